This is an optimization exercise on Yosys and OpenROAD, whose aim is small area, not a production implementation. Where RTL was checked, it was by simulation tests only, not by an equivalence proof against the original. The runs stand in the order in which they began. Some may have run side by side, so a run need not build on the results above it, and the first need not be the original design. Some runs may be left out. An edit can pass the tests and still lose a function that they never use. The RTL of run 1 was laid out without a check of its function.

$ cat flow/run.sh
#!/bin/bash
# synth_recipe.tcl (not shown) runs the flow's synth.tcl, then flattens the netlist and writes it again
# the make line also repeats each setting of config.mk as NAME=value (left out here)
make -C /OpenROAD-flow-scripts/flow DESIGN_CONFIG=/design/flow/config.mk WORK_HOME=/design/flow/orfs CLKGATE_MAP_FILE= SYNTH_SCRIPT=/design/flow/synth_recipe.tcl finish
$ cat flow/config.mk
export PLATFORM = sky130hd
export DESIGN_NAME = jomen_matcher
export DESIGN_NICKNAME = jomen_matcher
export VERILOG_FILES = /design/flow/design.v
export SDC_FILE = /design/flow/constraint.sdc
export NUM_CORES = 4
export LEC_CHECK = 0
export CAP_MARGIN = 20
export CORE_MARGIN = 2
export CORE_UTILIZATION = 40
export SLEW_MARGIN = 20
$ cat flow/design.v
module gf32_mul (
    input  wire [4:0] a,
    input  wire [4:0] b,
    output wire [4:0] p
);
    wire [8:0] full;
    assign full = ({9{b[0]}} & {4'b0, a})
                ^ ({9{b[1]}} & {3'b0, a, 1'b0})
                ^ ({9{b[2]}} & {2'b0, a, 2'b0})
                ^ ({9{b[3]}} & {1'b0, a, 3'b0})
                ^ ({9{b[4]}} & {a, 4'b0});
    assign p[0] = full[0] ^ full[5] ^ full[8];
    assign p[1] = full[1] ^ full[6];
    assign p[2] = full[2] ^ full[5] ^ full[7] ^ full[8];
    assign p[3] = full[3] ^ full[6] ^ full[8];
    assign p[4] = full[4] ^ full[7];
endmodule
module gf32_inv (
    input  wire [4:0] a,
    output reg  [4:0] y
);
    always @(*) begin
        case (a)
            5'd0:  y = 5'd0;
            5'd1:  y = 5'd1;
            5'd2:  y = 5'd18;
            5'd3:  y = 5'd28;
            5'd4:  y = 5'd9;
            5'd5:  y = 5'd23;
            5'd6:  y = 5'd14;
            5'd7:  y = 5'd12;
            5'd8:  y = 5'd22;
            5'd9:  y = 5'd4;
            5'd10: y = 5'd25;
            5'd11: y = 5'd16;
            5'd12: y = 5'd7;
            5'd13: y = 5'd15;
            5'd14: y = 5'd6;
            5'd15: y = 5'd13;
            5'd16: y = 5'd11;
            5'd17: y = 5'd24;
            5'd18: y = 5'd2;
            5'd19: y = 5'd29;
            5'd20: y = 5'd30;
            5'd21: y = 5'd26;
            5'd22: y = 5'd8;
            5'd23: y = 5'd5;
            5'd24: y = 5'd17;
            5'd25: y = 5'd10;
            5'd26: y = 5'd21;
            5'd27: y = 5'd31;
            5'd28: y = 5'd3;
            5'd29: y = 5'd19;
            5'd30: y = 5'd20;
            default: y = 5'd27;
        endcase
    end
endmodule
module bch31_decoder (
    input  wire        clk,
    input  wire        rst,
    input  wire        in_valid,
    input  wire [30:0] in_word,
    input  wire [1:0]  in_limit,
    input  wire        in_tag,        
    output reg         out_valid,
    output reg         out_ok,        
    output reg  [30:0] out_word,      
    output reg  [1:0]  out_errors,    
    output reg         out_tag
);
    localparam [154:0] ALPHA_POW = {
        5'd18, 5'd9,  5'd22, 5'd11, 5'd23, 5'd25, 5'd30, 5'd15,
        5'd21, 5'd24, 5'd12, 5'd6,  5'd3,  5'd19, 5'd27, 5'd31,
        5'd29, 5'd28, 5'd14, 5'd7,  5'd17, 5'd26, 5'd13, 5'd20,
        5'd10, 5'd5,  5'd16, 5'd8,  5'd4,  5'd2,  5'd1
    };
    wire [4:0] s1_terms [0:30];
    wire [4:0] s3_terms [0:30];
    wire [4:0] s5_terms [0:30];
    genvar i;
    generate
        for (i = 0; i < 31; i = i + 1) begin : g_syn
            assign s1_terms[i] = in_word[i] ? ALPHA_POW[5*((i*1) % 31) +: 5] : 5'd0;
            assign s3_terms[i] = in_word[i] ? ALPHA_POW[5*((i*3) % 31) +: 5] : 5'd0;
            assign s5_terms[i] = in_word[i] ? ALPHA_POW[5*((i*5) % 31) +: 5] : 5'd0;
        end
    endgenerate
    reg [4:0] s1_next, s3_next, s5_next;
    integer k;
    always @(*) begin
        s1_next = 5'd0;
        s3_next = 5'd0;
        s5_next = 5'd0;
        for (k = 0; k < 31; k = k + 1) begin
            s1_next = s1_next ^ s1_terms[k];
            s3_next = s3_next ^ s3_terms[k];
            s5_next = s5_next ^ s5_terms[k];
        end
    end
    reg        syn_valid;
    reg [4:0]  s1, s3, s5;
    reg [30:0] syn_word;
    reg [1:0]  syn_limit;
    reg        syn_tag;
    always @(posedge clk) begin
        if (rst)
            syn_valid <= 1'b0;
        else
            syn_valid <= in_valid;
        s1        <= s1_next;
        s3        <= s3_next;
        s5        <= s5_next;
        syn_word  <= in_word;
        syn_limit <= in_limit;
        syn_tag   <= in_tag;
    end
    wire [4:0] s1_sq, s1_cube, s1_4, s1_5;
    gf32_mul u_sq   (.a(s1),    .b(s1), .p(s1_sq));
    gf32_mul u_cube (.a(s1_sq), .b(s1), .p(s1_cube));
    gf32_mul u_p4   (.a(s1_sq), .b(s1_sq), .p(s1_4));
    gf32_mul u_p5   (.a(s1_4),  .b(s1), .p(s1_5));
    wire [4:0] d_val = s1_cube ^ s3;
    wire [4:0] s1sq_s3;
    gf32_mul u_n (.a(s1_sq), .b(s3), .p(s1sq_s3));
    wire [4:0] n_val = s1sq_s3 ^ s5;
    wire [4:0] d_inv;
    gf32_inv u_dinv (.a(d_val), .y(d_inv));
    wire [4:0] sig1 = s1;
    wire [4:0] n_over_d;
    gf32_mul u_sig2 (.a(n_val), .b(d_inv), .p(n_over_d));
    wire [4:0] sig2 = (d_val != 5'd0) ? n_over_d : 5'd0;
    wire [4:0] s1_sig2;
    gf32_mul u_sig3 (.a(s1), .b(sig2), .p(s1_sig2));
    wire [4:0] sig3 = (d_val != 5'd0) ? (d_val ^ s1_sig2) : 5'd0;
    wire [1:0] degree = (sig3 != 5'd0) ? 2'd3 :
                        (sig2 != 5'd0) ? 2'd2 :
                        (sig1 != 5'd0) ? 2'd1 : 2'd0;
    wire [30:0] err_mask;
    generate
        for (i = 0; i < 31; i = i + 1) begin : g_chien
            wire [4:0] x1 = ALPHA_POW[5*(((31 - i) * 1) % 31) +: 5];
            wire [4:0] x2 = ALPHA_POW[5*(((31 - i) * 2) % 31) +: 5];
            wire [4:0] x3 = ALPHA_POW[5*(((31 - i) * 3) % 31) +: 5];
            wire [4:0] t1, t2, t3;
            gf32_mul u_t1 (.a(sig1), .b(x1), .p(t1));
            gf32_mul u_t2 (.a(sig2), .b(x2), .p(t2));
            gf32_mul u_t3 (.a(sig3), .b(x3), .p(t3));
            assign err_mask[i] = ((5'd1 ^ t1 ^ t2 ^ t3) == 5'd0);
        end
    endgenerate
    reg [5:0] roots;
    always @(*) begin
        roots = 6'd0;
        for (k = 0; k < 31; k = k + 1)
            roots = roots + {5'd0, err_mask[k]};
    end
    wire syn_zero   = (s1 == 5'd0) && (s3 == 5'd0) && (s5 == 5'd0);
    wire consistent = (d_val != 5'd0) || (s5 == s1_5);
    wire located    = (degree != 2'd0) && consistent && (roots == {4'd0, degree});
    wire in_limit_ok = (degree <= syn_limit);
    wire dec_ok     = syn_zero || (located && in_limit_ok);
    always @(posedge clk) begin
        if (rst)
            out_valid <= 1'b0;
        else
            out_valid <= syn_valid;
        out_ok     <= dec_ok;
        out_word   <= syn_word ^ (syn_zero ? 31'd0 : err_mask);
        out_errors <= syn_zero ? 2'd0 : degree;
        out_tag    <= syn_tag;
    end
endmodule
module jomen_framer (
    input  wire        clk,
    input  wire        rst,
    input  wire        drop,
    input  wire        chip_valid,
    input  wire        chip,
    input  wire [5:0]  cfg_sync,
    input  wire        cfg_sync_tol,
    output reg         sync_found,    
    output reg         word_valid,    
    output reg  [30:0] word,          
    output reg         word_sync_err  
);
    localparam [1:0] ST_SEARCH = 2'd0,
                     ST_SYNC   = 2'd1,
                     ST_CODE   = 2'd2;
    reg [1:0]  state;
    reg [30:0] hist;         
    reg [4:0]  nchips;       
    reg [5:0]  since_align;  
    reg        have_cand;
    reg [4:0]  cand_errs;
    reg [1:0]  cand_left;    
    reg [1:0]  cand_age;     
    reg [4:0]  code_cnt;     
    reg [15:0] sync_word;
    always @(*) begin
        sync_word = cfg_sync[5] ? 16'h112D : 16'h111E;
        if (cfg_sync[4]) sync_word = sync_word ^ 16'hFFFF;
        if (cfg_sync[3]) sync_word = sync_word ^ 16'h00FF;
        if (cfg_sync[2]) sync_word = sync_word ^ 16'h0F0F;
        if (cfg_sync[1]) sync_word = sync_word ^ 16'h3333;
        if (cfg_sync[0]) sync_word = sync_word ^ 16'h5555;
    end
    wire [30:0] hist_next = {hist[29:0], chip};
    wire [4:0]  nchips_next = (nchips == 5'd16) ? nchips : nchips + 5'd1;
    wire [15:0] diff = hist_next[15:0] ^ sync_word;
    reg  [4:0]  errs;
    integer k;
    always @(*) begin
        errs = 5'd0;
        for (k = 0; k < 16; k = k + 1)
            errs = errs + {4'd0, diff[k]};
    end
    wire        full16  = (nchips_next == 5'd16);
    wire [5:0]  pos     = since_align + 6'd1;
    wire        pos_match = full16 && (errs <= {4'd0, cfg_sync_tol});
    always @(posedge clk) begin
        sync_found <= 1'b0;
        word_valid <= 1'b0;
        if (rst || drop) begin
            state     <= ST_SEARCH;
            nchips    <= 5'd0;
            have_cand <= 1'b0;
        end else if (chip_valid) begin
            hist   <= hist_next;
            nchips <= nchips_next;
            case (state)
                ST_SEARCH: begin
                    if (nchips_next >= 5'd8 && hist_next[7:0] == 8'b10101010) begin
                        state       <= ST_SYNC;
                        since_align <= 6'd0;
                        have_cand   <= 1'b0;
                    end
                end
                ST_SYNC: begin
                    since_align <= pos;
                    if (!have_cand) begin
                        if (pos_match && pos <= 6'd40) begin
                            have_cand <= 1'b1;
                            cand_errs <= errs;
                            cand_left <= 2'd2;
                            cand_age  <= 2'd0;
                        end else if (pos >= 6'd40) begin
                            state  <= ST_SEARCH;
                            nchips <= 5'd0;
                        end
                    end else begin
                        if (full16 && errs < cand_errs) begin
                            cand_errs <= errs;
                            cand_age  <= 2'd0;
                        end else begin
                            cand_age  <= cand_age + 2'd1;
                        end
                        cand_left <= cand_left - 2'd1;
                        if (cand_left == 2'd1) begin
                            state      <= ST_CODE;
                            sync_found <= 1'b1;
                            have_cand  <= 1'b0;
                            if (full16 && errs < cand_errs) begin
                                code_cnt      <= 5'd0;
                                word_sync_err <= (errs != 5'd0);
                            end else begin
                                code_cnt      <= {3'd0, cand_age} + 5'd1;
                                word_sync_err <= (cand_errs != 5'd0);
                            end
                        end
                    end
                end
                default: begin  
                    code_cnt <= code_cnt + 5'd1;
                    if (code_cnt == 5'd30) begin
                        word_valid <= 1'b1;
                        word       <= hist_next;
                        state      <= ST_SEARCH;
                        nchips     <= 5'd0;
                    end
                end
            endcase
        end
    end
endmodule
module jomen_matcher (
    input  wire        clk,
    input  wire        rst,           
    input  wire        drop,          
    input  wire        chip_valid,    
    input  wire        chip,
    input  wire [5:0]  cfg_sync,      
    input  wire        cfg_sync_tol,  
    input  wire [1:0]  cfg_correct,   
    output wire        sync_found,
    output wire        word_valid,
    output wire        word_ok,
    output wire [12:0] word_code,
    output wire [2:0]  word_reason,
    output wire [1:0]  word_errors,
    output wire        word_sync_err
);
    wire        frm_valid;
    wire [30:0] frm_word;
    wire        frm_sync_err;
    jomen_framer u_framer (
        .clk           (clk),
        .rst           (rst),
        .drop          (drop),
        .chip_valid    (chip_valid),
        .chip          (chip),
        .cfg_sync      (cfg_sync),
        .cfg_sync_tol  (cfg_sync_tol),
        .sync_found    (sync_found),
        .word_valid    (frm_valid),
        .word          (frm_word),
        .word_sync_err (frm_sync_err)
    );
    reg  [1:0] limit_q;
    always @(posedge clk)
        if (chip_valid)
            limit_q <= cfg_correct;
    wire [30:0] fixed;
    bch31_decoder u_dec (
        .clk        (clk),
        .rst        (rst),
        .in_valid   (frm_valid),
        .in_word    (frm_word),
        .in_limit   (limit_q),
        .in_tag     (frm_sync_err),
        .out_valid  (word_valid),
        .out_ok     (word_ok),
        .out_word   (fixed),
        .out_errors (word_errors),
        .out_tag    (word_sync_err)
    );
    assign word_code   = fixed[27:15];
    assign word_reason = fixed[30:28];
endmodule
$ cat flow/constraint.sdc
create_clock -name core_clock -period 20.0 [get_ports {clk}]
set_input_delay 4.0000 -clock core_clock [delete_from_list [all_inputs] [get_ports {clk}]]
set_output_delay 4.0000 -clock core_clock [all_outputs]
set_load 0.01 [all_outputs]
==> results of run 1 <==
-- synthesized netlist by cell type (all sizes together), types with 32 or more instances --
cell type	n	share of area (%)
xnor2	520	29
xor2	166	9.4
edfxtp	84	16
nor2	79	2.0
nand2	75	1.8
ha	73	5.7
dfxtp	66	8.3
inv	64	1.5
nand3	49	1.5
a21oi	36	1.2
buf	35	1.2
fa	33	4.2
o21ai	32	1.0
-- how the worst min path moves through the flow --
| stage | from | end | slack, ps | cells after the start |
|---|---|---|---|---|
| 6_report | u_dec.syn_tag | u_dec.out_tag | 330 | 0 |
| 4_1_cts | u_dec.syn_tag | u_dec.out_tag | 340 | 0 |
| 3_3_place_gp | u_dec.syn_tag | u_dec.out_tag | 320 | 0 |
| 3_5_place_dp | u_dec.syn_tag | u_dec.out_tag | 320 | 0 |
| 5_1_grt | u_dec.syn_tag | u_dec.out_tag | 350 | 0 |
| 2_1_floorplan | u_dec.syn_tag | u_dec.out_tag | 310 | 0 |
-- per-stage QoR --
step           instance area, sq um  cells  utilization, %  setup WS (ps)  hold slack [ps]
2_1_floorplan                 15900   1609               -           6250              310
3_3_place_gp                  16800   2129            42.5           5520              318
3_5_place_dp                  16800   2129            42.5           5190              318
4_1_cts                       17400   2161            44.2           5160              336
5_1_grt                       17500   2162            44.3           4340              347
6_report                      17500   2162            44.3           5120              331
-- per-layer routing --
| metal | up-vias | wire (um) | track usage, % |
|---|---|---|---|
| met5 | - | 0 | 0 |
| met4 | 0 | 2130 | 10.2 |
| li1 | 5324 | - | - |
| met1 | 5564 | 19700 | 29.9 |
| met2 | 417 | 20900 | 36.6 |
| met3 | 109 | 3040 | 3.64 |
-- flip-flops by register name, summed over array words and instances, names as in the netlist, 2 cells and up --
name / cells
u_framer.word: 31
u_framer.hist: 30
u_dec.out_word: 16
u_dec.syn_word: 16
u_framer.since_align: 6
u_dec.s1: 5
u_dec.s3: 5
u_dec.s5: 5
u_framer.cand_errs: 5
u_framer.code_cnt: 5
u_framer.nchips: 5
limit_q: 2
u_dec.out_errors: 2
u_dec.syn_limit: 2
u_framer.cand_age: 2
u_framer.cand_left: 2
u_framer.state: 2
-- kinds of logic (layout without fill, tap and decap cells) --
logic type	count (synthesis)	in the layout
simple gates	351	351
mux	32	32
compound gates	122	122
fa+ha+maj	106	106
xor+xnor	720	720
buf+inv	128	156
flops	150	150
-- worst max-delay path: cells and delay by family (launching register included) --
kind            cells  cell delay (ps)
simple gates        3              830
flops               1              300
buf+inv            11             1630
compound gates      3             1110
xor+xnor           11             3650
fa+ha+maj          13             6010
mux                 3             1210
-- layout make-up --
| type | count | share of cell area, % |
|---|---|---|
| Multi-Input combinational cell | 1331 | 65.9 |
| Inverter | 65 | 1.41 |
| Timing Repair Buffer | 59 | 3.15 |
| Sequential cell | 150 | 22.0 |
| Clock inverter | 15 | 1.32 |
| Tap cell | 525 | 3.76 |
| Clock buffer | 17 | 2.43 |
==> flow_metrics.tcl, run 1 <==
set metrics [dict create \
    ys_seq_area_share_pct 24.2 \
    drv_cap 0 \
    cp.required_ps 20340 \
    hold_viol_final 0 \
    status "no timing/DRC/antenna violations" \
    antenna_found_initial 0 \
    regArea_sq_um 3840 \
    syn_inst 1609 \
    synthXorXnorAreaFrac_pct 43.8 \
    hpwlAfterDp_mm 35.6 \
    multi_input_area_sq_um 11500 \
    final_cell_mix "507 x xnor2_1, 162 x xor2_1, 84 x edfxtp_1" \
    fin_skew_ps 12.1 \
    synth_seq_cells 150 \
    critPathLaunch "u_dec.s1[3]" \
    vias 11400 \
    yosys.area_share.simple_pct 11.3 \
    worst_pin_slew_ps 1040 \
    numCtsBuffers 17 \
    h-tree-depth 4 \
    cp-start-kind "flop" \
    r2r_end "u_dec.out_ok" \
    start_util_pct 40.3 \
    fin_crit_sh_pct 74.4 \
    grt_max_degree 35 \
    die_width_um 203 \
    io_pins 36 \
    die_h_um 203 \
    rrSetupSlack_ps 5120 \
    antenna_cells 0 \
    postCtsHoldBufs 0 \
    grt_pass1_vias 11600 \
    firstDrtPassIters 5 \
    synth_comb_area_leader "XOR/XNOR gates" \
    clockBufferDepth 2 \
    synth_edf_count 84 \
    grt-ovfl-total 0 \
    rows 73 \
    arrival_ps 15220 \
    clock_latency_ps 430 \
    yosysUniqueCellTypes 86 \
    hp-class "reg2reg" \
    syn_area_sq_um 15900 \
    slew_viol_final 0 \
    yosysWarningCount 4 \
    cts_setup_buffers 0 \
    cp_slowest_cell "a2111oi_0" \
    maxSlewHeadroom_pct 30.1 \
    postCtsResizedCells 0 \
    clock-sinks 150 \
    clk_pin_slew_ps 70 \
    cp-endpoint "u_dec.out_ok" \
    first_iter_violations 877 \
    syn_nets 1729 \
    cpMostUsedCell "inv_1" \
    path_max_fanout 31 \
    rsz0062_at_grt "false" \
    area_delta_synth_final_pct 9.99 \
    routed_wirelength_mm 45.8 \
    drive_gt1_share_pct 7.33 \
    nets 1744 \
    layout_commonest_cell "xnor2_1" \
    finalSetupViolCount 0 \
    gp_congestion 0.996 \
    fillCellCount 3834 \
    synth_adder_area_share_pct 9.91 \
    grt_first_pass_wirelength_mm 70.6 \
    drc_errors 0 \
    ant_nets 0 \
    setup_tns_ps 0 \
    coreArea_sq_um 39500 \
    worstSetupPathType "reg2reg" \
    critical_path.max_stage_delay_ps 910 \
    viasPerCell 5.28 \
    io_buffers 35 \
    max_freq_ghz 0.0672 \
    die-area_sq_um 41300 \
    r2r_cells 44 \
    track_usage_pct 22.7 \
    cts_root_buf "clkbuf_16" \
    syn_avg_cell_area_sq_um 9.87 \
    wl_per_cell_um 21.2 \
    synth_top_flop_cell "edfxtp_1" \
    regToRegStartpoint "u_dec.s1[3]" \
    muxShareOfSynthArea_pct 2.50 \
    cts_tree "done" \
    period_minus_slack_ps 14880 \
    synthArstFlopShare_pct 0 \
    crit_path_end_kind "flop" \
    synth_compound_area_share_pct 4.93 \
]
Power of run 1 is not shown: the default activity estimate is doubtful for this run.
==> run 2, diff against run 1 <==
==> flow/design.v (replaced) <==
module gf32_mul (
    input  wire [4:0] a,
    input  wire [4:0] b,
    output wire [4:0] p
);
    wire [8:0] full;
    assign full = ({9{b[0]}} & {4'b0, a})
                ^ ({9{b[1]}} & {3'b0, a, 1'b0})
                ^ ({9{b[2]}} & {2'b0, a, 2'b0})
                ^ ({9{b[3]}} & {1'b0, a, 3'b0})
                ^ ({9{b[4]}} & {a, 4'b0});
    assign p[0] = full[0] ^ full[5] ^ full[8];
    assign p[1] = full[1] ^ full[6];
    assign p[2] = full[2] ^ full[5] ^ full[7] ^ full[8];
    assign p[3] = full[3] ^ full[6] ^ full[8];
    assign p[4] = full[4] ^ full[7];
endmodule
module gf32_inv (
    input  wire [4:0] a,
    output reg  [4:0] y
);
    always @(*) begin
        case (a)
            5'd0:  y = 5'd0;
            5'd1:  y = 5'd1;
            5'd2:  y = 5'd18;
            5'd3:  y = 5'd28;
            5'd4:  y = 5'd9;
            5'd5:  y = 5'd23;
            5'd6:  y = 5'd14;
            5'd7:  y = 5'd12;
            5'd8:  y = 5'd22;
            5'd9:  y = 5'd4;
            5'd10: y = 5'd25;
            5'd11: y = 5'd16;
            5'd12: y = 5'd7;
            5'd13: y = 5'd15;
            5'd14: y = 5'd6;
            5'd15: y = 5'd13;
            5'd16: y = 5'd11;
            5'd17: y = 5'd24;
            5'd18: y = 5'd2;
            5'd19: y = 5'd29;
            5'd20: y = 5'd30;
            5'd21: y = 5'd26;
            5'd22: y = 5'd8;
            5'd23: y = 5'd5;
            5'd24: y = 5'd17;
            5'd25: y = 5'd10;
            5'd26: y = 5'd21;
            5'd27: y = 5'd31;
            5'd28: y = 5'd3;
            5'd29: y = 5'd19;
            5'd30: y = 5'd20;
            default: y = 5'd27;
        endcase
    end
endmodule
module bch31_decoder (
    input  wire [4:0]  s1,
    input  wire [4:0]  s3,
    input  wire [4:0]  s5,
    input  wire [1:0]  limit,
    output wire        ok,
    output wire [1:0]  errors,
    output wire [15:0] mask       
);
    function [9:0] tab_d;
        input [4:0] x;
        case (x)
            5'd0: tab_d = 10'd0;
            5'd1: tab_d = 10'd0;
            5'd2: tab_d = 10'd691;
            5'd3: tab_d = 10'd193;
            5'd4: tab_d = 10'd359;
            5'd5: tab_d = 10'd386;
            5'd6: tab_d = 10'd884;
            5'd7: tab_d = 10'd471;
            5'd8: tab_d = 10'd58;
            5'd9: tab_d = 10'd664;
            5'd10: tab_d = 10'd85;
            5'd11: tab_d = 10'd305;
            5'd12: tab_d = 10'd552;
            5'd13: tab_d = 10'd444;
            5'd14: tab_d = 10'd139;
            5'd15: tab_d = 10'd579;
            5'd16: tab_d = 10'd718;
            5'd17: tab_d = 10'd772;
            5'd18: tab_d = 10'd332;
            5'd19: tab_d = 10'd525;
            5'd20: tab_d = 10'd745;
            5'd21: tab_d = 10'd911;
            5'd22: tab_d = 10'd965;
            5'd23: tab_d = 10'd637;
            5'd24: tab_d = 10'd251;
            5'd25: tab_d = 10'd938;
            5'd26: tab_d = 10'd112;
            5'd27: tab_d = 10'd857;
            5'd28: tab_d = 10'd830;
            5'd29: tab_d = 10'd498;
            5'd30: tab_d = 10'd278;
            5'd31: tab_d = 10'd166;
            default: tab_d = 10'd0;
        endcase
    endfunction
    function [4:0] tab_log;
        input [4:0] x;
        case (x)
            5'd0: tab_log = 5'd0;
            5'd1: tab_log = 5'd0;
            5'd2: tab_log = 5'd1;
            5'd3: tab_log = 5'd18;
            5'd4: tab_log = 5'd2;
            5'd5: tab_log = 5'd5;
            5'd6: tab_log = 5'd19;
            5'd7: tab_log = 5'd11;
            5'd8: tab_log = 5'd3;
            5'd9: tab_log = 5'd29;
            5'd10: tab_log = 5'd6;
            5'd11: tab_log = 5'd27;
            5'd12: tab_log = 5'd20;
            5'd13: tab_log = 5'd8;
            5'd14: tab_log = 5'd12;
            5'd15: tab_log = 5'd23;
            5'd16: tab_log = 5'd4;
            5'd17: tab_log = 5'd10;
            5'd18: tab_log = 5'd30;
            5'd19: tab_log = 5'd17;
            5'd20: tab_log = 5'd7;
            5'd21: tab_log = 5'd22;
            5'd22: tab_log = 5'd28;
            5'd23: tab_log = 5'd26;
            5'd24: tab_log = 5'd21;
            5'd25: tab_log = 5'd25;
            5'd26: tab_log = 5'd9;
            5'd27: tab_log = 5'd16;
            5'd28: tab_log = 5'd13;
            5'd29: tab_log = 5'd14;
            5'd30: tab_log = 5'd24;
            5'd31: tab_log = 5'd15;
            default: tab_log = 5'd0;
        endcase
    endfunction
    function [4:0] tab_exp;
        input [4:0] x;
        case (x)
            5'd0: tab_exp = 5'd1;
            5'd1: tab_exp = 5'd2;
            5'd2: tab_exp = 5'd4;
            5'd3: tab_exp = 5'd8;
            5'd4: tab_exp = 5'd16;
            5'd5: tab_exp = 5'd5;
            5'd6: tab_exp = 5'd10;
            5'd7: tab_exp = 5'd20;
            5'd8: tab_exp = 5'd13;
            5'd9: tab_exp = 5'd26;
            5'd10: tab_exp = 5'd17;
            5'd11: tab_exp = 5'd7;
            5'd12: tab_exp = 5'd14;
            5'd13: tab_exp = 5'd28;
            5'd14: tab_exp = 5'd29;
            5'd15: tab_exp = 5'd31;
            5'd16: tab_exp = 5'd27;
            5'd17: tab_exp = 5'd19;
            5'd18: tab_exp = 5'd3;
            5'd19: tab_exp = 5'd6;
            5'd20: tab_exp = 5'd12;
            5'd21: tab_exp = 5'd24;
            5'd22: tab_exp = 5'd21;
            5'd23: tab_exp = 5'd15;
            5'd24: tab_exp = 5'd30;
            5'd25: tab_exp = 5'd25;
            5'd26: tab_exp = 5'd23;
            5'd27: tab_exp = 5'd11;
            5'd28: tab_exp = 5'd22;
            5'd29: tab_exp = 5'd9;
            5'd30: tab_exp = 5'd18;
            5'd31: tab_exp = 5'd1;
            default: tab_exp = 5'd0;
        endcase
    endfunction
    function [10:0] tab_root;
        input [4:0] x;
        case (x)
            5'd0: tab_root = 11'd0;
            5'd1: tab_root = 11'd0;
            5'd2: tab_root = 11'd0;
            5'd3: tab_root = 11'd0;
            5'd4: tab_root = 11'd0;
            5'd5: tab_root = 11'd0;
            5'd6: tab_root = 11'd0;
            5'd7: tab_root = 11'd1290;
            5'd8: tab_root = 11'd0;
            5'd9: tab_root = 11'd0;
            5'd10: tab_root = 11'd0;
            5'd11: tab_root = 11'd0;
            5'd12: tab_root = 11'd0;
            5'd13: tab_root = 11'd0;
            5'd14: tab_root = 11'd1690;
            5'd15: tab_root = 11'd0;
            5'd16: tab_root = 11'd0;
            5'd17: tab_root = 11'd0;
            5'd18: tab_root = 11'd0;
            5'd19: tab_root = 11'd1188;
            5'd20: tab_root = 11'd0;
            5'd21: tab_root = 11'd0;
            5'd22: tab_root = 11'd0;
            5'd23: tab_root = 11'd0;
            5'd24: tab_root = 11'd0;
            5'd25: tab_root = 11'd1602;
            5'd26: tab_root = 11'd0;
            5'd27: tab_root = 11'd0;
            5'd28: tab_root = 11'd1077;
            5'd29: tab_root = 11'd0;
            5'd30: tab_root = 11'd0;
            5'd31: tab_root = 11'd0;
            default: tab_root = 11'd0;
        endcase
    endfunction
    function [4:0] add31;
        input [4:0] a, b;
        reg [5:0] s;
        begin
            s = {1'b0, a} + {1'b0, b};
            add31 = s[4:0] + {4'd0, s[5]};
        end
    endfunction
    wire [4:0] s1_2, s1_3, s1_4, s1_5;
    gf32_mul u_sq (.a(s1),   .b(s1),   .p(s1_2));
    gf32_mul u_p4 (.a(s1_2), .b(s1_2), .p(s1_4));
    gf32_mul u_p3 (.a(s1_2), .b(s1),   .p(s1_3));
    gf32_mul u_p5 (.a(s1_4), .b(s1),   .p(s1_5));
    wire [4:0] d = s1_3 ^ s3;
    wire [4:0] e = s1_5 ^ s5;
    wire [9:0]  td    = tab_d(d);
    wire [4:0]  log_k = add31(tab_log(e), td[4:0]);
    wire [10:0] rt    = tab_root(log_k);
    wire [4:0]  y1    = tab_exp(add31(td[9:5], rt[9:5]));
    wire [4:0]  y2    = tab_exp(add31(td[9:5], rt[4:0]));
    wire d0  = (d == 5'd0);
    wire e0  = (e == 5'd0);
    wire zs  = (s1 == 5'd0) && (s3 == 5'd0) && (s5 == 5'd0);
    wire [4:0] x1 = d0 ? s1 : (y1 ^ s1);
    wire [4:0] x2 = d0 ? 5'd0 : (y2 ^ s1);
    wire [4:0] x3 = d0 ? 5'd0 : (y1 ^ y2 ^ s1);
    wire x0 = (x1 == 5'd0) | (x2 == 5'd0) | (x3 == 5'd0);
    wire [1:0] nerr = zs ? 2'd0 : d0 ? 2'd1 : x0 ? 2'd2 : 2'd3;
    wire located = zs | (d0 ? e0 : (~e0 & rt[10]));
    assign ok     = located && (nerr <= limit);
    assign errors = nerr;
    genvar i;
    generate
        for (i = 0; i < 16; i = i + 1) begin : g_pos
            localparam [4:0] XI = tab_exp(i + 15);
            assign mask[i] = (x1 == XI) | (x2 == XI) | (x3 == XI);
        end
    endgenerate
endmodule
module jomen_framer (
    input  wire        clk,
    input  wire        rst,
    input  wire        drop,
    input  wire        chip_valid,
    input  wire        chip,
    input  wire [5:0]  cfg_sync,
    input  wire        cfg_sync_tol,
    output reg         sync_found,    
    output wire        done,          
    output wire [15:0] msg,           
    output reg  [4:0]  s1,
    output reg  [4:0]  s3,
    output reg  [4:0]  s5,
    output reg         sync_err       
);
    localparam [2:0] ST_SEARCH = 3'd0,
                     ST_SYNC   = 3'd1,
                     ST_CANDA  = 3'd2,
                     ST_CANDB  = 3'd3,
                     ST_CODE   = 3'd4;
    reg [2:0]  state;
    reg [15:0] hist;         
    reg [4:0]  nchips;       
    reg [5:0]  cnt;          
    assign msg = hist;
    reg [15:0] sync_word;
    always @(*) begin
        sync_word = cfg_sync[5] ? 16'h112D : 16'h111E;
        if (cfg_sync[4]) sync_word = sync_word ^ 16'hFFFF;
        if (cfg_sync[3]) sync_word = sync_word ^ 16'h00FF;
        if (cfg_sync[2]) sync_word = sync_word ^ 16'h0F0F;
        if (cfg_sync[1]) sync_word = sync_word ^ 16'h3333;
        if (cfg_sync[0]) sync_word = sync_word ^ 16'h5555;
    end
    wire [15:0] hist_next = {hist[14:0], chip};
    wire [15:0] diff = hist_next ^ sync_word;
    reg  any_d, two_d;
    integer k;
    always @(*) begin
        any_d = 1'b0;
        two_d = 1'b0;
        for (k = 0; k < 16; k = k + 1) begin
            two_d = two_d | (any_d & diff[k]);
            any_d = any_d | diff[k];
        end
    end
    wire zero_d = ~any_d;
    wire one_d  = any_d & ~two_d;
    wire full16  = (nchips[4] | (nchips[3:0] == 4'd15));
    wire go      = chip_valid & ~rst & ~drop;
    wire better  = zero_d & sync_err;
    wire cand    = full16 & (zero_d | (one_d & cfg_sync_tol)) & (cnt <= 6'd39);
    assign done = go && (state == ST_CODE) && (cnt == 6'd30);
    wire [4:0] s1_m, s3_m, s5_m;
    gf32_mul u_m1 (.a(s1), .b(5'd2),  .p(s1_m));
    gf32_mul u_m3 (.a(s3), .b(5'd8),  .p(s3_m));
    gf32_mul u_m5 (.a(s5), .b(5'd5),  .p(s5_m));
    wire acc_clear = (state == ST_SYNC) || better;
    always @(posedge clk) begin
        sync_found <= 1'b0;
        if (rst || drop) begin
            state  <= ST_SEARCH;
            nchips <= 5'd0;
        end else if (chip_valid) begin
            if (!(state == ST_CODE && cnt[4]))
                hist <= hist_next;
            nchips <= full16 ? 5'd16 : nchips + 5'd1;
            if (acc_clear) begin
                s1 <= 5'd0;
                s3 <= 5'd0;
                s5 <= 5'd0;
            end else if (state != ST_SEARCH) begin
                s1 <= s1_m ^ {4'd0, chip};
                s3 <= s3_m ^ {4'd0, chip};
                s5 <= s5_m ^ {4'd0, chip};
            end
            case (state)
                ST_SEARCH: begin
                    if (nchips >= 5'd7 && hist_next[7:0] == 8'b10101010) begin
                        state <= ST_SYNC;
                        cnt   <= 6'd0;
                    end
                end
                ST_SYNC: begin
                    cnt <= cnt + 6'd1;
                    if (cand) begin
                        state    <= ST_CANDA;
                        sync_err <= ~zero_d;
                        cnt      <= 6'd0;
                    end else if (cnt == 6'd39) begin
                        state  <= ST_SEARCH;
                        nchips <= 5'd0;
                    end
                end
                ST_CANDA, ST_CANDB: begin
                    state <= (state == ST_CANDA) ? ST_CANDB : ST_CODE;
                    if (state == ST_CANDB)
                        sync_found <= 1'b1;
                    if (better) begin
                        sync_err <= 1'b0;
                        cnt      <= 6'd0;
                    end else begin
                        cnt      <= cnt + 6'd1;
                    end
                end
                default: begin  
                    cnt <= cnt + 6'd1;
                    if (cnt == 6'd30) begin
                        state  <= ST_SEARCH;
                        nchips <= 5'd0;
                    end
                end
            endcase
        end
    end
endmodule
module jomen_matcher (
    input  wire        clk,
    input  wire        rst,           
    input  wire        drop,          
    input  wire        chip_valid,    
    input  wire        chip,
    input  wire [5:0]  cfg_sync,      
    input  wire        cfg_sync_tol,  
    input  wire [1:0]  cfg_correct,   
    output wire        sync_found,
    output wire        word_valid,
    output wire        word_ok,
    output wire [12:0] word_code,
    output wire [2:0]  word_reason,
    output wire [1:0]  word_errors,
    output wire        word_sync_err
);
    wire [15:0] msg;
    wire [4:0]  s1, s3, s5;
    wire        done;
    jomen_framer u_framer (
        .clk           (clk),
        .rst           (rst),
        .drop          (drop),
        .chip_valid    (chip_valid),
        .chip          (chip),
        .cfg_sync      (cfg_sync),
        .cfg_sync_tol  (cfg_sync_tol),
        .sync_found    (sync_found),
        .done          (done),
        .msg           (msg),
        .s1            (s1),
        .s3            (s3),
        .s5            (s5),
        .sync_err      (word_sync_err)
    );
    reg  [1:0] limit_q;
    always @(posedge clk)
        if (chip_valid)
            limit_q <= cfg_correct;
    reg v0, v1, v2;
    always @(posedge clk) begin
        v0 <= done;
        v1 <= v0 & ~rst;
        v2 <= v1 & ~rst;
    end
    assign word_valid = v2;
    wire [15:0] mask;
    bch31_decoder u_dec (
        .s1     (s1),
        .s3     (s3),
        .s5     (s5),
        .limit  (limit_q),
        .ok     (word_ok),
        .errors (word_errors),
        .mask   (mask)
    );
    wire [15:0] fixed = msg ^ mask;
    assign word_code   = fixed[12:0];
    assign word_reason = fixed[15:13];
endmodule
--- a/flow/config.mk
+++ b/flow/config.mk
@@ -5,6 +5,7 @@
 export SDC_FILE = /design/flow/constraint.sdc
 export NUM_CORES = 4
 export LEC_CHECK = 0
+export ABC_AREA = 1
 export CAP_MARGIN = 20
 export CORE_MARGIN = 2
 export CORE_UTILIZATION = 40
==> run 2 against run 1 <==
  * Still clean
  * Critical endpoint is now word_ok
  * Non-clock buffer count shrank 23
  * Fmax down 0.99%
  * Critical path depth increased by 15
  * Sequential share of layout area fell by 4.4 points
  * Synthesized area is 53% lower
  * Sequential cell count shrank 98
==> flow_metrics.tcl, run 2 <==
set metrics [dict create \
    synth_area_leaders "edfxtp_1 16%, nand2_1 13%, ha_1 10%, xor2_1 7.6%, inv_1 7.3%" \
    status "no timing/DRC/antenna violations" \
    maxSlewHeadroom_pct 31.0 \
    grt-ovfl-total 0 \
    routed_wirelength_mm 18.2 \
    largest_register_ffs 16 \
    critical_path.max_stage_delay_ps 710 \
    crit_path_end_kind "output port" \
    yosysTopAreaCell "edfxtp_1" \
    cp.required_ps 16000 \
    antenna_cells 0 \
    cts_root_buf "clkbuf_16" \
    clk_pin_slew_ps 70 \
    area_delta_synth_final_pct 9.27 \
    cts_setup_buffers 0 \
    biggestRegsByFlops "u_framer.hist: 16 flops, u_framer.cnt: 6 flops" \
    synth_edf_count 40 \
    worst_pin_slew_ps 1030 \
    period_minus_slack_ps 15020 \
    syn_area_sq_um 7490 \
    rows 50 \
    final_cell_mix "263 x nand2_1, 145 x inv_1, 130 x nor2_1" \
    grt_max_degree 21 \
    h-tree-depth 2 \
    io_pins 36 \
    yosysWarningCount 3 \
    grt_first_pass_wirelength_mm 30.8 \
    synthArstFlopShare_pct 0 \
    hold_viol_final 0 \
    yosysUniqueCellTypes 57 \
    cp-start-kind "flop" \
    die_h_um 141 \
    first_iter_violations 549 \
    die_width_um 141 \
    wl_per_cell_um 13.0 \
    viasPerCell 5.05 \
    start_util_pct 40.4 \
    drv_cap 0 \
    clock_latency_ps 300 \
    fin_crit_sh_pct 75.1 \
    cts_tree "done" \
    vias 7080 \
    coreArea_sq_um 18500 \
    drive_gt1_share_pct 6.94 \
    r2r_cells 14 \
    drc_errors 0 \
    path_max_fanout 12 \
    ant_nets 0 \
    rsz0062_at_grt "false" \
    synth_top_flop_cell "edfxtp_1" \
    ys_seq_area_share_pct 19.3 \
    cpMostUsedCell "nand2_1" \
    final_area_sq_um 8180 \
    arrival_ps 11020 \
    syn_avg_cell_area_sq_um 6.54 \
    synth_seq_cells 52 \
    nets 1244 \
    grt_pass1_vias 6465 \
    worstSetupPathType "reg2out" \
    synthTopCellsByCount "263 x nand2_1, 145 x inv_1, 130 x nor2_1" \
    postCtsResizedCells 0 \
    max_freq_ghz 0.0666 \
    largest-register "u_framer.hist" \
    layout_commonest_cell "nand2_1" \
    hold-path-cell-count 2 \
    synth.most_common_cell "nand2_1" \
    io_buffers 35 \
    syn_inst 1145 \
    setup_tns_ps 0 \
    cp_slowest_cell "edfxtp_1" \
    fin_skew_ps 6.97 \
    synth_top_area_share_pct 16.0 \
    hpwlAfterDp_mm 14.8 \
    numCtsBuffers 5 \
    clock-sinks 52 \
    antenna_found_initial 0 \
    hp-class "reg2reg" \
    track_usage_pct 18.5 \
    clockBufferDepth 2 \
    syn_nets 1223 \
    postCtsHoldBufs 0 \
    finalSetupViolCount 0 \
    die-area_sq_um 19800 \
    firstDrtPassIters 5 \
    slew_viol_final 0 \
    placed_area_sq_um 8010 \
    gp_congestion 0.921 \
]
-- run 2: cell types whose count changed after synthesis, sizes merged, moves of 27 or more --
cell and delta:
edfxtp -44, o21ai +43, dfxtp -54, nor2 +63
fa -30, nand2 +207, nand3 +49, xnor3 -27
mux2i -29, xor2 -94, xnor2 -487, inv +96
-- run 2: critical path, delay by kind of cell, from the launching register on --
kind            cells  cell delay (ps)
xor+xnor            5             1440
compound gates     10             1360
buf+inv            10             1680
simple gates       25             2790
fa+ha+maj           9             2740
flops               1              710
-- run 2: cells by family (layout without fill, tap and decap cells) --
group / after synthesis / after routing / share of synthesized area (%)
AND/OR/NAND/NOR: 575 / 575 / 33.7
buffers and inverters: 185 / 207 / 9.89
AO/OA/AOI/OAI: 164 / 164 / 12.8
XOR/XNOR: 105 / 105 / 13.3
adder cells (fa/ha/maj): 64 / 64 / 11.0
flip-flops: 52 / 52 / 19.3
-- run 2: cell type report --
cell class	count	area (sq um)
fillers	1916	10300
multi-input cells	908	5310
clock inverters	3	45.0
flip-flops and latches	52	1440
well taps	234	293
clock buffers	5	125
inverters	163	614
repair buffers	36	358
-- run 2: metal layers --
metal / part of all wire [%] / vias up / track usage (%) / routed length (um)
met3: 4.4 / 12 / 2.28 / 805
met5: 0 / - / 0 / 0
li1: - / 3752 / - / -
met2: 45 / 174 / 29.8 / 8110
met4: 0.70 / 0 / 3.16 / 128
met1: 50 / 3142 / 27.0 / 9140
-- run 2: path summary, 6_finish.rpt --
kind | endpoint | slack [ps] | startpoint
setup / recovery | word_ok | 4980 | u_framer.s1[3]
hold / removal | v2 | 410 | v1
setup reg to reg | u_framer.s3[3] | 16780 | u_framer.hist[3]
hold reg to reg | v2 | 410 | v1
-- run 2: stage by stage --
stage                     util, %  hold WS (ps)  setup WS (ps)  std cells
after floorplan                 -           388           7470       1145
after global placement       43.3           404           5480       1393
after detailed placement     43.3           401           5440       1393
after CTS                    44.2           413           5080       1401
after global routing         44.2           431           3680       1401
final                        44.2           408           4980       1401
Power of run 2 is not shown: the default activity estimate is doubtful for this run.
==> run 3, diff against run 2 <==
==> flow/design.v (replaced) <==
module gf32_mul (
    input  wire [4:0] a,
    input  wire [4:0] b,
    output wire [4:0] p
);
    wire [8:0] full;
    assign full = ({9{b[0]}} & {4'b0, a})
                ^ ({9{b[1]}} & {3'b0, a, 1'b0})
                ^ ({9{b[2]}} & {2'b0, a, 2'b0})
                ^ ({9{b[3]}} & {1'b0, a, 3'b0})
                ^ ({9{b[4]}} & {a, 4'b0});
    assign p[0] = full[0] ^ full[5] ^ full[8];
    assign p[1] = full[1] ^ full[6];
    assign p[2] = full[2] ^ full[5] ^ full[7] ^ full[8];
    assign p[3] = full[3] ^ full[6] ^ full[8];
    assign p[4] = full[4] ^ full[7];
endmodule
module gf32_inv (
    input  wire [4:0] a,
    output reg  [4:0] y
);
    always @(*) begin
        case (a)
            5'd0:  y = 5'd0;
            5'd1:  y = 5'd1;
            5'd2:  y = 5'd18;
            5'd3:  y = 5'd28;
            5'd4:  y = 5'd9;
            5'd5:  y = 5'd23;
            5'd6:  y = 5'd14;
            5'd7:  y = 5'd12;
            5'd8:  y = 5'd22;
            5'd9:  y = 5'd4;
            5'd10: y = 5'd25;
            5'd11: y = 5'd16;
            5'd12: y = 5'd7;
            5'd13: y = 5'd15;
            5'd14: y = 5'd6;
            5'd15: y = 5'd13;
            5'd16: y = 5'd11;
            5'd17: y = 5'd24;
            5'd18: y = 5'd2;
            5'd19: y = 5'd29;
            5'd20: y = 5'd30;
            5'd21: y = 5'd26;
            5'd22: y = 5'd8;
            5'd23: y = 5'd5;
            5'd24: y = 5'd17;
            5'd25: y = 5'd10;
            5'd26: y = 5'd21;
            5'd27: y = 5'd31;
            5'd28: y = 5'd3;
            5'd29: y = 5'd19;
            5'd30: y = 5'd20;
            default: y = 5'd27;
        endcase
    end
endmodule
module bch31_decoder (
    input  wire [4:0]  s1,
    input  wire [4:0]  s3,
    input  wire [4:0]  s5,
    input  wire [1:0]  limit,
    output wire        ok,
    output wire [1:0]  errors,
    output wire [15:0] mask       
);
    function [4:0] pow3;
        input [4:0] x;
        reg [31:0] h;
        begin
            h = 32'd1 << x;
            pow3[0] = |(h & 32'hfcc0566a);
            pow3[1] = |(h & 32'h2d872d78);
            pow3[2] = |(h & 32'hb24de8e8);
            pow3[3] = |(h & 32'h9699333c);
            pow3[4] = |(h & 32'hcaf6a360);
        end
    endfunction
    function [4:0] pow5;
        input [4:0] x;
        reg [31:0] h;
        begin
            h = 32'd1 << x;
            pow5[0] = |(h & 32'h6c6cc936);
            pow5[1] = |(h & 32'h4bee2d88);
            pow5[2] = |(h & 32'ha50f99cc);
            pow5[3] = |(h & 32'hf5c963a0);
            pow5[4] = |(h & 32'h8474b7b8);
        end
    endfunction
    function [4:0] pow19;
        input [4:0] x;
        reg [31:0] h;
        begin
            h = 32'd1 << x;
            pow19[0] = |(h & 32'h6fe15982);
            pow19[1] = |(h & 32'hb5346b8c);
            pow19[2] = |(h & 32'h406d73f4);
            pow19[3] = |(h & 32'h8dbd96c0);
            pow19[4] = |(h & 32'h5e3b2f10);
        end
    endfunction
    function [4:0] pow21;
        input [4:0] x;
        reg [31:0] h;
        begin
            h = 32'd1 << x;
            pow21[0] = |(h & 32'hfa1d90d2);
            pow21[1] = |(h & 32'h28fa9978);
            pow21[2] = |(h & 32'he9b326b0);
            pow21[3] = |(h & 32'h761a2aec);
            pow21[4] = |(h & 32'h396f7884);
        end
    endfunction
    function [10:0] tab_root;
        input [4:0] x;
        reg [31:0] h;
        begin
            h = 32'd1 << x;
            tab_root[0] = |(h & 32'h20100000);
            tab_root[1] = |(h & 32'h20000000);
            tab_root[2] = |(h & 32'h22000000);
            tab_root[3] = |(h & 32'h00400000);
            tab_root[4] = |(h & 32'h20500040);
            tab_root[5] = |(h & 32'h02100040);
            tab_root[6] = |(h & 32'h02400000);
            tab_root[7] = |(h & 32'h20100040);
            tab_root[8] = |(h & 32'h20100000);
            tab_root[9] = |(h & 32'h00000000);
            tab_root[10] = |(h & 32'h22500040);
        end
    endfunction
    localparam [154:0] EXPT = {5'd18, 5'd9, 5'd22, 5'd11, 5'd23, 5'd25, 5'd30, 5'd15, 5'd21, 5'd24, 5'd12, 5'd6, 5'd3, 5'd19, 5'd27, 5'd31, 5'd29, 5'd28, 5'd14, 5'd7, 5'd17, 5'd26, 5'd13, 5'd20, 5'd10, 5'd5, 5'd16, 5'd8, 5'd4, 5'd2, 5'd1};
    wire [4:0] d = pow3(s1) ^ s3;
    wire [4:0] e = pow5(s1) ^ s5;
    wire [4:0] k, y1, y2;
    gf32_mul u_k (.a(e), .b(pow19(d)), .p(k));
    wire [10:0] rt = tab_root(k);
    wire [4:0]  lam = pow21(d);
    gf32_mul u_y1 (.a(lam), .b(rt[9:5]), .p(y1));
    gf32_mul u_y2 (.a(lam), .b(rt[4:0]), .p(y2));
    wire d0  = (d == 5'd0);
    wire e0  = (e == 5'd0);
    wire zs  = (s1 == 5'd0) && (s3 == 5'd0) && (s5 == 5'd0);
    wire [4:0] x1 = d0 ? s1 : (y1 ^ s1);
    wire [4:0] x2 = d0 ? 5'd0 : (y2 ^ s1);
    wire [4:0] x3 = d0 ? 5'd0 : (y1 ^ y2 ^ s1);
    wire x0 = (x1 == 5'd0) | (x2 == 5'd0) | (x3 == 5'd0);
    wire [1:0] nerr = zs ? 2'd0 : d0 ? 2'd1 : x0 ? 2'd2 : 2'd3;
    wire located = zs | (d0 ? e0 : rt[10]);
    assign ok     = located && (nerr <= limit);
    assign errors = nerr;
    genvar i;
    generate
        for (i = 0; i < 16; i = i + 1) begin : g_pos
            localparam [4:0] XI = EXPT[5*(i+15) +: 5];
            assign mask[i] = (x1 == XI) | (x2 == XI) | (x3 == XI);
        end
    endgenerate
endmodule
module jomen_framer (
    input  wire        clk,
    input  wire        rst,
    input  wire        drop,
    input  wire        chip_valid,
    input  wire        chip,
    input  wire [5:0]  cfg_sync,
    input  wire        cfg_sync_tol,
    output wire        sync_found,    
    output wire        word_valid,    
    output wire [15:0] msg,           
    output reg  [4:0]  s1,
    output reg  [4:0]  s3,
    output reg  [4:0]  s5,
    output reg         sync_err       
);
    localparam [2:0] ST_SEARCH = 3'd0,
                     ST_SYNC   = 3'd1,
                     ST_CANDA  = 3'd2,
                     ST_CANDB  = 3'd3,
                     ST_SF     = 3'd4,
                     ST_CODE1  = 3'd5,
                     ST_CODE2  = 3'd6,
                     ST_POST   = 3'd7;
    localparam [5:0] L0 = 6'd1, L15 = 6'd41, L30 = 6'd50, L33 = 6'd18, L39 = 6'd55;
    reg [2:0]  state;
    reg [15:0] hist;         
    reg [5:0]  cnt;
    assign msg = hist;
    assign sync_found = (state == ST_SF);
    assign word_valid = (state == ST_POST) && (cnt == L33);
    wire [5:0] cnt_step = {cnt[4:0], cnt[5] ^ cnt[4]};
    reg [15:0] sync_word;
    always @(*) begin
        sync_word = cfg_sync[5] ? 16'h112D : 16'h111E;
        if (cfg_sync[4]) sync_word = sync_word ^ 16'hFFFF;
        if (cfg_sync[3]) sync_word = sync_word ^ 16'h00FF;
        if (cfg_sync[2]) sync_word = sync_word ^ 16'h0F0F;
        if (cfg_sync[1]) sync_word = sync_word ^ 16'h3333;
        if (cfg_sync[0]) sync_word = sync_word ^ 16'h5555;
    end
    wire [15:0] hist_next = {hist[14:0], chip};
    wire [15:0] diff = hist_next ^ sync_word;
    reg  any_d, two_d;
    integer k;
    always @(*) begin
        any_d = 1'b0;
        two_d = 1'b0;
        for (k = 0; k < 16; k = k + 1) begin
            two_d = two_d | (any_d & diff[k]);
            any_d = any_d | diff[k];
        end
    end
    wire zero_d = ~any_d;
    wire one_d  = any_d & ~two_d;
    wire seen7  = (s1 == 5'd16) | (s1 == 5'd4) | (s1 == 5'd9) | (s1 == 5'd19) |
                  (s1 == 5'd2)  | (s1 == 5'd5) | (s1 == 5'd11) | (s1 == 5'd23) |
                  (s1 == 5'd10) | (s1 == 5'd21);
    wire seen15 = (s1 == 5'd10) | (s1 == 5'd21);
    wire seen16 = (s1 == 5'd21);
    wire go       = chip_valid & ~rst & ~drop;
    wire counting = (state == ST_SEARCH) | (state == ST_SYNC);
    wire in_cand  = (state == ST_CANDA) | (state == ST_CANDB);
    wire in_word  = in_cand | (state == ST_CODE1) | (state == ST_CODE2);
    wire better   = zero_d & sync_err;
    wire cand     = seen15 & (zero_d | (one_d & cfg_sync_tol));
    wire align    = seen7 & (hist_next[7:0] == 8'b10101010);
    wire post_end = (state == ST_POST) & (cnt == L33);
    wire drop_now = rst | (drop & (state != ST_POST));
    wire [4:0] s1_m, s3_m, s5_m;
    gf32_mul u_m1 (.a(s1), .b(5'd2),  .p(s1_m));
    gf32_mul u_m3 (.a(s3), .b(5'd8),  .p(s3_m));
    gf32_mul u_m5 (.a(s5), .b(5'd5),  .p(s5_m));
    wire restart  = go & (((state == ST_SYNC) & cand) | (in_cand & better));
    wire s1_clear = drop_now | post_end | restart |
                    (go & (state == ST_SYNC) & ~cand & (cnt == L39));
    wire s1_step  = go & (counting ? ~seen16 : in_word);
    wire x1       = counting | chip;
    always @(posedge clk) begin
        if (s1_clear)
            s1 <= 5'd0;
        else if (s1_step)
            s1 <= s1_m ^ {4'd0, x1};
        if (restart) begin
            s3 <= 5'd0;
            s5 <= 5'd0;
        end else if (go & in_word) begin
            s3 <= s3_m ^ {4'd0, chip};
            s5 <= s5_m ^ {4'd0, chip};
        end
        if (go && state != ST_CODE2)
            hist <= hist_next;
    end
    always @(posedge clk) begin
        if (drop_now) begin
            state <= ST_SEARCH;
        end else begin
            case (state)
                ST_SEARCH: begin
                    if (chip_valid && align) begin
                        state <= ST_SYNC;
                        cnt   <= L0;
                    end
                end
                ST_SYNC: begin
                    if (chip_valid) begin
                        cnt <= cnt_step;
                        if (cand) begin
                            state    <= ST_CANDA;
                            sync_err <= ~zero_d;
                            cnt      <= L0;
                        end else if (cnt == L39) begin
                            state <= ST_SEARCH;
                        end
                    end
                end
                ST_CANDA, ST_CANDB: begin
                    if (chip_valid) begin
                        state <= (state == ST_CANDA) ? ST_CANDB : ST_SF;
                        if (better) begin
                            sync_err <= 1'b0;
                            cnt      <= L0;
                        end else begin
                            cnt      <= cnt_step;
                        end
                    end
                end
                ST_SF: state <= ST_CODE1;
                ST_CODE1, ST_CODE2: begin
                    if (chip_valid) begin
                        cnt <= cnt_step;
                        if (state == ST_CODE1 && cnt == L15)
                            state <= ST_CODE2;
                        if (cnt == L30)
                            state <= ST_POST;
                    end
                end
                default: begin  
                    cnt <= cnt_step;
                    if (cnt == L33)
                        state <= ST_SEARCH;
                end
            endcase
        end
    end
endmodule
module jomen_matcher (
    input  wire        clk,
    input  wire        rst,           
    input  wire        drop,          
    input  wire        chip_valid,    
    input  wire        chip,
    input  wire [5:0]  cfg_sync,      
    input  wire        cfg_sync_tol,  
    input  wire [1:0]  cfg_correct,   
    output wire        sync_found,
    output wire        word_valid,
    output wire        word_ok,
    output wire [12:0] word_code,
    output wire [2:0]  word_reason,
    output wire [1:0]  word_errors,
    output wire        word_sync_err
);
    wire [15:0] msg;
    wire [4:0]  s1, s3, s5;
    jomen_framer u_framer (
        .clk           (clk),
        .rst           (rst),
        .drop          (drop),
        .chip_valid    (chip_valid),
        .chip          (chip),
        .cfg_sync      (cfg_sync),
        .cfg_sync_tol  (cfg_sync_tol),
        .sync_found    (sync_found),
        .word_valid    (word_valid),
        .msg           (msg),
        .s1            (s1),
        .s3            (s3),
        .s5            (s5),
        .sync_err      (word_sync_err)
    );
    reg  [1:0] limit_q;
    always @(posedge clk)
        if (chip_valid)
            limit_q <= cfg_correct;
    wire [15:0] mask;
    bch31_decoder u_dec (
        .s1     (s1),
        .s3     (s3),
        .s5     (s5),
        .limit  (limit_q),
        .ok     (word_ok),
        .errors (word_errors),
        .mask   (mask)
    );
    wire [15:0] fixed = msg ^ mask;
    assign word_code   = fixed[12:0];
    assign word_reason = fixed[15:13];
endmodule
==> flow/flow/run.sh (new file) <==
#!/bin/bash
# Layout flow: the standard ORFS flow, except that synthesis maps the
# logic with an area-oriented ABC script (deep AIG optimisation, then area
# recovery in the mapper) and without Yosys's adder extraction, and port
# buffers use the smallest buffer cell. Everything else (registers, their
# names and cell types, floorplan, power grid, CTS, routing) is the standard
# flow's. Each tool's output goes to a log file in this folder.
set -euo pipefail
W=$PWD
FLOWDIR=$W/flow

# Synthesis script: ORFS's synth.tcl with only the ABC script replaced.
sed -e "s#log_cmd abc {\*}\$abc_args#log_cmd abc {*}[lreplace \$abc_args 1 1 $FLOWDIR/abc_deep.script]#" \
    "$FLOW_HOME/scripts/synth.tcl" > "$W/own_synth.tcl"
grep -q "abc_deep.script" "$W/own_synth.tcl"
sed -e "s#source \$::env(SCRIPTS_DIR)/synth.tcl#source $W/own_synth.tcl#" \
    "$W/synth_recipe.tcl" > "$W/own_synth_recipe.tcl"
grep -q "own_synth.tcl" "$W/own_synth_recipe.tcl"

make -C "$FLOW_HOME" DESIGN_CONFIG="$W/config.mk" WORK_HOME="$W/orfs" CLKGATE_MAP_FILE= \
    SYNTH_SCRIPT="$W/own_synth_recipe.tcl" ADDER_MAP_FILE= synth > "$W/synth.log" 2>&1

# The rest of the standard flow, on that netlist.
bash "$W/standard.sh" BUFFER_PORTS_ARGS="-buffer_cell sky130_fd_sc_hd__buf_1" finish > "$W/layout.log" 2>&1
test -f "$W/out/final.def"
==> flow/flow/abc_deep.script (new file) <==
&get -n
&st
&deepsyn -T 60
&dch -f
&nf -R 1000
&put
topo
stime -c
upsize -c
dnsize -c
==> flow/standard.sh (new file) <==
#!/bin/bash
# synth_recipe.tcl (not shown) runs the flow's synth.tcl, then flattens the netlist and writes it again
# the make line also repeats each setting of config.mk as NAME=value (left out here)
make -C /OpenROAD-flow-scripts/flow DESIGN_CONFIG=/design/flow/config.mk WORK_HOME=/design/flow/orfs CLKGATE_MAP_FILE= SYNTH_SCRIPT=/design/flow/synth_recipe.tcl "${@:-finish}"
--- a/flow/config.mk
+++ b/flow/config.mk
@@ -5,7 +5,6 @@
 export SDC_FILE = /design/flow/constraint.sdc
 export NUM_CORES = 4
 export LEC_CHECK = 0
-export ABC_AREA = 1
 export CAP_MARGIN = 20
 export CORE_MARGIN = 2
 export CORE_UTILIZATION = 40
removed: flow/run.sh
==> run 3 against run 2 <==
  * Hold slack better by 120 ps
  * Clock skew grew 2.7 ps
  * Global-route usage rose by 1.7 points
  * Critical path depth down 21
  * Wire length down 26%
  * Still clean
  * Highest routed layer unchanged
  * Largest cell class unchanged
  * Sequential share of layout area rose by 2.9 points
  * Design area shrank 34%
  * Setup slack improved by 2400 ps
  * Fmax increased by 19%
  * Synthesized cell count is 43% lower
==> flow_metrics.tcl, run 3 <==
set metrics [dict create \
    antenna_cells 0 \
    die_h_um 115 \
    syn_avg_cell_area_sq_um 7.56 \
    ys_seq_area_share_pct 22.5 \
    cts_tree "done" \
    synth_seq_cells 43 \
    synth.most_common_cell "nor2_1" \
    yosysWarningCount 3 \
    nets 710 \
    syn_inst 652 \
    syn_area_sq_um 4930 \
    first_iter_violations 540 \
    firstDrtPassIters 5 \
    wl_per_cell_um 16.0 \
    worstSetupPathType "reg2out" \
    gp_congestion 0.992 \
    io_buffers 35 \
    critical_path.max_stage_delay_ps 870 \
    postCtsHoldBufs 0 \
    syn_nets 666 \
    clk_pin_slew_ps 60 \
    drv_cap 0 \
    max_freq_ghz 0.0791 \
    numCtsBuffers 5 \
    hold_viol_final 0 \
    slew_viol_final 0 \
    synth_top_flop_cell "edfxtp_1" \
    hp-class "reg2reg" \
    cp_slowest_cell "dfxtp_1" \
    coreArea_sq_um 12000 \
    routed_wirelength_mm 13.5 \
    drive_gt1_share_pct 6.31 \
    antenna_found_initial 0 \
    maxSlewHeadroom_pct 27.2 \
    grt_first_pass_wirelength_mm 21.9 \
    cpMostUsedCell "nand2_1" \
    clock_latency_ps 280 \
    clockBufferDepth 2 \
    grt_pass1_vias 4413 \
    grt_max_degree 26 \
    arrival_ps 8650 \
    synth_top_area_share_pct 15.2 \
    synthArstFlopShare_pct 0 \
    biggestRegsByFlops "u_framer.hist: 16 flops, u_framer.cnt: 6 flops" \
    layout_commonest_cell "nor2_1" \
    synth_area_leaders "edfxtp_1 15%, xnor2_1 14%, xor2_1 8.2%, nor2_1 7.7%, nand2_1 7.5%" \
    rsz0062_at_grt "false" \
    largest-register "u_framer.hist" \
    cts_root_buf "clkbuf_16" \
    fin_crit_sh_pct 63.2 \
    cts_setup_buffers 0 \
    area_delta_synth_final_pct 10.0 \
    grt-ovfl-total 0 \
    rows 40 \
    cp.required_ps 16000 \
    vias 4898 \
    hpwlAfterDp_mm 10.8 \
    viasPerCell 5.80 \
    h-tree-depth 2 \
    yosysTopAreaCell "edfxtp_1" \
    die_width_um 115 \
    io_pins 36 \
    start_util_pct 41.0 \
    yosysUniqueCellTypes 73 \
    setup_tns_ps 0 \
    synthTopCellsByCount "101 x nor2_1, 99 x nand2_1, 76 x xnor2_1" \
    largest_register_ffs 16 \
    crit_path_end_kind "output port" \
    die-area_sq_um 13200 \
    status "no timing/DRC/antenna violations" \
    track_usage_pct 20.2 \
    synth_edf_count 25 \
    period_minus_slack_ps 12650 \
    final_cell_mix "101 x nor2_1, 99 x nand2_1, 76 x xnor2_1" \
    worst_pin_slew_ps 1080 \
    drc_errors 0 \
    cp-start-kind "flop" \
    postCtsResizedCells 0 \
    path_max_fanout 21 \
    ant_nets 0 \
    fin_skew_ps 9.64 \
    finalSetupViolCount 0 \
    clock-sinks 43 \
]
==> run 3: cell types whose count changed in the layout (fill, tap and decap cells not counted), moves of 29 or more <==
cell,before,now
o21ai_0,60,18
nor2_1,130,101
clkdlybuf4s50_1,35,0
nand3_1,94,21
buf_1,0,35
nand2_1,263,99
ha_1,61,0
inv_1,145,1
xnor2_1,31,76
==> run 3: worst paths after layout <==
check | start | end | slack (ps) | cells past startpoint
setup reg to reg | u_framer.s1[4] | u_framer.s1[0] | 15370 | 14
hold reg to reg | u_framer.hist[9] | u_framer.hist[10] | 530 | 0
hold / removal | u_framer.hist[9] | u_framer.hist[10] | 530 | 0
setup / recovery | u_framer.s1[0] | word_code[0] | 7350 | 38
==> run 3: routing by layer <==
layer	wire length, um	share of wire [%]	GRT usage, %	up-vias
li1	-	-	-	2407
met4	209	1.5	4.66	0
met2	6260	46	32.9	195
met1	6100	45	29.0	2270
met3	949	7.0	1.95	26
met5	0	0	0	-
==> run 3: critical path: cells and delay by family (launching register included) <==
kind	cells	cell delay, ps
compound gates	9	1900
buf+inv	4	460
flops	1	870
xor+xnor	8	1890
simple gates	16	3050
mux	1	150
==> run 3: cell families (layout without fill, tap and decap cells) <==
kind of cell | after synthesis | in the layout | share of synthesized area, %
AOI/OAI and AO/OA | 146 | 146 | 20.2
xor gates and xnor gates | 131 | 131 | 24.6
buffers and inverters | 19 | 64 | 1.50
DFF | 43 | 43 | 22.5
muxes | 6 | 6 | 1.22
and+or+nand+nor | 307 | 307 | 29.9
==> run 3: stage by stage <==
stage	util (%)	area [sq um]	hold WS, ps	instances	worst slack [ps]
global route	45.1	5420	550	844	6670
detailed placement	43.8	5260	514	836	7710
finish	45.1	5420	527	844	7350
global placement	43.8	5260	512	836	7640
floorplan	-	4930	485	652	9350
CTS	45.1	5420	530	844	7390
==> run 3: area by class of cell <==
class / instances / area [sq um]
Tap cell: 147 / 184
Clock buffer: 7 / 133
Fill cell: 1208 / 6590
Timing Repair Buffer: 37 / 146
Multi-Input combinational cell: 590 / 3740
Clock inverter: 1 / 30.0
Inverter: 19 / 73.8
Sequential cell: 43 / 1110
Power of run 3 is not shown: the default activity estimate is doubtful for this run.
==> run 4, diff against run 3 <==
==> flow/run.sh (new file) <==
#!/bin/bash
# synth_recipe.tcl (not shown) runs the flow's synth.tcl, then flattens the netlist and writes it again
# the make line also repeats each setting of config.mk as NAME=value (left out here)
make -C /OpenROAD-flow-scripts/flow DESIGN_CONFIG=/design/flow/config.mk WORK_HOME=/design/flow/orfs CLKGATE_MAP_FILE= SYNTH_SCRIPT=/design/flow/synth_recipe.tcl finish
removed: flow/flow/run.sh
removed: flow/flow/abc_deep.script
removed: flow/standard.sh
==> run 4 against run 3 <==
  * Largest cell class unchanged
  * Critical path type unchanged
  * Highest routed layer unchanged
  * Synthesized cell count is 34% higher
  * Hold slack worse by 10 ps
  * Sequential cell count stayed put
  * Clock-buffer cell count is 1 lower
  * Still clean on timing, DRC and antenna
  * Design area is 38% higher
  * Fmax hardly changed
  * Clock skew is 0.70 ps lower
==> flow_metrics.tcl, run 4 <==
set metrics [dict create \
    cts_root_buf "clkbuf_16" \
    firstDrtPassIters 8 \
    path_cells "nor2_1, a211oi_4, xor2_2, o21ai_0, o221a_2, a21oi_2, xnor3_2, xor2_2, inv_2, or4_4, o21ai_0, o2111a_1, nand2_1, xnor3_2, mux2i_2, nor2b_1, a31oi_1, o21ai_1, ha_1, inv_1, a21oi_1, a21oi_1, nor2_1, clkdlybuf4s50_1" \
    r2r_cells 18 \
    postCtsResizedCells 0 \
    worstSetupPathType "reg2out" \
    drive_gt1_share_pct 9.34 \
    synth_seq_cells 43 \
    multi_input_area_sq_um 5420 \
    fillCellCount 1723 \
    clk_pin_slew_ps 60 \
    rrSetupSlack_ps 15380 \
    wl_per_cell_um 17.9 \
    ant_nets 0 \
    worst_pin_slew_ps 1030 \
    critical_path.max_stage_delay_ps 880 \
    drv_cap 0 \
    hp-class "reg2reg" \
    rows 47 \
    regArea_sq_um 1110 \
    syn_area_sq_um 6860 \
    clockBufferDepth 2 \
    syn_avg_cell_area_sq_um 7.88 \
    clock_latency_ps 280 \
    start_util_pct 41.1 \
    yosysUniqueCellTypes 103 \
    synth_edf_count 25 \
    cp-endpoint "word_ok" \
    synthTopCellsByCount "101 x nor2_1, 63 x nand2_1, 61 x xnor2_1" \
    worstSetupPathDepth 24 \
    track_usage_pct 21.3 \
    synth_top_flop_cell "edfxtp_1" \
    rsz0062_at_grt "false" \
    gp_congestion 0.992 \
    die_width_um 135 \
    setup_tns_ps 0 \
    cp_slowest_cell "dfxtp_1" \
    crit_path_end_kind "output port" \
    period_minus_slack_ps 12640 \
    io_pins 36 \
    synth_area_leaders "edfxtp_1 11%, xnor2_1 7.8%, nor2_1 5.5%, dfxtp_1 5.3%, a21oi_1 4.1%" \
    h-tree-depth 2 \
    path_max_fanout 25 \
    numCtsBuffers 5 \
    slew_viol_final 0 \
    first_iter_violations 980 \
    cp.required_ps 16000 \
    r2r_end "u_framer.s3[0]" \
    synthArstFlopShare_pct 0 \
    area_delta_synth_final_pct 8.97 \
    cts_tree "done" \
    antenna_cells 0 \
    critPathTopFamily "XOR/XNOR gates" \
    syn_nets 890 \
    biggestRegsByFlops "u_framer.hist: 16 flops, u_framer.cnt: 6 flops" \
    antenna_found_initial 0 \
    nets 896 \
    hold_viol_final 0 \
    yosysWarningCount 3 \
    path_buf_inv 3 \
    grt_pass1_vias 6186 \
    coreArea_sq_um 16700 \
    clock-sinks 43 \
    postCtsHoldBufs 0 \
    grt_max_degree 32 \
    io_buffers 35 \
    finalSetupViolCount 0 \
    maxSlewHeadroom_pct 31.5 \
    largest_register_ffs 16 \
    routed_wirelength_mm 19.7 \
    synth.most_common_cell "nor2_1" \
    fin_skew_ps 8.95 \
    final_cell_mix "101 x nor2_1, 63 x nand2_1, 61 x xnor2_1" \
    layout_commonest_cell "nor2_1" \
    die-area_sq_um 18200 \
    drc_errors 0 \
    grt-ovfl-total 0 \
    cts_setup_buffers 0 \
    syn_inst 871 \
    fin_crit_sh_pct 63.2 \
    hpwlAfterDp_mm 15.2 \
    arrival_ps 8640 \
    vias 6912 \
    grt_first_pass_wirelength_mm 31.9 \
    yosysTopAreaCell "edfxtp_1" \
    critPathLaunch "u_framer.s1[3]" \
    die_h_um 135 \
    synth_top_area_share_pct 10.9 \
    viasPerCell 6.30 \
    ys_seq_area_share_pct 16.2 \
    largest-register "u_framer.hist" \
    cp-start-kind "flop" \
    regToRegStartpoint "u_framer.hist[2]" \
    max_freq_ghz 0.0791 \
    status "no timing/DRC/antenna violations" \
]
## run 4: changes by cell type in the layout (fill, tap and decap cells not counted), sizes merged, moves of 18 or more
cell           before  now
clkdlybuf4s50       0   35
nand2              99   64
nor3                7   36
buf                37   12
a21oi              41   59
xor2               51   33
## run 4: layer usage
| layer | vias up | wire, um | GRT usage (%) |
|---|---|---|---|
| met1 | 3231 | 9150 | 30.6 |
| met4 | 0 | 495 | 6.94 |
| li1 | 3331 | - | - |
| met3 | 47 | 1180 | 1.61 |
| met5 | - | 0 | 0 |
| met2 | 303 | 8890 | 33.8 |
## run 4: area by class of cell
class	count	share of cell area [%]
clock inverter	2	0.201
multi-input combinational	759	72.5
timing repair buffer	47	5.89
inverter	21	1.05
tap	220	3.68
clock buffer	6	1.86
sequential	43	14.9
## run 4: worst min path at each step
stage | end | depth (start not counted) | startpoint | slack (ps)
final | u_framer.s1[4] | 2 | u_framer.s1[4] | 520
after global routing | u_framer.hist[10] | 0 | u_framer.hist[9] | 530
after CTS | u_framer.s1[4] | 2 | u_framer.s1[4] | 520
after detailed placement | u_framer.s1[4] | 2 | u_framer.s1[4] | 500
after global placement | u_framer.s1[4] | 2 | u_framer.s1[4] | 500
after floorplan | u_framer.hist[2] | 0 | u_framer.hist[1] | 420
## run 4: worst register-to-register path: cells and delay by family, from the launching register on
kind / cells / cell delay (ps)
DFF: 1 / 510
and+or+nand+nor: 7 / 1710
AOI/OAI and AO/OA: 8 / 1530
adders and majority gates: 1 / 370
buffers and inverters: 2 / 360
## run 4: metrics by stage
step | setup WS (ps) | util, % | instance area [sq um] | hold slack (ps) | instances
3_5_place_dp | 7770 | 43.8 | 7320 | 504 | 1090
4_1_cts | 7460 | 44.8 | 7480 | 520 | 1098
3_3_place_gp | 7810 | 43.8 | 7320 | 498 | 1090
6_report | 7360 | 44.8 | 7480 | 517 | 1098
2_1_floorplan | 10210 | - | 6860 | 424 | 871
5_1_grt | 6630 | 44.8 | 7480 | 531 | 1098
## run 4: cells by family (layout without fill, tap and decap cells)
family                   count (synthesis)  count (layout)  synth area share (%)
AND/OR/NAND/NOR                        345             345                  25.6
AO/OA/AOI/OAI                          274             274                  30.4
XOR/XNOR                               115             115                  18.9
buffers and inverters                   69              76                  4.85
flip-flops                              43              43                  16.2
multiplexers                            18              18                  2.85
adder cells (fa/ha/maj)                  7               7                  1.22
Power of run 4 is not shown: the default activity estimate is doubtful for this run.
==> run 5, diff against run 4 <==
--- a/flow/design.v
+++ b/flow/design.v
@@ -57,6 +57,9 @@
     end
 endmodule
 module bch31_decoder (
+    input  wire        clk,
+    input  wire        sel_a,      
+    input  wire        sel_b,      
     input  wire [4:0]  s1,
     input  wire [4:0]  s3,
     input  wire [4:0]  s5,
@@ -134,20 +137,20 @@
     localparam [154:0] EXPT = {5'd18, 5'd9, 5'd22, 5'd11, 5'd23, 5'd25, 5'd30, 5'd15, 5'd21, 5'd24, 5'd12, 5'd6, 5'd3, 5'd19, 5'd27, 5'd31, 5'd29, 5'd28, 5'd14, 5'd7, 5'd17, 5'd26, 5'd13, 5'd20, 5'd10, 5'd5, 5'd16, 5'd8, 5'd4, 5'd2, 5'd1};
     wire [4:0] d = pow3(s1) ^ s3;
     wire [4:0] e = pow5(s1) ^ s5;
-    wire [4:0] k, y1, y2;
+    wire [4:0] k, y;
     gf32_mul u_k (.a(e), .b(pow19(d)), .p(k));
     wire [10:0] rt = tab_root(k);
-    wire [4:0]  lam = pow21(d);
-    gf32_mul u_y1 (.a(lam), .b(rt[9:5]), .p(y1));
-    gf32_mul u_y2 (.a(lam), .b(rt[4:0]), .p(y2));
+    wire [4:0]  v  = sel_a ? rt[9:5] : sel_b ? rt[4:0] : (rt[9:5] ^ rt[4:0]);
+    gf32_mul u_y (.a(pow21(d)), .b(v), .p(y));
     wire d0  = (d == 5'd0);
     wire e0  = (e == 5'd0);
     wire zs  = (s1 == 5'd0) && (s3 == 5'd0) && (s5 == 5'd0);
-    wire [4:0] x1 = d0 ? s1 : (y1 ^ s1);
-    wire [4:0] x2 = d0 ? 5'd0 : (y2 ^ s1);
-    wire [4:0] x3 = d0 ? 5'd0 : (y1 ^ y2 ^ s1);
-    wire x0 = (x1 == 5'd0) | (x2 == 5'd0) | (x3 == 5'd0);
-    wire [1:0] nerr = zs ? 2'd0 : d0 ? 2'd1 : x0 ? 2'd2 : 2'd3;
+    wire [4:0] x  = d0 ? (sel_a ? s1 : 5'd0) : (y ^ s1);
+    wire       xz = (x == 5'd0);
+    reg xz_q;
+    always @(posedge clk)
+        xz_q <= (sel_a & xz) | (sel_b & (xz_q | xz)) | (~sel_a & ~sel_b & xz_q);
+    wire [1:0] nerr = zs ? 2'd0 : d0 ? 2'd1 : (xz_q | xz) ? 2'd2 : 2'd3;
     wire located = zs | (d0 ? e0 : rt[10]);
     assign ok     = located && (nerr <= limit);
     assign errors = nerr;
@@ -155,7 +158,7 @@
     generate
         for (i = 0; i < 16; i = i + 1) begin : g_pos
             localparam [4:0] XI = EXPT[5*(i+15) +: 5];
-            assign mask[i] = (x1 == XI) | (x2 == XI) | (x3 == XI);
+            assign mask[i] = (x == XI);
         end
     endgenerate
 endmodule
@@ -167,13 +170,16 @@
     input  wire        chip,
     input  wire [5:0]  cfg_sync,
     input  wire        cfg_sync_tol,
+    input  wire [15:0] corr,          
     output wire        sync_found,    
     output wire        word_valid,    
     output wire [15:0] msg,           
     output reg  [4:0]  s1,
     output reg  [4:0]  s3,
     output reg  [4:0]  s5,
-    output reg         sync_err       
+    output reg         sync_err,      
+    output wire        post_a,        
+    output wire        post_b         
 );
     localparam [2:0] ST_SEARCH = 3'd0,
                      ST_SYNC   = 3'd1,
@@ -183,13 +189,16 @@
                      ST_CODE1  = 3'd5,
                      ST_CODE2  = 3'd6,
                      ST_POST   = 3'd7;
-    localparam [5:0] L0 = 6'd1, L15 = 6'd41, L30 = 6'd50, L33 = 6'd18, L39 = 6'd55;
+    localparam [5:0] L0 = 6'd1, L15 = 6'd41, L30 = 6'd50, L31 = 6'd36, L32 = 6'd9,
+                     L33 = 6'd18, L39 = 6'd55;
     reg [2:0]  state;
     reg [15:0] hist;         
     reg [5:0]  cnt;
     assign msg = hist;
     assign sync_found = (state == ST_SF);
     assign word_valid = (state == ST_POST) && (cnt == L33);
+    assign post_a     = (state == ST_POST) && (cnt == L31);
+    assign post_b     = (state == ST_POST) && (cnt == L32);
     wire [5:0] cnt_step = {cnt[4:0], cnt[5] ^ cnt[4]};
     reg [15:0] sync_word;
     always @(*) begin
@@ -251,6 +260,8 @@
         end
         if (go && state != ST_CODE2)
             hist <= hist_next;
+        else if (post_a | post_b)
+            hist <= hist ^ corr;
     end
     always @(posedge clk) begin
         if (drop_now) begin
@@ -324,6 +335,8 @@
 );
     wire [15:0] msg;
     wire [4:0]  s1, s3, s5;
+    wire [15:0] corr;
+    wire        post_a, post_b;
     jomen_framer u_framer (
         .clk           (clk),
         .rst           (rst),
@@ -332,29 +345,34 @@
         .chip          (chip),
         .cfg_sync      (cfg_sync),
         .cfg_sync_tol  (cfg_sync_tol),
+        .corr          (corr),
         .sync_found    (sync_found),
         .word_valid    (word_valid),
         .msg           (msg),
         .s1            (s1),
         .s3            (s3),
         .s5            (s5),
-        .sync_err      (word_sync_err)
+        .sync_err      (word_sync_err),
+        .post_a        (post_a),
+        .post_b        (post_b)
     );
     reg  [1:0] limit_q;
     always @(posedge clk)
         if (chip_valid)
             limit_q <= cfg_correct;
-    wire [15:0] mask;
     bch31_decoder u_dec (
+        .clk    (clk),
+        .sel_a  (post_a),
+        .sel_b  (post_b),
         .s1     (s1),
         .s3     (s3),
         .s5     (s5),
         .limit  (limit_q),
         .ok     (word_ok),
         .errors (word_errors),
-        .mask   (mask)
+        .mask   (corr)
     );
-    wire [15:0] fixed = msg ^ mask;
+    wire [15:0] fixed = msg ^ corr;
     assign word_code   = fixed[12:0];
     assign word_reason = fixed[15:13];
 endmodule
==> flow/flow/run.sh (new file) <==
#!/bin/bash
# Layout flow: the standard ORFS flow, except that synthesis maps the
# logic with an area-oriented ABC script (deep AIG optimisation, then area
# recovery in the mapper) and without Yosys's adder extraction, and port
# buffers use the smallest buffer cell. Everything else (registers, their
# names and cell types, floorplan, power grid, CTS, routing) is the standard
# flow's. Each tool's output goes to a log file in this folder.
set -euo pipefail
W=$PWD
FLOWDIR=$W/flow

# Synthesis script: ORFS's synth.tcl with only the ABC script replaced.
sed -e "s#log_cmd abc {\*}\$abc_args#log_cmd abc {*}[lreplace \$abc_args 1 1 $FLOWDIR/abc_deep.script]#" \
    "$FLOW_HOME/scripts/synth.tcl" > "$W/own_synth.tcl"
grep -q "abc_deep.script" "$W/own_synth.tcl"
sed -e "s#source \$::env(SCRIPTS_DIR)/synth.tcl#source $W/own_synth.tcl#" \
    "$W/synth_recipe.tcl" > "$W/own_synth_recipe.tcl"
grep -q "own_synth.tcl" "$W/own_synth_recipe.tcl"

make -C "$FLOW_HOME" DESIGN_CONFIG="$W/config.mk" WORK_HOME="$W/orfs" CLKGATE_MAP_FILE= \
    SYNTH_SCRIPT="$W/own_synth_recipe.tcl" ADDER_MAP_FILE= synth > "$W/synth.log" 2>&1

# The rest of the standard flow, on that netlist.
bash "$W/standard.sh" BUFFER_PORTS_ARGS="-buffer_cell sky130_fd_sc_hd__buf_1" finish > "$W/layout.log" 2>&1
test -f "$W/out/final.def"
==> flow/flow/abc_deep.script (new file) <==
&get -n
&st
&deepsyn -T 60
&dch -f
&nf -R 1000
&put
topo
stime -c
upsize -c
dnsize -c
==> flow/standard.sh (new file) <==
#!/bin/bash
# synth_recipe.tcl (not shown) runs the flow's synth.tcl, then flattens the netlist and writes it again
# the make line also repeats each setting of config.mk as NAME=value (left out here)
make -C /OpenROAD-flow-scripts/flow DESIGN_CONFIG=/design/flow/config.mk WORK_HOME=/design/flow/orfs CLKGATE_MAP_FILE= SYNTH_SCRIPT=/design/flow/synth_recipe.tcl "${@:-finish}"
removed: flow/run.sh
==> run 5 against run 4 <==
  * Sequential share of layout area up 6.3 points
  * Highest routed layer unchanged
  * Critical endpoint unchanged
  * Wire length down 33%
  * Critical path depth up 12
  * First-iteration DRC count down 61%
  * Synthesized cell count down 28%
  * Setup slack better by 1200 ps
==> flow_metrics.tcl, run 5 <==
set metrics [dict create \
    fin_crit_sh_pct 57.5 \
    period_minus_slack_ps 11490 \
    synthTopCellsByCount "99 x nor2_1, 85 x nand2_1, 67 x xnor2_1" \
    regArea_sq_um 1130 \
    yosys.area_share.simple_pct 32.0 \
    synth_edf_count 25 \
    hp-class "reg2reg" \
    finalSetupViolCount 0 \
    numCtsBuffers 5 \
    drc_errors 0 \
    clockBufferDepth 2 \
    cp.required_ps 16000 \
    setup_tns_ps 0 \
    fin_ws_ps 8510 \
    path_max_fanout 20 \
    status "no timing/DRC/antenna violations" \
    ys_seq_area_share_pct 23.2 \
    layout_commonest_cell "nor2_1" \
    synth_seq_cells 44 \
    wl_per_cell_um 16.1 \
    critical_path.max_stage_delay_ps 790 \
    h-tree-depth 2 \
    die_width_um 114 \
    worst_pin_slew_ps 824 \
    synthXorXnorAreaFrac_pct 24.1 \
    drv_cap 0 \
    rrSetupSlack_ps 12640 \
    nets 682 \
    coreArea_sq_um 12000 \
    grt_first_pass_wirelength_mm 21.6 \
    syn_nets 639 \
    grt-ovfl-total 0 \
    ant_nets 0 \
    cp_slowest_cell "dfxtp_1" \
    largest_register_ffs 16 \
    cts_root_buf "clkbuf_16" \
    cpMostUsedCell "nand2_1" \
    start_util_pct 40.8 \
    fin_skew_ps 7.79 \
    multi_input_area_sq_um 3680 \
    grt_pass1_vias 4359 \
    cp-start-kind "flop" \
    clk_pin_slew_ps 60 \
    max_freq_ghz 0.0870 \
    antenna_cells 0 \
    synth_adder_area_share_pct 0 \
    fillCellCount 1198 \
    dp_slack_ps 8650 \
    synth_area_leaders "edfxtp_1 15%, xnor2_1 12%, dfxtp_1 7.8%, xor2_1 7.7%, nor2_1 7.6%" \
    crit_path_end_kind "output port" \
    synth.most_common_cell "nor2_1" \
    grt_max_degree 22 \
    syn_inst 625 \
    die_h_um 114 \
    worstSetupPathType "reg2out" \
    drive_gt1_share_pct 12.6 \
    io_buffers 35 \
    synth_top_area_share_pct 15.4 \
    cts_tree "done" \
    hold_ws_ps 514 \
    yosysTopAreaCell "edfxtp_1" \
    synth_top_flop_cell "edfxtp_1" \
    track_usage_pct 20.4 \
    cts_setup_buffers 0 \
    first_iter_violations 380 \
    final_cell_mix "99 x nor2_1, 85 x nand2_1, 67 x xnor2_1" \
    routed_wirelength_mm 13.1 \
    synth_compound_area_share_pct 15.0 \
    clock-sinks 44 \
    hold_viol_final 0 \
    firstDrtPassIters 5 \
    slew_viol_final 0 \
    syn_avg_cell_area_sq_um 7.80 \
    muxShareOfSynthArea_pct 4.34 \
    rsz0062_at_grt "false" \
    synthArstFlopShare_pct 0 \
    viasPerCell 5.67 \
    gp_congestion 1.00 \
    postCtsHoldBufs 0 \
    biggestRegsByFlops "u_framer.hist: 16 flops, u_framer.cnt: 6 flops" \
    clock_latency_ps 290 \
    io_pins 36 \
    rows 40 \
    maxSlewHeadroom_pct 45.0 \
    synth_comb_area_leader "simple AND/OR/NAND/NOR gates" \
    syn_area_sq_um 4870 \
    vias 4625 \
    die-area_sq_um 13100 \
    arrival_ps 7490 \
    yosysWarningCount 3 \
    postCtsResizedCells 0 \
    yosysUniqueCellTypes 75 \
    antenna_found_initial 0 \
    area_delta_synth_final_pct 9.47 \
    largest-register "u_framer.hist" \
    hpwlAfterDp_mm 10.6 \
]
==> run 5: path summary, 6_finish.rpt <==
check,cells past startpoint,endpoint,startpoint
worst max-delay path,36,word_ok,u_framer.s1[3]
worst min-delay path,1,u_dec.xz_q,u_dec.xz_q
worst max register to register,34,u_framer.hist[7],u_framer.s1[3]
worst min register to register,1,u_dec.xz_q,u_dec.xz_q
==> run 5: area by class of cell <==
cell class,instances,area share [%]
clock inverters,3,0.258
flip-flops and latches,44,21.2
repair buffers,36,2.60
multi-input cells,564,69.0
clock buffers,5,2.34
inverters,17,1.20
well taps,147,3.45
==> run 5: logic make-up (layout without fill, tap and decap cells) <==
| logic type | after synthesis | after routing |
|---|---|---|
| buffers and inverters | 17 | 61 |
| XOR/XNOR | 123 | 123 |
| AND/OR/NAND/NOR | 311 | 311 |
| AO/OA/AOI/OAI | 111 | 111 |
| multiplexers | 19 | 19 |
| flip-flops | 44 | 44 |
==> run 5: metrics by stage <==
step,util (%),instances,instance area [sq um]
floorplan,-,625,4870
global placement,43.5,808,5200
detailed placement,43.5,808,5200
CTS,44.6,816,5340
global route,44.6,816,5340
finish,44.6,816,5340
==> run 5: critical path, delay by kind of cell (launching register included) <==
kind	cells	cell delay, ps
mux	1	260
xor+xnor	5	960
simple gates	16	2910
compound gates	12	1990
buf+inv	2	290
flops	1	790
==> run 5: per-layer routing <==
layer	share of wire (%)	global-route usage (%)	vias to the layer above	routed length, um
met4	2.8	7.48	0	372
li1	-	-	2262	-
met5	0	0	-	0
met1	45	26.6	2130	5860
met2	47	34.3	199	6240
met3	5.1	2.86	34	673
Power of run 5 is not shown: the default activity estimate is doubtful for this run.
==> run 6, diff against run 5 <==
--- a/flow/flow/run.sh
+++ b/flow/flow/run.sh
@@ -21,5 +21,6 @@
     SYNTH_SCRIPT="$W/own_synth_recipe.tcl" ADDER_MAP_FILE= synth > "$W/synth.log" 2>&1
 
 # The rest of the standard flow, on that netlist.
-bash "$W/standard.sh" BUFFER_PORTS_ARGS="-buffer_cell sky130_fd_sc_hd__buf_1" finish > "$W/layout.log" 2>&1
+bash "$W/standard.sh" BUFFER_PORTS_ARGS="-buffer_cell sky130_fd_sc_hd__buf_1" \
+    CTS_ARGS="-sink_clustering_enable -repair_clock_nets -dont_use_dummy_load -buf_list sky130_fd_sc_hd__clkbuf_8 -root_buf sky130_fd_sc_hd__clkbuf_8" finish > "$W/layout.log" 2>&1
 test -f "$W/out/final.def"
==> flow/flow/abc_deep.script (replaced) <==
&get -n
&st
&deepsyn -J 100 -T 900
&dch -f
&nf -R 1000
&put
topo
stime -c
upsize -c
dnsize -c
==> run 6 against run 5 <==
  * Still clean
  * Sequential share of layout area grew 0.49 points
  * Clock-buffer cell count is the same
  * Critical path depth grew 2
  * Synthesized cell count shrank 4.0%
  * Register-to-register slack gained 70 ps
  * Clock skew grew 18 ps
  * Setup slack gained 8.9 ps
  * Sequential cell count is the same
  * Global-route usage shrank 1.5 points
  * Critical endpoint unchanged
  * Highest routed layer unchanged
==> flow_metrics.tcl, run 6 <==
set metrics [dict create \
    status "no timing/DRC/antenna violations" \
    yosysUniqueCellTypes 78 \
    h-tree-depth 2 \
    cp.required_ps 16000 \
    postCtsResizedCells 0 \
    cpMostUsedCell "nor2_1" \
    first_iter_violations 276 \
    hp-class "reg2reg" \
    clock-sinks 44 \
    firstDrtPassIters 5 \
    critical_path.max_stage_delay_ps 810 \
    synth_top_area_share_pct 15.6 \
    synthTopCellsByCount "90 x nand2_1, 90 x nor2_1, 72 x xnor2_1" \
    antenna_cells 0 \
    maxSlewHeadroom_pct 45.8 \
    synth_top_flop_cell "edfxtp_1" \
    nets 658 \
    drive_gt1_share_pct 12.5 \
    grt_pass1_vias 3997 \
    die-area_sq_um 12900 \
    area_delta_synth_final_pct 8.23 \
    largest_register_ffs 16 \
    rows 40 \
    synthArstFlopShare_pct 0 \
    wl_per_cell_um 15.4 \
    cp_slowest_cell "dfxtp_1" \
    rsz0062_at_grt "false" \
    routed_wirelength_mm 12.2 \
    hold_end "u_dec.xz_q" \
    synth_seq_cells 44 \
    hp-start "u_dec.xz_q" \
    cts_setup_buffers 0 \
    slew_viol_final 0 \
    hold_viol_final 0 \
    drc_errors 0 \
    coreArea_sq_um 11900 \
    clk_pin_slew_ps 90 \
    r2r_cells 34 \
    postCtsHoldBufs 0 \
    r2r_end "u_framer.hist[2]" \
    worst_pin_slew_ps 813 \
    grt_first_pass_wirelength_mm 19.9 \
    finalSetupViolCount 0 \
    track_usage_pct 18.9 \
    fin_crit_sh_pct 57.4 \
    clock_latency_ps 300 \
    io_pins 36 \
    max_freq_ghz 0.0871 \
    crit_path_end_kind "output port" \
    antenna_found_initial 0 \
    regArea_sq_um 1130 \
    die_width_um 114 \
    yosysWarningCount 3 \
    fin_skew_ps 25.6 \
    cts_root_buf "clkbuf_8" \
    ant_nets 0 \
    synth_edf_count 25 \
    path_max_fanout 21 \
    gp_congestion 0.961 \
    syn_inst 600 \
    cp-start-kind "flop" \
    grt-ovfl-total 0 \
    final_cell_mix "90 x nor2_1, 90 x nand2_1, 72 x xnor2_1" \
    numCtsBuffers 5 \
    vias 4401 \
    fillCellCount 1196 \
    start_util_pct 40.6 \
    io_buffers 35 \
    setup_tns_ps 0 \
    cts_tree "done" \
    yosysTopAreaCell "edfxtp_1" \
    multi_input_area_sq_um 3640 \
    largest-register "u_framer.hist" \
    biggestRegsByFlops "u_framer.hist: 16 flops, u_framer.cnt: 6 flops" \
    ys_seq_area_share_pct 23.5 \
    syn_avg_cell_area_sq_um 8.03 \
    worstSetupPathType "reg2out" \
    drv_cap 0 \
    period_minus_slack_ps 11490 \
    arrival_ps 7490 \
    hpwlAfterDp_mm 9.60 \
    clockBufferDepth 2 \
    hold-path-cell-count 2 \
    syn_nets 614 \
    grt_max_degree 24 \
    regToRegStartpoint "u_framer.s1[3]" \
    viasPerCell 5.58 \
    rrSetupSlack_ps 12710 \
    syn_area_sq_um 4820 \
    synth_area_leaders "edfxtp_1 16%, xnor2_1 13%, dfxtp_1 7.9%, nand2_1 7.0%, nor2_1 7.0%" \
    die_h_um 114 \
]
==> run 6: cells by family after synthesis <==
family	count (synthesis)	synth area share [%]
and+or+nand+nor	280	27.5
xor gates and xnor gates	124	25.5
AOI/OAI and AO/OA	122	18.4
DFF	44	23.5
muxes	18	4.15
buffers and inverters	12	0.935
==> run 6: layout make-up <==
class,count,area share (%)
Sequential cell,44,21.7
Clock buffer,5,1.32
Inverter,12,0.864
Multi-Input combinational cell,544,69.8
Tap cell,147,3.53
Timing Repair Buffer,37,2.76
==> run 6: how the worst max path moves through the flow <==
stage,start,endpoint,depth (start not counted)
final,u_framer.s1[3],word_ok,38
after global routing,u_framer.s1[3],word_ok,38
after CTS,u_framer.s1[4],word_ok,38
after detailed placement,u_framer.s1[4],word_ok,38
after global placement,u_framer.s1[3],word_ok,36
after floorplan,cfg_sync[4],word_valid,11
==> run 6: stage by stage <==
| stage | hold slack (ps) | worst slack [ps] | area (sq um) | utilization (%) | cells |
|---|---|---|---|---|---|
| CTS | 476 | 8560 | 5210 | 43.9 | 788 |
| global route | 504 | 7740 | 5220 | 44.0 | 789 |
| floorplan | 426 | 9910 | 4820 | - | 600 |
| detailed placement | 449 | 8940 | 5140 | 43.3 | 783 |
| finish | 479 | 8510 | 5220 | 44.0 | 789 |
| global placement | 452 | 9040 | 5140 | 43.3 | 783 |
==> run 6: critical path, delay by kind of cell (launching register included) <==
kind                      cells  cell delay, ps
AOI/OAI and AO/OA            10            1910
xor gates and xnor gates      8            1770
buffers and inverters         2             250
DFF                           1             810
and+or+nand+nor              18            2430
==> run 6: routing by layer <==
| layer | up-vias | wire [um] | global-route usage, % |
|---|---|---|---|
| met5 | - | 0 | 0 |
| met4 | 0 | 139 | 4.63 |
| met3 | 9 | 609 | 1.86 |
| met2 | 123 | 5510 | 29.9 |
| met1 | 2089 | 5890 | 27.9 |
| li1 | 2180 | - | - |
Power of run 6 is not shown: the default activity estimate is doubtful for this run.
==> run 7, diff against run 6 <==
--- a/flow/design.v
+++ b/flow/design.v
@@ -61,37 +61,13 @@
     input  wire        sel_a,      
     input  wire        sel_b,      
     input  wire [4:0]  s1,
-    input  wire [4:0]  s3,
-    input  wire [4:0]  s5,
+    input  wire [4:0]  d,          
+    input  wire [4:0]  e,          
     input  wire [1:0]  limit,
     output wire        ok,
     output wire [1:0]  errors,
     output wire [15:0] mask       
 );
-    function [4:0] pow3;
-        input [4:0] x;
-        reg [31:0] h;
-        begin
-            h = 32'd1 << x;
-            pow3[0] = |(h & 32'hfcc0566a);
-            pow3[1] = |(h & 32'h2d872d78);
-            pow3[2] = |(h & 32'hb24de8e8);
-            pow3[3] = |(h & 32'h9699333c);
-            pow3[4] = |(h & 32'hcaf6a360);
-        end
-    endfunction
-    function [4:0] pow5;
-        input [4:0] x;
-        reg [31:0] h;
-        begin
-            h = 32'd1 << x;
-            pow5[0] = |(h & 32'h6c6cc936);
-            pow5[1] = |(h & 32'h4bee2d88);
-            pow5[2] = |(h & 32'ha50f99cc);
-            pow5[3] = |(h & 32'hf5c963a0);
-            pow5[4] = |(h & 32'h8474b7b8);
-        end
-    endfunction
     function [4:0] pow19;
         input [4:0] x;
         reg [31:0] h;
@@ -135,8 +111,6 @@
         end
     endfunction
     localparam [154:0] EXPT = {5'd18, 5'd9, 5'd22, 5'd11, 5'd23, 5'd25, 5'd30, 5'd15, 5'd21, 5'd24, 5'd12, 5'd6, 5'd3, 5'd19, 5'd27, 5'd31, 5'd29, 5'd28, 5'd14, 5'd7, 5'd17, 5'd26, 5'd13, 5'd20, 5'd10, 5'd5, 5'd16, 5'd8, 5'd4, 5'd2, 5'd1};
-    wire [4:0] d = pow3(s1) ^ s3;
-    wire [4:0] e = pow5(s1) ^ s5;
     wire [4:0] k, y;
     gf32_mul u_k (.a(e), .b(pow19(d)), .p(k));
     wire [10:0] rt = tab_root(k);
@@ -144,7 +118,7 @@
     gf32_mul u_y (.a(pow21(d)), .b(v), .p(y));
     wire d0  = (d == 5'd0);
     wire e0  = (e == 5'd0);
-    wire zs  = (s1 == 5'd0) && (s3 == 5'd0) && (s5 == 5'd0);
+    wire zs  = (s1 == 5'd0) && d0 && e0;
     wire [4:0] x  = d0 ? (sel_a ? s1 : 5'd0) : (y ^ s1);
     wire       xz = (x == 5'd0);
     reg xz_q;
@@ -175,8 +149,8 @@
     output wire        word_valid,    
     output wire [15:0] msg,           
     output reg  [4:0]  s1,
-    output reg  [4:0]  s3,
-    output reg  [4:0]  s5,
+    output reg  [4:0]  dd,            
+    output reg  [4:0]  ee,            
     output reg         sync_err,      
     output wire        post_a,        
     output wire        post_b         
@@ -237,10 +211,18 @@
     wire align    = seen7 & (hist_next[7:0] == 8'b10101010);
     wire post_end = (state == ST_POST) & (cnt == L33);
     wire drop_now = rst | (drop & (state != ST_POST));
-    wire [4:0] s1_m, s3_m, s5_m;
+    function [4:0] sq5;
+        input [4:0] x;
+        sq5 = {x[2], x[3] ^ x[4], x[1] ^ x[4], x[3], x[0] ^ x[4]};
+    endfunction
+    wire [4:0] s1_m, dd_m, ee_m, s1sq_m, s1q_m;
     gf32_mul u_m1 (.a(s1), .b(5'd2),  .p(s1_m));
-    gf32_mul u_m3 (.a(s3), .b(5'd8),  .p(s3_m));
-    gf32_mul u_m5 (.a(s5), .b(5'd5),  .p(s5_m));
+    gf32_mul u_md (.a(dd), .b(5'd8),  .p(dd_m));
+    gf32_mul u_me (.a(ee), .b(5'd5),  .p(ee_m));
+    gf32_mul u_ms (.a(sq5(s1)), .b(5'd4),  .p(s1sq_m));
+    gf32_mul u_mq (.a(sq5(sq5(s1))), .b(5'd16), .p(s1q_m));
+    wire [4:0] dd_t = s1sq_m ^ s1_m;
+    wire [4:0] ee_t = s1q_m ^ s1_m;
     wire restart  = go & (((state == ST_SYNC) & cand) | (in_cand & better));
     wire s1_clear = drop_now | post_end | restart |
                     (go & (state == ST_SYNC) & ~cand & (cnt == L39));
@@ -252,11 +234,11 @@
         else if (s1_step)
             s1 <= s1_m ^ {4'd0, x1};
         if (restart) begin
-            s3 <= 5'd0;
-            s5 <= 5'd0;
+            dd <= 5'd0;
+            ee <= 5'd0;
         end else if (go & in_word) begin
-            s3 <= s3_m ^ {4'd0, chip};
-            s5 <= s5_m ^ {4'd0, chip};
+            dd <= dd_m ^ (dd_t & {5{chip}});
+            ee <= ee_m ^ (ee_t & {5{chip}});
         end
         if (go && state != ST_CODE2)
             hist <= hist_next;
@@ -334,7 +316,7 @@
     output wire        word_sync_err
 );
     wire [15:0] msg;
-    wire [4:0]  s1, s3, s5;
+    wire [4:0]  s1, dd, ee;
     wire [15:0] corr;
     wire        post_a, post_b;
     jomen_framer u_framer (
@@ -350,8 +332,8 @@
         .word_valid    (word_valid),
         .msg           (msg),
         .s1            (s1),
-        .s3            (s3),
-        .s5            (s5),
+        .dd            (dd),
+        .ee            (ee),
         .sync_err      (word_sync_err),
         .post_a        (post_a),
         .post_b        (post_b)
@@ -365,8 +347,8 @@
         .sel_a  (post_a),
         .sel_b  (post_b),
         .s1     (s1),
-        .s3     (s3),
-        .s5     (s5),
+        .d      (dd),
+        .e      (ee),
         .limit  (limit_q),
         .ok     (word_ok),
         .errors (word_errors),
==> flow/flow/abc_deep.script (replaced) <==
&get -n
&st
&deepsyn -J 100 -T 900
&dch -f
&nf -R 1000
&put
topo
stime -c
dnsize -c
==> run 7 against run 6 <==
  * Wire length fell by 10%
  * Global-route usage rose by 1.2 points
  * Critical endpoint is now word_code[2]
  * Sequential share of layout area rose by 3.3 points
  * Still clean on timing, DRC and antenna
  * Synthesized area fell by 14%
  * Sequential cell count did not move
  * Critical path type unchanged
  * Utilization rose by 0.42 points
==> flow_metrics.tcl, run 7 <==
set metrics [dict create \
    grt_max_degree 18 \
    rrSetupSlack_ps 12710 \
    drv_cap 0 \
    synth_area_leaders "edfxtp_1 18%, xnor2_1 16%, dfxtp_1 9.2%, nand2_1 8.4%, xor2_1 7.2%" \
    regToRegStartpoint "u_framer.dd[4]" \
    largest_register_ffs 16 \
    finalSetupViolCount 0 \
    yosysUniqueCellTypes 49 \
    synth_seq_cells 44 \
    dp_cells 705 \
    synth.most_common_cell "nand2_1" \
    yosysWarningCount 3 \
    first_iter_violations 322 \
    critPathLaunch "u_framer.dd[4]" \
    setup_tns_ps 0 \
    grt-ovfl-total 0 \
    numCtsBuffers 5 \
    layout_commonest_cell "nand2_1" \
    clk_pin_slew_ps 90 \
    worst_pin_slew_ps 959 \
    r2r_end "u_framer.hist[11]" \
    cts_setup_buffers 0 \
    fin_skew_ps 13.2 \
    synth_top_flop_cell "edfxtp_1" \
    syn_area_sq_um 4140 \
    final_cell_mix "93 x nand2_1, 75 x xnor2_1, 60 x nor2_1" \
    clockBufferDepth 2 \
    drc_errors 0 \
    ant_nets 0 \
    coreArea_sq_um 10200 \
    track_usage_pct 20.1 \
    die_width_um 106 \
    hp-class "reg2reg" \
    cp-endpoint "word_code[2]" \
    drive_gt1_share_pct 1.05 \
    viasPerCell 5.45 \
    crit_path_end_kind "output port" \
    yosysTopAreaCell "edfxtp_1" \
    firstDrtPassIters 5 \
    cp_slowest_cell "o21ai_0" \
    critical_path.max_stage_delay_ps 750 \
    cts_root_buf "clkbuf_8" \
    fin_crit_sh_pct 56.7 \
    routed_wirelength_mm 10.9 \
    grt_pass1_vias 3686 \
    clock_latency_ps 290 \
    antenna_cells 0 \
    r2r_cells 28 \
    biggestRegsByFlops "u_framer.hist: 16 flops, u_framer.cnt: 6 flops" \
    ys_seq_area_share_pct 27.3 \
    period_minus_slack_ps 11330 \
    rows 37 \
    io_buffers 35 \
    postCtsResizedCells 0 \
    gp_congestion 0.891 \
    io_pins 36 \
    fin_cells 710 \
    cts_tree "done" \
    cpMostUsedCell "nand2_1" \
    synth_edf_count 25 \
    path_max_fanout 10 \
    maxSlewHeadroom_pct 35.4 \
    cp.required_ps 16000 \
    max_freq_ghz 0.0882 \
    nets 590 \
    rsz0062_at_grt "false" \
    slew_viol_final 0 \
    syn_nets 547 \
    start_util_pct 40.7 \
    fillCellCount 1061 \
    cp-start-kind "flop" \
    postCtsHoldBufs 0 \
    synth_top_area_share_pct 18.1 \
    vias 3866 \
    hold_viol_final 0 \
    die-area_sq_um 11200 \
    grt_first_pass_wirelength_mm 18.4 \
    h-tree-depth 2 \
    die_h_um 106 \
    synthTopCellsByCount "93 x nand2_1, 75 x xnor2_1, 60 x nor2_1" \
    hpwlAfterDp_mm 8.64 \
    synthArstFlopShare_pct 0 \
    clock-sinks 44 \
    status "no timing/DRC/antenna violations" \
    largest-register "u_framer.hist" \
    syn_inst 533 \
    area_delta_synth_final_pct 9.12 \
    worstSetupPathType "reg2out" \
    syn_avg_cell_area_sq_um 7.77 \
    antenna_found_initial 0 \
    arrival_ps 7330 \
    wl_per_cell_um 15.4 \
]
run 7: cell types whose count changed in the layout (fill, tap and decap cells not counted), sizes merged, moves of 4 or more:
cell / previous run / this run
nor3: 15 / 10
o21a: 2 / 6
nor3b: 1 / 5
a21oi: 37 / 26
xnor2: 86 / 75
nor2: 104 / 60
xor2: 38 / 34
clkinv: 10 / 20
nor4: 2 / 8
o22ai: 2 / 7
o31ai: 6 / 2
o21ai: 28 / 23
run 7: worst min path at each step:
| stage | slack, ps | end | startpoint | depth (start not counted) |
|---|---|---|---|---|
| global route | 520 | u_dec.xz_q | u_dec.xz_q | 2 |
| finish | 480 | u_dec.xz_q | u_dec.xz_q | 2 |
| global placement | 460 | u_dec.xz_q | u_dec.xz_q | 2 |
| floorplan | 430 | u_dec.xz_q | u_dec.xz_q | 2 |
| CTS | 490 | u_dec.xz_q | u_dec.xz_q | 2 |
| detailed placement | 470 | u_dec.xz_q | u_dec.xz_q | 2 |
run 7: routing by layer:
layer / routed length [um] / part of all wire (%) / vias to the layer above / GRT usage [%]
li1: - / - / 1958 / -
met3: 389 / 3.6 / 12 / 2.41
met1: 5160 / 47 / 1799 / 27.0
met5: 0 / 0 / - / 0
met2: 5250 / 48 / 97 / 35.5
met4: 110 / 1.0 / 0 / 2.82
run 7: logic make-up after synthesis:
group	count (synthesis)	share of synthesized area, %
AND/OR/NAND/NOR	236	26.0
adder cells (fa/ha/maj)	1	0.242
XOR/XNOR	109	23.0
AO/OA/AOI/OAI	103	16.2
buffers and inverters	20	1.81
flip-flops	44	27.3
multiplexers	20	5.32
run 7: area by class of cell:
type / count / area, sq um / share of cell area (%)
Sequential cell: 44 / 1130 / 25.0
Tap cell: 136 / 170 / 3.76
Inverter: 20 / 75.1 / 1.66
Clock buffer: 5 / 68.8 / 1.52
Multi-Input combinational cell: 469 / 2940 / 65.0
Timing Repair Buffer: 36 / 139 / 3.07
run 7: worst max-delay path, delay by kind of cell, from the launching register on:
| family | cells | cell delay, ps |
|---|---|---|
| simple gates | 13 | 2210 |
| xor+xnor | 7 | 1550 |
| compound gates | 4 | 1950 |
| flops | 1 | 520 |
| buf+inv | 4 | 830 |
run 7: metrics by stage:
step                cell area [sq um]  setup WS, ps  utilization, %  hold WS, ps
floorplan                        4140         10280               -          433
global placement                 4450          9090            43.7          457
detailed placement               4450          9150            43.7          472
CTS                              4520          8800            44.4          491
global route                     4520          7940            44.4          522
finish                           4520          8670            44.4          481
Power of run 7 is not shown: the default activity estimate is doubtful for this run.
==> run 8, diff against run 7 <==
--- a/flow/flow/run.sh
+++ b/flow/flow/run.sh
@@ -22,5 +22,5 @@
 
 # The rest of the standard flow, on that netlist.
 bash "$W/standard.sh" BUFFER_PORTS_ARGS="-buffer_cell sky130_fd_sc_hd__buf_1" \
-    CTS_ARGS="-sink_clustering_enable -repair_clock_nets -dont_use_dummy_load -buf_list sky130_fd_sc_hd__clkbuf_8 -root_buf sky130_fd_sc_hd__clkbuf_8" finish > "$W/layout.log" 2>&1
+    CTS_ARGS="-sink_clustering_enable -sink_clustering_size 64 -sink_clustering_max_diameter 500 -repair_clock_nets -dont_use_dummy_load -buf_list sky130_fd_sc_hd__clkbuf_16 -root_buf sky130_fd_sc_hd__clkbuf_16" finish > "$W/layout.log" 2>&1
 test -f "$W/out/final.def"
==> run 8 against run 7 <==
  * Critical path depth did not move
  * Critical endpoint unchanged
  * Setup slack gained 2.5 ps
  * Synthesized area is the same
  * Design area increased by 1.2%
==> flow_metrics.tcl, run 8 <==
set metrics [dict create \
    max_freq_ghz 0.0883 \
    syn_inst 533 \
    clockBufferDepth 2 \
    cp.required_ps 16000 \
    synth_adder_area_share_pct 0.242 \
    io_pins 36 \
    io_buffers 35 \
    synth_seq_cells 44 \
    numCtsBuffers 5 \
    muxShareOfSynthArea_pct 5.32 \
    synth_compound_area_share_pct 16.2 \
    antenna_found_initial 0 \
    synth_edf_count 25 \
    hold-path-cell-count 2 \
    drv_cap 0 \
    hp-class "reg2reg" \
    worst_pin_slew_ps 978 \
    hp-start "u_dec.xz_q" \
    vias 3874 \
    yosysWarningCount 3 \
    start_util_pct 40.7 \
    slew_viol_final 0 \
    largest-register "u_framer.hist" \
    rrSetupSlack_ps 12700 \
    setup_tns_ps 0 \
    antenna_cells 0 \
    yosys.area_share.simple_pct 26.0 \
    postCtsResizedCells 0 \
    gp_congestion 0.891 \
    arrival_ps 7330 \
    first_iter_violations 393 \
    track_usage_pct 20.2 \
    yosysUniqueCellTypes 49 \
    clk_pin_slew_ps 60 \
    synthTopCellsByCount "93 x nand2_1, 75 x xnor2_1, 60 x nor2_1" \
    area_delta_synth_final_pct 10.5 \
    cp-start-kind "flop" \
    drc_errors 0 \
    hold_viol_final 0 \
    syn_avg_cell_area_sq_um 7.77 \
    grt-ovfl-total 0 \
    cts_root_buf "clkbuf_16" \
    period_minus_slack_ps 11330 \
    finalSetupViolCount 0 \
    worstSetupPathType "reg2out" \
    synthArstFlopShare_pct 0 \
    coreArea_sq_um 10200 \
    hpwlAfterDp_mm 8.64 \
    r2r_end "u_framer.hist[4]" \
    clock_latency_ps 280 \
    drive_gt1_share_pct 1.05 \
    h-tree-depth 2 \
    die_h_um 106 \
    syn_area_sq_um 4140 \
    regToRegStartpoint "u_framer.dd[4]" \
    synth.most_common_cell "nand2_1" \
    nets 590 \
    crit_path_end_kind "output port" \
    layout_commonest_cell "nand2_1" \
    fin_crit_sh_pct 56.6 \
    routed_wirelength_mm 10.9 \
    syn_nets 547 \
    ant_nets 0 \
    r2r_cells 30 \
    fin_skew_ps 9.06 \
    status "no timing/DRC/antenna violations" \
    clock-sinks 44 \
    final_cell_mix "93 x nand2_1, 75 x xnor2_1, 60 x nor2_1" \
    wl_per_cell_um 15.4 \
    largest_register_ffs 16 \
    yosysTopAreaCell "edfxtp_1" \
    grt_pass1_vias 3692 \
    synth_top_flop_cell "edfxtp_1" \
    rsz0062_at_grt "false" \
    grt_first_pass_wirelength_mm 18.4 \
    grt_max_degree 18 \
    biggestRegsByFlops "u_framer.hist: 16 flops, u_framer.cnt: 6 flops" \
    path_max_fanout 10 \
    rows 37 \
    die_width_um 106 \
    postCtsHoldBufs 0 \
    synth_area_leaders "edfxtp_1 18%, xnor2_1 16%, dfxtp_1 9.2%, nand2_1 8.4%, xor2_1 7.2%" \
    synth_comb_area_leader "simple AND/OR/NAND/NOR gates" \
    maxSlewHeadroom_pct 34.1 \
    cts_setup_buffers 0 \
    firstDrtPassIters 5 \
    cp_slowest_cell "o21ai_0" \
    hold_end "u_dec.xz_q" \
    cpMostUsedCell "nand2_1" \
    die-area_sq_um 11200 \
    viasPerCell 5.46 \
    cts_tree "done" \
    synthXorXnorAreaFrac_pct 23.0 \
    synth_top_area_share_pct 18.1 \
    ys_seq_area_share_pct 27.3 \
    critical_path.max_stage_delay_ps 770 \
]
run 8: metrics by stage:
step / cells / util, % / setup slack [ps] / hold WS [ps] / instance area [sq um]
6_report: 710 / 44.9 / 8670 / 480 / 4580
5_1_grt: 710 / 44.9 / 7960 / 518 / 4580
4_1_cts: 710 / 44.9 / 8810 / 488 / 4580
3_5_place_dp: 705 / 43.7 / 9150 / 472 / 4450
3_3_place_gp: 705 / 43.7 / 9090 / 457 / 4450
2_1_floorplan: 533 / - / 10280 / 433 / 4140
run 8: final cells by class:
| type | count | area, sq um |
|---|---|---|
| Clock buffer | 5 | 125 |
| Fill cell | 1051 | 5610 |
| Inverter | 20 | 75.1 |
| Multi-Input combinational cell | 469 | 2940 |
| Sequential cell | 44 | 1130 |
| Tap cell | 136 | 170 |
| Timing Repair Buffer | 36 | 139 |
run 8: routing by layer:
metal	global-route usage, %	wire length (um)
met1	27.0	5110
met2	35.1	5220
met3	2.41	451
met4	4.14	149
met5	0	0
run 8: logic make-up after synthesis:
kind of cell	after synthesis
simple gates	236
xor+xnor	109
compound gates	103
flops	44
buf+inv	20
mux	20
fa+ha+maj	1
run 8: how the worst max path moves through the flow:
stage,startpoint,end,slack (ps),cells after the start
6_report,u_framer.dd[4],word_code[2],8670,28
3_5_place_dp,u_framer.dd[1],word_code[2],9150,28
5_1_grt,u_framer.dd[1],word_code[2],7960,28
2_1_floorplan,u_framer.dd[1],word_ok,10280,30
3_3_place_gp,u_framer.dd[1],word_code[2],9090,28
4_1_cts,u_framer.dd[1],word_code[2],8810,28
run 8: critical path, delay by kind of cell, from the launching register on:
| kind | cells | cell delay, ps |
|---|---|---|
| AOI/OAI and AO/OA | 4 | 1970 |
| xor gates and xnor gates | 7 | 1550 |
| buffers and inverters | 4 | 840 |
| DFF | 1 | 520 |
| and+or+nand+nor | 13 | 2180 |
Power of run 8 is not shown: the default activity estimate is doubtful for this run.
==> run 9, diff against run 8 <==
--- a/flow/design.v
+++ b/flow/design.v
@@ -58,6 +58,7 @@
 endmodule
 module bch31_decoder (
     input  wire        clk,
+    input  wire        sel_0,      
     input  wire        sel_a,      
     input  wire        sel_b,      
     input  wire [4:0]  s1,
@@ -92,40 +93,48 @@
             pow21[4] = |(h & 32'h396f7884);
         end
     endfunction
-    function [10:0] tab_root;
+    function [2:0] tab_rcode;
         input [4:0] x;
         reg [31:0] h;
         begin
             h = 32'd1 << x;
-            tab_root[0] = |(h & 32'h20100000);
-            tab_root[1] = |(h & 32'h20000000);
-            tab_root[2] = |(h & 32'h22000000);
-            tab_root[3] = |(h & 32'h00400000);
-            tab_root[4] = |(h & 32'h20500040);
-            tab_root[5] = |(h & 32'h02100040);
-            tab_root[6] = |(h & 32'h02400000);
-            tab_root[7] = |(h & 32'h20100040);
-            tab_root[8] = |(h & 32'h20100000);
-            tab_root[9] = |(h & 32'h00000000);
-            tab_root[10] = |(h & 32'h22500040);
+            tab_rcode[0] = |(h & 32'h00500040);
+            tab_rcode[1] = |(h & 32'h20400000);
+            tab_rcode[2] = |(h & 32'h02000040);
+        end
+    endfunction
+    function [4:0] tab_v;
+        input [4:0] x;
+        reg [31:0] h;
+        begin
+            h = 32'd1 << x;
+            tab_v[0] = |(h & 32'h00dd0b60);
+            tab_v[1] = |(h & 32'h000ddb00);
+            tab_v[2] = |(h & 32'h00db06d0);
+            tab_v[3] = |(h & 32'h0000bdd0);
+            tab_v[4] = |(h & 32'h00b0bbb0);
         end
     endfunction
     localparam [154:0] EXPT = {5'd18, 5'd9, 5'd22, 5'd11, 5'd23, 5'd25, 5'd30, 5'd15, 5'd21, 5'd24, 5'd12, 5'd6, 5'd3, 5'd19, 5'd27, 5'd31, 5'd29, 5'd28, 5'd14, 5'd7, 5'd17, 5'd26, 5'd13, 5'd20, 5'd10, 5'd5, 5'd16, 5'd8, 5'd4, 5'd2, 5'd1};
-    wire [4:0] k, y;
-    gf32_mul u_k (.a(e), .b(pow19(d)), .p(k));
-    wire [10:0] rt = tab_root(k);
-    wire [4:0]  v  = sel_a ? rt[9:5] : sel_b ? rt[4:0] : (rt[9:5] ^ rt[4:0]);
-    gf32_mul u_y (.a(pow21(d)), .b(v), .p(y));
+    wire [4:0] t  = sel_0 ? pow19(d) : pow21(d);
+    wire [4:0] v;
+    wire [4:0] m;
+    gf32_mul u_m (.a(sel_0 ? e : v), .b(t), .p(m));
+    reg  [2:0] rc_q;              
+    always @(posedge clk)
+        if (sel_0)
+            rc_q <= tab_rcode(m);
+    assign v = tab_v({rc_q, sel_a, sel_b});
     wire d0  = (d == 5'd0);
     wire e0  = (e == 5'd0);
     wire zs  = (s1 == 5'd0) && d0 && e0;
-    wire [4:0] x  = d0 ? (sel_a ? s1 : 5'd0) : (y ^ s1);
+    wire [4:0] x  = d0 ? (sel_a ? s1 : 5'd0) : (m ^ s1);
     wire       xz = (x == 5'd0);
     reg xz_q;
     always @(posedge clk)
         xz_q <= (sel_a & xz) | (sel_b & (xz_q | xz)) | (~sel_a & ~sel_b & xz_q);
     wire [1:0] nerr = zs ? 2'd0 : d0 ? 2'd1 : (xz_q | xz) ? 2'd2 : 2'd3;
-    wire located = zs | (d0 ? e0 : rt[10]);
+    wire located = zs | (d0 ? e0 : (rc_q != 3'd0));
     assign ok     = located && (nerr <= limit);
     assign errors = nerr;
     genvar i;
@@ -149,9 +158,10 @@
     output wire        word_valid,    
     output wire [15:0] msg,           
     output reg  [4:0]  s1,
-    output reg  [4:0]  dd,            
-    output reg  [4:0]  ee,            
+    output reg  [4:0]  dd_d,          
+    output reg  [4:0]  ee_d,          
     output reg         sync_err,      
+    output wire        ph0,           
     output wire        post_a,        
     output wire        post_b         
 );
@@ -168,6 +178,7 @@
     reg [2:0]  state;
     reg [15:0] hist;         
     reg [5:0]  cnt;
+    reg [4:0]  dd, ee;
     assign msg = hist;
     assign sync_found = (state == ST_SF);
     assign word_valid = (state == ST_POST) && (cnt == L33);
@@ -228,18 +239,25 @@
                     (go & (state == ST_SYNC) & ~cand & (cnt == L39));
     wire s1_step  = go & (counting ? ~seen16 : in_word);
     wire x1       = counting | chip;
+    always @(*) begin
+        dd_d = dd;
+        ee_d = ee;
+        if (restart) begin
+            dd_d = 5'd0;
+            ee_d = 5'd0;
+        end else if (go & in_word) begin
+            dd_d = dd_m ^ (dd_t & {5{chip}});
+            ee_d = ee_m ^ (ee_t & {5{chip}});
+        end
+    end
+    assign ph0 = go & (state == ST_CODE2) & (cnt == L30);
     always @(posedge clk) begin
         if (s1_clear)
             s1 <= 5'd0;
         else if (s1_step)
             s1 <= s1_m ^ {4'd0, x1};
-        if (restart) begin
-            dd <= 5'd0;
-            ee <= 5'd0;
-        end else if (go & in_word) begin
-            dd <= dd_m ^ (dd_t & {5{chip}});
-            ee <= ee_m ^ (ee_t & {5{chip}});
-        end
+        dd <= dd_d;
+        ee <= ee_d;
         if (go && state != ST_CODE2)
             hist <= hist_next;
         else if (post_a | post_b)
@@ -318,7 +336,7 @@
     wire [15:0] msg;
     wire [4:0]  s1, dd, ee;
     wire [15:0] corr;
-    wire        post_a, post_b;
+    wire        ph0, post_a, post_b;
     jomen_framer u_framer (
         .clk           (clk),
         .rst           (rst),
@@ -332,9 +350,10 @@
         .word_valid    (word_valid),
         .msg           (msg),
         .s1            (s1),
-        .dd            (dd),
-        .ee            (ee),
+        .dd_d          (dd),
+        .ee_d          (ee),
         .sync_err      (word_sync_err),
+        .ph0           (ph0),
         .post_a        (post_a),
         .post_b        (post_b)
     );
@@ -344,6 +363,7 @@
             limit_q <= cfg_correct;
     bch31_decoder u_dec (
         .clk    (clk),
+        .sel_0  (ph0),
         .sel_a  (post_a),
         .sel_b  (post_b),
         .s1     (s1),
--- a/flow/flow/run.sh
+++ b/flow/flow/run.sh
@@ -1,9 +1,10 @@
 #!/bin/bash
 # Layout flow: the standard ORFS flow, except that synthesis maps the
 # logic with an area-oriented ABC script (deep AIG optimisation, then area
-# recovery in the mapper) and without Yosys's adder extraction, and port
-# buffers use the smallest buffer cell. Everything else (registers, their
-# names and cell types, floorplan, power grid, CTS, routing) is the standard
+# recovery in the mapper, no upsizing) and without Yosys's adder extraction,
+# port buffers use the smallest buffer cell, and clock tree synthesis uses
+# clkbuf_8 buffers without dummy loads. Everything else (registers, their
+# names and cell types, floorplan, power grid, routing) is the standard
 # flow's. Each tool's output goes to a log file in this folder.
 set -euo pipefail
 W=$PWD
@@ -22,5 +23,5 @@
 
 # The rest of the standard flow, on that netlist.
 bash "$W/standard.sh" BUFFER_PORTS_ARGS="-buffer_cell sky130_fd_sc_hd__buf_1" \
-    CTS_ARGS="-sink_clustering_enable -sink_clustering_size 64 -sink_clustering_max_diameter 500 -repair_clock_nets -dont_use_dummy_load -buf_list sky130_fd_sc_hd__clkbuf_16 -root_buf sky130_fd_sc_hd__clkbuf_16" finish > "$W/layout.log" 2>&1
+    CTS_ARGS="-sink_clustering_enable -repair_clock_nets -dont_use_dummy_load -buf_list sky130_fd_sc_hd__clkbuf_8 -root_buf sky130_fd_sc_hd__clkbuf_8" finish > "$W/layout.log" 2>&1
 test -f "$W/out/final.def"
==> run 9 against run 8 <==
  * Still clean
  * Clock skew rose by 9.6 ps
  * Clock-buffer cell count stayed put
  * Synthesized area fell by 0.66%
  * Non-clock buffer count grew 3
  * Wire length rose by 0.95%
  * Sequential share of layout area up 2.3 points
  * Largest cell class unchanged
==> flow_metrics.tcl, run 9 <==
set metrics [dict create \
    arrival_ps 10350 \
    gp_congestion 0.968 \
    drv_cap 0 \
    finalSetupViolCount 0 \
    period_minus_slack_ps 14350 \
    cts_setup_buffers 0 \
    syn_area_sq_um 4120 \
    synthXorXnorAreaFrac_pct 20.2 \
    syn_avg_cell_area_sq_um 7.91 \
    critical_path.max_stage_delay_ps 580 \
    start_util_pct 40.6 \
    postCtsHoldBufs 0 \
    placed_area_sq_um 4450 \
    worst_pin_slew_ps 912 \
    critPathLaunch "chip_valid" \
    regToRegStartpoint "u_framer.s1[3]" \
    coreArea_sq_um 10100 \
    syn_nets 534 \
    hp-class "reg2reg" \
    hold_viol_final 0 \
    fin_skew_ps 18.7 \
    yosysTopAreaCell "edfxtp_1" \
    crit_path_end_kind "output port" \
    cpMostUsedCell "xnor2_1" \
    ant_nets 0 \
    drive_gt1_share_pct 1.60 \
    rows 37 \
    cts_tree "done" \
    final_cell_mix "79 x nor2_1, 66 x nand2_1, 64 x xnor2_1" \
    antenna_found_initial 0 \
    synth_compound_area_share_pct 17.0 \
    cp-start-kind "primary input" \
    synth.most_common_cell "nor2_1" \
    wl_per_cell_um 15.8 \
    hpwlAfterDp_mm 8.77 \
    vias 3951 \
    setup_tns_ps 0 \
    synth_area_leaders "edfxtp_1 20%, xnor2_1 14%, dfxtp_1 9.2%, nor2_1 7.2%, xor2_1 6.6%" \
    syn_inst 520 \
    cp_slowest_cell "xnor2_1" \
    yosysUniqueCellTypes 45 \
    firstDrtPassIters 5 \
    worstSetupPathType "in2out" \
    critPathTopFamily "compound AO/OA/AOI/OAI gates" \
    antenna_cells 0 \
    muxShareOfSynthArea_pct 5.38 \
    synthArstFlopShare_pct 0 \
    nets 580 \
    routed_wirelength_mm 11.0 \
    clockBufferDepth 2 \
    path_buf_inv 2 \
    fin_crit_sh_pct 71.8 \
    clock_latency_ps 300 \
    synth_seq_cells 47 \
    clock-sinks 47 \
    rsz0062_at_grt "false" \
    drc_errors 0 \
    grt_first_pass_wirelength_mm 18.6 \
    h-tree-depth 2 \
    synth_top_flop_cell "edfxtp_1" \
    grt_pass1_vias 3708 \
    track_usage_pct 20.6 \
    cp.required_ps 16000 \
    path_max_fanout 10 \
    yosysWarningCount 3 \
    numCtsBuffers 5 \
    io_pins 36 \
    yosys.area_share.simple_pct 26.8 \
    die-area_sq_um 11100 \
    synthTopCellsByCount "79 x nor2_1, 66 x nand2_1, 64 x xnor2_1" \
    viasPerCell 5.64 \
    synth_edf_count 28 \
    area_delta_synth_final_pct 9.73 \
    largest_register_ffs 16 \
    max_freq_ghz 0.0697 \
    synth_adder_area_share_pct 0 \
    biggestRegsByFlops "u_framer.hist: 16 flops, u_framer.cnt: 6 flops" \
    synth_comb_area_leader "simple AND/OR/NAND/NOR gates" \
    die_width_um 105 \
    postCtsResizedCells 0 \
    ys_seq_area_share_pct 29.7 \
    final_area_sq_um 4520 \
    synth_top_area_share_pct 20.4 \
    cts_root_buf "clkbuf_8" \
    hp-start "u_dec.xz_q" \
    first_iter_violations 257 \
    grt-ovfl-total 0 \
    io_buffers 35 \
    clk_pin_slew_ps 60 \
    maxSlewHeadroom_pct 39.0 \
    layout_commonest_cell "nor2_1" \
    status "no timing/DRC/antenna violations" \
    slew_viol_final 0 \
    largest-register "u_framer.hist" \
    die_h_um 105 \
    grt_max_degree 21 \
]
[run 9: cell count changes after synthesis, moves of 5 or more]
cell | previous run | this run
nand2_1 | 93 | 66
nor2_1 | 60 | 79
xnor2_1 | 75 | 64
clkinv_1 | 20 | 11
nor3_1 | 10 | 19
nand2b_1 | 8 | 14
o21ai_0 | 23 | 29
a21oi_1 | 26 | 31
a31oi_1 | 5 | 10
[run 9: path summary, 6_finish.rpt]
kind / endpoint / slack (ps) / depth (start not counted)
worst max-delay path: word_ok / 5650 / 29
worst min-delay path: u_dec.xz_q / 470 / 2
worst min register to register: u_dec.xz_q / 470 / 2
worst max register to register: u_framer.hist[14] / 13220 / 27
[run 9: kinds of logic after synthesis]
family / after synthesis
buffers and inverters: 11
and+or+nand+nor: 236
AOI/OAI and AO/OA: 111
xor gates and xnor gates: 95
DFF: 47
muxes: 20
[run 9: final cells by class]
type,count,area (sq um)
sequential,47,1220
tap,136,170
fill,1027,5620
clock buffer,5,68.8
timing repair buffer,39,161
inverter,11,41.3
multi-input combinational,462,2850
[run 9: worst reg2reg max path: stages, from the launching register on]
cell and delay [ps]:
dfxtp_1 630, xnor2_1 180, xnor2_1 250, nand2_1 170, a22oi_1 240, o21ai_0 180, xnor2_1 580, nand2_1 240
nor2_1 300, a31oi_1 70, o21ai_0 120, a21oi_1 100, o22a_1 240, nand2_1 80, o211ai_1 130, a32oi_1 580
nor2_1 130, mux2i_1 150, xnor2_1 260, xnor2_1 170, xor2_1 330, a21o_1 250, clkinv_1 120, nor2_1 190
nand2_1 120, or2_0 270, xnor2_1 150, mux2_1 310
[run 9: routing by layer]
layer | wire length (um) | track usage (%)
met5 | 0 | 0
met4 | 139 | 4.67
met3 | 602 | 2.23
met2 | 4780 | 31.0
met1 | 5510 | 31.4
[run 9: metrics by stage]
| step | cells | utilization (%) | setup WS [ps] | hold WS, ps |
|---|---|---|---|---|
| global placement | 695 | 43.9 | 5840 | 442 |
| detailed placement | 695 | 43.9 | 5770 | 467 |
| floorplan | 520 | - | 6690 | 426 |
| global route | 700 | 44.5 | 4980 | 518 |
| finish | 700 | 44.5 | 5650 | 474 |
| CTS | 700 | 44.5 | 5740 | 481 |
Power of run 9 is not shown: the default activity estimate is doubtful for this run.
==> run 10, diff against run 9 <==
--- a/flow/flow/run.sh
+++ b/flow/flow/run.sh
@@ -1,6 +1,7 @@
 #!/bin/bash
 # Layout flow: the standard ORFS flow, except that synthesis maps the
-# logic with an area-oriented ABC script (deep AIG optimisation, then area
+# logic with an area-oriented ABC script (two rounds of deep AIG optimisation
+# with different seeds, then area
 # recovery in the mapper, no upsizing) and without Yosys's adder extraction,
 # port buffers use the smallest buffer cell, and clock tree synthesis uses
 # clkbuf_8 buffers without dummy loads. Everything else (registers, their
==> flow/flow/abc_deep.script (replaced) <==
&get -n
&st
&deepsyn -J 100 -T 900
&deepsyn -J 100 -T 900 -S 1
&dch -f
&nf -R 1000
&put
topo
stime -c
dnsize -c
==> run 10 against run 9 <==
  * Die area decreased by 1.5%
  * Clock-buffer cell count stayed put
  * Synthesized area is 1.5% lower
  * Setup slack better by 250 ps
  * Global-route usage decreased by 0.83 points
  * Synthesized cell count fell by 1.2%
  * Design area fell by 1.5%
  * Clock skew down 3.1 ps
  * Sequential cell count stayed put
  * Via count shrank 1.5%
  * Critical path depth decreased by 2
  * Highest routed layer unchanged
==> flow_metrics.tcl, run 10 <==
set metrics [dict create \
    antenna_found_initial 0 \
    drv_cap 0 \
    syn_nets 528 \
    ys_seq_area_share_pct 30.1 \
    synth_adder_area_share_pct 0 \
    muxShareOfSynthArea_pct 4.45 \
    finalSetupViolCount 0 \
    viasPerCell 5.63 \
    clockBufferDepth 2 \
    maxSlewHeadroom_pct 40.1 \
    h-tree-depth 2 \
    setup_tns_ps 0 \
    yosysTopAreaCell "edfxtp_1" \
    fin_crit_sh_pct 70.5 \
    worst_pin_slew_ps 893 \
    largest_register_ffs 16 \
    nets 574 \
    yosys.area_share.simple_pct 25.8 \
    cp.required_ps 16000 \
    synth_top_flop_cell "edfxtp_1" \
    clock_latency_ps 310 \
    synth_top_area_share_pct 20.7 \
    synth_area_leaders "edfxtp_1 21%, xnor2_1 14%, dfxtp_1 9.4%, nand2_1 6.2%, nor2_1 5.9%" \
    r2r_end "u_framer.hist[12]" \
    hold_viol_final 0 \
    die_h_um 105 \
    arrival_ps 10100 \
    dp_cells 686 \
    vias 3890 \
    cp-start-kind "primary input" \
    antenna_cells 0 \
    path_max_fanout 16 \
    cts_tree "done" \
    biggestRegsByFlops "u_framer.hist: 16 flops, u_framer.cnt: 6 flops" \
    path_buf_inv 3 \
    cp_slowest_cell "xor2_1" \
    synthArstFlopShare_pct 0 \
    synthTopCellsByCount "67 x nand2_1, 66 x xnor2_1, 64 x nor2_1" \
    coreArea_sq_um 9820 \
    firstDrtPassIters 5 \
    grt_first_pass_wirelength_mm 17.9 \
    area_delta_synth_final_pct 9.79 \
    max_freq_ghz 0.0709 \
    track_usage_pct 19.7 \
    r2r_cells 26 \
    postCtsHoldBufs 0 \
    start_util_pct 41.3 \
    rsz0062_at_grt "false" \
    postCtsResizedCells 0 \
    yosysUniqueCellTypes 43 \
    hold_end "u_dec.xz_q" \
    die_width_um 105 \
    worstSetupPathType "in2out" \
    drive_gt1_share_pct 1.61 \
    yosysWarningCount 3 \
    grt_max_degree 21 \
    grt_pass1_vias 3599 \
    status "no timing/DRC/antenna violations" \
    regToRegStartpoint "u_framer.s1[4]" \
    rrSetupSlack_ps 13490 \
    synth_comb_area_leader "simple AND/OR/NAND/NOR gates" \
    routed_wirelength_mm 10.7 \
    hp-class "reg2reg" \
    synth_seq_cells 47 \
    hpwlAfterDp_mm 8.43 \
    synthXorXnorAreaFrac_pct 19.7 \
    syn_avg_cell_area_sq_um 7.88 \
    hold-path-cell-count 1 \
    io_buffers 35 \
    clock-sinks 47 \
    fin_skew_ps 15.6 \
    drc_errors 0 \
    crit_path_end_kind "output port" \
    ant_nets 0 \
    layout_commonest_cell "nand2_1" \
    fin_util_pct 45.3 \
    period_minus_slack_ps 14100 \
    die-area_sq_um 11000 \
    hp-start "u_dec.xz_q" \
    syn_area_sq_um 4050 \
    synth.most_common_cell "nand2_1" \
    fin_cells 691 \
    synth_edf_count 28 \
    io_pins 36 \
    first_iter_violations 336 \
    synth_compound_area_share_pct 18.9 \
    clk_pin_slew_ps 90 \
    wl_per_cell_um 15.5 \
    slew_viol_final 0 \
    final_cell_mix "67 x nand2_1, 66 x xnor2_1, 64 x nor2_1" \
    cts_setup_buffers 0 \
    critPathTopFamily "compound AO/OA/AOI/OAI gates" \
    largest-register "u_framer.hist" \
    cts_root_buf "clkbuf_8" \
    grt-ovfl-total 0 \
    gp_congestion 0.963 \
    numCtsBuffers 5 \
    hold_ws_ps 505 \
    syn_inst 514 \
    critical_path.max_stage_delay_ps 630 \
    rows 36 \
]
## run 10: cell types whose count changed after synthesis, moves of 5 or more
cell and change:
nand2b_1 -9, nand3_1 +8, nor2_1 -15, xor2_1 -6, o211ai_1 +5, a31oi_1 -7
nor3_1 +5, nor2b_1 +13, o21ai_0 +11
## run 10: cells by family after synthesis
kind of cell | Yosys count
AO/OA/AOI/OAI | 122
XOR/XNOR | 91
buffers and inverters | 12
flip-flops | 47
multiplexers | 16
AND/OR/NAND/NOR | 226
## run 10: stage by stage
stage | area (sq um) | worst slack (ps)
floorplan | 4050 | 6700
global placement | 4380 | 6240
detailed placement | 4380 | 6020
CTS | 4450 | 5990
global route | 4450 | 5230
finish | 4450 | 5900
## run 10: cell type report
type,instances,area [sq um]
fill,1055,5370
multi-input combinational,455,2790
sequential,47,1220
tap,133,166
timing repair buffer,39,161
clock buffer,5,68.8
inverter,12,45.0
## run 10: how the worst max path moves through the flow
stage / slack [ps] / start / endpoint / depth (start not counted)
global placement: 6240 / chip_valid / word_ok / 28
floorplan: 6700 / drop / word_code[12] / 23
finish: 5900 / chip_valid / word_ok / 27
global route: 5230 / chip_valid / word_code[12] / 26
detailed placement: 6020 / chip_valid / word_ok / 27
CTS: 5990 / chip_valid / word_ok / 27
## run 10: per-layer routing
layer | track usage [%] | part of all wire, %
met5 | 0 | 0
met4 | 5.62 | 1.6
met3 | 2.81 | 5.7
met2 | 29.2 | 43
met1 | 29.7 | 49
Power of run 10 is not shown: the default activity estimate is doubtful for this run.
==> run 11, diff against run 10 <==
--- a/flow/config.mk
+++ b/flow/config.mk
@@ -7,5 +7,6 @@
 export LEC_CHECK = 0
 export CAP_MARGIN = 20
 export CORE_MARGIN = 2
-export CORE_UTILIZATION = 40
+export CORE_UTILIZATION = 65
+export GPL_TIMING_DRIVEN = 0
 export SLEW_MARGIN = 20
==> run 11 against run 10 <==
  * Hold slack lost 11 ps
  * Final cell count shrank 9.0%
  * Fmax shrank 5.7%
  * Utilization grew 27 points
  * Clock-buffer cell count is the same
  * Wire length shrank 3.7%
  * Sequential cell count is the same
  * Critical path depth shrank 2
  * Critical endpoint is now word_code[3]
  * Sequential share of layout area grew 0.60 points
  * Via count grew 2.7%
==> flow_metrics.tcl, run 11 <==
set metrics [dict create \
    clock-sinks 47 \
    ys_seq_area_share_pct 30.1 \
    rsz0062_at_grt "false" \
    hp-class "reg2reg" \
    cts_tree "done" \
    cts_root_buf "clkbuf_8" \
    synthArstFlopShare_pct 0 \
    yosysTopAreaCell "edfxtp_1" \
    ant_nets 0 \
    vias 3995 \
    h-tree-depth 2 \
    postCtsResizedCells 0 \
    syn_inst 514 \
    synth_top_area_share_pct 20.7 \
    synth_top_flop_cell "edfxtp_1" \
    antenna_cells 0 \
    yosysUniqueCellTypes 43 \
    cts_setup_buffers 0 \
    nets 570 \
    synth_edf_count 28 \
    slew_viol_final 0 \
    path_max_fanout 16 \
    final_cell_mix "67 x nand2_1, 66 x xnor2_1, 63 x nor2_1" \
    antenna_found_initial 0 \
    rrSetupSlack_ps 12710 \
    regArea_sq_um 1220 \
    hold_ws_ps 494 \
    track_usage_pct 29.9 \
    routed_wirelength_mm 10.3 \
    synth_seq_cells 47 \
    dp_cells 624 \
    grt_max_degree 21 \
    largest_register_ffs 16 \
    gp_congestion 0.998 \
    finalSetupViolCount 0 \
    io_buffers 35 \
    grt_first_pass_wirelength_mm 17.4 \
    clock_latency_ps 300 \
    fillCellCount 500 \
    die-area_sq_um 6880 \
    hold-path-cell-count 1 \
    fin_crit_sh_pct 74.8 \
    grt_pass1_vias 3645 \
    wl_per_cell_um 16.4 \
    largest-register "u_framer.hist" \
    synth.most_common_cell "nand2_1" \
    coreArea_sq_um 5990 \
    period_minus_slack_ps 14950 \
    drc_errors 0 \
    io_pins 36 \
    rows 28 \
    yosysWarningCount 3 \
    arrival_ps 10950 \
    numCtsBuffers 5 \
    die_width_um 83.0 \
    cp.required_ps 16000 \
    grt-ovfl-total 0 \
    synth_area_leaders "edfxtp_1 21%, xnor2_1 14%, dfxtp_1 9.4%, nand2_1 6.2%, nor2_1 5.9%" \
    layout_commonest_cell "nand2_1" \
    hpwlAfterDp_mm 7.94 \
    critical_path.max_stage_delay_ps 780 \
    biggestRegsByFlops "u_framer.hist: 16 flops, u_framer.cnt: 6 flops" \
    max_freq_ghz 0.0669 \
    fin_skew_ps 11.4 \
    status "no timing/DRC/antenna violations" \
    cp-start-kind "primary input" \
    multi_input_area_sq_um 2790 \
    clk_pin_slew_ps 80 \
    area_delta_synth_final_pct 7.44 \
    worst_pin_slew_ps 932 \
    clockBufferDepth 2 \
    syn_nets 528 \
    setup_tns_ps 0 \
    syn_area_sq_um 4050 \
    crit_path_end_kind "output port" \
    viasPerCell 6.35 \
    cpMostUsedCell "xnor2_1" \
    drive_gt1_share_pct 1.26 \
    hold_viol_final 0 \
    worstSetupPathType "in2out" \
    start_util_pct 67.6 \
    syn_avg_cell_area_sq_um 7.88 \
    cp_slowest_cell "nor3_2" \
    drv_cap 0 \
    firstDrtPassIters 5 \
    die_h_um 83.0 \
    r2r_cells 23 \
    maxSlewHeadroom_pct 37.4 \
    postCtsHoldBufs 0 \
    fin_cells 629 \
    synthTopCellsByCount "67 x nand2_1, 66 x xnor2_1, 64 x nor2_1" \
    first_iter_violations 410 \
]
## run 11: metal layers
layer  GRT usage (%)  part of all wire, %  vias to the layer above
li1                -                    -                     1933
met1            43.6                   46                     1868
met2            47.1                   46                      180
met3            4.87                  7.3                       14
met4            6.41                  1.0                        0
met5               0                    0                        -
## run 11: final timing paths
check | from | to
max | chip_valid | word_code[3]
min | u_dec.xz_q | u_dec.xz_q
max reg2reg | u_framer.state[1] | u_framer.hist[3]
min reg2reg | u_dec.xz_q | u_dec.xz_q
## run 11: critical path: cells and delay by family
family                    cells  cell delay (ps)
AOI/OAI and AO/OA             6             1230
xor gates and xnor gates      7             2410
buffers and inverters         3              720
and+or+nand+nor               9             2560
## run 11: stage by stage
step / area, sq um / util (%) / setup slack (ps)
2_1_floorplan: 4050 / - / 6700
3_3_place_gp: 4280 / 71.4 / 4960
3_5_place_dp: 4290 / 71.5 / 5280
4_1_cts: 4350 / 72.7 / 5220
5_1_grt: 4350 / 72.7 / 4350
6_report: 4350 / 72.7 / 5050
## run 11: cells by family after synthesis
group	share of synthesized area, %
XOR/XNOR	19.7
AND/OR/NAND/NOR	25.8
buffers and inverters	1.11
multiplexers	4.45
AO/OA/AOI/OAI	18.9
flip-flops	30.1
## run 11: layout make-up
class	count	area share [%]
clock buffers	5	1.58
inverters	12	1.03
multi-input cells	455	64.2
flip-flops and latches	47	28.0
well taps	75	2.16
repair buffers	35	3.02
Power of run 11 is not shown: the default activity estimate is doubtful for this run.
==> run 12, diff against run 11 <==
--- a/flow/config.mk
+++ b/flow/config.mk
@@ -7,6 +7,6 @@
 export LEC_CHECK = 0
 export CAP_MARGIN = 20
 export CORE_MARGIN = 2
-export CORE_UTILIZATION = 65
+export CORE_UTILIZATION = 40
 export GPL_TIMING_DRIVEN = 0
 export SLEW_MARGIN = 20
==> run 12 against run 11 <==
  * Still clean on timing, DRC and antenna
  * Register-to-register slack lost 100 ps
  * Final cell count grew 9.2%
  * Sequential share of layout area shrank 0.46 points
  * Synthesized cell count is the same
  * Global-route usage shrank 10 points
  * Critical path depth is the same
  * Wire length grew 3.3%
  * Utilization shrank 28 points
  * Design area grew 1.7%
  * Setup slack lost 230 ps
  * Synthesized area is the same
  * Fmax shrank 1.5%
  * Highest routed layer unchanged
==> flow_metrics.tcl, run 12 <==
set metrics [dict create \
    status "no timing/DRC/antenna violations" \
    h-tree-depth 2 \
    largest-register "u_framer.hist" \
    crit_path_end_kind "output port" \
    grt_pass1_vias 3621 \
    yosysUniqueCellTypes 43 \
    die_width_um 105 \
    gp_congestion 0.903 \
    yosysTopAreaCell "edfxtp_1" \
    viasPerCell 5.65 \
    rrSetupSlack_ps 12610 \
    fin_ws_ps 4820 \
    postCtsHoldBufs 0 \
    ant_nets 0 \
    coreArea_sq_um 9820 \
    hold_end "u_dec.xz_q" \
    worst_pin_slew_ps 926 \
    synth.most_common_cell "nand2_1" \
    firstDrtPassIters 4 \
    grt_first_pass_wirelength_mm 17.8 \
    dp_slack_ps 4970 \
    arrival_ps 11180 \
    synth_area_leaders "edfxtp_1 21%, xnor2_1 14%, dfxtp_1 9.4%, nand2_1 6.2%, nor2_1 5.9%" \
    finalSetupViolCount 0 \
    biggestRegsByFlops "u_framer.hist: 16 flops, u_framer.cnt: 6 flops" \
    antenna_cells 0 \
    hp-start "u_dec.xz_q" \
    cp-start-kind "primary input" \
    drc_errors 0 \
    syn_area_sq_um 4050 \
    synthTopCellsByCount "67 x nand2_1, 66 x xnor2_1, 64 x nor2_1" \
    muxShareOfSynthArea_pct 4.45 \
    synth_comb_area_leader "simple AND/OR/NAND/NOR gates" \
    die-area_sq_um 11000 \
    slew_viol_final 0 \
    setup_tns_ps 0 \
    syn_nets 528 \
    rsz0062_at_grt "false" \
    die_h_um 105 \
    cp.required_ps 16000 \
    grt-ovfl-total 0 \
    r2r_cells 23 \
    period_minus_slack_ps 15180 \
    synthArstFlopShare_pct 0 \
    layout_commonest_cell "nand2_1" \
    numCtsBuffers 5 \
    nets 570 \
    regToRegStartpoint "u_framer.state[1]" \
    synth_seq_cells 47 \
    hp-class "reg2reg" \
    r2r_end "u_framer.hist[3]" \
    final_cell_mix "67 x nand2_1, 66 x xnor2_1, 63 x nor2_1" \
    fin_skew_ps 16.7 \
    io_pins 36 \
    hpwlAfterDp_mm 8.18 \
    grt_max_degree 21 \
    synth_top_flop_cell "edfxtp_1" \
    cts_tree "done" \
    path_max_fanout 16 \
    ys_seq_area_share_pct 30.1 \
    postCtsResizedCells 0 \
    syn_inst 514 \
    maxSlewHeadroom_pct 37.8 \
    synth_adder_area_share_pct 0 \
    hold_viol_final 0 \
    fillCellCount 1047 \
    clockBufferDepth 2 \
    synth_edf_count 28 \
    fin_crit_sh_pct 75.9 \
    clock_latency_ps 310 \
    wl_per_cell_um 15.5 \
    area_delta_synth_final_pct 9.23 \
    track_usage_pct 19.6 \
    rows 36 \
    clock-sinks 47 \
    synthXorXnorAreaFrac_pct 19.7 \
    routed_wirelength_mm 10.6 \
    antenna_found_initial 0 \
    vias 3881 \
    drv_cap 0 \
    drive_gt1_share_pct 1.26 \
    start_util_pct 41.3 \
    synth_compound_area_share_pct 18.9 \
    yosys.area_share.simple_pct 25.8 \
    cts_setup_buffers 0 \
    syn_avg_cell_area_sq_um 7.88 \
    cts_root_buf "clkbuf_8" \
    io_buffers 35 \
    worstSetupPathType "in2out" \
    hold-path-cell-count 1 \
    clk_pin_slew_ps 70 \
    synth_top_area_share_pct 20.7 \
    first_iter_violations 360 \
    yosysWarningCount 3 \
    largest_register_ffs 16 \
    max_freq_ghz 0.0659 \
]
==> run 12: cells by family (layout without fill, tap and decap cells) <==
family          count (synthesis)  count (layout)
compound gates                122             122
xor+xnor                       91              91
buf+inv                        12              52
flops                          47              47
mux                            16              16
simple gates                  226             226
==> run 12: worst max-delay path by stage <==
stage	slack (ps)	endpoint	cells past startpoint	from
2_1_floorplan	6700	word_code[12]	23	drop
3_3_place_gp	4570	word_code[12]	25	chip_valid
3_5_place_dp	4970	word_code[3]	25	chip_valid
4_1_cts	4920	word_code[3]	25	chip_valid
5_1_grt	3910	word_code[3]	25	chip_valid
6_report	4820	word_code[3]	25	chip_valid
==> run 12: area by class of cell <==
class | instances | area, sq um | share of cell area, %
Clock buffer | 5 | 68.8 | 1.55
Tap cell | 133 | 166 | 3.76
Timing Repair Buffer | 35 | 131 | 2.97
Multi-Input combinational cell | 455 | 2790 | 63.1
Sequential cell | 47 | 1220 | 27.6
Inverter | 12 | 45.0 | 1.02
==> run 12: critical path, stage by stage <==
cell and delay, ps:
buf_1 300, nor3b_1 330, o21ai_0 290, nor3_2 790
nand2_1 200, a21oi_1 320, xor2_1 740, nor2_1 200
o221ai_1 220, a21oi_1 70, nor3_1 410, o221ai_1 190
nand3_1 150, o211ai_1 250, xnor2_1 330, nor2_1 80
xnor2_1 210, xnor2_1 130, xnor2_1 380, xor2_1 450
clkinv_1 240, nor3_1 300, nand3_1 160, xnor2_1 240
buf_1 180
==> run 12: metal layers <==
metal | GRT usage (%) | up-vias | share of wire (%)
li1 | - | 1925 | -
met1 | 29.9 | 1832 | 51
met2 | 29.5 | 110 | 43
met3 | 2.25 | 14 | 4.4
met4 | 4.48 | 0 | 1.3
met5 | 0 | - | 0
==> run 12: stage by stage <==
stage                     hold slack, ps  instances  util, %  area, sq um
after floorplan                      444        514        -         4050
after global placement               460        682     44.3         4350
after detailed placement             461        682     44.4         4360
after CTS                            480        687     45.1         4430
after global routing                 538        687     45.1         4430
final                                484        687     45.1         4430
Power of run 12 is not shown: the default activity estimate is doubtful for this run.

-- what the ideal ports hide --
The flow's constraints put no driver on any port. The routed layouts listed below were extracted and timed again, unchanged, in two steps.
Step 1 (the two cells are an assumption about what drives the block):
set clk [get_ports {clk}]
set_driving_cell -lib_cell sky130_fd_sc_hd__clkbuf_16 $clk
set_driving_cell -lib_cell sky130_fd_sc_hd__buf_2 [delete_from_list [all_inputs] $clk]
Step 2 moves the port delays by t, midway between the first and last clock arrival at a register: inputs arrive t later, outputs are due t later. That takes back most of the time a late clock gives input paths.
Three values: ideal, step 1, step 2; two values: the first two.
run	t (ns)	setup slack, ns	worst setup path after step 2	worst data-port slew with drivers (ns)	cell pins on the clock port's net
run 1	0.464	5.124 / 5.124 / 5.124	register to register	0.03	1
run 2	0.334	4.975 / 4.940 / 5.273	register to output	0.04	1
run 3	0.307	7.351 / 7.316 / 7.623	register to output	0.04	1
run 4	0.310	7.355 / 7.323 / 7.633	register to output	0.03	1
run 5	0.321	8.506 / 8.467 / 8.564	input to output	0.03	1
run 6	0.320	8.515 / 8.483 / 8.803	register to output	0.03	1
run 7	0.317	8.668 / 8.634 / 8.951	register to output	0.04	1
run 8	0.314	8.670 / 8.633 / 8.947	register to output	0.04	1
run 9	0.322	5.648 / 5.603 / 5.603	input to output	0.07	1
run 10	0.330	5.900 / 5.869 / 5.869	input to output	0.05	1
run 11	0.324	5.049 / 5.026 / 5.026	input to output	0.03	1
run 12	0.329	4.819 / 4.789 / 4.789	input to output	0.05	1
After both steps every run listed still meets setup and hold. For run 9, which loses most, drivers alone change the setup slack by -0.045 ns; drivers and shift together by -0.045 ns.
